From an optimization exercise on the open Yosys and OpenROAD flow, aimed at small area, a short achievable clock period and few clock cycles per item; shortcuts taken in it are not production practice. In this exercise RTL edits were held to simulation tests only and were not proved equivalent to the original. Runs are listed by start time; runs that overlapped did not see each other's results, and the first one shown may already differ from the original design. Not every run is shown, and edits may drop behaviour that the tests do not exercise.

### flow/config.mk
export PLATFORM = sky130hd
export DESIGN_NAME = loop_stage
export DESIGN_NICKNAME = loop_stage
export VERILOG_FILES = /design/flow/design.v
export SDC_FILE = /design/flow/constraint.sdc
export NUM_CORES = 4
export LEC_CHECK = 0
export CAP_MARGIN = 20
export CORE_MARGIN = 2
export CORE_UTILIZATION = 40
export SLEW_MARGIN = 20
### flow/constraint.sdc
create_clock -name core_clock -period 20.0 [get_ports {clk}]
set_input_delay 4.0000 -clock core_clock [delete_from_list [all_inputs] [get_ports {clk}]]
set_output_delay 4.0000 -clock core_clock [all_outputs]
set_load 0.01 [all_outputs]
### flow/design.v
module fp32_round_pack (
    input  wire               sign,
    input  wire signed [11:0] e,
    input  wire [26:0]        m,
    output wire [31:0]        z
);
    wire        sub   = (e < 12'sd1);
    wire [11:0] shraw = 12'sd1 - e;
    wire [4:0]  sh    = (shraw > 12'd27) ? 5'd27 : shraw[4:0];
    wire [26:0] lost  = sub ? (m & ~(27'h7FF_FFFF << sh)) : 27'd0;
    wire [26:0] msh   = sub ? (m >> sh) : m;
    wire [26:0] mm    = {msh[26:1], msh[0] | (|lost)};
    wire [7:0]  ef    = sub ? 8'd0 : e[7:0];
    wire        big   = !sub && (e > 12'sd254);
    wire [30:0] word  = {ef, mm[25:3]};
    wire        lsb   = mm[3];
    wire        g     = mm[2];
    wire        rs    = mm[1] | mm[0];
    wire        up    = g & (rs | lsb);
    wire [30:0] wr    = word + {30'd0, up};
    wire        ovf   = big || (wr[30:23] == 8'hFF);
    assign z = ovf ? {sign, 8'hFF, 23'd0} : {sign, wr};
endmodule
module fp32_lzc28 (
    input  wire [27:0] x,
    output reg  [4:0]  n
);
    integer i;
    reg found;
    always @* begin
        n = 5'd28;
        found = 1'b0;
        for (i = 27; i >= 0; i = i - 1) begin
            if (!found && x[i]) begin
                n = 5'd27 - i[4:0];
                found = 1'b1;
            end
        end
    end
endmodule
module fp32_lzc48 (
    input  wire [47:0] x,
    output reg  [5:0]  n
);
    integer i;
    reg found;
    always @* begin
        n = 6'd48;
        found = 1'b0;
        for (i = 47; i >= 0; i = i - 1) begin
            if (!found && x[i]) begin
                n = 6'd47 - i[5:0];
                found = 1'b1;
            end
        end
    end
endmodule
module fp32_add (
    input  wire [31:0] a,
    input  wire [31:0] b,
    input  wire        sub,
    output wire [31:0] z
);
    wire       sa = a[31];
    wire       sb = b[31] ^ sub;
    wire [7:0] ea = a[30:23];
    wire [7:0] eb = b[30:23];
    wire       a_nan = (ea == 8'hFF) && (a[22:0] != 0);
    wire       b_nan = (eb == 8'hFF) && (b[22:0] != 0);
    wire       a_inf = (ea == 8'hFF) && (a[22:0] == 0);
    wire       b_inf = (eb == 8'hFF) && (b[22:0] == 0);
    wire       swap = (b[30:0] > a[30:0]);
    wire       sx = swap ? sb : sa;
    wire       sy = swap ? sa : sb;
    wire [7:0] ex = swap ? eb : ea;
    wire [7:0] ey = swap ? ea : eb;
    wire [22:0] fx = swap ? b[22:0] : a[22:0];
    wire [22:0] fy = swap ? a[22:0] : b[22:0];
    wire [7:0] exe = (ex == 0) ? 8'd1 : ex;
    wire [7:0] eye = (ey == 0) ? 8'd1 : ey;
    wire [23:0] mx = {ex != 0, fx};
    wire [23:0] my = {ey != 0, fy};
    wire [7:0]  d    = exe - eye;
    wire [4:0]  dsh  = (d > 8'd27) ? 5'd27 : d[4:0];
    wire [26:0] myx  = {my, 3'b000};
    wire [26:0] mys  = myx >> dsh;
    wire        myst = |(myx & ~(27'h7FF_FFFF << dsh));
    wire [26:0] myal = {mys[26:1], mys[0] | myst};
    wire [26:0] mxx  = {mx, 3'b000};
    wire        eff_sub = sx ^ sy;
    wire [27:0] s = eff_sub ? ({1'b0, mxx} - {1'b0, myal}) : ({1'b0, mxx} + {1'b0, myal});
    wire [4:0]  lz;
    fp32_lzc28 u_lz (.x(s), .n(lz));
    wire [27:0] sl = s << ((lz == 5'd0) ? 5'd0 : (lz - 5'd1));
    wire [26:0] m  = (lz == 5'd0) ? {s[27:2], s[1] | s[0]} : sl[26:0];
    wire signed [11:0] e = $signed({4'd0, exe}) + 12'sd1 - $signed({7'd0, lz});
    wire [31:0] rp;
    fp32_round_pack u_rp (.sign(sx), .e(e), .m(m), .z(rp));
    assign z = (a_nan || b_nan || (a_inf && b_inf && eff_sub)) ? 32'h7FC0_0000 :
               (a_inf || b_inf) ? {sx, 8'hFF, 23'd0} :
               (s == 28'd0) ? {sa & sb, 31'd0} :
               rp;
endmodule
module fp32_mul (
    input  wire [31:0] a,
    input  wire [31:0] b,
    output wire [31:0] z
);
    wire       sz = a[31] ^ b[31];
    wire [7:0] ea = a[30:23];
    wire [7:0] eb = b[30:23];
    wire       a_nan = (ea == 8'hFF) && (a[22:0] != 0);
    wire       b_nan = (eb == 8'hFF) && (b[22:0] != 0);
    wire       a_inf = (ea == 8'hFF) && (a[22:0] == 0);
    wire       b_inf = (eb == 8'hFF) && (b[22:0] == 0);
    wire       a_zero = (a[30:0] == 0);
    wire       b_zero = (b[30:0] == 0);
    wire [23:0] ma = {ea != 0, a[22:0]};
    wire [23:0] mb = {eb != 0, b[22:0]};
    wire [7:0] eae = (ea == 0) ? 8'd1 : ea;
    wire [7:0] ebe = (eb == 0) ? 8'd1 : eb;
    wire [47:0] p = ma * mb;
    wire [5:0]  lz;
    fp32_lzc48 u_lz (.x(p), .n(lz));
    wire [47:0] pn = p << lz;
    wire [26:0] m  = {pn[47:22], |pn[21:0]};
    wire signed [11:0] e = $signed({4'd0, eae}) + $signed({4'd0, ebe}) - 12'sd126
                           - $signed({6'd0, lz});
    wire [31:0] rp;
    fp32_round_pack u_rp (.sign(sz), .e(e), .m(m), .z(rp));
    assign z = (a_nan || b_nan || (a_inf && b_zero) || (b_inf && a_zero)) ? 32'h7FC0_0000 :
               (a_inf || b_inf) ? {sz, 8'hFF, 23'd0} :
               (a_zero || b_zero) ? {sz, 31'd0} :
               rp;
endmodule
module fp32_div (
    input  wire        clk,
    input  wire        rst,
    input  wire        start,
    input  wire [31:0] a,
    input  wire [31:0] b,
    output reg         done,
    output reg  [31:0] z
);
    wire       sz = a[31] ^ b[31];
    wire [7:0] ea = a[30:23];
    wire [7:0] eb = b[30:23];
    wire       a_nan = (ea == 8'hFF) && (a[22:0] != 0);
    wire       b_nan = (eb == 8'hFF) && (b[22:0] != 0);
    wire       a_inf = (ea == 8'hFF) && (a[22:0] == 0);
    wire       b_inf = (eb == 8'hFF) && (b[22:0] == 0);
    wire       a_zero = (a[30:0] == 0);
    wire       b_zero = (b[30:0] == 0);
    wire [23:0] ma = {ea != 0, a[22:0]};
    wire [23:0] mb = {eb != 0, b[22:0]};
    wire [7:0] eae = (ea == 0) ? 8'd1 : ea;
    wire [7:0] ebe = (eb == 0) ? 8'd1 : eb;
    wire [5:0] lza, lzb;
    fp32_lzc48 u_lza (.x({ma, 24'd0}), .n(lza));
    fp32_lzc48 u_lzb (.x({mb, 24'd0}), .n(lzb));
    wire [23:0] man = ma << lza;
    wire [23:0] mbn = mb << lzb;
    wire signed [11:0] eq = $signed({4'd0, eae}) - $signed({6'd0, lza})
                            - $signed({4'd0, ebe}) + $signed({6'd0, lzb}) + 12'sd127;
    reg         busy;
    reg  [4:0]  cnt;
    reg  [24:0] rem;
    reg  [23:0] dvs;
    reg  [26:0] q;
    reg  signed [11:0] eqr;
    reg         sgn;
    wire [25:0] rem_sub = {1'b0, rem} - {2'b00, dvs};
    wire        bit_q   = !rem_sub[25];
    wire [24:0] rem_nx  = bit_q ? rem_sub[24:0] : rem;
    wire [26:0] q_nx    = {q[25:0], bit_q};
    wire [26:0] qm  = q_nx[26] ? {q_nx[26:1], q_nx[0] | (rem_nx != 0)}
                               : {q_nx[25:0], (rem_nx != 0)};
    wire signed [11:0] qe = q_nx[26] ? eqr : (eqr - 12'sd1);
    wire [31:0] rp;
    fp32_round_pack u_rp (.sign(sgn), .e(qe), .m(qm), .z(rp));
    always @(posedge clk) begin
        if (rst) begin
            busy <= 1'b0;
            done <= 1'b0;
        end else begin
            done <= 1'b0;
            if (!busy) begin
                if (start) begin
                    if (a_nan || b_nan || (a_inf && b_inf) || (a_zero && b_zero)) begin
                        z    <= 32'h7FC0_0000;
                        done <= 1'b1;
                    end else if (a_inf || b_zero) begin
                        z    <= {sz, 8'hFF, 23'd0};
                        done <= 1'b1;
                    end else if (a_zero || b_inf) begin
                        z    <= {sz, 31'd0};
                        done <= 1'b1;
                    end else begin
                        busy <= 1'b1;
                        cnt  <= 5'd26;
                        rem  <= {1'b0, man};
                        dvs  <= mbn;
                        q    <= 27'd0;
                        eqr  <= eq;
                        sgn  <= sz;
                    end
                end
            end else begin
                rem <= {rem_nx[23:0], 1'b0};
                q   <= q_nx;
                cnt <= cnt - 5'd1;
                if (cnt == 5'd0) begin
                    busy <= 1'b0;
                    done <= 1'b1;
                    z    <= rp;
                end
            end
        end
    end
endmodule
module fp32_lt (
    input  wire [31:0] a,
    input  wire [31:0] b,
    output wire        lt
);
    wire a_nan = (a[30:23] == 8'hFF) && (a[22:0] != 0);
    wire b_nan = (b[30:23] == 8'hFF) && (b[22:0] != 0);
    wire both_zero = (a[30:0] == 0) && (b[30:0] == 0);
    wire mag_lt = a[30:0] < b[30:0];
    wire mag_gt = a[30:0] > b[30:0];
    wire ord = (a[31] != b[31]) ? a[31] :
               a[31] ? mag_gt : mag_lt;
    assign lt = !a_nan && !b_nan && !both_zero && ord;
endmodule
module loop_stage (
    input  wire        clk,
    input  wire        rst,
    input  wire        start,
    output wire        ready,
    output reg         done,
    input  wire        first,
    input  wire [31:0] y,
    input  wire [31:0] r,
    input  wire [31:0] f,
    input  wire [31:0] dt,
    input  wire [31:0] i_in,
    input  wire [31:0] dy_in,
    input  wire [31:0] y_prev,
    input  wire [31:0] kp,
    input  wire [31:0] ki,
    input  wire [31:0] kd,
    input  wire [31:0] kff,
    input  wire [31:0] tf,
    input  wire [31:0] i_min,
    input  wire [31:0] i_max,
    input  wire [31:0] u_lo,
    input  wire [31:0] u_hi,
    output reg  [31:0] u,
    output reg  [31:0] i_out,
    output reg  [31:0] dy_out
);
    localparam [4:0] S_IDLE  = 5'd0,
                     S_E     = 5'd1,
                     S_P     = 5'd2,
                     S_FF    = 5'd3,
                     S_FIRST = 5'd4,
                     S_T1    = 5'd5,
                     S_T2    = 5'd6,
                     S_T3    = 5'd7,
                     S_T4    = 5'd8,
                     S_DIVGO = 5'd9,
                     S_DIVW  = 5'd10,
                     S_T5    = 5'd11,
                     S_T6    = 5'd12,
                     S_T7    = 5'd13,
                     S_ICL   = 5'd14,
                     S_D     = 5'd15,
                     S_A1    = 5'd16,
                     S_A2    = 5'd17,
                     S_W     = 5'd18,
                     S_CHK   = 5'd19,
                     S_A2B   = 5'd20,
                     S_WB    = 5'd21,
                     S_OUT   = 5'd22,
                     S_DONE  = 5'd23;
    reg [4:0] state;
    reg        q_first;
    reg [31:0] q_y, q_r, q_f, q_dt, q_i, q_dy, q_yp;
    reg [31:0] q_kp, q_ki, q_kd, q_kff, q_tf, q_imin, q_imax, q_ulo, q_uhi;
    reg [31:0] v_e, v_p, v_ff, v_t, v_t2, v_dy, v_in, v_d, v_a1, v_a2, v_w;
    assign ready = (state == S_IDLE) || (state == S_DONE);
    reg  [31:0] add_a, add_b;
    reg         add_sub;
    wire [31:0] add_z;
    fp32_add u_add (.a(add_a), .b(add_b), .sub(add_sub), .z(add_z));
    always @* begin
        add_a = 32'd0;
        add_b = 32'd0;
        add_sub = 1'b0;
        case (state)
            S_E:   begin add_a = q_r;  add_b = q_y;  add_sub = 1'b1; end
            S_T2:  begin add_a = q_y;  add_b = q_yp; add_sub = 1'b1; end
            S_T3:  begin add_a = v_t;  add_b = v_t2; end
            S_T4:  begin add_a = q_tf; add_b = q_dt; end
            S_T7:  begin add_a = q_i;  add_b = v_t;  end
            S_A1:  begin add_a = v_ff; add_b = v_p;  end
            S_A2:  begin add_a = v_a1; add_b = v_in; end
            S_W:   begin add_a = v_a2; add_b = v_d;  end
            S_A2B: begin add_a = v_a1; add_b = v_in; end
            S_WB:  begin add_a = v_a2; add_b = v_d;  end
            default: ;
        endcase
    end
    reg  [31:0] mul_a, mul_b;
    wire [31:0] mul_z;
    fp32_mul u_mul (.a(mul_a), .b(mul_b), .z(mul_z));
    always @* begin
        mul_a = 32'd0;
        mul_b = 32'd0;
        case (state)
            S_P:  begin mul_a = q_kp;  mul_b = v_e;  end
            S_FF: begin mul_a = q_kff; mul_b = q_f;  end
            S_T1: begin mul_a = q_tf;  mul_b = q_dy; end
            S_T5: begin mul_a = q_ki;  mul_b = v_e;  end
            S_T6: begin mul_a = v_t;   mul_b = q_dt; end
            S_D:  begin mul_a = q_kd;  mul_b = v_dy; end
            default: ;
        endcase
    end
    wire        div_done;
    wire [31:0] div_z;
    fp32_div u_div (
        .clk(clk), .rst(rst), .start(state == S_DIVGO),
        .a(v_t), .b(v_t2), .done(div_done), .z(div_z)
    );
    reg  [31:0] cl_x, cl_lo, cl_hi;
    wire        cl_x_lt_lo, cl_hi_lt_m;
    wire [31:0] cl_m = cl_x_lt_lo ? cl_lo : cl_x;
    wire [31:0] cl_z = cl_hi_lt_m ? cl_hi : cl_m;
    fp32_lt u_lt0 (.a(cl_x), .b(cl_lo), .lt(cl_x_lt_lo));
    fp32_lt u_lt1 (.a(cl_hi), .b(cl_m), .lt(cl_hi_lt_m));
    always @* begin
        cl_x = v_w;
        cl_lo = q_ulo;
        cl_hi = q_uhi;
        case (state)
            S_FIRST, S_CHK: begin cl_x = q_i; cl_lo = q_imin; cl_hi = q_imax; end
            S_ICL:          begin cl_x = v_t; cl_lo = q_imin; cl_hi = q_imax; end
            default: ;
        endcase
    end
    wire uhi_lt_w, in_gt_i, w_lt_ulo, in_lt_i;
    fp32_lt u_lt2 (.a(q_uhi), .b(v_w),  .lt(uhi_lt_w));
    fp32_lt u_lt3 (.a(q_i),   .b(v_in), .lt(in_gt_i));
    fp32_lt u_lt4 (.a(v_w),   .b(q_ulo), .lt(w_lt_ulo));
    fp32_lt u_lt5 (.a(v_in),  .b(q_i),  .lt(in_lt_i));
    wire windup = (uhi_lt_w && in_gt_i) || (w_lt_ulo && in_lt_i);
    always @(posedge clk) begin
        if (rst) begin
            state <= S_IDLE;
            done  <= 1'b0;
        end else begin
            done <= 1'b0;
            case (state)
                S_IDLE, S_DONE: begin
                    if (start) begin
                        q_first <= first;
                        q_y    <= y;
                        q_r    <= r;
                        q_f    <= f;
                        q_dt   <= dt;
                        q_i    <= i_in;
                        q_dy   <= dy_in;
                        q_yp   <= y_prev;
                        q_kp   <= kp;
                        q_ki   <= ki;
                        q_kd   <= kd;
                        q_kff  <= kff;
                        q_tf   <= tf;
                        q_imin <= i_min;
                        q_imax <= i_max;
                        q_ulo  <= u_lo;
                        q_uhi  <= u_hi;
                        state  <= S_E;
                    end else begin
                        state <= S_IDLE;
                    end
                end
                S_E:  begin v_e  <= add_z; state <= S_P;  end
                S_P:  begin v_p  <= mul_z; state <= S_FF; end
                S_FF: begin v_ff <= mul_z; state <= q_first ? S_FIRST : S_T1; end
                S_FIRST: begin
                    v_dy  <= 32'd0;
                    v_in  <= cl_z;
                    state <= S_D;
                end
                S_T1: begin v_t  <= mul_z; state <= S_T2; end
                S_T2: begin v_t2 <= add_z; state <= S_T3; end
                S_T3: begin v_t  <= add_z; state <= S_T4; end
                S_T4: begin v_t2 <= add_z; state <= S_DIVGO; end
                S_DIVGO: state <= S_DIVW;
                S_DIVW: begin
                    if (div_done) begin
                        v_dy  <= div_z;
                        state <= S_T5;
                    end
                end
                S_T5: begin v_t  <= mul_z; state <= S_T6; end
                S_T6: begin v_t  <= mul_z; state <= S_T7; end
                S_T7: begin v_t  <= add_z; state <= S_ICL; end
                S_ICL: begin v_in <= cl_z; state <= S_D; end
                S_D:  begin v_d  <= {~mul_z[31], mul_z[30:0]}; state <= S_A1; end
                S_A1: begin v_a1 <= add_z; state <= S_A2; end
                S_A2: begin v_a2 <= add_z; state <= S_W;  end
                S_W:  begin v_w  <= add_z; state <= S_CHK; end
                S_CHK: begin
                    if (windup) begin
                        v_in  <= cl_z;
                        state <= S_A2B;
                    end else begin
                        state <= S_OUT;
                    end
                end
                S_A2B: begin v_a2 <= add_z; state <= S_WB; end
                S_WB:  begin v_w  <= add_z; state <= S_OUT; end
                S_OUT: begin
                    u      <= cl_z;
                    i_out  <= v_in;
                    dy_out <= v_dy;
                    done   <= 1'b1;
                    state  <= S_DONE;
                end
                default: state <= S_IDLE;
            endcase
        end
    end
endmodule
### flow/run.sh
#!/bin/bash
# synth_recipe.tcl (not shown) runs the flow's synth.tcl, then flattens the netlist and writes it again
# the make line also repeats each setting of config.mk as NAME=value (left out here)
make -C /OpenROAD-flow-scripts/flow DESIGN_CONFIG=/design/flow/config.mk WORK_HOME=/design/flow/orfs CLKGATE_MAP_FILE= SYNTH_SCRIPT=/design/flow/synth_recipe.tcl finish
==> key figures, run 1 <==
Floorplan
  – Die X: 497.7 um
  – Core ar.: 242800 sq um
  – Top-Level Pins: 614
  – Die Area: 247700 sq um
  – Cell Rows: 181
  – Chip height: 497.7 um
  – Starting density of the core: 40.16%

Timing
  – Hold Vio Cnt, Final: 0
  – Worst Skew: 0.07299 ns
  – Final Setup Violations: 0
  – Period utilisation layout: 95.92%
  – Pins Over Slew Limit: 0
  – Worst rel slew slack: 18.09%
  – Post-route minimum period: 19.18 ns
  – Fmax: 52.13 MHz
  – Worst Max-Slew Pin Slew: 1.222 ns

Placed design
  – Port Buf Inserts: 613
  – Placer Congestion: 1.078
  – Dpl hpwl: 429.1 mm
  – Placed instance count: 15290

Critical path
  – Nature of the critical path endpoint: register
  – Worst R2R Start: state[2]
  – Kind of critical path: register to register
  – Cells on worst reg2reg path: 87
  – Max incr delay on CP: 0.52 ns
  – Worst Path Required: 20.55 ns
  – Slowest CP cell: a211oi_1
  – Startpoint Class: register
  – Crit path max fanout: 29
  – Most frequent CP cell: buf_4
  – Register-to-Register Setup Slack: 0.82 ns
  – WP data arrival: 19.74 ns
  – Worst reg2reg path endpoint: v_a2[3]

Final layout
  – Final std cells w/o fill: 15560
  – Area growth from synthesis to layout: 24.94%
  – Final layout net count: 13730
  – Share of post-route cells with drive strength above 1: 16.10%

Clock network
  – # hold bufs at CTS: 0
  – Clock Latency Late Sink: 0.84 ns
  – H-tree lvl count: 3
  – Root Driver: clkbuf_16
  – Reg clk slew, reported paths: 0.06 ns
  – TritonCTS clock tree: done
  – TritonCTS Sinks: 1094
  – Inserted Clock Buffers: 120
  – Clock buffer depth: 3

Routing
  – Via-per-instance ratio: 6.441
  – Detail Route Antenna Nets: 0
  – Pre-antenna DRT Iters: 14
  – DRT Wirelength: 529.0 mm
  – Total number of vias: 100200
  – DR iter-0 viols: 13940
  – Routed length per instance: 33.99 um
  – DR DRC count: 0

Status
  – Status: complete, no violations

Synth
  – Fraction of registers with async set/reset: 0%
  – Synth top area share: 33.45%
  – Syn avg cell area: 9.137 sq um
  – Post-synthesis sequential area ratio: 33.62%
  – EDFF count, synth: 1086
  – Synth Register Bits: 1094
  – Synthesis Warnings: 4
  – Synthesized area: 97490 sq um
  – Most frequent cell after synthesis: nand2_1
  – Post-synthesis instance total: 10670
  – Leading area contributor after synthesis: edfxtp_1
  – Cell variety after synth: 128
  – Post-Syn Nets: 12180
  – Ranking of synthesized cells by area: edfxtp_1 33%, fa_1 10%, ha_1 6.4%, nand2_1 4.8%, inv_1 3.7%
  – Post-synth top cells: 1236 x nand2_1, 1086 x edfxtp_1, 952 x inv_1, 839 x nor2_1, 562 x a21oi_1
  – Top FF cell, synth: edfxtp_1

Min path
  – Worst Hold Launch: v_dy[11]
  – Hold endpoint: dy_out[11]
  – HP Class: register to register
  – Hold depth: 0

Global route
  – Global-route wire length before repair: 735.1 mm
  – GRT Util Overall: 41.24%
  – Pin count of the biggest net entering global routing: 165
  – Initial antenna violation count: 44
  – Final global-route overflow total: 0
  – Number of global-route vias before repair: 96920

Run
  – Max_cap viols: 0
placed cells by master, fill, tap and decap left out, drive strengths merged, types with 104 or more instances in the layout:
master         Yosys  routed
and3             133     133
buf              161    1445
nand4            160     160
nor3             243     243
nor2b            110     110
xnor2            140     140
a22oi            242     242
nand2           1239    1239
a21o             117     117
edfxtp          1086    1086
nand3            303     303
inv              961     980
ha               495     495
a31oi            115     115
nor4             149     149
o21ai            472     472
clkdlybuf4s50      0     613
o211ai           104     104
a21oi            567     567
o22ai            106     106
fa               496     496
clkbuf           467     138
nor2             845     846
mux2i            339     339
a211oi           151     151
and2             124     124
kinds of logic after synthesis:
kind of cell	share of synthesized area, %
muxes	4.020
adders and majority gates	16.57
buffers and inverters	6.359
AOI/OAI and AO/OA	19.68
and+or+nand+nor	17.65
DFF	33.62
xor gates and xnor gates	2.104
worst max-delay path by stage:
stage	from	depth (start not counted)	to
floorplan	start	1	q_dt[0]
global placement	state[2]	87	v_e[0]
detailed placement	state[2]	86	v_a1[17]
CTS	state[2]	90	v_w[10]
global route	state[2]	88	v_e[10]
finish	state[2]	87	v_a2[3]
critical path: cells and delay by family, from the launching register on:
family	cells	cell delay, ns
multiplexers	4	0.92
adder cells (fa/ha/maj)	5	1.45
XOR/XNOR	1	0.33
AO/OA/AOI/OAI	32	7.79
flip-flops	1	0.38
buffers and inverters	21	3.39
AND/OR/NAND/NOR	24	4.59
timing repair:
item | 4_1_cts | 5_1_grt
resized for setup | 2 | 127
pin swaps | 0 | 27
cloned | 0 | 3
setup endpoints to repair | 14 | 279
setup buffers | 0 | 9
hold endpoints to repair | 0 | 0
area by class of cell:
cell class	instances	area [sq um]
Sequential cell	1094	32790
Fill cell	22760	121000
Tap cell	3202	4006
Clock buffer	136	3084
Clock inverter	93	1151
Antenna cell	29	72.57
Multi-Input combinational cell	7983	59440
Timing Repair Buffer	2060	17620
Inverter	966	3627
metal layers:
metal	up-vias	GRT usage, %	wire [um]	part of all wire (%)
met5	-	0	149	0.028
met4	22	27.79	42980	8.1
met3	1438	9.823	55580	11
met2	6845	63.68	231700	44
met1	49540	51.20	198600	38
li1	42390	-	-	-
metrics by stage:
stage | setup TNS, ns | setup WS, ns | hold slack (ns) | instance area (sq um) | utilization, %
after global placement | -9.661 | -1.210 | 0.4333 | 116800 | 48.10
after floorplan | -380.73 | -0.7422 | 0.4252 | 97510 | -
after detailed placement | 0 | 0.01316 | 0.4435 | 116800 | 48.11
final | 0 | 0.8153 | 0.4608 | 121800 | 50.17
after global routing | -0.04856 | -0.02268 | 0.4750 | 121800 | 50.15
after CTS | 0 | 0.02340 | 0.4579 | 121000 | 49.86
Testbench counts, summed over its fixed seeds: cycles 70,462, items 1,600.
Power of run 1 is left out: the tool's default activity adds up to more than one toggle a clock period on the data nets, which glitch-free logic cannot reach.
==> run 2, diff against run 1 <==
==> flow/design.v (replaced) <==
module fp32_round_pack (
    input  wire               sign,
    input  wire signed [11:0] e,
    input  wire [26:0]        m,
    output wire [31:0]        z
);
    wire        sub   = (e < 12'sd1);
    wire [11:0] shraw = 12'sd1 - e;
    wire [4:0]  sh    = (shraw > 12'd27) ? 5'd27 : shraw[4:0];
    wire [26:0] lost  = sub ? (m & ~(27'h7FF_FFFF << sh)) : 27'd0;
    wire [26:0] msh   = sub ? (m >> sh) : m;
    wire [26:0] mm    = {msh[26:1], msh[0] | (|lost)};
    wire [7:0]  ef    = sub ? 8'd0 : e[7:0];
    wire        big   = !sub && (e > 12'sd254);
    wire [30:0] word  = {ef, mm[25:3]};
    wire        lsb   = mm[3];
    wire        g     = mm[2];
    wire        rs    = mm[1] | mm[0];
    wire        up    = g & (rs | lsb);
    wire [30:0] wr    = word + {30'd0, up};
    wire        ovf   = big || (wr[30:23] == 8'hFF);
    assign z = ovf ? {sign, 8'hFF, 23'd0} : {sign, wr};
endmodule
module fp32_lzc28 (
    input  wire [27:0] x,
    output reg  [4:0]  n
);
    integer i;
    reg found;
    always @* begin
        n = 5'd28;
        found = 1'b0;
        for (i = 27; i >= 0; i = i - 1) begin
            if (!found && x[i]) begin
                n = 5'd27 - i[4:0];
                found = 1'b1;
            end
        end
    end
endmodule
module fp32_lzc48 (
    input  wire [47:0] x,
    output reg  [5:0]  n
);
    integer i;
    reg found;
    always @* begin
        n = 6'd48;
        found = 1'b0;
        for (i = 47; i >= 0; i = i - 1) begin
            if (!found && x[i]) begin
                n = 6'd47 - i[5:0];
                found = 1'b1;
            end
        end
    end
endmodule
module fp32_add (
    input  wire [31:0] a,
    input  wire [31:0] b,
    input  wire        sub,
    output wire [31:0] z
);
    wire       sa = a[31];
    wire       sb = b[31] ^ sub;
    wire [7:0] ea = a[30:23];
    wire [7:0] eb = b[30:23];
    wire       a_nan = (ea == 8'hFF) && (a[22:0] != 0);
    wire       b_nan = (eb == 8'hFF) && (b[22:0] != 0);
    wire       a_inf = (ea == 8'hFF) && (a[22:0] == 0);
    wire       b_inf = (eb == 8'hFF) && (b[22:0] == 0);
    wire       swap = (b[30:0] > a[30:0]);
    wire       sx = swap ? sb : sa;
    wire       sy = swap ? sa : sb;
    wire [7:0] ex = swap ? eb : ea;
    wire [7:0] ey = swap ? ea : eb;
    wire [22:0] fx = swap ? b[22:0] : a[22:0];
    wire [22:0] fy = swap ? a[22:0] : b[22:0];
    wire [7:0] exe = (ex == 0) ? 8'd1 : ex;
    wire [7:0] eye = (ey == 0) ? 8'd1 : ey;
    wire [23:0] mx = {ex != 0, fx};
    wire [23:0] my = {ey != 0, fy};
    wire [7:0]  d    = exe - eye;
    wire [4:0]  dsh  = (d > 8'd27) ? 5'd27 : d[4:0];
    wire [26:0] myx  = {my, 3'b000};
    wire [26:0] mys  = myx >> dsh;
    wire        myst = |(myx & ~(27'h7FF_FFFF << dsh));
    wire [26:0] myal = {mys[26:1], mys[0] | myst};
    wire [26:0] mxx  = {mx, 3'b000};
    wire        eff_sub = sx ^ sy;
    wire [27:0] s = eff_sub ? ({1'b0, mxx} - {1'b0, myal}) : ({1'b0, mxx} + {1'b0, myal});
    wire [4:0]  lz;
    fp32_lzc28 u_lz (.x(s), .n(lz));
    wire [27:0] sl = s << ((lz == 5'd0) ? 5'd0 : (lz - 5'd1));
    wire [26:0] m  = (lz == 5'd0) ? {s[27:2], s[1] | s[0]} : sl[26:0];
    wire signed [11:0] e = $signed({4'd0, exe}) + 12'sd1 - $signed({7'd0, lz});
    wire [31:0] rp;
    fp32_round_pack u_rp (.sign(sx), .e(e), .m(m), .z(rp));
    assign z = (a_nan || b_nan || (a_inf && b_inf && eff_sub)) ? 32'h7FC0_0000 :
               (a_inf || b_inf) ? {sx, 8'hFF, 23'd0} :
               (s == 28'd0) ? {sa & sb, 31'd0} :
               rp;
endmodule
module fp32_mul (
    input  wire [31:0] a,
    input  wire [31:0] b,
    output wire [31:0] z
);
    wire       sz = a[31] ^ b[31];
    wire [7:0] ea = a[30:23];
    wire [7:0] eb = b[30:23];
    wire       a_nan = (ea == 8'hFF) && (a[22:0] != 0);
    wire       b_nan = (eb == 8'hFF) && (b[22:0] != 0);
    wire       a_inf = (ea == 8'hFF) && (a[22:0] == 0);
    wire       b_inf = (eb == 8'hFF) && (b[22:0] == 0);
    wire       a_zero = (a[30:0] == 0);
    wire       b_zero = (b[30:0] == 0);
    wire [23:0] ma = {ea != 0, a[22:0]};
    wire [23:0] mb = {eb != 0, b[22:0]};
    wire [7:0] eae = (ea == 0) ? 8'd1 : ea;
    wire [7:0] ebe = (eb == 0) ? 8'd1 : eb;
    wire [47:0] p = ma * mb;
    wire [5:0]  lz;
    fp32_lzc48 u_lz (.x(p), .n(lz));
    wire [47:0] pn = p << lz;
    wire [26:0] m  = {pn[47:22], |pn[21:0]};
    wire signed [11:0] e = $signed({4'd0, eae}) + $signed({4'd0, ebe}) - 12'sd126
                           - $signed({6'd0, lz});
    wire [31:0] rp;
    fp32_round_pack u_rp (.sign(sz), .e(e), .m(m), .z(rp));
    assign z = (a_nan || b_nan || (a_inf && b_zero) || (b_inf && a_zero)) ? 32'h7FC0_0000 :
               (a_inf || b_inf) ? {sz, 8'hFF, 23'd0} :
               (a_zero || b_zero) ? {sz, 31'd0} :
               rp;
endmodule
module fp32_divk (
    input  wire        clk,
    input  wire        load,
    input  wire        step,
    input  wire [31:0] a,
    input  wire [31:0] b,
    output wire [31:0] z_nx
);
    wire       sz = a[31] ^ b[31];
    wire [7:0] ea = a[30:23];
    wire [7:0] eb = b[30:23];
    wire       a_nan = (ea == 8'hFF) && (a[22:0] != 0);
    wire       b_nan = (eb == 8'hFF) && (b[22:0] != 0);
    wire       a_inf = (ea == 8'hFF) && (a[22:0] == 0);
    wire       b_inf = (eb == 8'hFF) && (b[22:0] == 0);
    wire       a_zero = (a[30:0] == 0);
    wire       b_zero = (b[30:0] == 0);
    wire [23:0] ma = {ea != 0, a[22:0]};
    wire [23:0] mb = {eb != 0, b[22:0]};
    wire [7:0] eae = (ea == 0) ? 8'd1 : ea;
    wire [7:0] ebe = (eb == 0) ? 8'd1 : eb;
    wire [4:0] lza, lzb;
    fp32_lzc24 u_lza (.x(ma), .n(lza));
    fp32_lzc24 u_lzb (.x(mb), .n(lzb));
    wire [23:0] man = ma << lza;
    wire [23:0] mbn = mb << lzb;
    wire signed [11:0] eq = $signed({4'd0, eae}) - $signed({7'd0, lza})
                            - $signed({4'd0, ebe}) + $signed({7'd0, lzb}) + 12'sd127;
    reg  [24:0] rem;
    reg  [23:0] dvs;
    reg  [27:0] q;
    reg         st;
    reg  signed [11:0] eqr;
    reg         sgn;
    reg  [1:0]  spec;    
    always @(posedge clk) begin
        if (load) begin
            rem  <= {1'b0, man};
            dvs  <= mbn;
            q    <= 28'd0;
            eqr  <= eq;
            sgn  <= sz;
            spec <= (a_nan || b_nan || (a_inf && b_inf) || (a_zero && b_zero)) ? 2'd1 :
                    (a_inf || b_zero) ? 2'd2 :
                    (a_zero || b_inf) ? 2'd3 : 2'd0;
        end else if (step) begin
            rem <= rem_o;
            q   <= {q[20:0], qb};
            st  <= (r != 25'd0);
        end
    end
    reg  [24:0] r;
    reg  [24:0] rem_o;
    reg  [6:0]  qb;
    reg  [25:0] d;
    integer i;
    always @* begin
        r = rem;
        for (i = 6; i >= 0; i = i - 1) begin
            d = {1'b0, r} - {2'b00, dvs};
            qb[i] = !d[25];
            r = qb[i] ? d[24:0] : r;
            if (i != 0) r = {r[23:0], 1'b0};
        end
        rem_o = {r[23:0], 1'b0};
    end
    wire [26:0] qm = q[27] ? {q[27:2], q[1] | q[0] | st}
                           : {q[26:1], q[0] | st};
    wire signed [11:0] qe = q[27] ? eqr : (eqr - 12'sd1);
    wire [31:0] rp;
    fp32_round_pack u_rp (.sign(sgn), .e(qe), .m(qm), .z(rp));
    assign z_nx = (spec == 2'd1) ? 32'h7FC0_0000 :
                  (spec == 2'd2) ? {sgn, 8'hFF, 23'd0} :
                  (spec == 2'd3) ? {sgn, 31'd0} : rp;
endmodule
module fp32_lzc24 (
    input  wire [23:0] x,
    output reg  [4:0]  n
);
    integer i;
    reg found;
    always @* begin
        n = 5'd24;
        found = 1'b0;
        for (i = 23; i >= 0; i = i - 1) begin
            if (!found && x[i]) begin
                n = 5'd23 - i[4:0];
                found = 1'b1;
            end
        end
    end
endmodule
module fp32_lt (
    input  wire [31:0] a,
    input  wire [31:0] b,
    output wire        lt
);
    wire a_nan = (a[30:23] == 8'hFF) && (a[22:0] != 0);
    wire b_nan = (b[30:23] == 8'hFF) && (b[22:0] != 0);
    wire both_zero = (a[30:0] == 0) && (b[30:0] == 0);
    wire mag_lt = a[30:0] < b[30:0];
    wire mag_gt = a[30:0] > b[30:0];
    wire ord = (a[31] != b[31]) ? a[31] :
               a[31] ? mag_gt : mag_lt;
    assign lt = !a_nan && !b_nan && !both_zero && ord;
endmodule
module fp32_clamp (
    input  wire [31:0] x,
    input  wire [31:0] lo,
    input  wire [31:0] hi,
    output wire [31:0] z
);
    wire x_lt_lo, hi_lt_m;
    wire [31:0] m = x_lt_lo ? lo : x;
    fp32_lt u_lt0 (.a(x), .b(lo), .lt(x_lt_lo));
    fp32_lt u_lt1 (.a(hi), .b(m), .lt(hi_lt_m));
    assign z = hi_lt_m ? hi : m;
endmodule
module loop_stage (
    input  wire        clk,
    input  wire        rst,
    input  wire        start,
    output wire        ready,
    output wire        done,
    input  wire        first,
    input  wire [31:0] y,
    input  wire [31:0] r,
    input  wire [31:0] f,
    input  wire [31:0] dt,
    input  wire [31:0] i_in,
    input  wire [31:0] dy_in,
    input  wire [31:0] y_prev,
    input  wire [31:0] kp,
    input  wire [31:0] ki,
    input  wire [31:0] kd,
    input  wire [31:0] kff,
    input  wire [31:0] tf,
    input  wire [31:0] i_min,
    input  wire [31:0] i_max,
    input  wire [31:0] u_lo,
    input  wire [31:0] u_hi,
    output wire [31:0] u,
    output wire [31:0] i_out,
    output wire [31:0] dy_out
);
    wire [31:0] cl_i;      
    localparam N_ST = 12;
    localparam IDLE = 0, S1 = 1, S2 = 2, S3 = 3, S4 = 4, S5 = 5, S6 = 6, S7 = 7,
               S8 = 8, TA = 9, TB = 10, DN = 11;
    reg [N_ST-1:0] st;
    reg        q_first;
    reg [31:0] q_y, q_r, q_f, q_dt, q_i, q_dy, q_yp;
    reg [31:0] q_kp, q_ki, q_kd, q_kff, q_tf, q_imin, q_imax, q_ulo, q_uhi;
    reg [31:0] ra, rb, rc, rd, re, rf, rin, rdy;
    assign ready = st[IDLE] | st[DN];
    assign done  = st[DN];
    wire take = start & ready;
    wire nf = ~q_first;
    reg  [31:0] m_a, m_b;
    wire [31:0] m_z;
    fp32_mul u_mul (.a(m_a), .b(m_b), .z(m_z));
    always @* begin
        m_a = q_kff; m_b = q_f;                        
        if (st[S1] & nf) begin m_a = q_tf; m_b = q_dy; end
        if (st[S2] & q_first) begin m_a = q_kp; m_b = re; end
        if (st[S3])      begin m_a = q_kp; m_b = re;   end
        if (st[S4])      begin m_a = q_ki; m_b = re;   end
        if (st[S5])      begin m_a = rb;   m_b = q_dt; end
        if (st[TA])      begin m_a = q_kd; m_b = rdy;  end
    end
    reg  [31:0] a0_a, a0_b;
    reg         a0_s;
    wire [31:0] a0_z;
    fp32_add u_add0 (.a(a0_a), .b(a0_b), .sub(a0_s), .z(a0_z));
    reg  [31:0] a1_a, a1_b;
    reg         a1_s;
    wire [31:0] a1_z;
    fp32_add u_add1 (.a(a1_a), .b(a1_b), .sub(a1_s), .z(a1_z));
    always @* begin
        a0_a = rb; a0_b = ra; a0_s = 1'b0;             
        if (st[S1])  begin a0_a = q_y; a0_b = q_yp; a0_s = 1'b1; end
        if (st[S2])  begin a0_a = ra;  a0_b = rc;   end
        if (st[S6])  begin a0_a = q_i; a0_b = ra;   end
        if (st[TA])  begin a0_a = rf;  a0_b = rin;  end
        if (st[TB])  begin a0_a = rc;  a0_b = ra;   end
        a1_a = q_r; a1_b = q_y; a1_s = 1'b1;           
        if (st[S1] & nf) begin a1_a = q_tf; a1_b = q_dt; a1_s = 1'b0; end
        if (st[TA])  begin a1_a = rf; a1_b = cl_i; a1_s = 1'b0; end
        if (st[TB])  begin a1_a = rd; a1_b = ra;   a1_s = 1'b0; end
    end
    wire [31:0] div_z;
    fp32_divk u_div (
        .clk(clk), .load(st[S3] & nf), .step(st[S4] | st[S5] | st[S6] | st[S7]),
        .a(rc), .b(rd), .z_nx(div_z)
    );
    wire uhi_lt_w, in_gt_i, w_lt_ulo, in_lt_i;
    fp32_lt u_lt2 (.a(q_uhi), .b(rc),    .lt(uhi_lt_w));
    fp32_lt u_lt3 (.a(q_i),   .b(rin),   .lt(in_gt_i));
    fp32_lt u_lt4 (.a(rc),    .b(q_ulo), .lt(w_lt_ulo));
    fp32_lt u_lt5 (.a(rin),   .b(q_i),   .lt(in_lt_i));
    wire windup = (uhi_lt_w && in_gt_i) || (w_lt_ulo && in_lt_i);
    wire [31:0] w_sel = windup ? rd : rc;
    fp32_clamp u_cli (.x(q_i), .lo(q_imin), .hi(q_imax), .z(cl_i));
    wire [31:0] cl_x  = st[DN] ? w_sel : rc;
    wire [31:0] cl_lo = st[DN] ? q_ulo : q_imin;
    wire [31:0] cl_hi = st[DN] ? q_uhi : q_imax;
    wire [31:0] cl_z;
    fp32_clamp u_cl (.x(cl_x), .lo(cl_lo), .hi(cl_hi), .z(cl_z));
    assign u      = cl_z;
    assign i_out  = windup ? cl_i : rin;
    assign dy_out = rdy;
    always @(posedge clk) begin
        if (rst) begin
            st <= {{(N_ST-1){1'b0}}, 1'b1};
        end else begin
            st <= {N_ST{1'b0}};
            if (take) st[S1] <= 1'b1;
            else if (ready) st[IDLE] <= 1'b1;
            if (st[S1]) st[S2] <= 1'b1;
            if (st[S2]) st[S3] <= 1'b1;
            if (st[S3]) begin
                if (q_first) st[TA] <= 1'b1; else st[S4] <= 1'b1;
            end
            if (st[S4]) st[S5] <= 1'b1;
            if (st[S5]) st[S6] <= 1'b1;
            if (st[S6]) st[S7] <= 1'b1;
            if (st[S7]) st[S8] <= 1'b1;
            if (st[S8]) st[TA] <= 1'b1;
            if (st[TA]) st[TB] <= 1'b1;
            if (st[TB]) st[DN] <= 1'b1;
        end
    end
    always @(posedge clk) begin
        if (take) begin
            q_first <= first;
            q_y    <= y;
            q_r    <= r;
            q_f    <= f;
            q_dt   <= dt;
            q_i    <= i_in;
            q_dy   <= dy_in;
            q_yp   <= y_prev;
            q_kp   <= kp;
            q_ki   <= ki;
            q_kd   <= kd;
            q_kff  <= kff;
            q_tf   <= tf;
            q_imin <= i_min;
            q_imax <= i_max;
            q_ulo  <= u_lo;
            q_uhi  <= u_hi;
        end
        if ((st[S1] & nf) | st[S3] | st[S5] | (st[S2] & q_first)) ra <= m_z;
        if (st[TA]) ra <= {~m_z[31], m_z[30:0]};
        if ((st[S1] & q_first) | (st[S2] & nf) | st[S4]) rb <= m_z;
        if ((st[S1] & nf) | (st[S2] & nf) | st[S6] | st[TA] | st[TB]) rc <= a0_z;
        if ((st[S1] & nf) | st[TA] | st[TB]) rd <= a1_z;
        if ((st[S1] & q_first) | (st[S2] & nf)) re <= a1_z;
        if (st[S4] | (st[S3] & q_first)) rf <= a0_z;
        if (st[S1] & q_first) rin <= cl_i;
        if (st[S7]) rin <= cl_z;
        if (st[S1] & q_first) rdy <= 32'd0;
        if (st[S8]) rdy <= div_z;
    end
endmodule
==> key figures, run 2 <==
Status
  – Status: complete, but fails checks (was complete, no violations)
  – Fail Reasons: negative setup slack

Clock network
  – Clock Latency Late Sink: 0.91 ns (was 0.84 ns)
  – TritonCTS Sinks: 874 (was 1094)
  – # hold bufs at CTS: 0 (unchanged)
  – TritonCTS clock tree: done (unchanged)
  – Root Driver: clkbuf_16 (unchanged)
  – Inserted Clock Buffers: 112 (was 120)
  – H-tree lvl count: 3 (unchanged)
  – Reg clk slew, reported paths: 0.06 ns (about the same)
  – Clock buffer depth: 4 (was 3)

Critical path
  – Worst Path Required: 20.62 ns (was 20.55 ns)
  – Startpoint Class: register (unchanged)
  – CP Capture Point: u_div.st (was v_a2[3])
  – Nature of the critical path endpoint: register (unchanged)
  – Max incr delay on CP: 0.53 ns (was 0.52 ns)
  – Kind of critical path: register to register (unchanged)
  – Worst setup path startpoint: u_div.dvs[1] (was state[2])
  – Crit path max fanout: 7 (was 29)
  – Slowest CP cell: or4_1 (was a211oi_1)
  – Most frequent CP cell: a21o_1 (was buf_4)
  – Worst reg2reg path endpoint: u_div.st (was v_a2[3])
  – Worst R2R Start: u_div.dvs[1] (was state[2])
  – WP data arrival: 32.05 ns (was 19.74 ns)
  – Cells on worst reg2reg path: 203 (was 87)
  – Register-to-Register Setup Slack: -11.42 ns (was 0.82 ns)

Floorplan
  – Starting density of the core: 40.23% (was 40.16%)
  – Top-Level Pins: 614 (unchanged)
  – Die Area: 288400 sq um (was 247700 sq um)
  – Chip height: 537.1 um (was 497.7 um)
  – Die X: 537.1 um (was 497.7 um)
  – Core ar.: 282500 sq um (was 242800 sq um)
  – Cell Rows: 195 (was 181)

Synth
  – Synth Register Bits: 874 (was 1094)
  – EDFF count, synth: 833 (was 1086)
  – Post-Syn Nets: 16130 (was 12180)
  – Top FF cell, synth: edfxtp_1 (unchanged)
  – Fraction of registers with async set/reset: 0% (unchanged)
  – Post-synthesis instance total: 14330 (was 10670)
  – Synth top area share: 22.01% (was 33.45%)
  – Synthesized area: 113700 sq um (was 97490 sq um)
  – Cell variety after synth: 132 (was 128)
  – Syn avg cell area: 7.929 sq um (was 9.137 sq um)
  – Synthesis Warnings: 5 (was 4)
  – Post-synthesis sequential area ratio: 22.73% (was 33.62%)
  – Most frequent cell after synthesis: nand2_1 (unchanged)
  – Post-synth top cells: 1713 x nand2_1, 1491 x nor2_1, 1164 x a21oi_1, 1131 x inv_1, 833 x edfxtp_1 (was 1236 x nand2_1, 1086 x edfxtp_1, 952 x inv_1, 839 x nor2_1, 562 x a21oi_1)
  – Ranking of synthesized cells by area: edfxtp_1 22%, fa_1 8.8%, ha_1 8.6%, nand2_1 5.7%, a21oi_1 5.1% (was edfxtp_1 33%, fa_1 10%, ha_1 6.4%, nand2_1 4.8%, inv_1 3.7%)
  – Leading area contributor after synthesis: edfxtp_1 (unchanged)

Min path
  – HP Class: register to register (unchanged)
  – Worst Hold Launch: u_div.q[22] (was v_dy[11])

Timing
  – Worst rel slew slack: 11.96% (was 18.09%)
  – Hold WS: 0.4762 ns (was 0.4608 ns)
  – Worst Skew: 0.1199 ns (was 0.07299 ns)
  – Fmax: 31.82 MHz (was 52.13 MHz)
  – Period utilisation layout: 157.1% (was 95.92%)
  – Hold Vio Cnt, Final: 0 (unchanged)
  – Pins Over Slew Limit: 0 (unchanged)
  – Setup WS post-layout: -11.42 ns (was 0.8153 ns)
  – Post-route minimum period: 31.42 ns (was 19.18 ns)
  – RSZ-0062 raised after global routing: true
  – Worst Max-Slew Pin Slew: 1.284 ns (was 1.222 ns)
  – Final Setup Violations: 98 (was 0)
  – Total negative setup slack: -485.93 ns (was 0 ns)

Final layout
  – Share of post-route cells with drive strength above 1: 23.93% (was 16.10%)
  – Area growth from synthesis to layout: 34.66% (was 24.94%)
  – Final layout net count: 19250 (was 13730)
  – Commonest cells after routing, fill and taps aside: 3064 x buf_4, 1701 x nand2_1, 1456 x nor2_1 (was 1395 x buf_4, 1236 x nand2_1, 1086 x edfxtp_1)
  – Core Util, Final: 54.17% (was 50.17%)
  – Most common cell after layout, fill and taps aside: buf_4 (unchanged)

Placed design
  – Placer Congestion: 1.178 (was 1.078)
  – Port Buf Inserts: 613 (unchanged)
  – Dpl hpwl: 557.8 mm (was 429.1 mm)
  – Place WS: -13.23 ns (was 0.01316 ns)

Routing
  – Routed length per instance: 31.32 um (was 33.99 um)
  – DR DRC count: 0 (unchanged)
  – Total number of vias: 132800 (was 100200)
  – DRT Wirelength: 668.1 mm (was 529.0 mm)
  – DR iter-0 viols: 19030 (was 13940)
  – Via-per-instance ratio: 6.225 (was 6.441)
  – Pre-antenna DRT Iters: 7 (was 14)
  – Detail Route Antenna Nets: 0 (unchanged)

Global route
  – Initial antenna violation count: 77 (was 44)
  – GRT Util Overall: 44.53% (was 41.24%)
  – Pin count of the biggest net entering global routing: 172 (was 165)
  – Final global-route overflow total: 0 (unchanged)
  – Number of global-route vias before repair: 124100 (was 96920)
  – Global-route wire length before repair: 921.8 mm (was 735.1 mm)

Run
  – Max_cap viols: 0 (unchanged)
-- run 2: changes by cell type in the layout (fill, tap and decap cells not counted), sizes merged, moves of 118 or more --
cell / previous run / this run
a21o: 117 / 235
a21oi: 567 / 1165
a22oi: 242 / 62
buf: 1445 / 3197
edfxtp: 1086 / 833
ha: 495 / 781
inv: 980 / 1154
mux2i: 339 / 543
nand2: 1239 / 1714
nor2: 846 / 1494
nor3: 243 / 387
o21a: 34 / 182
o21ai: 472 / 778
-- run 2: layout make-up --
type                    instances  area (sq um)
inverters                    1147          4320
well taps                    3743          4683
flip-flops and latches        874         25870
repair buffers               3812         31330
fillers                     26950        129500
multi-input cells           11510         83190
clock buffers                 131          2937
diodes                         40         100.1
clock inverters                71         633.1
-- run 2: critical path, delay by kind of cell (launching register included) --
family,cells,cell delay [ns]
and+or+nand+nor,34,4.99
adders and majority gates,7,1.70
DFF,1,0.43
xor gates and xnor gates,2,0.27
AOI/OAI and AO/OA,126,19.46
buffers and inverters,34,4.21
-- run 2: through the flow --
step | cell area [sq um] | cells
2_1_floorplan | 114700 | 14330
3_3_place_gp | 145000 | 20820
3_5_place_dp | 145000 | 20820
4_1_cts | 151300 | 21230
5_1_grt | 153000 | 21300
6_report | 153100 | 21330
-- run 2: layer usage --
metal | global-route usage (%) | routed length (um) | share of wire (%)
met2 | 64.48 | 273000 | 41
met4 | 24.62 | 45690 | 6.8
met3 | 14.28 | 84730 | 13
met5 | 0.5099 | 503 | 0.075
met1 | 58.36 | 264100 | 40
-- run 2: cell families after synthesis --
kind of cell / share of synthesized area (%)
mux: 6.243
simple gates: 21.01
compound gates: 23.25
buf+inv: 6.708
flops: 22.73
xor+xnor: 2.651
fa+ha+maj: 17.41
-- run 2: worst min path at each step --
stage,end,slack [ns],cells past startpoint
after floorplan,u_div.q[22],0.44,2
after global placement,u_div.q[22],0.46,2
after detailed placement,u_div.q[22],0.47,2
after CTS,u_div.q[22],0.48,2
after global routing,u_div.q[22],0.50,2
final,u_div.q[22],0.48,2
-- run 2: timing repair --
action,in CTS,in global routing
setup buffers,198,80
endpoints found under the setup margin,116,232
gates cloned,3,0
resized for setup,278,243
pin swaps,224,222
Testbench counts for the RTL of run 2, summed over its fixed seeds: cycles 16,748, items 1,600.
Power of run 2 is left out for the same reason.
==> run 3, diff against run 2 <==
--- a/flow/design.v
+++ b/flow/design.v
@@ -279,29 +279,28 @@
     output wire [31:0] dy_out
 );
-    wire [31:0] cl_i;      
-    localparam N_ST = 12;
-    localparam IDLE = 0, S1 = 1, S2 = 2, S3 = 3, S4 = 4, S5 = 5, S6 = 6, S7 = 7,
-               S8 = 8, TA = 9, TB = 10, DN = 11;
-    reg [N_ST-1:0] st;
+    reg [6:1] ph;
+    reg       vy, vo;
     reg        q_first;
     reg [31:0] q_y, q_r, q_f, q_dt, q_i, q_dy, q_yp;
     reg [31:0] q_kp, q_ki, q_kd, q_kff, q_tf, q_imin, q_imax, q_ulo, q_uhi;
-    reg [31:0] ra, rb, rc, rd, re, rf, rin, rdy;
-    assign ready = st[IDLE] | st[DN];
-    assign done  = st[DN];
+    reg        o_first;
+    reg [31:0] o_i, o_imin, o_imax, o_kd, o_ulo, o_uhi;
+    reg [31:0] ra, rb, rc, rd, re, rf, rg, rh, ri;
+    wire idle = ~vy & ~vo;
+    assign ready = idle | ph[6];
+    assign done  = vo & ph[6];
     wire take = start & ready;
-    wire nf = ~q_first;
     reg  [31:0] m_a, m_b;
     wire [31:0] m_z;
     fp32_mul u_mul (.a(m_a), .b(m_b), .z(m_z));
     always @* begin
-        m_a = q_kff; m_b = q_f;                        
-        if (st[S1] & nf) begin m_a = q_tf; m_b = q_dy; end
-        if (st[S2] & q_first) begin m_a = q_kp; m_b = re; end
-        if (st[S3])      begin m_a = q_kp; m_b = re;   end
-        if (st[S4])      begin m_a = q_ki; m_b = re;   end
-        if (st[S5])      begin m_a = rb;   m_b = q_dt; end
-        if (st[TA])      begin m_a = q_kd; m_b = rdy;  end
+        m_a = q_tf; m_b = q_dy;                        
+        if (ph[2]) begin m_a = q_kff; m_b = q_f;  end
+        if (ph[3]) begin m_a = o_kd;  m_b = re;   end
+        if (ph[4]) begin m_a = q_kp;  m_b = rg;   end
+        if (ph[5]) begin m_a = q_ki;  m_b = rg;   end
+        if (ph[6]) begin m_a = ra;    m_b = q_dt; end
     end
+    wire [31:0] cl_i;      
     reg  [31:0] a0_a, a0_b;
     reg         a0_s;
@@ -309,59 +308,56 @@
     fp32_add u_add0 (.a(a0_a), .b(a0_b), .sub(a0_s), .z(a0_z));
     reg  [31:0] a1_a, a1_b;
-    reg         a1_s;
     wire [31:0] a1_z;
-    fp32_add u_add1 (.a(a1_a), .b(a1_b), .sub(a1_s), .z(a1_z));
+    fp32_add u_add1 (.a(a1_a), .b(a1_b), .sub(1'b0), .z(a1_z));
     always @* begin
-        a0_a = rb; a0_b = ra; a0_s = 1'b0;             
-        if (st[S1])  begin a0_a = q_y; a0_b = q_yp; a0_s = 1'b1; end
-        if (st[S2])  begin a0_a = ra;  a0_b = rc;   end
-        if (st[S6])  begin a0_a = q_i; a0_b = ra;   end
-        if (st[TA])  begin a0_a = rf;  a0_b = rin;  end
-        if (st[TB])  begin a0_a = rc;  a0_b = ra;   end
-        a1_a = q_r; a1_b = q_y; a1_s = 1'b1;           
-        if (st[S1] & nf) begin a1_a = q_tf; a1_b = q_dt; a1_s = 1'b0; end
-        if (st[TA])  begin a1_a = rf; a1_b = cl_i; a1_s = 1'b0; end
-        if (st[TB])  begin a1_a = rd; a1_b = ra;   a1_s = 1'b0; end
+        a0_a = q_y; a0_b = q_yp; a0_s = 1'b1;          
+        if (ph[2]) begin a0_a = re;  a0_b = rd;   a0_s = 1'b0; end
+        if (ph[3]) begin a0_a = q_r; a0_b = q_y;  a0_s = 1'b1; end
+        if (ph[4]) begin a0_a = rb;  a0_b = rd;   a0_s = 1'b0; end
+        if (ph[5]) begin a0_a = ra;  a0_b = rc;   a0_s = 1'b0; end
+        if (ph[6]) begin a0_a = rb;  a0_b = cl_i; a0_s = 1'b0; end
+        a1_a = q_tf; a1_b = q_dt;                      
+        if (ph[2]) begin a1_a = o_i; a1_b = ra; end
+        if (ph[4]) begin a1_a = rc;  a1_b = rf; end
+        if (ph[5]) begin a1_a = rb;  a1_b = rf; end
     end
     wire [31:0] div_z;
     fp32_divk u_div (
-        .clk(clk), .load(st[S3] & nf), .step(st[S4] | st[S5] | st[S6] | st[S7]),
-        .a(rc), .b(rd), .z_nx(div_z)
+        .clk(clk), .load(ph[3]), .step(ph[4] | ph[5] | ph[6] | ph[1]),
+        .a(rg), .b(rf), .z_nx(div_z)
     );
+    fp32_clamp u_cli (.x(q_i), .lo(q_imin), .hi(q_imax), .z(cl_i));
     wire uhi_lt_w, in_gt_i, w_lt_ulo, in_lt_i;
-    fp32_lt u_lt2 (.a(q_uhi), .b(rc),    .lt(uhi_lt_w));
-    fp32_lt u_lt3 (.a(q_i),   .b(rin),   .lt(in_gt_i));
-    fp32_lt u_lt4 (.a(rc),    .b(q_ulo), .lt(w_lt_ulo));
-    fp32_lt u_lt5 (.a(rin),   .b(q_i),   .lt(in_lt_i));
+    fp32_lt u_lt2 (.a(o_uhi), .b(rc),    .lt(uhi_lt_w));
+    fp32_lt u_lt3 (.a(o_i),   .b(rd),    .lt(in_gt_i));
+    fp32_lt u_lt4 (.a(rc),    .b(o_ulo), .lt(w_lt_ulo));
+    fp32_lt u_lt5 (.a(rd),    .b(o_i),   .lt(in_lt_i));
     wire windup = (uhi_lt_w && in_gt_i) || (w_lt_ulo && in_lt_i);
-    wire [31:0] w_sel = windup ? rd : rc;
-    fp32_clamp u_cli (.x(q_i), .lo(q_imin), .hi(q_imax), .z(cl_i));
-    wire [31:0] cl_x  = st[DN] ? w_sel : rc;
-    wire [31:0] cl_lo = st[DN] ? q_ulo : q_imin;
-    wire [31:0] cl_hi = st[DN] ? q_uhi : q_imax;
+    wire [31:0] w_sel = windup ? rh : rc;
+    wire [31:0] cl_x  = ph[6] ? w_sel : rd;
+    wire [31:0] cl_lo = ph[6] ? o_ulo : o_imin;
+    wire [31:0] cl_hi = ph[6] ? o_uhi : o_imax;
     wire [31:0] cl_z;
     fp32_clamp u_cl (.x(cl_x), .lo(cl_lo), .hi(cl_hi), .z(cl_z));
     assign u      = cl_z;
-    assign i_out  = windup ? cl_i : rin;
-    assign dy_out = rdy;
+    assign i_out  = windup ? ri : rd;
+    assign dy_out = re;
     always @(posedge clk) begin
         if (rst) begin
-            st <= {{(N_ST-1){1'b0}}, 1'b1};
+            vy <= 1'b0;
+            vo <= 1'b0;
+            ph <= 6'b000001;
         end else begin
-            st <= {N_ST{1'b0}};
-            if (take) st[S1] <= 1'b1;
-            else if (ready) st[IDLE] <= 1'b1;
-            if (st[S1]) st[S2] <= 1'b1;
-            if (st[S2]) st[S3] <= 1'b1;
-            if (st[S3]) begin
-                if (q_first) st[TA] <= 1'b1; else st[S4] <= 1'b1;
+            if (take) begin
+                vy <= 1'b1;
+                vo <= vy & ph[6];
+                ph <= 6'b000001;
+            end else if (!idle) begin
+                ph <= {ph[5:1], ph[6]};
+                if (ph[6]) begin
+                    vo <= vy;
+                    vy <= 1'b0;
+                end
             end
-            if (st[S4]) st[S5] <= 1'b1;
-            if (st[S5]) st[S6] <= 1'b1;
-            if (st[S6]) st[S7] <= 1'b1;
-            if (st[S7]) st[S8] <= 1'b1;
-            if (st[S8]) st[TA] <= 1'b1;
-            if (st[TA]) st[TB] <= 1'b1;
-            if (st[TB]) st[DN] <= 1'b1;
         end
     end
@@ -386,15 +382,28 @@
             q_uhi  <= u_hi;
         end
-        if ((st[S1] & nf) | st[S3] | st[S5] | (st[S2] & q_first)) ra <= m_z;
-        if (st[TA]) ra <= {~m_z[31], m_z[30:0]};
-        if ((st[S1] & q_first) | (st[S2] & nf) | st[S4]) rb <= m_z;
-        if ((st[S1] & nf) | (st[S2] & nf) | st[S6] | st[TA] | st[TB]) rc <= a0_z;
-        if ((st[S1] & nf) | st[TA] | st[TB]) rd <= a1_z;
-        if ((st[S1] & q_first) | (st[S2] & nf)) re <= a1_z;
-        if (st[S4] | (st[S3] & q_first)) rf <= a0_z;
-        if (st[S1] & q_first) rin <= cl_i;
-        if (st[S7]) rin <= cl_z;
-        if (st[S1] & q_first) rdy <= 32'd0;
-        if (st[S8]) rdy <= div_z;
+        if (ph[6]) begin
+            o_first <= q_first;
+            o_i     <= q_i;
+            o_imin  <= q_imin;
+            o_imax  <= q_imax;
+            o_kd    <= q_kd;
+            o_ulo   <= q_ulo;
+            o_uhi   <= q_uhi;
+            ri      <= cl_i;
+        end
+        if (ph[2] | ph[5] | ph[6]) ra <= m_z;
+        if (ph[4] | ph[5]) rb <= a0_z;
+        if (ph[4]) rc <= m_z;
+        if (ph[5]) rc <= a1_z;
+        if (ph[6]) rc <= a0_z;
+        if (ph[1]) rd <= a0_z;
+        if (ph[2]) rd <= a1_z;
+        if (ph[3]) rd <= o_first ? ri : cl_z;
+        if (ph[1]) re <= m_z;
+        if (ph[2]) re <= o_first ? 32'd0 : div_z;
+        if (ph[1]) rf <= a1_z;
+        if (ph[3]) rf <= {~m_z[31], m_z[30:0]};
+        if (ph[2] | ph[3]) rg <= a0_z;
+        if (ph[4]) rh <= a1_z;
     end
 endmodule
==> key figures, run 3 <==
Min path
  – HP Class: register to register (unchanged)
  – Worst Hold Launch: q_ulo[16] (was u_div.q[22])

Final layout
  – Share of post-route cells with drive strength above 1: 29.46% (was 23.93%)
  – Final std cells w/o fill: 23580 (was 21330)
  – Most common cell after layout, fill and taps aside: buf_4 (unchanged)
  – Sequential cell area: 32530 sq um (was 25870 sq um)
  – Final layout net count: 21110 (was 19250)
  – Commonest cells after routing, fill and taps aside: 4157 x buf_4, 1542 x nand2_1, 1441 x nor2_1 (was 3064 x buf_4, 1701 x nand2_1, 1456 x nor2_1)
  – Layout filler cell count: 28400 (was 26950)
  – Area growth from synthesis to layout: 41.66% (was 34.66%)
  – Multi-input gate area: 89010 sq um (was 83190 sq um)

Clock network
  – TritonCTS Sinks: 1095 (was 874)
  – Inserted Clock Buffers: 136 (was 112)
  – Root Driver: clkbuf_16 (unchanged)
  – Clock Latency Late Sink: 0.96 ns (was 0.91 ns)
  – Reg clk slew, reported paths: 0.06 ns (about the same)
  – H-tree lvl count: 4 (was 3)
  – Clock buffer depth: 4 (unchanged)
  – # hold bufs at CTS: 0 (unchanged)
  – TritonCTS clock tree: done (unchanged)

Synth
  – Post-synth top cells: 1570 x nand2_1, 1515 x nor2_1, 1188 x inv_1, 1148 x a21oi_1, 1058 x edfxtp_1 (was 1713 x nand2_1, 1491 x nor2_1, 1164 x a21oi_1, 1131 x inv_1, 833 x edfxtp_1)
  – Post-Syn Nets: 16840 (was 16130)
  – Ranking of synthesized cells by area: edfxtp_1 26%, fa_1 8.0%, ha_1 8.0%, nand2_1 4.7%, a21oi_1 4.6% (was edfxtp_1 22%, fa_1 8.8%, ha_1 8.6%, nand2_1 5.7%, a21oi_1 5.1%)
  – Most frequent cell after synthesis: nand2_1 (unchanged)
  – Synthesized area: 124200 sq um (was 113700 sq um)
  – Synth top area share: 25.59% (was 22.01%)
  – Fraction of registers with async set/reset: 0% (unchanged)
  – Synth Register Bits: 1095 (was 874)
  – Fraction of the mapped netlist area in simple logic gates: 19.05% (was 21.01%)
  – Post-synthesis instance total: 15030 (was 14330)
  – Cell variety after synth: 130 (was 132)
  – Proportion of synthesized area in mux cells: 6.593% (was 6.243%)
  – Top FF cell, synth: edfxtp_1 (unchanged)
  – Largest family of logic cells by synthesized area: compound AO/OA/AOI/OAI gates (unchanged)
  – Compound-Gate Fraction of Synth Area: 23.59% (was 23.25%)
  – Post-synthesis sequential area ratio: 26.18% (was 22.73%)
  – EDFF count, synth: 1058 (was 833)
  – Syn avg cell area: 8.260 sq um (was 7.929 sq um)
  – Leading area contributor after synthesis: edfxtp_1 (unchanged)
  – Adder-cell area share of the yosys netlist: 15.98% (was 17.41%)
  – Xor/xnor share of the synthesized area: 2.338% (was 2.651%)
  – Synthesis Warnings: 5 (unchanged)

Floorplan
  – Cell Rows: 204 (was 195)
  – Die Area: 314900 sq um (was 288400 sq um)
  – Chip height: 561.2 um (was 537.1 um)
  – Starting density of the core: 40.21% (was 40.23%)
  – Core ar.: 308800 sq um (was 282500 sq um)
  – Top-Level Pins: 614 (unchanged)
  – Die X: 561.2 um (was 537.1 um)

Routing
  – Via-per-instance ratio: 6.195 (was 6.225)
  – DR DRC count: 0 (unchanged)
  – Routed length per instance: 31.36 um (was 31.32 um)
  – DRT Wirelength: 739.5 mm (was 668.1 mm)
  – Total number of vias: 146100 (was 132800)
  – Pre-antenna DRT Iters: 7 (unchanged)
  – DR iter-0 viols: 19250 (was 19030)
  – Detail Route Antenna Nets: 0 (unchanged)

Critical path
  – Nature of the critical path endpoint: register (unchanged)
  – Kind of critical path: register to register (unchanged)
  – Startpoint Class: register (unchanged)
  – WP data arrival: 32.43 ns (was 32.05 ns)
  – Worst setup path startpoint: u_div.dvs[1] (unchanged)
  – Worst R2R Start: u_div.dvs[1] (unchanged)
  – Most frequent CP cell: buf_4 (was a21o_1)
  – Slowest CP cell: or3_4 (was or4_1)
  – Max incr delay on CP: 0.47 ns (was 0.53 ns)
  – Worst Path Required: 20.53 ns (was 20.62 ns)
  – Crit path max fanout: 4 (was 7)

Placed design
  – Dpl hpwl: 600.5 mm (was 557.8 mm)
  – Placed instance count: 22760 (was 20820)
  – Port Buf Inserts: 613 (unchanged)
  – Placer Congestion: 1.128 (was 1.178)

Timing
  – RSZ-0062 raised after global routing: true (unchanged)
  – Final Setup Violations: 209 (was 98)
  – Period utilisation layout: 159.5% (was 157.1%)
  – Fmax: 31.35 MHz (was 31.82 MHz)
  – Setup WS post-layout: -11.90 ns (was -11.42 ns)
  – Post-route minimum period: 31.90 ns (was 31.42 ns)
  – Pins Over Slew Limit: 0 (unchanged)
  – Worst rel slew slack: 14.58% (was 11.96%)
  – Worst Skew: 0.1981 ns (was 0.1199 ns)
  – Worst Max-Slew Pin Slew: 1.281 ns (was 1.284 ns)
  – Hold Vio Cnt, Final: 0 (unchanged)

Run
  – Max_cap viols: 0 (unchanged)

Global route
  – Pin count of the biggest net entering global routing: 131 (was 172)
  – Final global-route overflow total: 0 (unchanged)
  – Number of global-route vias before repair: 140200 (was 124100)
  – GRT Util Overall: 45.17% (was 44.53%)
  – Global-route wire length before repair: 1029 mm (was 921.8 mm)
  – Initial antenna violation count: 60 (was 77)

Status
  – Fail Reasons: negative setup slack (unchanged)
  – Status: complete, but fails checks (unchanged)
run 3: cell count changes after synthesis, sizes merged, moves of 57 or more:
| cell | change |
|---|---|
| inv | +62 |
| edfxtp | +225 |
| mux2 | +69 |
| o21ai | +141 |
| nor4 | +57 |
| nand2 | -143 |
| o22ai | +75 |
run 3: worst paths after layout:
kind | endpoint | slack, ns | depth (start not counted)
setup reg to reg | u_div.st | -11.90 | 216
hold reg to reg | o_ulo[16] | 0.40 | 0
setup / recovery | u_div.st | -11.90 | 216
hold / removal | o_ulo[16] | 0.40 | 0
run 3: logic make-up after synthesis:
group           after synthesis
xor+xnor                    329
compound gates             4430
buf+inv                    2023
flops                      1095
mux                         781
simple gates               5089
fa+ha+maj                  1287
run 3: final cells by class:
type | count | share of cell area [%]
Antenna cell | 45 | 0.06402
Clock buffer | 167 | 2.036
Clock inverter | 76 | 0.4552
Inverter | 1209 | 2.597
Multi-Input combinational cell | 11920 | 50.60
Sequential cell | 1095 | 18.49
Tap cell | 4120 | 2.931
Timing Repair Buffer | 4951 | 22.82
run 3: metrics by stage:
step / cell area [sq um] / setup slack (ns) / TNS (ns) / utilization (%) / hold slack, ns
after floorplan: 125900 / -9.602 / -357.26 / - / 0.4003
after global placement: 162900 / -13.55 / -799.33 / 52.76 / 0.4007
after detailed placement: 163000 / -13.70 / -795.03 / 52.77 / 0.4045
after CTS: 173500 / -10.36 / -457.35 / 56.17 / 0.4107
after global routing: 175900 / -13.16 / -779.16 / 56.94 / 0.4171
final: 175900 / -11.90 / -566.41 / 56.96 / 0.4013
run 3: what timing repair did:
item,4_1_cts,5_1_grt
endpoints found under the setup margin,218,278
hold endpoints to repair,0,0
setup buffers,447,115
resized for setup,599,336
gates cloned,10,0
pin swaps,270,237
run 3: layer usage:
layer | part of all wire [%] | global-route usage (%) | up-vias
met4 | 9.4 | 33.69 | 30
met2 | 43 | 68.99 | 9222
li1 | - | - | 63840
met1 | 37 | 55.29 | 70630
met3 | 10 | 10.87 | 2362
met5 | 0.036 | 0 | -
run 3: worst max-delay path, delay by kind of cell (launching register included):
family	cells	cell delay, ns
adder cells (fa/ha/maj)	7	1.68
AND/OR/NAND/NOR	31	4.50
buffers and inverters	62	7.73
XOR/XNOR	1	0.19
AO/OA/AOI/OAI	112	15.96
multiplexers	3	1.02
flip-flops	1	0.40
Testbench counts for the RTL of run 3, summed over its fixed seeds: cycles 9,656, items 1,600.
Power of run 3 is left out for the same reason.
==> run 4, diff against run 3 <==
==> flow/design.v (replaced) <==
module pfx_add #(parameter W = 27) (
    input  wire [W-1:0] a,
    input  wire [W-1:0] b,
    input  wire         cin,
    output wire [W-1:0] s,
    output wire         cout
);
    localparam L = (W < 2) ? 1 : (W < 4) ? 2 : (W < 8) ? 3 : (W < 16) ? 4 : (W < 32) ? 5 : 6;
    wire [W:0] g [0:L];
    wire [W:0] p [0:L];
    assign g[0][0] = cin;
    assign p[0][0] = 1'b0;
    assign g[0][W:1] = a & b;
    assign p[0][W:1] = a ^ b;
    genvar k, i;
    generate
        for (k = 0; k < L; k = k + 1) begin : lev
            for (i = 0; i <= W; i = i + 1) begin : bit_
                if (i >= (1 << k)) begin : comb
                    assign g[k+1][i] = g[k][i] | (p[k][i] & g[k][i - (1 << k)]);
                    assign p[k+1][i] = p[k][i] & p[k][i - (1 << k)];
                end else begin : pass
                    assign g[k+1][i] = g[k][i];
                    assign p[k+1][i] = p[k][i];
                end
            end
        end
    endgenerate
    assign s = p[0][W:1] ^ g[L][W-1:0];
    assign cout = g[L][W];
endmodule
module fp32_lzc32 (
    input  wire [31:0] x,
    output wire [5:0]  n
);
    wire [15:0] v1;
    wire [15:0] c1;
    genvar i;
    generate
        for (i = 0; i < 16; i = i + 1) begin : l1
            assign v1[i] = x[2*i+1] | x[2*i];
            assign c1[i] = ~x[2*i+1];
        end
    endgenerate
    wire [7:0] v2;
    wire [15:0] c2;
    generate
        for (i = 0; i < 8; i = i + 1) begin : l2
            assign v2[i] = v1[2*i+1] | v1[2*i];
            assign c2[2*i+1:2*i] = v1[2*i+1] ? {1'b0, c1[2*i+1]} : {1'b1, c1[2*i]};
        end
    endgenerate
    wire [3:0] v3;
    wire [11:0] c3;
    generate
        for (i = 0; i < 4; i = i + 1) begin : l3
            assign v3[i] = v2[2*i+1] | v2[2*i];
            assign c3[3*i+2:3*i] = v2[2*i+1] ? {1'b0, c2[4*i+3:4*i+2]} : {1'b1, c2[4*i+1:4*i]};
        end
    endgenerate
    wire [1:0] v4;
    wire [7:0] c4;
    generate
        for (i = 0; i < 2; i = i + 1) begin : l4
            assign v4[i] = v3[2*i+1] | v3[2*i];
            assign c4[4*i+3:4*i] = v3[2*i+1] ? {1'b0, c3[6*i+5:6*i+3]} : {1'b1, c3[6*i+2:6*i]};
        end
    endgenerate
    assign n = (v4[1] | v4[0]) ? (v4[1] ? {2'b00, c4[7:4]} : {2'b01, c4[3:0]}) : 6'd32;
endmodule
module fp32_add (
    input  wire [31:0] a,
    input  wire [31:0] b,
    input  wire        sub,
    output wire [31:0] z
);
    wire       sa = a[31];
    wire       sb = b[31] ^ sub;
    wire [7:0] ea = a[30:23];
    wire [7:0] eb = b[30:23];
    wire       a_nan = (ea == 8'hFF) && (a[22:0] != 0);
    wire       b_nan = (eb == 8'hFF) && (b[22:0] != 0);
    wire       a_inf = (ea == 8'hFF) && (a[22:0] == 0);
    wire       b_inf = (eb == 8'hFF) && (b[22:0] == 0);
    wire [7:0] eae = (ea == 0) ? 8'd1 : ea;
    wire [7:0] ebe = (eb == 0) ? 8'd1 : eb;
    wire [7:0] dab = eae - ebe;
    wire [7:0] dba = ebe - eae;
    wire [30:0] cmp_s;
    wire        a_ge_b;
    pfx_add #(31) u_cmp (.a(a[30:0]), .b(~b[30:0]), .cin(1'b1), .s(cmp_s), .cout(a_ge_b));
    wire       swap = !a_ge_b;
    wire       sx = swap ? sb : sa;
    wire       sy = swap ? sa : sb;
    wire [7:0] exe = swap ? ebe : eae;
    wire [23:0] mx = swap ? {eb != 0, b[22:0]} : {ea != 0, a[22:0]};
    wire [23:0] my = swap ? {ea != 0, a[22:0]} : {eb != 0, b[22:0]};
    wire [7:0] d  = swap ? dba : dab;
    wire [4:0]  dsh  = (d > 8'd27) ? 5'd27 : d[4:0];
    wire [26:0] myx  = {my, 3'b000};
    wire [26:0] mys  = myx >> dsh;
    wire        myst = |(myx & ~(27'h7FF_FFFF << dsh));
    wire [26:0] myal = {mys[26:1], mys[0] | myst};
    wire [26:0] mxx  = {mx, 3'b000};
    wire        eff_sub = sx ^ sy;
    wire [27:0] s;
    wire        s_co;
    pfx_add #(28) u_sum (.a({1'b0, mxx}), .b(eff_sub ? {1'b1, ~myal} : {1'b0, myal}),
                         .cin(eff_sub), .s(s), .cout(s_co));
    wire [31:0] mark = (exe > 8'd27) ? 32'd0 : (32'h8000_0000 >> exe);
    wire [5:0]  lzm;
    fp32_lzc32 u_lz (.x({s, 4'b0000} | mark), .n(lzm));
    wire        top = s[27];
    wire [4:0]  shl = (lzm[4:0] == 5'd0) ? 5'd0 : (lzm[4:0] - 5'd1);
    wire [27:0] sl  = s << shl;
    wire [26:0] m   = top ? {s[27:2], s[1] | s[0]} : sl[26:0];
    wire [8:0]  e_n = {1'b0, exe} + 9'd1 - {3'b000, lzm};
    wire [8:0]  ef  = top ? ({1'b0, exe} + 9'd1) : (sl[26] ? e_n : 9'd0);
    wire        lsb = m[3];
    wire        g   = m[2];
    wire        rs  = m[1] | m[0];
    wire        up  = g & (rs | lsb);
    wire [30:0] wr;
    wire        wr_co;
    pfx_add #(31) u_rnd (.a({ef[7:0], m[25:3]}), .b(31'd0), .cin(up), .s(wr), .cout(wr_co));
    wire        ovf = ef[8] || (ef[7:0] == 8'hFF) || (wr[30:23] == 8'hFF);
    assign z = (a_nan || b_nan || (a_inf && b_inf && eff_sub)) ? 32'h7FC0_0000 :
               (a_inf || b_inf) ? {sx, 8'hFF, 23'd0} :
               (s == 28'd0) ? {sa & sb, 31'd0} :
               ovf ? {sx, 8'hFF, 23'd0} :
               {sx, wr};
endmodule
module fp32_mul (
    input  wire [31:0] a,
    input  wire [31:0] b,
    output wire [31:0] z
);
    wire       sz = a[31] ^ b[31];
    wire [7:0] ea = a[30:23];
    wire [7:0] eb = b[30:23];
    wire       a_nan = (ea == 8'hFF) && (a[22:0] != 0);
    wire       b_nan = (eb == 8'hFF) && (b[22:0] != 0);
    wire       a_inf = (ea == 8'hFF) && (a[22:0] == 0);
    wire       b_inf = (eb == 8'hFF) && (b[22:0] == 0);
    wire       a_zero = (a[30:0] == 0);
    wire       b_zero = (b[30:0] == 0);
    wire [23:0] ma = {ea != 0, a[22:0]};
    wire [23:0] mb = {eb != 0, b[22:0]};
    wire [7:0] eae = (ea == 0) ? 8'd1 : ea;
    wire [7:0] ebe = (eb == 0) ? 8'd1 : eb;
    wire [5:0] lza, lzb;
    fp32_lzc32 u_lza (.x({ma, 8'hFF}), .n(lza));
    fp32_lzc32 u_lzb (.x({mb, 8'hFF}), .n(lzb));
    wire [5:0] lsum = lza + lzb;
    wire [47:0] p;
    fp32_mul24 u_pm (.a(ma), .b(mb), .p(p));
    wire signed [11:0] e0 = $signed({4'd0, eae}) + $signed({4'd0, ebe}) - 12'sd126
                            - $signed({6'd0, lsum});
    wire signed [11:0] k  = $signed({4'd0, eae}) + $signed({4'd0, ebe}) - 12'sd127;
    wire        norm = (e0 > 12'sd0);                  
    wire [11:0] nk   = -k;
    wire [5:0]  rsh  = (nk > 12'd63) ? 6'd63 : nk[5:0];
    wire [5:0]  lsh  = norm ? lsum : k[5:0];           
    wire        right = !norm && k[11];
    wire [47:0] pl  = p << lsh;
    wire [47:0] pr  = p >> rsh;
    wire        prs = (rsh > 6'd47) ? (p != 48'd0) : |(p & ~(48'hFFFF_FFFF_FFFF << rsh));
    wire [47:0] pc  = right ? pr : pl;
    wire        pcs = right & prs;
    wire        fine = (e0 > 12'sd1) && !pc[47];
    wire [26:0] m = fine ? {pc[46:21], |pc[20:0] | pcs} : {pc[47:22], |pc[21:0] | pcs};
    wire signed [11:0] ef = fine ? (e0 - 12'sd1) : (pc[47] ? e0 : 12'sd0);
    wire        big = (ef > 12'sd254);
    wire        lsb = m[3];
    wire        g   = m[2];
    wire        rs  = m[1] | m[0];
    wire        up  = g & (rs | lsb);
    wire [30:0] wr;
    wire        wr_co;
    pfx_add #(31) u_rnd (.a({ef[7:0], m[25:3]}), .b(31'd0), .cin(up), .s(wr), .cout(wr_co));
    wire        ovf = big || (wr[30:23] == 8'hFF);
    assign z = (a_nan || b_nan || (a_inf && b_zero) || (b_inf && a_zero)) ? 32'h7FC0_0000 :
               (a_inf || b_inf) ? {sz, 8'hFF, 23'd0} :
               (a_zero || b_zero) ? {sz, 31'd0} :
               ovf ? {sz, 8'hFF, 23'd0} :
               {sz, wr};
endmodule
module fp32_div (
    input  wire        clk,
    input  wire        load,
    input  wire        step,
    input  wire [31:0] a,
    input  wire [31:0] b,
    output wire [31:0] z_nx
);
    wire       sz = a[31] ^ b[31];
    wire [7:0] ea = a[30:23];
    wire [7:0] eb = b[30:23];
    wire       a_nan = (ea == 8'hFF) && (a[22:0] != 0);
    wire       b_nan = (eb == 8'hFF) && (b[22:0] != 0);
    wire       a_inf = (ea == 8'hFF) && (a[22:0] == 0);
    wire       b_inf = (eb == 8'hFF) && (b[22:0] == 0);
    wire       a_zero = (a[30:0] == 0);
    wire       b_zero = (b[30:0] == 0);
    wire [23:0] ma = {ea != 0, a[22:0]};
    wire [23:0] mb = {eb != 0, b[22:0]};
    wire [7:0] eae = (ea == 0) ? 8'd1 : ea;
    wire [7:0] ebe = (eb == 0) ? 8'd1 : eb;
    wire [5:0] lza, lzb;
    fp32_lzc32 u_lza (.x({ma, 8'hFF}), .n(lza));
    fp32_lzc32 u_lzb (.x({mb, 8'hFF}), .n(lzb));
    wire [23:0] man = ma << lza[4:0];
    wire [23:0] mbn = mb << lzb[4:0];
    wire signed [11:0] eq = $signed({4'd0, eae}) - $signed({6'd0, lza})
                            - $signed({4'd0, ebe}) + $signed({6'd0, lzb}) + 12'sd127;
    wire [24:0] d0  = {1'b0, man} - {1'b0, mbn};
    wire        q0  = !d0[24];
    wire [23:0] r0  = q0 ? d0[23:0] : man;
    reg  [23:0] rem;       
    reg  [23:0] dv1;
    reg  [25:0] dv3;
    reg  [32:0] q;
    reg  signed [11:0] eqr;
    reg         sgn;
    reg  [1:0]  spec;      
    reg         st;
    wire [23:0] rr [0:4];
    wire [7:0]  qd;
    assign rr[0] = rem;
    genvar gi;
    generate
        for (gi = 0; gi < 4; gi = gi + 1) begin : dig
            wire [26:0] x = {1'b0, rr[gi], 2'b00};
            wire [26:0] t1, t2, t3;
            wire        c1, c2, c3;
            pfx_add #(27) u_t1 (.a(x), .b(~{3'b000, dv1}),       .cin(1'b1), .s(t1), .cout(c1));
            pfx_add #(27) u_t2 (.a(x), .b(~{2'b00, dv1, 1'b0}),  .cin(1'b1), .s(t2), .cout(c2));
            pfx_add #(27) u_t3 (.a(x), .b(~{1'b0, dv3}),         .cin(1'b1), .s(t3), .cout(c3));
            assign qd[7-2*gi -: 2] = c3 ? 2'd3 : c2 ? 2'd2 : c1 ? 2'd1 : 2'd0;
            assign rr[gi+1] = c3 ? t3[23:0] : c2 ? t2[23:0] : c1 ? t1[23:0] : x[23:0];
        end
    endgenerate
    always @(posedge clk) begin
        if (load) begin
            rem  <= r0;
            dv1  <= mbn;
            dv3  <= {2'b00, mbn} + {1'b0, mbn, 1'b0};
            q    <= {32'd0, q0};
            eqr  <= eq;
            sgn  <= sz;
            spec <= (a_nan || b_nan || (a_inf && b_inf) || (a_zero && b_zero)) ? 2'd1 :
                    (a_inf || b_zero) ? 2'd2 :
                    (a_zero || b_inf) ? 2'd3 : 2'd0;
        end else if (step) begin
            rem <= rr[4];
            q   <= {q[24:0], qd};
            st  <= (rr[4] != 24'd0);
        end
    end
    wire [26:0] qm = q[32] ? {q[32:7], (|q[6:0]) | st}
                           : {q[31:6], (|q[5:0]) | st};
    wire signed [11:0] e = q[32] ? eqr : (eqr - 12'sd1);
    wire        sub   = (e < 12'sd1);
    wire [11:0] shraw = 12'sd1 - e;
    wire [4:0]  sh    = (shraw > 12'd27) ? 5'd27 : shraw[4:0];
    wire [26:0] lost  = sub ? (qm & ~(27'h7FF_FFFF << sh)) : 27'd0;
    wire [26:0] msh   = sub ? (qm >> sh) : qm;
    wire [26:0] mm    = {msh[26:1], msh[0] | (|lost)};
    wire [7:0]  ef    = sub ? 8'd0 : e[7:0];
    wire        big   = !sub && (e > 12'sd254);
    wire        up    = mm[2] & (mm[1] | mm[0] | mm[3]);
    wire [30:0] wr    = {ef, mm[25:3]} + {30'd0, up};
    wire        ovf   = big || (wr[30:23] == 8'hFF);
    assign z_nx = (spec == 2'd1) ? 32'h7FC0_0000 :
                  (spec == 2'd2 || (spec == 2'd0 && ovf)) ? {sgn, 8'hFF, 23'd0} :
                  (spec == 2'd3) ? {sgn, 31'd0} : {sgn, wr};
endmodule
module fp32_lt (
    input  wire [31:0] a,
    input  wire [31:0] b,
    output wire        lt
);
    wire a_nan = (a[30:23] == 8'hFF) && (a[22:0] != 0);
    wire b_nan = (b[30:23] == 8'hFF) && (b[22:0] != 0);
    wire both_zero = (a[30:0] == 0) && (b[30:0] == 0);
    wire [30:0] dab, dba;
    wire        a_ge_b, b_ge_a;
    pfx_add #(31) u_ab (.a(a[30:0]), .b(~b[30:0]), .cin(1'b1), .s(dab), .cout(a_ge_b));
    pfx_add #(31) u_ba (.a(b[30:0]), .b(~a[30:0]), .cin(1'b1), .s(dba), .cout(b_ge_a));
    wire mag_lt = !a_ge_b;
    wire mag_gt = !b_ge_a;
    wire ord = (a[31] != b[31]) ? a[31] :
               a[31] ? mag_gt : mag_lt;
    assign lt = !a_nan && !b_nan && !both_zero && ord;
endmodule
module fp32_clamp (
    input  wire [31:0] x,
    input  wire [31:0] lo,
    input  wire [31:0] hi,
    output wire [31:0] z
);
    wire x_lt_lo, hi_lt_m;
    wire [31:0] m = x_lt_lo ? lo : x;
    fp32_lt u_lt0 (.a(x), .b(lo), .lt(x_lt_lo));
    fp32_lt u_lt1 (.a(hi), .b(m), .lt(hi_lt_m));
    assign z = hi_lt_m ? hi : m;
endmodule
module fp32_mul24 (
    input  wire [23:0] a,
    input  wire [23:0] b,
    output wire [47:0] p
);
    wire [575:0] pp;
    genvar i, j;
    generate
        for (i = 0; i < 24; i = i + 1) begin : ppi
            for (j = 0; j < 24; j = j + 1) begin : ppj
                assign pp[i*24+j] = a[i] & b[j];
            end
        end
    endgenerate
    wire s1, c2, s3, c4, s5, c6, s7, c8, s9, c10, s11, c12, s13, c14, s15, c16;
    wire s17, c18, s19, c20, s21, c22, s23, c24, s25, c26, s27, c28, s29, c30, s31, c32;
    wire s33, c34, s35, c36, s37, c38, s39, c40, s41, c42, s43, c44, s45, c46, s47, c48;
    wire s49, c50, s51, c52, s53, c54, s55, c56, s57, c58, s59, c60, s61, c62, s63, c64;
    wire s65, c66, s67, c68, s69, c70, s71, c72, s73, c74, s75, c76, s77, c78, s79, c80;
    wire s81, c82, s83, c84, s85, c86, s87, c88, s89, c90, s91, c92, s93, c94, s95, c96;
    wire s97, c98, s99, c100, s101, c102, s103, c104, s105, c106, s107, c108, s109, c110, s111, c112;
    wire s113, c114, s115, c116, s117, c118, s119, c120, s121, c122, s123, c124, s125, c126, s127, c128;
    wire s129, c130, s131, c132, s133, c134, s135, c136, s137, c138, s139, c140, s141, c142, s143, c144;
    wire s145, c146, s147, c148, s149, c150, s151, c152, s153, c154, s155, c156, s157, c158, s159, c160;
    wire s161, c162, s163, c164, s165, c166, s167, c168, s169, c170, s171, c172, s173, c174, s175, c176;
    wire s177, c178, s179, c180, s181, c182, s183, c184, s185, c186, s187, c188, s189, c190, s191, c192;
    wire s193, c194, s195, c196, s197, c198, s199, c200, s201, c202, s203, c204, s205, c206, s207, c208;
    wire s209, c210, s211, c212, s213, c214, s215, c216, s217, c218, s219, c220, s221, c222, s223, c224;
    wire s225, c226, s227, c228, s229, c230, s231, c232, s233, c234, s235, c236, s237, c238, s239, c240;
    wire s241, c242, s243, c244, s245, c246, s247, c248, s249, c250, s251, c252, s253, c254, s255, c256;
    wire s257, c258, s259, c260, s261, c262, s263, c264, s265, c266, s267, c268, s269, c270, s271, c272;
    wire s273, c274, s275, c276, s277, c278, s279, c280, s281, c282, s283, c284, s285, c286, s287, c288;
    wire s289, c290, s291, c292, s293, c294, s295, c296, s297, c298, s299, c300, s301, c302, s303, c304;
    wire s305, c306, s307, c308, s309, c310, s311, c312, s313, c314, s315, c316, s317, c318, s319, c320;
    wire s321, c322, s323, c324, s325, c326, s327, c328, s329, c330, s331, c332, s333, c334, s335, c336;
    wire s337, c338, s339, c340, s341, c342, s343, c344, s345, c346, s347, c348, s349, c350, s351, c352;
    wire s353, c354, s355, c356, s357, c358, s359, c360, s361, c362, s363, c364, s365, c366, s367, c368;
    wire s369, c370, s371, c372, s373, c374, s375, c376, s377, c378, s379, c380, s381, c382, s383, c384;
    wire s385, c386, s387, c388, s389, c390, s391, c392, s393, c394, s395, c396, s397, c398, s399, c400;
    wire s401, c402, s403, c404, s405, c406, s407, c408, s409, c410, s411, c412, s413, c414, s415, c416;
    wire s417, c418, s419, c420, s421, c422, s423, c424, s425, c426, s427, c428, s429, c430, s431, c432;
    wire s433, c434, s435, c436, s437, c438, s439, c440, s441, c442, s443, c444, s445, c446, s447, c448;
    wire s449, c450, s451, c452, s453, c454, s455, c456, s457, c458, s459, c460, s461, c462, s463, c464;
    wire s465, c466, s467, c468, s469, c470, s471, c472, s473, c474, s475, c476, s477, c478, s479, c480;
    wire s481, c482, s483, c484, s485, c486, s487, c488, s489, c490, s491, c492, s493, c494, s495, c496;
    wire s497, c498, s499, c500, s501, c502, s503, c504, s505, c506, s507, c508, s509, c510, s511, c512;
    wire s513, c514, s515, c516, s517, c518, s519, c520, s521, c522, s523, c524, s525, c526, s527, c528;
    wire s529, c530, s531, c532, s533, c534, s535, c536, s537, c538, s539, c540, s541, c542, s543, c544;
    wire s545, c546, s547, c548, s549, c550, s551, c552, s553, c554, s555, c556, s557, c558, s559, c560;
    wire s561, c562, s563, c564, s565, c566, s567, c568, s569, c570, s571, c572, s573, c574, s575, c576;
    wire s577, c578, s579, c580, s581, c582, s583, c584, s585, c586, s587, c588, s589, c590, s591, c592;
    wire s593, c594, s595, c596, s597, c598, s599, c600, s601, c602, s603, c604, s605, c606, s607, c608;
    wire s609, c610, s611, c612, s613, c614, s615, c616, s617, c618, s619, c620, s621, c622, s623, c624;
    wire s625, c626, s627, c628, s629, c630, s631, c632, s633, c634, s635, c636, s637, c638, s639, c640;
    wire s641, c642, s643, c644, s645, c646, s647, c648, s649, c650, s651, c652, s653, c654, s655, c656;
    wire s657, c658, s659, c660, s661, c662, s663, c664, s665, c666, s667, c668, s669, c670, s671, c672;
    wire s673, c674, s675, c676, s677, c678, s679, c680, s681, c682, s683, c684, s685, c686, s687, c688;
    wire s689, c690, s691, c692, s693, c694, s695, c696, s697, c698, s699, c700, s701, c702, s703, c704;
    wire s705, c706, s707, c708, s709, c710, s711, c712, s713, c714, s715, c716, s717, c718, s719, c720;
    wire s721, c722, s723, c724, s725, c726, s727, c728, s729, c730, s731, c732, s733, c734, s735, c736;
    wire s737, c738, s739, c740, s741, c742, s743, c744, s745, c746, s747, c748, s749, c750, s751, c752;
    wire s753, c754, s755, c756, s757, c758, s759, c760, s761, c762, s763, c764, s765, c766, s767, c768;
    wire s769, c770, s771, c772, s773, c774, s775, c776, s777, c778, s779, c780, s781, c782, s783, c784;
    wire s785, c786, s787, c788, s789, c790, s791, c792, s793, c794, s795, c796, s797, c798, s799, c800;
    wire s801, c802, s803, c804, s805, c806, s807, c808, s809, c810, s811, c812, s813, c814, s815, c816;
    wire s817, c818, s819, c820, s821, c822, s823, c824, s825, c826, s827, c828, s829, c830, s831, c832;
    wire s833, c834, s835, c836, s837, c838, s839, c840, s841, c842, s843, c844, s845, c846, s847, c848;
    wire s849, c850, s851, c852, s853, c854, s855, c856, s857, c858, s859, c860, s861, c862, s863, c864;
    wire s865, c866, s867, c868, s869, c870, s871, c872, s873, c874, s875, c876, s877, c878, s879, c880;
    wire s881, c882, s883, c884, s885, c886, s887, c888, s889, c890, s891, c892, s893, c894, s895, c896;
    wire s897, c898, s899, c900, s901, c902, s903, c904, s905, c906, s907, c908, s909, c910, s911, c912;
    wire s913, c914, s915, c916, s917, c918, s919, c920, s921, c922, s923, c924, s925, c926, s927, c928;
    wire s929, c930, s931, c932, s933, c934, s935, c936, s937, c938, s939, c940, s941, c942, s943, c944;
    wire s945, c946, s947, c948, s949, c950, s951, c952, s953, c954, s955, c956, s957, c958, s959, c960;
    wire s961, c962, s963, c964, s965, c966, s967, c968, s969, c970, s971, c972, s973, c974, s975, c976;
    wire s977, c978, s979, c980, s981, c982, s983, c984, s985, c986, s987, c988, s989, c990, s991, c992;
    wire s993, c994, s995, c996, s997, c998, s999, c1000, s1001, c1002, s1003, c1004, s1005, c1006, s1007, c1008;
    wire s1009, c1010, s1011, c1012;
    assign s1 = pp[19] ^ pp[42];
    assign c2 = pp[19] & pp[42];
    assign s3 = pp[20] ^ pp[43] ^ pp[66];
    assign c4 = (pp[20] & pp[43]) | (pp[20] & pp[66]) | (pp[43] & pp[66]);
    assign s5 = pp[89] ^ pp[112];
    assign c6 = pp[89] & pp[112];
    assign s7 = pp[21] ^ pp[44] ^ pp[67];
    assign c8 = (pp[21] & pp[44]) | (pp[21] & pp[67]) | (pp[44] & pp[67]);
    assign s9 = pp[90] ^ pp[113] ^ pp[136];
    assign c10 = (pp[90] & pp[113]) | (pp[90] & pp[136]) | (pp[113] & pp[136]);
    assign s11 = pp[159] ^ pp[182];
    assign c12 = pp[159] & pp[182];
    assign s13 = pp[22] ^ pp[45] ^ pp[68];
    assign c14 = (pp[22] & pp[45]) | (pp[22] & pp[68]) | (pp[45] & pp[68]);
    assign s15 = pp[91] ^ pp[114] ^ pp[137];
    assign c16 = (pp[91] & pp[114]) | (pp[91] & pp[137]) | (pp[114] & pp[137]);
    assign s17 = pp[160] ^ pp[183] ^ pp[206];
    assign c18 = (pp[160] & pp[183]) | (pp[160] & pp[206]) | (pp[183] & pp[206]);
    assign s19 = pp[229] ^ pp[252];
    assign c20 = pp[229] & pp[252];
    assign s21 = pp[23] ^ pp[46] ^ pp[69];
    assign c22 = (pp[23] & pp[46]) | (pp[23] & pp[69]) | (pp[46] & pp[69]);
    assign s23 = pp[92] ^ pp[115] ^ pp[138];
    assign c24 = (pp[92] & pp[115]) | (pp[92] & pp[138]) | (pp[115] & pp[138]);
    assign s25 = pp[161] ^ pp[184] ^ pp[207];
    assign c26 = (pp[161] & pp[184]) | (pp[161] & pp[207]) | (pp[184] & pp[207]);
    assign s27 = pp[230] ^ pp[253] ^ pp[276];
    assign c28 = (pp[230] & pp[253]) | (pp[230] & pp[276]) | (pp[253] & pp[276]);
    assign s29 = pp[299] ^ pp[322];
    assign c30 = pp[299] & pp[322];
    assign s31 = pp[47] ^ pp[70] ^ pp[93];
    assign c32 = (pp[47] & pp[70]) | (pp[47] & pp[93]) | (pp[70] & pp[93]);
    assign s33 = pp[116] ^ pp[139] ^ pp[162];
    assign c34 = (pp[116] & pp[139]) | (pp[116] & pp[162]) | (pp[139] & pp[162]);
    assign s35 = pp[185] ^ pp[208] ^ pp[231];
    assign c36 = (pp[185] & pp[208]) | (pp[185] & pp[231]) | (pp[208] & pp[231]);
    assign s37 = pp[254] ^ pp[277] ^ pp[300];
    assign c38 = (pp[254] & pp[277]) | (pp[254] & pp[300]) | (pp[277] & pp[300]);
    assign s39 = pp[323] ^ pp[346];
    assign c40 = pp[323] & pp[346];
    assign s41 = pp[71] ^ pp[94] ^ pp[117];
    assign c42 = (pp[71] & pp[94]) | (pp[71] & pp[117]) | (pp[94] & pp[117]);
    assign s43 = pp[140] ^ pp[163] ^ pp[186];
    assign c44 = (pp[140] & pp[163]) | (pp[140] & pp[186]) | (pp[163] & pp[186]);
    assign s45 = pp[209] ^ pp[232] ^ pp[255];
    assign c46 = (pp[209] & pp[232]) | (pp[209] & pp[255]) | (pp[232] & pp[255]);
    assign s47 = pp[278] ^ pp[301] ^ pp[324];
    assign c48 = (pp[278] & pp[301]) | (pp[278] & pp[324]) | (pp[301] & pp[324]);
    assign s49 = pp[95] ^ pp[118] ^ pp[141];
    assign c50 = (pp[95] & pp[118]) | (pp[95] & pp[141]) | (pp[118] & pp[141]);
    assign s51 = pp[164] ^ pp[187] ^ pp[210];
    assign c52 = (pp[164] & pp[187]) | (pp[164] & pp[210]) | (pp[187] & pp[210]);
    assign s53 = pp[233] ^ pp[256] ^ pp[279];
    assign c54 = (pp[233] & pp[256]) | (pp[233] & pp[279]) | (pp[256] & pp[279]);
    assign s55 = pp[119] ^ pp[142] ^ pp[165];
    assign c56 = (pp[119] & pp[142]) | (pp[119] & pp[165]) | (pp[142] & pp[165]);
    assign s57 = pp[188] ^ pp[211] ^ pp[234];
    assign c58 = (pp[188] & pp[211]) | (pp[188] & pp[234]) | (pp[211] & pp[234]);
    assign s59 = pp[143] ^ pp[166] ^ pp[189];
    assign c60 = (pp[143] & pp[166]) | (pp[143] & pp[189]) | (pp[166] & pp[189]);
    assign s61 = pp[13] ^ pp[36];
    assign c62 = pp[13] & pp[36];
    assign s63 = pp[14] ^ pp[37] ^ pp[60];
    assign c64 = (pp[14] & pp[37]) | (pp[14] & pp[60]) | (pp[37] & pp[60]);
    assign s65 = pp[83] ^ pp[106];
    assign c66 = pp[83] & pp[106];
    assign s67 = pp[15] ^ pp[38] ^ pp[61];
    assign c68 = (pp[15] & pp[38]) | (pp[15] & pp[61]) | (pp[38] & pp[61]);
    assign s69 = pp[84] ^ pp[107] ^ pp[130];
    assign c70 = (pp[84] & pp[107]) | (pp[84] & pp[130]) | (pp[107] & pp[130]);
    assign s71 = pp[153] ^ pp[176];
    assign c72 = pp[153] & pp[176];
    assign s73 = pp[16] ^ pp[39] ^ pp[62];
    assign c74 = (pp[16] & pp[39]) | (pp[16] & pp[62]) | (pp[39] & pp[62]);
    assign s75 = pp[85] ^ pp[108] ^ pp[131];
    assign c76 = (pp[85] & pp[108]) | (pp[85] & pp[131]) | (pp[108] & pp[131]);
    assign s77 = pp[154] ^ pp[177] ^ pp[200];
    assign c78 = (pp[154] & pp[177]) | (pp[154] & pp[200]) | (pp[177] & pp[200]);
    assign s79 = pp[223] ^ pp[246];
    assign c80 = pp[223] & pp[246];
    assign s81 = pp[17] ^ pp[40] ^ pp[63];
    assign c82 = (pp[17] & pp[40]) | (pp[17] & pp[63]) | (pp[40] & pp[63]);
    assign s83 = pp[86] ^ pp[109] ^ pp[132];
    assign c84 = (pp[86] & pp[109]) | (pp[86] & pp[132]) | (pp[109] & pp[132]);
    assign s85 = pp[155] ^ pp[178] ^ pp[201];
    assign c86 = (pp[155] & pp[178]) | (pp[155] & pp[201]) | (pp[178] & pp[201]);
    assign s87 = pp[224] ^ pp[247] ^ pp[270];
    assign c88 = (pp[224] & pp[247]) | (pp[224] & pp[270]) | (pp[247] & pp[270]);
    assign s89 = pp[293] ^ pp[316];
    assign c90 = pp[293] & pp[316];
    assign s91 = pp[18] ^ pp[41] ^ pp[64];
    assign c92 = (pp[18] & pp[41]) | (pp[18] & pp[64]) | (pp[41] & pp[64]);
    assign s93 = pp[87] ^ pp[110] ^ pp[133];
    assign c94 = (pp[87] & pp[110]) | (pp[87] & pp[133]) | (pp[110] & pp[133]);
    assign s95 = pp[156] ^ pp[179] ^ pp[202];
    assign c96 = (pp[156] & pp[179]) | (pp[156] & pp[202]) | (pp[179] & pp[202]);
    assign s97 = pp[225] ^ pp[248] ^ pp[271];
    assign c98 = (pp[225] & pp[248]) | (pp[225] & pp[271]) | (pp[248] & pp[271]);
    assign s99 = pp[294] ^ pp[317] ^ pp[340];
    assign c100 = (pp[294] & pp[317]) | (pp[294] & pp[340]) | (pp[317] & pp[340]);
    assign s101 = pp[363] ^ pp[386];
    assign c102 = pp[363] & pp[386];
    assign s103 = s1 ^ pp[65] ^ pp[88];
    assign c104 = (s1 & pp[65]) | (s1 & pp[88]) | (pp[65] & pp[88]);
    assign s105 = pp[111] ^ pp[134] ^ pp[157];
    assign c106 = (pp[111] & pp[134]) | (pp[111] & pp[157]) | (pp[134] & pp[157]);
    assign s107 = pp[180] ^ pp[203] ^ pp[226];
    assign c108 = (pp[180] & pp[203]) | (pp[180] & pp[226]) | (pp[203] & pp[226]);
    assign s109 = pp[249] ^ pp[272] ^ pp[295];
    assign c110 = (pp[249] & pp[272]) | (pp[249] & pp[295]) | (pp[272] & pp[295]);
    assign s111 = pp[318] ^ pp[341] ^ pp[364];
    assign c112 = (pp[318] & pp[341]) | (pp[318] & pp[364]) | (pp[341] & pp[364]);
    assign s113 = pp[387] ^ pp[410] ^ pp[433];
    assign c114 = (pp[387] & pp[410]) | (pp[387] & pp[433]) | (pp[410] & pp[433]);
    assign s115 = s3 ^ s5 ^ pp[135];
    assign c116 = (s3 & s5) | (s3 & pp[135]) | (s5 & pp[135]);
    assign s117 = pp[158] ^ pp[181] ^ pp[204];
    assign c118 = (pp[158] & pp[181]) | (pp[158] & pp[204]) | (pp[181] & pp[204]);
    assign s119 = pp[227] ^ pp[250] ^ pp[273];
    assign c120 = (pp[227] & pp[250]) | (pp[227] & pp[273]) | (pp[250] & pp[273]);
    assign s121 = pp[296] ^ pp[319] ^ pp[342];
    assign c122 = (pp[296] & pp[319]) | (pp[296] & pp[342]) | (pp[319] & pp[342]);
    assign s123 = pp[365] ^ pp[388] ^ pp[411];
    assign c124 = (pp[365] & pp[388]) | (pp[365] & pp[411]) | (pp[388] & pp[411]);
    assign s125 = pp[434] ^ pp[457] ^ pp[480];
    assign c126 = (pp[434] & pp[457]) | (pp[434] & pp[480]) | (pp[457] & pp[480]);
    assign s127 = s7 ^ s9 ^ s11;
    assign c128 = (s7 & s9) | (s7 & s11) | (s9 & s11);
    assign s129 = pp[205] ^ pp[228] ^ pp[251];
    assign c130 = (pp[205] & pp[228]) | (pp[205] & pp[251]) | (pp[228] & pp[251]);
    assign s131 = pp[274] ^ pp[297] ^ pp[320];
    assign c132 = (pp[274] & pp[297]) | (pp[274] & pp[320]) | (pp[297] & pp[320]);
    assign s133 = pp[343] ^ pp[366] ^ pp[389];
    assign c134 = (pp[343] & pp[366]) | (pp[343] & pp[389]) | (pp[366] & pp[389]);
    assign s135 = pp[412] ^ pp[435] ^ pp[458];
    assign c136 = (pp[412] & pp[435]) | (pp[412] & pp[458]) | (pp[435] & pp[458]);
    assign s137 = pp[481] ^ pp[504] ^ c4;
    assign c138 = (pp[481] & pp[504]) | (pp[481] & c4) | (pp[504] & c4);
    assign s139 = s13 ^ s15 ^ s17;
    assign c140 = (s13 & s15) | (s13 & s17) | (s15 & s17);
    assign s141 = s19 ^ pp[275] ^ pp[298];
    assign c142 = (s19 & pp[275]) | (s19 & pp[298]) | (pp[275] & pp[298]);
    assign s143 = pp[321] ^ pp[344] ^ pp[367];
    assign c144 = (pp[321] & pp[344]) | (pp[321] & pp[367]) | (pp[344] & pp[367]);
    assign s145 = pp[390] ^ pp[413] ^ pp[436];
    assign c146 = (pp[390] & pp[413]) | (pp[390] & pp[436]) | (pp[413] & pp[436]);
    assign s147 = pp[459] ^ pp[482] ^ pp[505];
    assign c148 = (pp[459] & pp[482]) | (pp[459] & pp[505]) | (pp[482] & pp[505]);
    assign s149 = pp[528] ^ c8 ^ c10;
    assign c150 = (pp[528] & c8) | (pp[528] & c10) | (c8 & c10);
    assign s151 = s21 ^ s23 ^ s25;
    assign c152 = (s21 & s23) | (s21 & s25) | (s23 & s25);
    assign s153 = s27 ^ s29 ^ pp[345];
    assign c154 = (s27 & s29) | (s27 & pp[345]) | (s29 & pp[345]);
    assign s155 = pp[368] ^ pp[391] ^ pp[414];
    assign c156 = (pp[368] & pp[391]) | (pp[368] & pp[414]) | (pp[391] & pp[414]);
    assign s157 = pp[437] ^ pp[460] ^ pp[483];
    assign c158 = (pp[437] & pp[460]) | (pp[437] & pp[483]) | (pp[460] & pp[483]);
    assign s159 = pp[506] ^ pp[529] ^ pp[552];
    assign c160 = (pp[506] & pp[529]) | (pp[506] & pp[552]) | (pp[529] & pp[552]);
    assign s161 = c14 ^ c16 ^ c18;
    assign c162 = (c14 & c16) | (c14 & c18) | (c16 & c18);
    assign s163 = s31 ^ s33 ^ s35;
    assign c164 = (s31 & s33) | (s31 & s35) | (s33 & s35);
    assign s165 = s37 ^ s39 ^ pp[369];
    assign c166 = (s37 & s39) | (s37 & pp[369]) | (s39 & pp[369]);
    assign s167 = pp[392] ^ pp[415] ^ pp[438];
    assign c168 = (pp[392] & pp[415]) | (pp[392] & pp[438]) | (pp[415] & pp[438]);
    assign s169 = pp[461] ^ pp[484] ^ pp[507];
    assign c170 = (pp[461] & pp[484]) | (pp[461] & pp[507]) | (pp[484] & pp[507]);
    assign s171 = pp[530] ^ pp[553] ^ c22;
    assign c172 = (pp[530] & pp[553]) | (pp[530] & c22) | (pp[553] & c22);
    assign s173 = c24 ^ c26 ^ c28;
    assign c174 = (c24 & c26) | (c24 & c28) | (c26 & c28);
    assign s175 = s41 ^ s43 ^ s45;
    assign c176 = (s41 & s43) | (s41 & s45) | (s43 & s45);
    assign s177 = s47 ^ pp[347] ^ pp[370];
    assign c178 = (s47 & pp[347]) | (s47 & pp[370]) | (pp[347] & pp[370]);
    assign s179 = pp[393] ^ pp[416] ^ pp[439];
    assign c180 = (pp[393] & pp[416]) | (pp[393] & pp[439]) | (pp[416] & pp[439]);
    assign s181 = pp[462] ^ pp[485] ^ pp[508];
    assign c182 = (pp[462] & pp[485]) | (pp[462] & pp[508]) | (pp[485] & pp[508]);
    assign s183 = pp[531] ^ pp[554] ^ c32;
    assign c184 = (pp[531] & pp[554]) | (pp[531] & c32) | (pp[554] & c32);
    assign s185 = c34 ^ c36 ^ c38;
    assign c186 = (c34 & c36) | (c34 & c38) | (c36 & c38);
    assign s187 = s49 ^ s51 ^ s53;
    assign c188 = (s49 & s51) | (s49 & s53) | (s51 & s53);
    assign s189 = pp[302] ^ pp[325] ^ pp[348];
    assign c190 = (pp[302] & pp[325]) | (pp[302] & pp[348]) | (pp[325] & pp[348]);
    assign s191 = pp[371] ^ pp[394] ^ pp[417];
    assign c192 = (pp[371] & pp[394]) | (pp[371] & pp[417]) | (pp[394] & pp[417]);
    assign s193 = pp[440] ^ pp[463] ^ pp[486];
    assign c194 = (pp[440] & pp[463]) | (pp[440] & pp[486]) | (pp[463] & pp[486]);
    assign s195 = pp[509] ^ pp[532] ^ pp[555];
    assign c196 = (pp[509] & pp[532]) | (pp[509] & pp[555]) | (pp[532] & pp[555]);
    assign s197 = c42 ^ c44 ^ c46;
    assign c198 = (c42 & c44) | (c42 & c46) | (c44 & c46);
    assign s199 = s55 ^ s57 ^ pp[257];
    assign c200 = (s55 & s57) | (s55 & pp[257]) | (s57 & pp[257]);
    assign s201 = pp[280] ^ pp[303] ^ pp[326];
    assign c202 = (pp[280] & pp[303]) | (pp[280] & pp[326]) | (pp[303] & pp[326]);
    assign s203 = pp[349] ^ pp[372] ^ pp[395];
    assign c204 = (pp[349] & pp[372]) | (pp[349] & pp[395]) | (pp[372] & pp[395]);
    assign s205 = pp[418] ^ pp[441] ^ pp[464];
    assign c206 = (pp[418] & pp[441]) | (pp[418] & pp[464]) | (pp[441] & pp[464]);
    assign s207 = pp[487] ^ pp[510] ^ pp[533];
    assign c208 = (pp[487] & pp[510]) | (pp[487] & pp[533]) | (pp[510] & pp[533]);
    assign s209 = pp[556] ^ c50 ^ c52;
    assign c210 = (pp[556] & c50) | (pp[556] & c52) | (c50 & c52);
    assign s211 = s59 ^ pp[212] ^ pp[235];
    assign c212 = (s59 & pp[212]) | (s59 & pp[235]) | (pp[212] & pp[235]);
    assign s213 = pp[258] ^ pp[281] ^ pp[304];
    assign c214 = (pp[258] & pp[281]) | (pp[258] & pp[304]) | (pp[281] & pp[304]);
    assign s215 = pp[327] ^ pp[350] ^ pp[373];
    assign c216 = (pp[327] & pp[350]) | (pp[327] & pp[373]) | (pp[350] & pp[373]);
    assign s217 = pp[396] ^ pp[419] ^ pp[442];
    assign c218 = (pp[396] & pp[419]) | (pp[396] & pp[442]) | (pp[419] & pp[442]);
    assign s219 = pp[465] ^ pp[488] ^ pp[511];
    assign c220 = (pp[465] & pp[488]) | (pp[465] & pp[511]) | (pp[488] & pp[511]);
    assign s221 = pp[534] ^ pp[557] ^ c56;
    assign c222 = (pp[534] & pp[557]) | (pp[534] & c56) | (pp[557] & c56);
    assign s223 = pp[167] ^ pp[190] ^ pp[213];
    assign c224 = (pp[167] & pp[190]) | (pp[167] & pp[213]) | (pp[190] & pp[213]);
    assign s225 = pp[236] ^ pp[259] ^ pp[282];
    assign c226 = (pp[236] & pp[259]) | (pp[236] & pp[282]) | (pp[259] & pp[282]);
    assign s227 = pp[305] ^ pp[328] ^ pp[351];
    assign c228 = (pp[305] & pp[328]) | (pp[305] & pp[351]) | (pp[328] & pp[351]);
    assign s229 = pp[374] ^ pp[397] ^ pp[420];
    assign c230 = (pp[374] & pp[397]) | (pp[374] & pp[420]) | (pp[397] & pp[420]);
    assign s231 = pp[443] ^ pp[466] ^ pp[489];
    assign c232 = (pp[443] & pp[466]) | (pp[443] & pp[489]) | (pp[466] & pp[489]);
    assign s233 = pp[512] ^ pp[535] ^ pp[558];
    assign c234 = (pp[512] & pp[535]) | (pp[512] & pp[558]) | (pp[535] & pp[558]);
    assign s235 = pp[191] ^ pp[214] ^ pp[237];
    assign c236 = (pp[191] & pp[214]) | (pp[191] & pp[237]) | (pp[214] & pp[237]);
    assign s237 = pp[260] ^ pp[283] ^ pp[306];
    assign c238 = (pp[260] & pp[283]) | (pp[260] & pp[306]) | (pp[283] & pp[306]);
    assign s239 = pp[329] ^ pp[352] ^ pp[375];
    assign c240 = (pp[329] & pp[352]) | (pp[329] & pp[375]) | (pp[352] & pp[375]);
    assign s241 = pp[398] ^ pp[421] ^ pp[444];
    assign c242 = (pp[398] & pp[421]) | (pp[398] & pp[444]) | (pp[421] & pp[444]);
    assign s243 = pp[467] ^ pp[490] ^ pp[513];
    assign c244 = (pp[467] & pp[490]) | (pp[467] & pp[513]) | (pp[490] & pp[513]);
    assign s245 = pp[215] ^ pp[238] ^ pp[261];
    assign c246 = (pp[215] & pp[238]) | (pp[215] & pp[261]) | (pp[238] & pp[261]);
    assign s247 = pp[284] ^ pp[307] ^ pp[330];
    assign c248 = (pp[284] & pp[307]) | (pp[284] & pp[330]) | (pp[307] & pp[330]);
    assign s249 = pp[353] ^ pp[376] ^ pp[399];
    assign c250 = (pp[353] & pp[376]) | (pp[353] & pp[399]) | (pp[376] & pp[399]);
    assign s251 = pp[422] ^ pp[445] ^ pp[468];
    assign c252 = (pp[422] & pp[445]) | (pp[422] & pp[468]) | (pp[445] & pp[468]);
    assign s253 = pp[239] ^ pp[262] ^ pp[285];
    assign c254 = (pp[239] & pp[262]) | (pp[239] & pp[285]) | (pp[262] & pp[285]);
    assign s255 = pp[308] ^ pp[331] ^ pp[354];
    assign c256 = (pp[308] & pp[331]) | (pp[308] & pp[354]) | (pp[331] & pp[354]);
    assign s257 = pp[377] ^ pp[400] ^ pp[423];
    assign c258 = (pp[377] & pp[400]) | (pp[377] & pp[423]) | (pp[400] & pp[423]);
    assign s259 = pp[263] ^ pp[286] ^ pp[309];
    assign c260 = (pp[263] & pp[286]) | (pp[263] & pp[309]) | (pp[286] & pp[309]);
    assign s261 = pp[332] ^ pp[355] ^ pp[378];
    assign c262 = (pp[332] & pp[355]) | (pp[332] & pp[378]) | (pp[355] & pp[378]);
    assign s263 = pp[287] ^ pp[310] ^ pp[333];
    assign c264 = (pp[287] & pp[310]) | (pp[287] & pp[333]) | (pp[310] & pp[333]);
    assign s265 = pp[9] ^ pp[32];
    assign c266 = pp[9] & pp[32];
    assign s267 = pp[10] ^ pp[33] ^ pp[56];
    assign c268 = (pp[10] & pp[33]) | (pp[10] & pp[56]) | (pp[33] & pp[56]);
    assign s269 = pp[79] ^ pp[102];
    assign c270 = pp[79] & pp[102];
    assign s271 = pp[11] ^ pp[34] ^ pp[57];
    assign c272 = (pp[11] & pp[34]) | (pp[11] & pp[57]) | (pp[34] & pp[57]);
    assign s273 = pp[80] ^ pp[103] ^ pp[126];
    assign c274 = (pp[80] & pp[103]) | (pp[80] & pp[126]) | (pp[103] & pp[126]);
    assign s275 = pp[149] ^ pp[172];
    assign c276 = pp[149] & pp[172];
    assign s277 = pp[12] ^ pp[35] ^ pp[58];
    assign c278 = (pp[12] & pp[35]) | (pp[12] & pp[58]) | (pp[35] & pp[58]);
    assign s279 = pp[81] ^ pp[104] ^ pp[127];
    assign c280 = (pp[81] & pp[104]) | (pp[81] & pp[127]) | (pp[104] & pp[127]);
    assign s281 = pp[150] ^ pp[173] ^ pp[196];
    assign c282 = (pp[150] & pp[173]) | (pp[150] & pp[196]) | (pp[173] & pp[196]);
    assign s283 = pp[219] ^ pp[242];
    assign c284 = pp[219] & pp[242];
    assign s285 = s61 ^ pp[59] ^ pp[82];
    assign c286 = (s61 & pp[59]) | (s61 & pp[82]) | (pp[59] & pp[82]);
    assign s287 = pp[105] ^ pp[128] ^ pp[151];
    assign c288 = (pp[105] & pp[128]) | (pp[105] & pp[151]) | (pp[128] & pp[151]);
    assign s289 = pp[174] ^ pp[197] ^ pp[220];
    assign c290 = (pp[174] & pp[197]) | (pp[174] & pp[220]) | (pp[197] & pp[220]);
    assign s291 = pp[243] ^ pp[266] ^ pp[289];
    assign c292 = (pp[243] & pp[266]) | (pp[243] & pp[289]) | (pp[266] & pp[289]);
    assign s293 = s63 ^ s65 ^ pp[129];
    assign c294 = (s63 & s65) | (s63 & pp[129]) | (s65 & pp[129]);
    assign s295 = pp[152] ^ pp[175] ^ pp[198];
    assign c296 = (pp[152] & pp[175]) | (pp[152] & pp[198]) | (pp[175] & pp[198]);
    assign s297 = pp[221] ^ pp[244] ^ pp[267];
    assign c298 = (pp[221] & pp[244]) | (pp[221] & pp[267]) | (pp[244] & pp[267]);
    assign s299 = pp[290] ^ pp[313] ^ pp[336];
    assign c300 = (pp[290] & pp[313]) | (pp[290] & pp[336]) | (pp[313] & pp[336]);
    assign s301 = s67 ^ s69 ^ s71;
    assign c302 = (s67 & s69) | (s67 & s71) | (s69 & s71);
    assign s303 = pp[199] ^ pp[222] ^ pp[245];
    assign c304 = (pp[199] & pp[222]) | (pp[199] & pp[245]) | (pp[222] & pp[245]);
    assign s305 = pp[268] ^ pp[291] ^ pp[314];
    assign c306 = (pp[268] & pp[291]) | (pp[268] & pp[314]) | (pp[291] & pp[314]);
    assign s307 = pp[337] ^ pp[360] ^ c64;
    assign c308 = (pp[337] & pp[360]) | (pp[337] & c64) | (pp[360] & c64);
    assign s309 = s73 ^ s75 ^ s77;
    assign c310 = (s73 & s75) | (s73 & s77) | (s75 & s77);
    assign s311 = s79 ^ pp[269] ^ pp[292];
    assign c312 = (s79 & pp[269]) | (s79 & pp[292]) | (pp[269] & pp[292]);
    assign s313 = pp[315] ^ pp[338] ^ pp[361];
    assign c314 = (pp[315] & pp[338]) | (pp[315] & pp[361]) | (pp[338] & pp[361]);
    assign s315 = pp[384] ^ c68 ^ c70;
    assign c316 = (pp[384] & c68) | (pp[384] & c70) | (c68 & c70);
    assign s317 = s81 ^ s83 ^ s85;
    assign c318 = (s81 & s83) | (s81 & s85) | (s83 & s85);
    assign s319 = s87 ^ s89 ^ pp[339];
    assign c320 = (s87 & s89) | (s87 & pp[339]) | (s89 & pp[339]);
    assign s321 = pp[362] ^ pp[385] ^ pp[408];
    assign c322 = (pp[362] & pp[385]) | (pp[362] & pp[408]) | (pp[385] & pp[408]);
    assign s323 = c74 ^ c76 ^ c78;
    assign c324 = (c74 & c76) | (c74 & c78) | (c76 & c78);
    assign s325 = s91 ^ s93 ^ s95;
    assign c326 = (s91 & s93) | (s91 & s95) | (s93 & s95);
    assign s327 = s97 ^ s99 ^ s101;
    assign c328 = (s97 & s99) | (s97 & s101) | (s99 & s101);
    assign s329 = pp[409] ^ pp[432] ^ c82;
    assign c330 = (pp[409] & pp[432]) | (pp[409] & c82) | (pp[432] & c82);
    assign s331 = c84 ^ c86 ^ c88;
    assign c332 = (c84 & c86) | (c84 & c88) | (c86 & c88);
    assign s333 = s103 ^ s105 ^ s107;
    assign c334 = (s103 & s105) | (s103 & s107) | (s105 & s107);
    assign s335 = s109 ^ s111 ^ s113;
    assign c336 = (s109 & s111) | (s109 & s113) | (s111 & s113);
    assign s337 = pp[456] ^ c92 ^ c94;
    assign c338 = (pp[456] & c92) | (pp[456] & c94) | (c92 & c94);
    assign s339 = c96 ^ c98 ^ c100;
    assign c340 = (c96 & c98) | (c96 & c100) | (c98 & c100);
    assign s341 = s115 ^ s117 ^ s119;
    assign c342 = (s115 & s117) | (s115 & s119) | (s117 & s119);
    assign s343 = s121 ^ s123 ^ s125;
    assign c344 = (s121 & s123) | (s121 & s125) | (s123 & s125);
    assign s345 = c2 ^ c104 ^ c106;
    assign c346 = (c2 & c104) | (c2 & c106) | (c104 & c106);
    assign s347 = c108 ^ c110 ^ c112;
    assign c348 = (c108 & c110) | (c108 & c112) | (c110 & c112);
    assign s349 = s127 ^ s129 ^ s131;
    assign c350 = (s127 & s129) | (s127 & s131) | (s129 & s131);
    assign s351 = s133 ^ s135 ^ s137;
    assign c352 = (s133 & s135) | (s133 & s137) | (s135 & s137);
    assign s353 = c6 ^ c116 ^ c118;
    assign c354 = (c6 & c116) | (c6 & c118) | (c116 & c118);
    assign s355 = c120 ^ c122 ^ c124;
    assign c356 = (c120 & c122) | (c120 & c124) | (c122 & c124);
    assign s357 = s139 ^ s141 ^ s143;
    assign c358 = (s139 & s141) | (s139 & s143) | (s141 & s143);
    assign s359 = s145 ^ s147 ^ s149;
    assign c360 = (s145 & s147) | (s145 & s149) | (s147 & s149);
    assign s361 = c12 ^ c128 ^ c130;
    assign c362 = (c12 & c128) | (c12 & c130) | (c128 & c130);
    assign s363 = c132 ^ c134 ^ c136;
    assign c364 = (c132 & c134) | (c132 & c136) | (c134 & c136);
    assign s365 = s151 ^ s153 ^ s155;
    assign c366 = (s151 & s153) | (s151 & s155) | (s153 & s155);
    assign s367 = s157 ^ s159 ^ s161;
    assign c368 = (s157 & s159) | (s157 & s161) | (s159 & s161);
    assign s369 = c20 ^ c140 ^ c142;
    assign c370 = (c20 & c140) | (c20 & c142) | (c140 & c142);
    assign s371 = c144 ^ c146 ^ c148;
    assign c372 = (c144 & c146) | (c144 & c148) | (c146 & c148);
    assign s373 = s163 ^ s165 ^ s167;
    assign c374 = (s163 & s165) | (s163 & s167) | (s165 & s167);
    assign s375 = s169 ^ s171 ^ s173;
    assign c376 = (s169 & s171) | (s169 & s173) | (s171 & s173);
    assign s377 = c30 ^ c152 ^ c154;
    assign c378 = (c30 & c152) | (c30 & c154) | (c152 & c154);
    assign s379 = c156 ^ c158 ^ c160;
    assign c380 = (c156 & c158) | (c156 & c160) | (c158 & c160);
    assign s381 = s175 ^ s177 ^ s179;
    assign c382 = (s175 & s177) | (s175 & s179) | (s177 & s179);
    assign s383 = s181 ^ s183 ^ s185;
    assign c384 = (s181 & s183) | (s181 & s185) | (s183 & s185);
    assign s385 = c40 ^ c164 ^ c166;
    assign c386 = (c40 & c164) | (c40 & c166) | (c164 & c166);
    assign s387 = c168 ^ c170 ^ c172;
    assign c388 = (c168 & c170) | (c168 & c172) | (c170 & c172);
    assign s389 = s187 ^ s189 ^ s191;
    assign c390 = (s187 & s189) | (s187 & s191) | (s189 & s191);
    assign s391 = s193 ^ s195 ^ s197;
    assign c392 = (s193 & s195) | (s193 & s197) | (s195 & s197);
    assign s393 = c48 ^ c176 ^ c178;
    assign c394 = (c48 & c176) | (c48 & c178) | (c176 & c178);
    assign s395 = c180 ^ c182 ^ c184;
    assign c396 = (c180 & c182) | (c180 & c184) | (c182 & c184);
    assign s397 = s199 ^ s201 ^ s203;
    assign c398 = (s199 & s201) | (s199 & s203) | (s201 & s203);
    assign s399 = s205 ^ s207 ^ s209;
    assign c400 = (s205 & s207) | (s205 & s209) | (s207 & s209);
    assign s401 = c54 ^ c188 ^ c190;
    assign c402 = (c54 & c188) | (c54 & c190) | (c188 & c190);
    assign s403 = c192 ^ c194 ^ c196;
    assign c404 = (c192 & c194) | (c192 & c196) | (c194 & c196);
    assign s405 = s211 ^ s213 ^ s215;
    assign c406 = (s211 & s213) | (s211 & s215) | (s213 & s215);
    assign s407 = s217 ^ s219 ^ s221;
    assign c408 = (s217 & s219) | (s217 & s221) | (s219 & s221);
    assign s409 = c58 ^ c200 ^ c202;
    assign c410 = (c58 & c200) | (c58 & c202) | (c200 & c202);
    assign s411 = c204 ^ c206 ^ c208;
    assign c412 = (c204 & c206) | (c204 & c208) | (c206 & c208);
    assign s413 = s223 ^ s225 ^ s227;
    assign c414 = (s223 & s225) | (s223 & s227) | (s225 & s227);
    assign s415 = s229 ^ s231 ^ s233;
    assign c416 = (s229 & s231) | (s229 & s233) | (s231 & s233);
    assign s417 = c60 ^ c212 ^ c214;
    assign c418 = (c60 & c212) | (c60 & c214) | (c212 & c214);
    assign s419 = c216 ^ c218 ^ c220;
    assign c420 = (c216 & c218) | (c216 & c220) | (c218 & c220);
    assign s421 = s235 ^ s237 ^ s239;
    assign c422 = (s235 & s237) | (s235 & s239) | (s237 & s239);
    assign s423 = s241 ^ s243 ^ pp[536];
    assign c424 = (s241 & s243) | (s241 & pp[536]) | (s243 & pp[536]);
    assign s425 = pp[559] ^ c224 ^ c226;
    assign c426 = (pp[559] & c224) | (pp[559] & c226) | (c224 & c226);
    assign s427 = c228 ^ c230 ^ c232;
    assign c428 = (c228 & c230) | (c228 & c232) | (c230 & c232);
    assign s429 = s245 ^ s247 ^ s249;
    assign c430 = (s245 & s247) | (s245 & s249) | (s247 & s249);
    assign s431 = s251 ^ pp[491] ^ pp[514];
    assign c432 = (s251 & pp[491]) | (s251 & pp[514]) | (pp[491] & pp[514]);
    assign s433 = pp[537] ^ pp[560] ^ c236;
    assign c434 = (pp[537] & pp[560]) | (pp[537] & c236) | (pp[560] & c236);
    assign s435 = c238 ^ c240 ^ c242;
    assign c436 = (c238 & c240) | (c238 & c242) | (c240 & c242);
    assign s437 = s253 ^ s255 ^ s257;
    assign c438 = (s253 & s255) | (s253 & s257) | (s255 & s257);
    assign s439 = pp[446] ^ pp[469] ^ pp[492];
    assign c440 = (pp[446] & pp[469]) | (pp[446] & pp[492]) | (pp[469] & pp[492]);
    assign s441 = pp[515] ^ pp[538] ^ pp[561];
    assign c442 = (pp[515] & pp[538]) | (pp[515] & pp[561]) | (pp[538] & pp[561]);
    assign s443 = c246 ^ c248 ^ c250;
    assign c444 = (c246 & c248) | (c246 & c250) | (c248 & c250);
    assign s445 = s259 ^ s261 ^ pp[401];
    assign c446 = (s259 & s261) | (s259 & pp[401]) | (s261 & pp[401]);
    assign s447 = pp[424] ^ pp[447] ^ pp[470];
    assign c448 = (pp[424] & pp[447]) | (pp[424] & pp[470]) | (pp[447] & pp[470]);
    assign s449 = pp[493] ^ pp[516] ^ pp[539];
    assign c450 = (pp[493] & pp[516]) | (pp[493] & pp[539]) | (pp[516] & pp[539]);
    assign s451 = pp[562] ^ c254 ^ c256;
    assign c452 = (pp[562] & c254) | (pp[562] & c256) | (c254 & c256);
    assign s453 = s263 ^ pp[356] ^ pp[379];
    assign c454 = (s263 & pp[356]) | (s263 & pp[379]) | (pp[356] & pp[379]);
    assign s455 = pp[402] ^ pp[425] ^ pp[448];
    assign c456 = (pp[402] & pp[425]) | (pp[402] & pp[448]) | (pp[425] & pp[448]);
    assign s457 = pp[471] ^ pp[494] ^ pp[517];
    assign c458 = (pp[471] & pp[494]) | (pp[471] & pp[517]) | (pp[494] & pp[517]);
    assign s459 = pp[540] ^ pp[563] ^ c260;
    assign c460 = (pp[540] & pp[563]) | (pp[540] & c260) | (pp[563] & c260);
    assign s461 = pp[311] ^ pp[334] ^ pp[357];
    assign c462 = (pp[311] & pp[334]) | (pp[311] & pp[357]) | (pp[334] & pp[357]);
    assign s463 = pp[380] ^ pp[403] ^ pp[426];
    assign c464 = (pp[380] & pp[403]) | (pp[380] & pp[426]) | (pp[403] & pp[426]);
    assign s465 = pp[449] ^ pp[472] ^ pp[495];
    assign c466 = (pp[449] & pp[472]) | (pp[449] & pp[495]) | (pp[472] & pp[495]);
    assign s467 = pp[518] ^ pp[541] ^ pp[564];
    assign c468 = (pp[518] & pp[541]) | (pp[518] & pp[564]) | (pp[541] & pp[564]);
    assign s469 = pp[335] ^ pp[358] ^ pp[381];
    assign c470 = (pp[335] & pp[358]) | (pp[335] & pp[381]) | (pp[358] & pp[381]);
    assign s471 = pp[404] ^ pp[427] ^ pp[450];
    assign c472 = (pp[404] & pp[427]) | (pp[404] & pp[450]) | (pp[427] & pp[450]);
    assign s473 = pp[473] ^ pp[496] ^ pp[519];
    assign c474 = (pp[473] & pp[496]) | (pp[473] & pp[519]) | (pp[496] & pp[519]);
    assign s475 = pp[359] ^ pp[382] ^ pp[405];
    assign c476 = (pp[359] & pp[382]) | (pp[359] & pp[405]) | (pp[382] & pp[405]);
    assign s477 = pp[428] ^ pp[451] ^ pp[474];
    assign c478 = (pp[428] & pp[451]) | (pp[428] & pp[474]) | (pp[451] & pp[474]);
    assign s479 = pp[383] ^ pp[406] ^ pp[429];
    assign c480 = (pp[383] & pp[406]) | (pp[383] & pp[429]) | (pp[406] & pp[429]);
    assign s481 = pp[6] ^ pp[29];
    assign c482 = pp[6] & pp[29];
    assign s483 = pp[7] ^ pp[30] ^ pp[53];
    assign c484 = (pp[7] & pp[30]) | (pp[7] & pp[53]) | (pp[30] & pp[53]);
    assign s485 = pp[76] ^ pp[99];
    assign c486 = pp[76] & pp[99];
    assign s487 = pp[8] ^ pp[31] ^ pp[54];
    assign c488 = (pp[8] & pp[31]) | (pp[8] & pp[54]) | (pp[31] & pp[54]);
    assign s489 = pp[77] ^ pp[100] ^ pp[123];
    assign c490 = (pp[77] & pp[100]) | (pp[77] & pp[123]) | (pp[100] & pp[123]);
    assign s491 = pp[146] ^ pp[169];
    assign c492 = pp[146] & pp[169];
    assign s493 = s265 ^ pp[55] ^ pp[78];
    assign c494 = (s265 & pp[55]) | (s265 & pp[78]) | (pp[55] & pp[78]);
    assign s495 = pp[101] ^ pp[124] ^ pp[147];
    assign c496 = (pp[101] & pp[124]) | (pp[101] & pp[147]) | (pp[124] & pp[147]);
    assign s497 = pp[170] ^ pp[193] ^ pp[216];
    assign c498 = (pp[170] & pp[193]) | (pp[170] & pp[216]) | (pp[193] & pp[216]);
    assign s499 = s267 ^ s269 ^ pp[125];
    assign c500 = (s267 & s269) | (s267 & pp[125]) | (s269 & pp[125]);
    assign s501 = pp[148] ^ pp[171] ^ pp[194];
    assign c502 = (pp[148] & pp[171]) | (pp[148] & pp[194]) | (pp[171] & pp[194]);
    assign s503 = pp[217] ^ pp[240] ^ c266;
    assign c504 = (pp[217] & pp[240]) | (pp[217] & c266) | (pp[240] & c266);
    assign s505 = s271 ^ s273 ^ s275;
    assign c506 = (s271 & s273) | (s271 & s275) | (s273 & s275);
    assign s507 = pp[195] ^ pp[218] ^ pp[241];
    assign c508 = (pp[195] & pp[218]) | (pp[195] & pp[241]) | (pp[218] & pp[241]);
    assign s509 = pp[264] ^ c268 ^ c270;
    assign c510 = (pp[264] & c268) | (pp[264] & c270) | (c268 & c270);
    assign s511 = s277 ^ s279 ^ s281;
    assign c512 = (s277 & s279) | (s277 & s281) | (s279 & s281);
    assign s513 = s283 ^ pp[265] ^ pp[288];
    assign c514 = (s283 & pp[265]) | (s283 & pp[288]) | (pp[265] & pp[288]);
    assign s515 = c272 ^ c274 ^ c276;
    assign c516 = (c272 & c274) | (c272 & c276) | (c274 & c276);
    assign s517 = s285 ^ s287 ^ s289;
    assign c518 = (s285 & s287) | (s285 & s289) | (s287 & s289);
    assign s519 = s291 ^ pp[312] ^ c278;
    assign c520 = (s291 & pp[312]) | (s291 & c278) | (pp[312] & c278);
    assign s521 = c280 ^ c282 ^ c284;
    assign c522 = (c280 & c282) | (c280 & c284) | (c282 & c284);
    assign s523 = s293 ^ s295 ^ s297;
    assign c524 = (s293 & s295) | (s293 & s297) | (s295 & s297);
    assign s525 = s299 ^ c62 ^ c286;
    assign c526 = (s299 & c62) | (s299 & c286) | (c62 & c286);
    assign s527 = c288 ^ c290 ^ c292;
    assign c528 = (c288 & c290) | (c288 & c292) | (c290 & c292);
    assign s529 = s301 ^ s303 ^ s305;
    assign c530 = (s301 & s303) | (s301 & s305) | (s303 & s305);
    assign s531 = s307 ^ c66 ^ c294;
    assign c532 = (s307 & c66) | (s307 & c294) | (c66 & c294);
    assign s533 = c296 ^ c298 ^ c300;
    assign c534 = (c296 & c298) | (c296 & c300) | (c298 & c300);
    assign s535 = s309 ^ s311 ^ s313;
    assign c536 = (s309 & s311) | (s309 & s313) | (s311 & s313);
    assign s537 = s315 ^ c72 ^ c302;
    assign c538 = (s315 & c72) | (s315 & c302) | (c72 & c302);
    assign s539 = c304 ^ c306 ^ c308;
    assign c540 = (c304 & c306) | (c304 & c308) | (c306 & c308);
    assign s541 = s317 ^ s319 ^ s321;
    assign c542 = (s317 & s319) | (s317 & s321) | (s319 & s321);
    assign s543 = s323 ^ c80 ^ c310;
    assign c544 = (s323 & c80) | (s323 & c310) | (c80 & c310);
    assign s545 = c312 ^ c314 ^ c316;
    assign c546 = (c312 & c314) | (c312 & c316) | (c314 & c316);
    assign s547 = s325 ^ s327 ^ s329;
    assign c548 = (s325 & s327) | (s325 & s329) | (s327 & s329);
    assign s549 = s331 ^ c90 ^ c318;
    assign c550 = (s331 & c90) | (s331 & c318) | (c90 & c318);
    assign s551 = c320 ^ c322 ^ c324;
    assign c552 = (c320 & c322) | (c320 & c324) | (c322 & c324);
    assign s553 = s333 ^ s335 ^ s337;
    assign c554 = (s333 & s335) | (s333 & s337) | (s335 & s337);
    assign s555 = s339 ^ c102 ^ c326;
    assign c556 = (s339 & c102) | (s339 & c326) | (c102 & c326);
    assign s557 = c328 ^ c330 ^ c332;
    assign c558 = (c328 & c330) | (c328 & c332) | (c330 & c332);
    assign s559 = s341 ^ s343 ^ s345;
    assign c560 = (s341 & s343) | (s341 & s345) | (s343 & s345);
    assign s561 = s347 ^ c114 ^ c334;
    assign c562 = (s347 & c114) | (s347 & c334) | (c114 & c334);
    assign s563 = c336 ^ c338 ^ c340;
    assign c564 = (c336 & c338) | (c336 & c340) | (c338 & c340);
    assign s565 = s349 ^ s351 ^ s353;
    assign c566 = (s349 & s351) | (s349 & s353) | (s351 & s353);
    assign s567 = s355 ^ c126 ^ c342;
    assign c568 = (s355 & c126) | (s355 & c342) | (c126 & c342);
    assign s569 = c344 ^ c346 ^ c348;
    assign c570 = (c344 & c346) | (c344 & c348) | (c346 & c348);
    assign s571 = s357 ^ s359 ^ s361;
    assign c572 = (s357 & s359) | (s357 & s361) | (s359 & s361);
    assign s573 = s363 ^ c138 ^ c350;
    assign c574 = (s363 & c138) | (s363 & c350) | (c138 & c350);
    assign s575 = c352 ^ c354 ^ c356;
    assign c576 = (c352 & c354) | (c352 & c356) | (c354 & c356);
    assign s577 = s365 ^ s367 ^ s369;
    assign c578 = (s365 & s367) | (s365 & s369) | (s367 & s369);
    assign s579 = s371 ^ c150 ^ c358;
    assign c580 = (s371 & c150) | (s371 & c358) | (c150 & c358);
    assign s581 = c360 ^ c362 ^ c364;
    assign c582 = (c360 & c362) | (c360 & c364) | (c362 & c364);
    assign s583 = s373 ^ s375 ^ s377;
    assign c584 = (s373 & s375) | (s373 & s377) | (s375 & s377);
    assign s585 = s379 ^ c162 ^ c366;
    assign c586 = (s379 & c162) | (s379 & c366) | (c162 & c366);
    assign s587 = c368 ^ c370 ^ c372;
    assign c588 = (c368 & c370) | (c368 & c372) | (c370 & c372);
    assign s589 = s381 ^ s383 ^ s385;
    assign c590 = (s381 & s383) | (s381 & s385) | (s383 & s385);
    assign s591 = s387 ^ c174 ^ c374;
    assign c592 = (s387 & c174) | (s387 & c374) | (c174 & c374);
    assign s593 = c376 ^ c378 ^ c380;
    assign c594 = (c376 & c378) | (c376 & c380) | (c378 & c380);
    assign s595 = s389 ^ s391 ^ s393;
    assign c596 = (s389 & s391) | (s389 & s393) | (s391 & s393);
    assign s597 = s395 ^ c186 ^ c382;
    assign c598 = (s395 & c186) | (s395 & c382) | (c186 & c382);
    assign s599 = c384 ^ c386 ^ c388;
    assign c600 = (c384 & c386) | (c384 & c388) | (c386 & c388);
    assign s601 = s397 ^ s399 ^ s401;
    assign c602 = (s397 & s399) | (s397 & s401) | (s399 & s401);
    assign s603 = s403 ^ c198 ^ c390;
    assign c604 = (s403 & c198) | (s403 & c390) | (c198 & c390);
    assign s605 = c392 ^ c394 ^ c396;
    assign c606 = (c392 & c394) | (c392 & c396) | (c394 & c396);
    assign s607 = s405 ^ s407 ^ s409;
    assign c608 = (s405 & s407) | (s405 & s409) | (s407 & s409);
    assign s609 = s411 ^ c210 ^ c398;
    assign c610 = (s411 & c210) | (s411 & c398) | (c210 & c398);
    assign s611 = c400 ^ c402 ^ c404;
    assign c612 = (c400 & c402) | (c400 & c404) | (c402 & c404);
    assign s613 = s413 ^ s415 ^ s417;
    assign c614 = (s413 & s415) | (s413 & s417) | (s415 & s417);
    assign s615 = s419 ^ c222 ^ c406;
    assign c616 = (s419 & c222) | (s419 & c406) | (c222 & c406);
    assign s617 = c408 ^ c410 ^ c412;
    assign c618 = (c408 & c410) | (c408 & c412) | (c410 & c412);
    assign s619 = s421 ^ s423 ^ s425;
    assign c620 = (s421 & s423) | (s421 & s425) | (s423 & s425);
    assign s621 = s427 ^ c234 ^ c414;
    assign c622 = (s427 & c234) | (s427 & c414) | (c234 & c414);
    assign s623 = c416 ^ c418 ^ c420;
    assign c624 = (c416 & c418) | (c416 & c420) | (c418 & c420);
    assign s625 = s429 ^ s431 ^ s433;
    assign c626 = (s429 & s431) | (s429 & s433) | (s431 & s433);
    assign s627 = s435 ^ c244 ^ c422;
    assign c628 = (s435 & c244) | (s435 & c422) | (c244 & c422);
    assign s629 = c424 ^ c426 ^ c428;
    assign c630 = (c424 & c426) | (c424 & c428) | (c426 & c428);
    assign s631 = s437 ^ s439 ^ s441;
    assign c632 = (s437 & s439) | (s437 & s441) | (s439 & s441);
    assign s633 = s443 ^ c252 ^ c430;
    assign c634 = (s443 & c252) | (s443 & c430) | (c252 & c430);
    assign s635 = c432 ^ c434 ^ c436;
    assign c636 = (c432 & c434) | (c432 & c436) | (c434 & c436);
    assign s637 = s445 ^ s447 ^ s449;
    assign c638 = (s445 & s447) | (s445 & s449) | (s447 & s449);
    assign s639 = s451 ^ c258 ^ c438;
    assign c640 = (s451 & c258) | (s451 & c438) | (c258 & c438);
    assign s641 = c440 ^ c442 ^ c444;
    assign c642 = (c440 & c442) | (c440 & c444) | (c442 & c444);
    assign s643 = s453 ^ s455 ^ s457;
    assign c644 = (s453 & s455) | (s453 & s457) | (s455 & s457);
    assign s645 = s459 ^ c262 ^ c446;
    assign c646 = (s459 & c262) | (s459 & c446) | (c262 & c446);
    assign s647 = c448 ^ c450 ^ c452;
    assign c648 = (c448 & c450) | (c448 & c452) | (c450 & c452);
    assign s649 = s461 ^ s463 ^ s465;
    assign c650 = (s461 & s463) | (s461 & s465) | (s463 & s465);
    assign s651 = s467 ^ c264 ^ c454;
    assign c652 = (s467 & c264) | (s467 & c454) | (c264 & c454);
    assign s653 = c456 ^ c458 ^ c460;
    assign c654 = (c456 & c458) | (c456 & c460) | (c458 & c460);
    assign s655 = s469 ^ s471 ^ s473;
    assign c656 = (s469 & s471) | (s469 & s473) | (s471 & s473);
    assign s657 = pp[542] ^ pp[565] ^ c462;
    assign c658 = (pp[542] & pp[565]) | (pp[542] & c462) | (pp[565] & c462);
    assign s659 = c464 ^ c466 ^ c468;
    assign c660 = (c464 & c466) | (c464 & c468) | (c466 & c468);
    assign s661 = s475 ^ s477 ^ pp[497];
    assign c662 = (s475 & s477) | (s475 & pp[497]) | (s477 & pp[497]);
    assign s663 = pp[520] ^ pp[543] ^ pp[566];
    assign c664 = (pp[520] & pp[543]) | (pp[520] & pp[566]) | (pp[543] & pp[566]);
    assign s665 = c470 ^ c472 ^ c474;
    assign c666 = (c470 & c472) | (c470 & c474) | (c472 & c474);
    assign s667 = s479 ^ pp[452] ^ pp[475];
    assign c668 = (s479 & pp[452]) | (s479 & pp[475]) | (pp[452] & pp[475]);
    assign s669 = pp[498] ^ pp[521] ^ pp[544];
    assign c670 = (pp[498] & pp[521]) | (pp[498] & pp[544]) | (pp[521] & pp[544]);
    assign s671 = pp[567] ^ c476 ^ c478;
    assign c672 = (pp[567] & c476) | (pp[567] & c478) | (c476 & c478);
    assign s673 = pp[407] ^ pp[430] ^ pp[453];
    assign c674 = (pp[407] & pp[430]) | (pp[407] & pp[453]) | (pp[430] & pp[453]);
    assign s675 = pp[476] ^ pp[499] ^ pp[522];
    assign c676 = (pp[476] & pp[499]) | (pp[476] & pp[522]) | (pp[499] & pp[522]);
    assign s677 = pp[545] ^ pp[568] ^ c480;
    assign c678 = (pp[545] & pp[568]) | (pp[545] & c480) | (pp[568] & c480);
    assign s679 = pp[431] ^ pp[454] ^ pp[477];
    assign c680 = (pp[431] & pp[454]) | (pp[431] & pp[477]) | (pp[454] & pp[477]);
    assign s681 = pp[500] ^ pp[523] ^ pp[546];
    assign c682 = (pp[500] & pp[523]) | (pp[500] & pp[546]) | (pp[523] & pp[546]);
    assign s683 = pp[455] ^ pp[478] ^ pp[501];
    assign c684 = (pp[455] & pp[478]) | (pp[455] & pp[501]) | (pp[478] & pp[501]);
    assign s685 = pp[4] ^ pp[27];
    assign c686 = pp[4] & pp[27];
    assign s687 = pp[5] ^ pp[28] ^ pp[51];
    assign c688 = (pp[5] & pp[28]) | (pp[5] & pp[51]) | (pp[28] & pp[51]);
    assign s689 = pp[74] ^ pp[97];
    assign c690 = pp[74] & pp[97];
    assign s691 = s481 ^ pp[52] ^ pp[75];
    assign c692 = (s481 & pp[52]) | (s481 & pp[75]) | (pp[52] & pp[75]);
    assign s693 = pp[98] ^ pp[121] ^ pp[144];
    assign c694 = (pp[98] & pp[121]) | (pp[98] & pp[144]) | (pp[121] & pp[144]);
    assign s695 = s483 ^ s485 ^ pp[122];
    assign c696 = (s483 & s485) | (s483 & pp[122]) | (s485 & pp[122]);
    assign s697 = pp[145] ^ pp[168] ^ c482;
    assign c698 = (pp[145] & pp[168]) | (pp[145] & c482) | (pp[168] & c482);
    assign s699 = s487 ^ s489 ^ s491;
    assign c700 = (s487 & s489) | (s487 & s491) | (s489 & s491);
    assign s701 = pp[192] ^ c484 ^ c486;
    assign c702 = (pp[192] & c484) | (pp[192] & c486) | (c484 & c486);
    assign s703 = s493 ^ s495 ^ s497;
    assign c704 = (s493 & s495) | (s493 & s497) | (s495 & s497);
    assign s705 = c488 ^ c490 ^ c492;
    assign c706 = (c488 & c490) | (c488 & c492) | (c490 & c492);
    assign s707 = s499 ^ s501 ^ s503;
    assign c708 = (s499 & s501) | (s499 & s503) | (s501 & s503);
    assign s709 = c494 ^ c496 ^ c498;
    assign c710 = (c494 & c496) | (c494 & c498) | (c496 & c498);
    assign s711 = s505 ^ s507 ^ s509;
    assign c712 = (s505 & s507) | (s505 & s509) | (s507 & s509);
    assign s713 = c500 ^ c502 ^ c504;
    assign c714 = (c500 & c502) | (c500 & c504) | (c502 & c504);
    assign s715 = s511 ^ s513 ^ s515;
    assign c716 = (s511 & s513) | (s511 & s515) | (s513 & s515);
    assign s717 = c506 ^ c508 ^ c510;
    assign c718 = (c506 & c508) | (c506 & c510) | (c508 & c510);
    assign s719 = s517 ^ s519 ^ s521;
    assign c720 = (s517 & s519) | (s517 & s521) | (s519 & s521);
    assign s721 = c512 ^ c514 ^ c516;
    assign c722 = (c512 & c514) | (c512 & c516) | (c514 & c516);
    assign s723 = s523 ^ s525 ^ s527;
    assign c724 = (s523 & s525) | (s523 & s527) | (s525 & s527);
    assign s725 = c518 ^ c520 ^ c522;
    assign c726 = (c518 & c520) | (c518 & c522) | (c520 & c522);
    assign s727 = s529 ^ s531 ^ s533;
    assign c728 = (s529 & s531) | (s529 & s533) | (s531 & s533);
    assign s729 = c524 ^ c526 ^ c528;
    assign c730 = (c524 & c526) | (c524 & c528) | (c526 & c528);
    assign s731 = s535 ^ s537 ^ s539;
    assign c732 = (s535 & s537) | (s535 & s539) | (s537 & s539);
    assign s733 = c530 ^ c532 ^ c534;
    assign c734 = (c530 & c532) | (c530 & c534) | (c532 & c534);
    assign s735 = s541 ^ s543 ^ s545;
    assign c736 = (s541 & s543) | (s541 & s545) | (s543 & s545);
    assign s737 = c536 ^ c538 ^ c540;
    assign c738 = (c536 & c538) | (c536 & c540) | (c538 & c540);
    assign s739 = s547 ^ s549 ^ s551;
    assign c740 = (s547 & s549) | (s547 & s551) | (s549 & s551);
    assign s741 = c542 ^ c544 ^ c546;
    assign c742 = (c542 & c544) | (c542 & c546) | (c544 & c546);
    assign s743 = s553 ^ s555 ^ s557;
    assign c744 = (s553 & s555) | (s553 & s557) | (s555 & s557);
    assign s745 = c548 ^ c550 ^ c552;
    assign c746 = (c548 & c550) | (c548 & c552) | (c550 & c552);
    assign s747 = s559 ^ s561 ^ s563;
    assign c748 = (s559 & s561) | (s559 & s563) | (s561 & s563);
    assign s749 = c554 ^ c556 ^ c558;
    assign c750 = (c554 & c556) | (c554 & c558) | (c556 & c558);
    assign s751 = s565 ^ s567 ^ s569;
    assign c752 = (s565 & s567) | (s565 & s569) | (s567 & s569);
    assign s753 = c560 ^ c562 ^ c564;
    assign c754 = (c560 & c562) | (c560 & c564) | (c562 & c564);
    assign s755 = s571 ^ s573 ^ s575;
    assign c756 = (s571 & s573) | (s571 & s575) | (s573 & s575);
    assign s757 = c566 ^ c568 ^ c570;
    assign c758 = (c566 & c568) | (c566 & c570) | (c568 & c570);
    assign s759 = s577 ^ s579 ^ s581;
    assign c760 = (s577 & s579) | (s577 & s581) | (s579 & s581);
    assign s761 = c572 ^ c574 ^ c576;
    assign c762 = (c572 & c574) | (c572 & c576) | (c574 & c576);
    assign s763 = s583 ^ s585 ^ s587;
    assign c764 = (s583 & s585) | (s583 & s587) | (s585 & s587);
    assign s765 = c578 ^ c580 ^ c582;
    assign c766 = (c578 & c580) | (c578 & c582) | (c580 & c582);
    assign s767 = s589 ^ s591 ^ s593;
    assign c768 = (s589 & s591) | (s589 & s593) | (s591 & s593);
    assign s769 = c584 ^ c586 ^ c588;
    assign c770 = (c584 & c586) | (c584 & c588) | (c586 & c588);
    assign s771 = s595 ^ s597 ^ s599;
    assign c772 = (s595 & s597) | (s595 & s599) | (s597 & s599);
    assign s773 = c590 ^ c592 ^ c594;
    assign c774 = (c590 & c592) | (c590 & c594) | (c592 & c594);
    assign s775 = s601 ^ s603 ^ s605;
    assign c776 = (s601 & s603) | (s601 & s605) | (s603 & s605);
    assign s777 = c596 ^ c598 ^ c600;
    assign c778 = (c596 & c598) | (c596 & c600) | (c598 & c600);
    assign s779 = s607 ^ s609 ^ s611;
    assign c780 = (s607 & s609) | (s607 & s611) | (s609 & s611);
    assign s781 = c602 ^ c604 ^ c606;
    assign c782 = (c602 & c604) | (c602 & c606) | (c604 & c606);
    assign s783 = s613 ^ s615 ^ s617;
    assign c784 = (s613 & s615) | (s613 & s617) | (s615 & s617);
    assign s785 = c608 ^ c610 ^ c612;
    assign c786 = (c608 & c610) | (c608 & c612) | (c610 & c612);
    assign s787 = s619 ^ s621 ^ s623;
    assign c788 = (s619 & s621) | (s619 & s623) | (s621 & s623);
    assign s789 = c614 ^ c616 ^ c618;
    assign c790 = (c614 & c616) | (c614 & c618) | (c616 & c618);
    assign s791 = s625 ^ s627 ^ s629;
    assign c792 = (s625 & s627) | (s625 & s629) | (s627 & s629);
    assign s793 = c620 ^ c622 ^ c624;
    assign c794 = (c620 & c622) | (c620 & c624) | (c622 & c624);
    assign s795 = s631 ^ s633 ^ s635;
    assign c796 = (s631 & s633) | (s631 & s635) | (s633 & s635);
    assign s797 = c626 ^ c628 ^ c630;
    assign c798 = (c626 & c628) | (c626 & c630) | (c628 & c630);
    assign s799 = s637 ^ s639 ^ s641;
    assign c800 = (s637 & s639) | (s637 & s641) | (s639 & s641);
    assign s801 = c632 ^ c634 ^ c636;
    assign c802 = (c632 & c634) | (c632 & c636) | (c634 & c636);
    assign s803 = s643 ^ s645 ^ s647;
    assign c804 = (s643 & s645) | (s643 & s647) | (s645 & s647);
    assign s805 = c638 ^ c640 ^ c642;
    assign c806 = (c638 & c640) | (c638 & c642) | (c640 & c642);
    assign s807 = s649 ^ s651 ^ s653;
    assign c808 = (s649 & s651) | (s649 & s653) | (s651 & s653);
    assign s809 = c644 ^ c646 ^ c648;
    assign c810 = (c644 & c646) | (c644 & c648) | (c646 & c648);
    assign s811 = s655 ^ s657 ^ s659;
    assign c812 = (s655 & s657) | (s655 & s659) | (s657 & s659);
    assign s813 = c650 ^ c652 ^ c654;
    assign c814 = (c650 & c652) | (c650 & c654) | (c652 & c654);
    assign s815 = s661 ^ s663 ^ s665;
    assign c816 = (s661 & s663) | (s661 & s665) | (s663 & s665);
    assign s817 = c656 ^ c658 ^ c660;
    assign c818 = (c656 & c658) | (c656 & c660) | (c658 & c660);
    assign s819 = s667 ^ s669 ^ s671;
    assign c820 = (s667 & s669) | (s667 & s671) | (s669 & s671);
    assign s821 = c662 ^ c664 ^ c666;
    assign c822 = (c662 & c664) | (c662 & c666) | (c664 & c666);
    assign s823 = s673 ^ s675 ^ s677;
    assign c824 = (s673 & s675) | (s673 & s677) | (s675 & s677);
    assign s825 = c668 ^ c670 ^ c672;
    assign c826 = (c668 & c670) | (c668 & c672) | (c670 & c672);
    assign s827 = s679 ^ s681 ^ pp[569];
    assign c828 = (s679 & s681) | (s679 & pp[569]) | (s681 & pp[569]);
    assign s829 = c674 ^ c676 ^ c678;
    assign c830 = (c674 & c676) | (c674 & c678) | (c676 & c678);
    assign s831 = s683 ^ pp[524] ^ pp[547];
    assign c832 = (s683 & pp[524]) | (s683 & pp[547]) | (pp[524] & pp[547]);
    assign s833 = pp[570] ^ c680 ^ c682;
    assign c834 = (pp[570] & c680) | (pp[570] & c682) | (c680 & c682);
    assign s835 = pp[479] ^ pp[502] ^ pp[525];
    assign c836 = (pp[479] & pp[502]) | (pp[479] & pp[525]) | (pp[502] & pp[525]);
    assign s837 = pp[548] ^ pp[571] ^ c684;
    assign c838 = (pp[548] & pp[571]) | (pp[548] & c684) | (pp[571] & c684);
    assign s839 = pp[503] ^ pp[526] ^ pp[549];
    assign c840 = (pp[503] & pp[526]) | (pp[503] & pp[549]) | (pp[526] & pp[549]);
    assign s841 = pp[3] ^ pp[26];
    assign c842 = pp[3] & pp[26];
    assign s843 = s685 ^ pp[50] ^ pp[73];
    assign c844 = (s685 & pp[50]) | (s685 & pp[73]) | (pp[50] & pp[73]);
    assign s845 = s687 ^ s689 ^ pp[120];
    assign c846 = (s687 & s689) | (s687 & pp[120]) | (s689 & pp[120]);
    assign s847 = s691 ^ s693 ^ c688;
    assign c848 = (s691 & s693) | (s691 & c688) | (s693 & c688);
    assign s849 = s695 ^ s697 ^ c692;
    assign c850 = (s695 & s697) | (s695 & c692) | (s697 & c692);
    assign s851 = s699 ^ s701 ^ c696;
    assign c852 = (s699 & s701) | (s699 & c696) | (s701 & c696);
    assign s853 = s703 ^ s705 ^ c700;
    assign c854 = (s703 & s705) | (s703 & c700) | (s705 & c700);
    assign s855 = s707 ^ s709 ^ c704;
    assign c856 = (s707 & s709) | (s707 & c704) | (s709 & c704);
    assign s857 = s711 ^ s713 ^ c708;
    assign c858 = (s711 & s713) | (s711 & c708) | (s713 & c708);
    assign s859 = s715 ^ s717 ^ c712;
    assign c860 = (s715 & s717) | (s715 & c712) | (s717 & c712);
    assign s861 = s719 ^ s721 ^ c716;
    assign c862 = (s719 & s721) | (s719 & c716) | (s721 & c716);
    assign s863 = s723 ^ s725 ^ c720;
    assign c864 = (s723 & s725) | (s723 & c720) | (s725 & c720);
    assign s865 = s727 ^ s729 ^ c724;
    assign c866 = (s727 & s729) | (s727 & c724) | (s729 & c724);
    assign s867 = s731 ^ s733 ^ c728;
    assign c868 = (s731 & s733) | (s731 & c728) | (s733 & c728);
    assign s869 = s735 ^ s737 ^ c732;
    assign c870 = (s735 & s737) | (s735 & c732) | (s737 & c732);
    assign s871 = s739 ^ s741 ^ c736;
    assign c872 = (s739 & s741) | (s739 & c736) | (s741 & c736);
    assign s873 = s743 ^ s745 ^ c740;
    assign c874 = (s743 & s745) | (s743 & c740) | (s745 & c740);
    assign s875 = s747 ^ s749 ^ c744;
    assign c876 = (s747 & s749) | (s747 & c744) | (s749 & c744);
    assign s877 = s751 ^ s753 ^ c748;
    assign c878 = (s751 & s753) | (s751 & c748) | (s753 & c748);
    assign s879 = s755 ^ s757 ^ c752;
    assign c880 = (s755 & s757) | (s755 & c752) | (s757 & c752);
    assign s881 = s759 ^ s761 ^ c756;
    assign c882 = (s759 & s761) | (s759 & c756) | (s761 & c756);
    assign s883 = s763 ^ s765 ^ c760;
    assign c884 = (s763 & s765) | (s763 & c760) | (s765 & c760);
    assign s885 = s767 ^ s769 ^ c764;
    assign c886 = (s767 & s769) | (s767 & c764) | (s769 & c764);
    assign s887 = s771 ^ s773 ^ c768;
    assign c888 = (s771 & s773) | (s771 & c768) | (s773 & c768);
    assign s889 = s775 ^ s777 ^ c772;
    assign c890 = (s775 & s777) | (s775 & c772) | (s777 & c772);
    assign s891 = s779 ^ s781 ^ c776;
    assign c892 = (s779 & s781) | (s779 & c776) | (s781 & c776);
    assign s893 = s783 ^ s785 ^ c780;
    assign c894 = (s783 & s785) | (s783 & c780) | (s785 & c780);
    assign s895 = s787 ^ s789 ^ c784;
    assign c896 = (s787 & s789) | (s787 & c784) | (s789 & c784);
    assign s897 = s791 ^ s793 ^ c788;
    assign c898 = (s791 & s793) | (s791 & c788) | (s793 & c788);
    assign s899 = s795 ^ s797 ^ c792;
    assign c900 = (s795 & s797) | (s795 & c792) | (s797 & c792);
    assign s901 = s799 ^ s801 ^ c796;
    assign c902 = (s799 & s801) | (s799 & c796) | (s801 & c796);
    assign s903 = s803 ^ s805 ^ c800;
    assign c904 = (s803 & s805) | (s803 & c800) | (s805 & c800);
    assign s905 = s807 ^ s809 ^ c804;
    assign c906 = (s807 & s809) | (s807 & c804) | (s809 & c804);
    assign s907 = s811 ^ s813 ^ c808;
    assign c908 = (s811 & s813) | (s811 & c808) | (s813 & c808);
    assign s909 = s815 ^ s817 ^ c812;
    assign c910 = (s815 & s817) | (s815 & c812) | (s817 & c812);
    assign s911 = s819 ^ s821 ^ c816;
    assign c912 = (s819 & s821) | (s819 & c816) | (s821 & c816);
    assign s913 = s823 ^ s825 ^ c820;
    assign c914 = (s823 & s825) | (s823 & c820) | (s825 & c820);
    assign s915 = s827 ^ s829 ^ c824;
    assign c916 = (s827 & s829) | (s827 & c824) | (s829 & c824);
    assign s917 = s831 ^ s833 ^ c828;
    assign c918 = (s831 & s833) | (s831 & c828) | (s833 & c828);
    assign s919 = s835 ^ s837 ^ c832;
    assign c920 = (s835 & s837) | (s835 & c832) | (s837 & c832);
    assign s921 = s839 ^ pp[572] ^ c836;
    assign c922 = (s839 & pp[572]) | (s839 & c836) | (pp[572] & c836);
    assign s923 = pp[527] ^ pp[550] ^ pp[573];
    assign c924 = (pp[527] & pp[550]) | (pp[527] & pp[573]) | (pp[550] & pp[573]);
    assign s925 = pp[2] ^ pp[25];
    assign c926 = pp[2] & pp[25];
    assign s927 = s841 ^ pp[49] ^ pp[72];
    assign c928 = (s841 & pp[49]) | (s841 & pp[72]) | (pp[49] & pp[72]);
    assign s929 = s843 ^ pp[96] ^ c842;
    assign c930 = (s843 & pp[96]) | (s843 & c842) | (pp[96] & c842);
    assign s931 = s845 ^ c686 ^ c844;
    assign c932 = (s845 & c686) | (s845 & c844) | (c686 & c844);
    assign s933 = s847 ^ c690 ^ c846;
    assign c934 = (s847 & c690) | (s847 & c846) | (c690 & c846);
    assign s935 = s849 ^ c694 ^ c848;
    assign c936 = (s849 & c694) | (s849 & c848) | (c694 & c848);
    assign s937 = s851 ^ c698 ^ c850;
    assign c938 = (s851 & c698) | (s851 & c850) | (c698 & c850);
    assign s939 = s853 ^ c702 ^ c852;
    assign c940 = (s853 & c702) | (s853 & c852) | (c702 & c852);
    assign s941 = s855 ^ c706 ^ c854;
    assign c942 = (s855 & c706) | (s855 & c854) | (c706 & c854);
    assign s943 = s857 ^ c710 ^ c856;
    assign c944 = (s857 & c710) | (s857 & c856) | (c710 & c856);
    assign s945 = s859 ^ c714 ^ c858;
    assign c946 = (s859 & c714) | (s859 & c858) | (c714 & c858);
    assign s947 = s861 ^ c718 ^ c860;
    assign c948 = (s861 & c718) | (s861 & c860) | (c718 & c860);
    assign s949 = s863 ^ c722 ^ c862;
    assign c950 = (s863 & c722) | (s863 & c862) | (c722 & c862);
    assign s951 = s865 ^ c726 ^ c864;
    assign c952 = (s865 & c726) | (s865 & c864) | (c726 & c864);
    assign s953 = s867 ^ c730 ^ c866;
    assign c954 = (s867 & c730) | (s867 & c866) | (c730 & c866);
    assign s955 = s869 ^ c734 ^ c868;
    assign c956 = (s869 & c734) | (s869 & c868) | (c734 & c868);
    assign s957 = s871 ^ c738 ^ c870;
    assign c958 = (s871 & c738) | (s871 & c870) | (c738 & c870);
    assign s959 = s873 ^ c742 ^ c872;
    assign c960 = (s873 & c742) | (s873 & c872) | (c742 & c872);
    assign s961 = s875 ^ c746 ^ c874;
    assign c962 = (s875 & c746) | (s875 & c874) | (c746 & c874);
    assign s963 = s877 ^ c750 ^ c876;
    assign c964 = (s877 & c750) | (s877 & c876) | (c750 & c876);
    assign s965 = s879 ^ c754 ^ c878;
    assign c966 = (s879 & c754) | (s879 & c878) | (c754 & c878);
    assign s967 = s881 ^ c758 ^ c880;
    assign c968 = (s881 & c758) | (s881 & c880) | (c758 & c880);
    assign s969 = s883 ^ c762 ^ c882;
    assign c970 = (s883 & c762) | (s883 & c882) | (c762 & c882);
    assign s971 = s885 ^ c766 ^ c884;
    assign c972 = (s885 & c766) | (s885 & c884) | (c766 & c884);
    assign s973 = s887 ^ c770 ^ c886;
    assign c974 = (s887 & c770) | (s887 & c886) | (c770 & c886);
    assign s975 = s889 ^ c774 ^ c888;
    assign c976 = (s889 & c774) | (s889 & c888) | (c774 & c888);
    assign s977 = s891 ^ c778 ^ c890;
    assign c978 = (s891 & c778) | (s891 & c890) | (c778 & c890);
    assign s979 = s893 ^ c782 ^ c892;
    assign c980 = (s893 & c782) | (s893 & c892) | (c782 & c892);
    assign s981 = s895 ^ c786 ^ c894;
    assign c982 = (s895 & c786) | (s895 & c894) | (c786 & c894);
    assign s983 = s897 ^ c790 ^ c896;
    assign c984 = (s897 & c790) | (s897 & c896) | (c790 & c896);
    assign s985 = s899 ^ c794 ^ c898;
    assign c986 = (s899 & c794) | (s899 & c898) | (c794 & c898);
    assign s987 = s901 ^ c798 ^ c900;
    assign c988 = (s901 & c798) | (s901 & c900) | (c798 & c900);
    assign s989 = s903 ^ c802 ^ c902;
    assign c990 = (s903 & c802) | (s903 & c902) | (c802 & c902);
    assign s991 = s905 ^ c806 ^ c904;
    assign c992 = (s905 & c806) | (s905 & c904) | (c806 & c904);
    assign s993 = s907 ^ c810 ^ c906;
    assign c994 = (s907 & c810) | (s907 & c906) | (c810 & c906);
    assign s995 = s909 ^ c814 ^ c908;
    assign c996 = (s909 & c814) | (s909 & c908) | (c814 & c908);
    assign s997 = s911 ^ c818 ^ c910;
    assign c998 = (s911 & c818) | (s911 & c910) | (c818 & c910);
    assign s999 = s913 ^ c822 ^ c912;
    assign c1000 = (s913 & c822) | (s913 & c912) | (c822 & c912);
    assign s1001 = s915 ^ c826 ^ c914;
    assign c1002 = (s915 & c826) | (s915 & c914) | (c826 & c914);
    assign s1003 = s917 ^ c830 ^ c916;
    assign c1004 = (s917 & c830) | (s917 & c916) | (c830 & c916);
    assign s1005 = s919 ^ c834 ^ c918;
    assign c1006 = (s919 & c834) | (s919 & c918) | (c834 & c918);
    assign s1007 = s921 ^ c838 ^ c920;
    assign c1008 = (s921 & c838) | (s921 & c920) | (c838 & c920);
    assign s1009 = s923 ^ c840 ^ c922;
    assign c1010 = (s923 & c840) | (s923 & c922) | (c840 & c922);
    assign s1011 = pp[551] ^ pp[574] ^ c924;
    assign c1012 = (pp[551] & pp[574]) | (pp[551] & c924) | (pp[574] & c924);
    wire [47:0] ra = {1'b0, pp[575], s1011, s1009, s1007, s1005, s1003, s1001, s999, s997, s995, s993, s991, s989, s987, s985, s983, s981, s979, s977, s975, s973, s971, s969, s967, s965, s963, s961, s959, s957, s955, s953, s951, s949, s947, s945, s943, s941, s939, s937, s935, s933, s931, s929, s927, s925, pp[1], pp[0]};
    wire [47:0] rb = {1'b0, c1012, c1010, c1008, c1006, c1004, c1002, c1000, c998, c996, c994, c992, c990, c988, c986, c984, c982, c980, c978, c976, c974, c972, c970, c968, c966, c964, c962, c960, c958, c956, c954, c952, c950, c948, c946, c944, c942, c940, c938, c936, c934, c932, c930, c928, c926, pp[48], pp[24], 1'b0};
    wire co;
    pfx_add #(48) u_fa (.a(ra), .b(rb), .cin(1'b0), .s(p), .cout(co));
endmodule
module loop_stage (
    input  wire        clk,
    input  wire        rst,
    input  wire        start,
    output wire        ready,
    output reg         done,
    input  wire        first,
    input  wire [31:0] y,
    input  wire [31:0] r,
    input  wire [31:0] f,
    input  wire [31:0] dt,
    input  wire [31:0] i_in,
    input  wire [31:0] dy_in,
    input  wire [31:0] y_prev,
    input  wire [31:0] kp,
    input  wire [31:0] ki,
    input  wire [31:0] kd,
    input  wire [31:0] kff,
    input  wire [31:0] tf,
    input  wire [31:0] i_min,
    input  wire [31:0] i_max,
    input  wire [31:0] u_lo,
    input  wire [31:0] u_hi,
    output reg  [31:0] u,
    output reg  [31:0] i_out,
    output reg  [31:0] dy_out
);
    reg [6:1] ph;
    reg       vy, vo;
    reg        q_first;
    reg [31:0] q_y, q_r, q_f, q_dt, q_i, q_dy, q_yp;
    reg [31:0] q_kp, q_ki, q_kd, q_kff, q_tf, q_imin, q_imax, q_ulo, q_uhi;
    reg        o_first;
    reg [31:0] o_i, o_imin, o_imax, o_kd, o_ulo, o_uhi;
    reg [31:0] ra, rb, rc, rd, re, rf, rg, rh, ri, rci;
    wire idle = ~vy & ~vo;
    assign ready = idle | ph[6];
    wire take = start & ready;
    reg  [31:0] m_a, m_b;
    wire [31:0] m_z;
    fp32_mul u_mul (.a(m_a), .b(m_b), .z(m_z));
    always @* begin
        m_a = q_tf; m_b = q_dy;                        
        if (ph[2]) begin m_a = q_kff; m_b = q_f;  end
        if (ph[3]) begin m_a = o_kd;  m_b = re;   end
        if (ph[4]) begin m_a = q_kp;  m_b = rg;   end
        if (ph[5]) begin m_a = q_ki;  m_b = rg;   end
        if (ph[6]) begin m_a = ra;    m_b = q_dt; end
    end
    wire [31:0] cl_i;      
    reg  [31:0] a0_a, a0_b;
    reg         a0_s;
    wire [31:0] a0_z;
    fp32_add u_add0 (.a(a0_a), .b(a0_b), .sub(a0_s), .z(a0_z));
    reg  [31:0] a1_a, a1_b;
    wire [31:0] a1_z;
    fp32_add u_add1 (.a(a1_a), .b(a1_b), .sub(1'b0), .z(a1_z));
    always @* begin
        a0_a = q_y; a0_b = q_yp; a0_s = 1'b1;          
        if (ph[2]) begin a0_a = re;  a0_b = rd;   a0_s = 1'b0; end
        if (ph[3]) begin a0_a = q_r; a0_b = q_y;  a0_s = 1'b1; end
        if (ph[4]) begin a0_a = rb;  a0_b = rd;   a0_s = 1'b0; end
        if (ph[5]) begin a0_a = ra;  a0_b = rc;   a0_s = 1'b0; end
        if (ph[6]) begin a0_a = rb;  a0_b = rci;  a0_s = 1'b0; end
        a1_a = q_tf; a1_b = q_dt;                      
        if (ph[2]) begin a1_a = o_i; a1_b = ra; end
        if (ph[4]) begin a1_a = rc;  a1_b = rf; end
        if (ph[5]) begin a1_a = rb;  a1_b = rf; end
    end
    wire [31:0] div_z;
    fp32_div u_div (
        .clk(clk), .load(ph[3]), .step(ph[4] | ph[5] | ph[6] | ph[1]),
        .a(rg), .b(rf), .z_nx(div_z)
    );
    fp32_clamp u_cli (.x(q_i), .lo(q_imin), .hi(q_imax), .z(cl_i));
    wire uhi_lt_w, in_gt_i, w_lt_ulo, in_lt_i;
    fp32_lt u_lt2 (.a(o_uhi), .b(rc),    .lt(uhi_lt_w));
    fp32_lt u_lt3 (.a(o_i),   .b(rd),    .lt(in_gt_i));
    fp32_lt u_lt4 (.a(rc),    .b(o_ulo), .lt(w_lt_ulo));
    fp32_lt u_lt5 (.a(rd),    .b(o_i),   .lt(in_lt_i));
    wire windup = (uhi_lt_w && in_gt_i) || (w_lt_ulo && in_lt_i);
    wire [31:0] w_sel = windup ? rh : rc;
    wire [31:0] cl_x  = ph[6] ? w_sel : rd;
    wire [31:0] cl_lo = ph[6] ? o_ulo : o_imin;
    wire [31:0] cl_hi = ph[6] ? o_uhi : o_imax;
    wire [31:0] cl_z;
    fp32_clamp u_cl (.x(cl_x), .lo(cl_lo), .hi(cl_hi), .z(cl_z));
    always @(posedge clk) begin
        u      <= cl_z;
        i_out  <= windup ? ri : rd;
        dy_out <= re;
    end
    always @(posedge clk) begin
        if (rst) begin
            vy   <= 1'b0;
            vo   <= 1'b0;
            ph   <= 6'b000001;
            done <= 1'b0;
        end else begin
            done <= vo & ph[6];
            if (take) begin
                vy <= 1'b1;
                vo <= vy & ph[6];
                ph <= 6'b000001;
            end else if (!idle) begin
                ph <= {ph[5:1], ph[6]};
                if (ph[6]) begin
                    vo <= vy;
                    vy <= 1'b0;
                end
            end
        end
    end
    always @(posedge clk) begin
        if (take) begin
            q_first <= first;
            q_y    <= y;
            q_r    <= r;
            q_f    <= f;
            q_dt   <= dt;
            q_i    <= i_in;
            q_dy   <= dy_in;
            q_yp   <= y_prev;
            q_kp   <= kp;
            q_ki   <= ki;
            q_kd   <= kd;
            q_kff  <= kff;
            q_tf   <= tf;
            q_imin <= i_min;
            q_imax <= i_max;
            q_ulo  <= u_lo;
            q_uhi  <= u_hi;
        end
        if (ph[6]) begin
            o_first <= q_first;
            o_i     <= q_i;
            o_imin  <= q_imin;
            o_imax  <= q_imax;
            o_kd    <= q_kd;
            o_ulo   <= q_ulo;
            o_uhi   <= q_uhi;
            ri      <= rci;
        end
        if (ph[1]) rci <= cl_i;
        if (ph[2] | ph[5] | ph[6]) ra <= m_z;
        if (ph[4] | ph[5]) rb <= a0_z;
        if (ph[4]) rc <= m_z;
        if (ph[5]) rc <= a1_z;
        if (ph[6]) rc <= a0_z;
        if (ph[1]) rd <= a0_z;
        if (ph[2]) rd <= a1_z;
        if (ph[3]) rd <= o_first ? ri : cl_z;
        if (ph[1]) re <= m_z;
        if (ph[2]) re <= o_first ? 32'd0 : div_z;
        if (ph[1]) rf <= a1_z;
        if (ph[3]) rf <= {~m_z[31], m_z[30:0]};
        if (ph[2] | ph[3]) rg <= a0_z;
        if (ph[4]) rh <= a1_z;
    end
endmodule
==> key figures, run 4 <==
Synth
  – Leading area contributor after synthesis: edfxtp_1 (unchanged)
  – Post-synthesis instance total: 15950 (was 15030)
  – EDFF count, synth: 1116 (was 1058)
  – Post-synthesis sequential area ratio: 27.05% (was 26.18%)
  – Post-synth top cells: 1748 x nor2_1, 1422 x inv_1, 1349 x a21oi_1, 1275 x nand2_1, 1116 x edfxtp_1 (was 1570 x nand2_1, 1515 x nor2_1, 1188 x inv_1, 1148 x a21oi_1, 1058 x edfxtp_1)
  – Cell variety after synth: 130 (unchanged)
  – Fraction of registers with async set/reset: 0% (unchanged)
  – Syn avg cell area: 8.406 sq um (was 8.260 sq um)
  – Top FF cell, synth: edfxtp_1 (unchanged)
  – Ranking of synthesized cells by area: edfxtp_1 25%, ha_1 9.6%, fa_1 7.5%, a21oi_1 5.0%, nor2_1 4.9% (was edfxtp_1 26%, fa_1 8.0%, ha_1 8.0%, nand2_1 4.7%, a21oi_1 4.6%)
  – Synthesized area: 134000 sq um (was 124200 sq um)
  – Post-Syn Nets: 17990 (was 16840)
  – Most frequent cell after synthesis: nor2_1 (was nand2_1)
  – Synthesis Warnings: 6 (was 5)
  – Synth top area share: 25.00% (was 25.59%)
  – Synth Register Bits: 1253 (was 1095)

Floorplan
  – Starting density of the core: 40.20% (was 40.21%)
  – Core ar.: 333400 sq um (was 308800 sq um)
  – Chip height: 582.9 um (was 561.2 um)
  – Cell Rows: 212 (was 204)
  – Top-Level Pins: 614 (unchanged)
  – Die X: 582.9 um (was 561.2 um)
  – Die Area: 339700 sq um (was 314900 sq um)

Clock network
  – Reg clk slew, reported paths: 0.07 ns (was 0.06 ns)
  – Clock Latency Late Sink: 0.93 ns (was 0.96 ns)
  – H-tree lvl count: 4 (unchanged)
  – Inserted Clock Buffers: 149 (was 136)
  – Clock buffer depth: 4 (unchanged)
  – TritonCTS clock tree: done (unchanged)
  – Root Driver: clkbuf_16 (unchanged)
  – TritonCTS Sinks: 1253 (was 1095)
  – # hold bufs at CTS: 0 (unchanged)

Routing
  – Detail Route Antenna Nets: 0 (unchanged)
  – Via-per-instance ratio: 6.278 (was 6.195)
  – Pre-antenna DRT Iters: 9 (was 7)
  – DR DRC count: 0 (unchanged)
  – DRT Wirelength: 698.2 mm (was 739.5 mm)
  – DR iter-0 viols: 17650 (was 19250)
  – Routed length per instance: 32.49 um (was 31.36 um)
  – Total number of vias: 134900 (was 146100)

Final layout
  – Area growth from synthesis to layout: 16.69% (was 41.66%)
  – Biggest register: u_div.q
  – Max reg flops: 33
  – Commonest cells after routing, fill and taps aside: 1735 x nor2_1, 1419 x inv_1, 1309 x a21oi_1 (was 4157 x buf_4, 1542 x nand2_1, 1441 x nor2_1)
  – Share of post-route cells with drive strength above 1: 11.04% (was 29.46%)
  – Final layout net count: 18970 (was 21110)
  – Most common cell after layout, fill and taps aside: nor2_1 (was buf_4)

Critical path
  – Kind of critical path: register to register (unchanged)
  – Crit path max fanout: 67 (was 4)
  – Max incr delay on CP: 0.82 ns (was 0.47 ns)
  – Startpoint Class: register (unchanged)
  – Register-to-Register Setup Slack: 1.16 ns (was -11.90 ns)
  – WP data arrival: 19.48 ns (was 32.43 ns)
  – Most frequent CP cell: nor2_1 (was buf_4)
  – Nature of the critical path endpoint: register (unchanged)
  – Slowest CP cell: dfxtp_4 (was or3_4)
  – Worst Path Required: 20.64 ns (was 20.53 ns)

Timing
  – Worst rel slew slack: 10.67% (was 14.58%)
  – Worst Max-Slew Pin Slew: 1.340 ns (was 1.281 ns)
  – Pins Over Slew Limit: 0 (unchanged)
  – Worst Skew: 0.1164 ns (was 0.1981 ns)
  – Fmax: 53.07 MHz (was 31.35 MHz)
  – Total negative setup slack: 0 ns (was -566.41 ns)
  – Hold Vio Cnt, Final: 0 (unchanged)
  – Period utilisation layout: 94.22% (was 159.5%)
  – Post-route minimum period: 18.84 ns (was 31.90 ns)
  – Final Setup Violations: 0 (was 209)

Global route
  – GRT Util Overall: 39.69% (was 45.17%)
  – Pin count of the biggest net entering global routing: 146 (was 131)
  – Final global-route overflow total: 0 (unchanged)
  – Global-route wire length before repair: 967.0 mm (was 1029 mm)
  – Initial antenna violation count: 80 (was 60)
  – Number of global-route vias before repair: 125600 (was 140200)

Min path
  – HP Class: register to register (unchanged)

Status
  – Status: complete, no violations (was complete, but fails checks)

Placed design
  – Port Buf Inserts: 613 (unchanged)
  – Dpl hpwl: 559.8 mm (was 600.5 mm)
  – Placer Congestion: 1.055 (was 1.128)

Run
  – Max_cap viols: 0 (unchanged)
run 4: worst max-delay path: cells and delay by family, from the launching register on:
kind                       cells  cell delay, ns
AOI/OAI and AO/OA             23            7.04
xor gates and xnor gates       2            0.28
adders and majority gates      4            1.73
buffers and inverters          6            1.81
DFF                            1            0.82
and+or+nand+nor               24            6.75
run 4: through the flow:
step / hold WS (ns) / cell area, sq um / setup WS, ns / instances / util [%]
after floorplan: 0.3647 / 134100 / 0.1135 / 15950 / -
after global placement: 0.4006 / 150800 / -1.523 / 21150 / 45.23
after detailed placement: 0.4045 / 150800 / -1.324 / 21150 / 45.24
after CTS: 0.4150 / 155800 / 0.007853 / 21420 / 46.74
after global routing: 0.4186 / 156300 / -0.04459 / 21450 / 46.88
final: 0.4140 / 156400 / 1.156 / 21490 / 46.91
run 4: per-layer routing:
| layer | vias to the layer above | share of wire, % | track usage, % |
|---|---|---|---|
| li1 | 59670 | - | - |
| met1 | 65210 | 39 | 50.13 |
| met2 | 8228 | 42 | 59.36 |
| met3 | 1762 | 10 | 8.965 |
| met4 | 26 | 8.9 | 29.21 |
| met5 | - | 0.024 | 0 |
run 4: layout make-up:
class / instances / area [sq um]
fillers: 32620 / 177000
multi-input cells: 12440 / 89930
flip-flops and latches: 1253 / 36280
repair buffers: 1642 / 14260
well taps: 4387 / 5489
inverters: 1440 / 5420
clock buffers: 180 / 4003
clock inverters: 91 / 907.1
diodes: 51 / 127.6
run 4: final timing paths:
path                            startpoint       end  cells after the start
worst max register to register       ph[4]    rd[30]                     59
worst min-delay path              q_uhi[6]  o_uhi[6]                      0
worst max-delay path                 ph[4]    rd[30]                     59
worst min register to register    q_uhi[6]  o_uhi[6]                      0
run 4: what timing repair did:
action,4_1_cts,5_1_grt
setup endpoints to repair,27,27
gates resized for setup,39,130
endpoints found under the hold margin,0,0
cloned,0,1
setup buffers,3,7
pin swaps,4,32
run 4: cell families (layout without fill, tap and decap cells):
group	after synthesis	count (layout)	share of synthesized area [%]
mux	819	819	6.388
compound gates	4554	4554	21.97
fa+ha+maj	1527	1527	17.07
simple gates	5047	5047	17.78
other cells	0	51	0
flops	1253	1253	27.05
xor+xnor	497	497	3.253
buf+inv	2249	3353	6.491
Testbench counts for the RTL of run 4, summed over its fixed seeds: cycles 9,664, items 1,600.
Power of run 4 is left out for the same reason.
==> run 5, diff against run 4 <==
--- a/flow/config.mk
+++ b/flow/config.mk
@@ -9,3 +9,4 @@
 export CORE_MARGIN = 2
 export CORE_UTILIZATION = 40
+export SETUP_SLACK_MARGIN = 3
 export SLEW_MARGIN = 20
==> key figures, run 5 <==
Status
  – Status: complete, no violations (unchanged)

Synth
  – Synth Register Bits: 1253 (unchanged)
  – Post-synthesis sequential area ratio: 27.05% (unchanged)
  – Post-Syn Nets: 17990 (unchanged)
  – Synthesis Warnings: 6 (unchanged)
  – Top FF cell, synth: edfxtp_1 (unchanged)
  – Synth top area share: 25.00% (unchanged)
  – Post-synthesis instance total: 15950 (unchanged)
  – EDFF count, synth: 1116 (unchanged)
  – Cell variety after synth: 130 (unchanged)
  – Synthesized area: 134000 sq um (unchanged)
  – Ranking of synthesized cells by area: edfxtp_1 25%, ha_1 9.6%, fa_1 7.5%, a21oi_1 5.0%, nor2_1 4.9% (unchanged)
  – Fraction of registers with async set/reset: 0% (unchanged)
  – Syn avg cell area: 8.406 sq um (unchanged)
  – Most frequent cell after synthesis: nor2_1 (unchanged)
  – Post-synth top cells: 1748 x nor2_1, 1422 x inv_1, 1349 x a21oi_1, 1275 x nand2_1, 1116 x edfxtp_1 (unchanged)
  – Leading area contributor after synthesis: edfxtp_1 (unchanged)

Critical path
  – Worst setup path startpoint: u_div.rem[0] (was ph[4])
  – Nature of the critical path endpoint: register (unchanged)
  – Register-to-Register Setup Slack: 2.53 ns (was 1.16 ns)
  – Worst R2R Start: u_div.rem[0] (was ph[4])
  – Worst Path Required: 20.56 ns (was 20.64 ns)
  – Cells on worst reg2reg path: 107 (was 59)
  – Max incr delay on CP: 0.40 ns (was 0.82 ns)
  – Worst reg2reg path endpoint: u_div.st (was rd[30])
  – CP Capture Point: u_div.st (was rd[30])
  – WP data arrival: 18.03 ns (was 19.48 ns)
  – Crit path max fanout: 7 (was 67)
  – Most frequent CP cell: buf_4 (was nor2_1)
  – Kind of critical path: register to register (unchanged)
  – Slowest CP cell: edfxtp_1 (was dfxtp_4)
  – Startpoint Class: register (unchanged)

Final layout
  – Most common cell after layout, fill and taps aside: nor2_1 (unchanged)
  – Area growth from synthesis to layout: 18.60% (was 16.69%)
  – Cell area after layout: 159000 sq um (was 156400 sq um)
  – Biggest register: u_div.q (unchanged)
  – Final std cells w/o fill: 21540 (was 21490)
  – Max reg flops: 33 (unchanged)
  – Commonest cells after routing, fill and taps aside: 1716 x nor2_1, 1413 x inv_1, 1264 x nand2_1 (was 1735 x nor2_1, 1419 x inv_1, 1309 x a21oi_1)
  – Share of post-route cells with drive strength above 1: 12.78% (was 11.04%)
  – Final layout net count: 19030 (was 18970)

Clock network
  – Root Driver: clkbuf_16 (unchanged)
  – TritonCTS clock tree: done (unchanged)
  – H-tree lvl count: 4 (unchanged)
  – Clock Latency Late Sink: 0.92 ns (was 0.93 ns)
  – Reg clk slew, reported paths: 0.06 ns (was 0.07 ns)
  – Inserted Clock Buffers: 150 (was 149)
  – TritonCTS Sinks: 1253 (unchanged)
  – Clock buffer depth: 4 (unchanged)
  – # hold bufs at CTS: 0 (unchanged)

Floorplan
  – Die X: 582.9 um (unchanged)
  – Core ar.: 333400 sq um (unchanged)
  – Chip height: 582.9 um (unchanged)
  – Cell Rows: 212 (unchanged)
  – Top-Level Pins: 614 (unchanged)
  – Die Area: 339700 sq um (unchanged)
  – Starting density of the core: 40.20% (unchanged)

Timing
  – Final Setup Violations: 0 (unchanged)
  – Pins Over Slew Limit: 0 (unchanged)
  – RSZ-0062 raised after global routing: true
  – Total negative setup slack: 0 ns (unchanged)
  – Worst Skew: 0.1408 ns (was 0.1164 ns)
  – Fmax: 57.24 MHz (was 53.07 MHz)
  – Period utilisation layout: 87.35% (was 94.22%)
  – Worst Max-Slew Pin Slew: 1.389 ns (was 1.340 ns)
  – Worst rel slew slack: 7.179% (was 10.67%)
  – Post-route minimum period: 17.47 ns (was 18.84 ns)
  – Hold Vio Cnt, Final: 0 (unchanged)

Placed design
  – Placed cell area: 149000 sq um (was 150800 sq um)
  – Placer Congestion: 1.072 (was 1.055)
  – Port Buf Inserts: 613 (unchanged)
  – Placed instance count: 20910 (was 21150)
  – Dpl hpwl: 547.0 mm (was 559.8 mm)

Routing
  – Total number of vias: 135900 (was 134900)
  – DRT Wirelength: 694.5 mm (was 698.2 mm)
  – Detail Route Antenna Nets: 0 (unchanged)
  – Pre-antenna DRT Iters: 8 (was 9)
  – DR DRC count: 0 (unchanged)
  – Routed length per instance: 32.24 um (was 32.49 um)
  – Via-per-instance ratio: 6.308 (was 6.278)
  – DR iter-0 viols: 17560 (was 17650)

Global route
  – Final global-route overflow total: 0 (unchanged)
  – Global-route wire length before repair: 958.0 mm (was 967.0 mm)
  – Pin count of the biggest net entering global routing: 132 (was 146)
  – Initial antenna violation count: 77 (was 80)
  – Number of global-route vias before repair: 126200 (was 125600)
  – GRT Util Overall: 39.20% (was 39.69%)

Min path
  – HP Class: register to register (unchanged)

Run
  – Max_cap viols: 0 (unchanged)
-- run 5: critical path: cells and delay by family, from the launching register on --
family	cells	cell delay, ns
mux	1	0.37
buf+inv	38	4.98
simple gates	11	2.00
flops	1	0.40
fa+ha+maj	4	1.04
compound gates	53	8.35
-- run 5: how the worst min path moves through the flow --
stage / from / endpoint / slack (ns) / cells past startpoint
floorplan: re[10] / dy_out[10] / 0.36 / 0
finish: q_ulo[7] / o_ulo[7] / 0.38 / 0
CTS: q_kd[9] / o_kd[9] / 0.38 / 0
global placement: q_kd[18] / o_kd[18] / 0.40 / 0
global route: q_kd[9] / o_kd[9] / 0.39 / 0
detailed placement: q_uhi[26] / o_uhi[26] / 0.40 / 0
-- run 5: area by class of cell --
cell class | instances | area (sq um)
Antenna cell | 51 | 127.6
Clock buffer | 198 | 4066
Clock inverter | 73 | 825.8
Fill cell | 32470 | 174400
Inverter | 1440 | 5428
Multi-Input combinational cell | 12450 | 91660
Sequential cell | 1253 | 36280
Tap cell | 4387 | 5489
Timing Repair Buffer | 1691 | 15110
-- run 5: metal layers --
metal	vias to the layer above	part of all wire [%]	global-route usage [%]
li1	59810	-	-
met1	65670	38	49.06
met2	8410	42	58.18
met3	1967	10	9.445
met4	34	9.4	30.06
met5	-	0.055	0
-- run 5: logic make-up after synthesis --
kind of cell	count (synthesis)	synth area share, %
compound gates	4554	21.97
xor+xnor	497	3.253
fa+ha+maj	1527	17.07
buf+inv	2249	6.491
flops	1253	27.05
mux	819	6.388
simple gates	5047	17.78
-- run 5: what timing repair did --
action,CTS,global route
gates resized for setup,275,367
endpoints found under the setup margin,191,260
gates cloned,5,3
pin swaps,138,176
setup buffers,230,71
-- run 5: per-stage QoR --
| step | setup slack [ns] | utilization [%] | hold slack (ns) |
|---|---|---|---|
| after floorplan | 3.001 | - | 0.3647 |
| after global placement | 0.3941 | 44.68 | 0.4015 |
| after detailed placement | 0.3752 | 44.68 | 0.4045 |
| after CTS | 2.486 | 46.98 | 0.3781 |
| after global routing | 1.846 | 47.65 | 0.3887 |
| final | 2.529 | 47.68 | 0.3788 |
Power of run 5 is left out for the same reason.
==> run 6, diff against run 5 <==
--- a/flow/design.v
+++ b/flow/design.v
@@ -284,10 +284,6 @@
     wire b_nan = (b[30:23] == 8'hFF) && (b[22:0] != 0);
     wire both_zero = (a[30:0] == 0) && (b[30:0] == 0);
-    wire [30:0] dab, dba;
-    wire        a_ge_b, b_ge_a;
-    pfx_add #(31) u_ab (.a(a[30:0]), .b(~b[30:0]), .cin(1'b1), .s(dab), .cout(a_ge_b));
-    pfx_add #(31) u_ba (.a(b[30:0]), .b(~a[30:0]), .cin(1'b1), .s(dba), .cout(b_ge_a));
-    wire mag_lt = !a_ge_b;
-    wire mag_gt = !b_ge_a;
+    wire mag_lt = a[30:0] < b[30:0];
+    wire mag_gt = a[30:0] > b[30:0];
     wire ord = (a[31] != b[31]) ? a[31] :
                a[31] ? mag_gt : mag_lt;
@@ -1482,12 +1478,11 @@
     fp32_lt u_lt5 (.a(rd),    .b(o_i),   .lt(in_lt_i));
     wire windup = (uhi_lt_w && in_gt_i) || (w_lt_ulo && in_lt_i);
-    wire [31:0] w_sel = windup ? rh : rc;
-    wire [31:0] cl_x  = ph[6] ? w_sel : rd;
-    wire [31:0] cl_lo = ph[6] ? o_ulo : o_imin;
-    wire [31:0] cl_hi = ph[6] ? o_uhi : o_imax;
     wire [31:0] cl_z;
-    fp32_clamp u_cl (.x(cl_x), .lo(cl_lo), .hi(cl_hi), .z(cl_z));
+    fp32_clamp u_cl (.x(rd), .lo(o_imin), .hi(o_imax), .z(cl_z));
+    wire [31:0] u_w, u_wb;
+    fp32_clamp u_clw  (.x(rc), .lo(o_ulo), .hi(o_uhi), .z(u_w));
+    fp32_clamp u_clwb (.x(rh), .lo(o_ulo), .hi(o_uhi), .z(u_wb));
     always @(posedge clk) begin
-        u      <= cl_z;
+        u      <= windup ? u_wb : u_w;
         i_out  <= windup ? ri : rd;
         dy_out <= re;
--- a/flow/config.mk
+++ b/flow/config.mk
@@ -9,4 +9,4 @@
 export CORE_MARGIN = 2
 export CORE_UTILIZATION = 40
-export SETUP_SLACK_MARGIN = 3
+export SETUP_SLACK_MARGIN = 5
 export SLEW_MARGIN = 20
==> key figures, run 6 <==
Synth
  – Most frequent cell after synthesis: nor2_1 (unchanged)
  – Syn avg cell area: 8.456 sq um (was 8.406 sq um)
  – Ranking of synthesized cells by area: edfxtp_1 26%, ha_1 8.7%, fa_1 7.7%, a21oi_1 4.9%, nor2_1 4.8% (was edfxtp_1 25%, ha_1 9.6%, fa_1 7.5%, a21oi_1 5.0%, nor2_1 4.9%)
  – Leading area contributor after synthesis: edfxtp_1 (unchanged)
  – Post-synthesis sequential area ratio: 27.62% (was 27.05%)
  – Cell variety after synth: 136 (was 130)
  – Synth top area share: 25.53% (was 25.00%)
  – Synth Register Bits: 1253 (unchanged)
  – Post-Syn Nets: 17460 (was 17990)
  – Synthesized area: 131300 sq um (was 134000 sq um)
  – Top FF cell, synth: edfxtp_1 (unchanged)
  – Fraction of registers with async set/reset: 0% (unchanged)
  – Post-synth top cells: 1695 x nor2_1, 1285 x a21oi_1, 1263 x inv_1, 1237 x nand2_1, 1116 x edfxtp_1 (was 1748 x nor2_1, 1422 x inv_1, 1349 x a21oi_1, 1275 x nand2_1, 1116 x edfxtp_1)
  – Post-synthesis instance total: 15520 (was 15950)
  – Synthesis Warnings: 6 (unchanged)
  – EDFF count, synth: 1116 (unchanged)

Global route
  – Number of global-route vias before repair: 125900 (was 126200)
  – GRT Util Overall: 39.08% (was 39.20%)
  – Global-route wire length before repair: 937.5 mm (was 958.0 mm)
  – Initial antenna violation count: 58 (was 77)
  – Pin count of the biggest net entering global routing: 146 (was 132)
  – Final global-route overflow total: 0 (unchanged)

Routing
  – Total number of vias: 137100 (was 135900)
  – Via-per-instance ratio: 6.503 (was 6.308)
  – DR DRC count: 0 (unchanged)
  – DRT Wirelength: 681.5 mm (was 694.5 mm)
  – DR iter-0 viols: 19850 (was 17560)
  – Detail Route Antenna Nets: 0 (unchanged)
  – Routed length per instance: 32.32 um (was 32.24 um)
  – Pre-antenna DRT Iters: 13 (was 8)

Clock network
  – Inserted Clock Buffers: 152 (was 150)
  – # hold bufs at CTS: 0 (unchanged)
  – H-tree lvl count: 4 (unchanged)
  – Reg clk slew, reported paths: 0.08 ns (was 0.06 ns)
  – Clock buffer depth: 4 (unchanged)
  – Clock Latency Late Sink: 0.92 ns (about the same)
  – TritonCTS Sinks: 1253 (unchanged)
  – Root Driver: clkbuf_16 (unchanged)
  – TritonCTS clock tree: done (unchanged)

Placed design
  – Dpl hpwl: 525.8 mm (was 547.0 mm)
  – Placer Congestion: 1.114 (was 1.072)
  – Placed instance count: 20280 (was 20910)
  – Port Buf Inserts: 613 (unchanged)

Timing
  – RSZ-0062 raised after global routing: true (unchanged)
  – Total negative setup slack: 0 ns (unchanged)
  – Worst rel slew slack: 8.337% (was 7.179%)
  – Pins Over Slew Limit: 0 (unchanged)
  – Worst Skew: 0.1036 ns (was 0.1408 ns)
  – Hold Vio Cnt, Final: 0 (unchanged)
  – Period utilisation layout: 85.30% (was 87.35%)
  – Hold WS: 0.4061 ns (was 0.3788 ns)
  – Worst Max-Slew Pin Slew: 1.361 ns (was 1.389 ns)
  – Fmax: 58.62 MHz (was 57.24 MHz)
  – Final Setup Violations: 0 (unchanged)
  – Post-route minimum period: 17.06 ns (was 17.47 ns)

Critical path
  – Buf+Inv Stages, Crit Path: 44 (was 38)
  – Slowest CP cell: edfxtp_1 (unchanged)
  – Crit path max fanout: 19 (was 7)
  – Most frequent CP cell: buf_4 (unchanged)
  – Top delay family on crit path: compound AO/OA/AOI/OAI gates (unchanged)
  – Startpoint Class: register (unchanged)
  – Kind of critical path: register to register (unchanged)
  – Nature of the critical path endpoint: register (unchanged)
  – WP data arrival: 17.66 ns (was 18.03 ns)
  – Worst Path Required: 20.60 ns (was 20.56 ns)
  – Max incr delay on CP: 0.52 ns (was 0.40 ns)

Floorplan
  – Top-Level Pins: 614 (unchanged)
  – Die X: 576.8 um (was 582.9 um)
  – Starting density of the core: 40.16% (was 40.20%)
  – Chip height: 576.8 um (was 582.9 um)
  – Die Area: 332700 sq um (was 339700 sq um)
  – Cell Rows: 210 (was 212)
  – Core ar.: 326900 sq um (was 333400 sq um)

Run
  – Max_cap viols: 0 (unchanged)

Final layout
  – Core Util, Final: 48.66% (was 47.68%)
  – Most common cell after layout, fill and taps aside: nor2_1 (unchanged)
  – Share of post-route cells with drive strength above 1: 15.12% (was 12.78%)
  – Final std cells w/o fill: 21090 (was 21540)
  – Area growth from synthesis to layout: 21.18% (was 18.60%)
  – Commonest cells after routing, fill and taps aside: 1649 x nor2_1, 1246 x inv_1, 1221 x nand2_1 (was 1716 x nor2_1, 1413 x inv_1, 1264 x nand2_1)
  – Final layout net count: 18510 (was 19030)
  – Biggest register: u_div.q (unchanged)
  – Max reg flops: 33 (unchanged)

Min path
  – HP Class: register to register (unchanged)

Status
  – Status: complete, no violations (unchanged)
[run 6: routing by layer]
layer | track usage [%] | part of all wire [%] | vias to the layer above
li1 | - | - | 58810
met1 | 48.41 | 37 | 66090
met2 | 57.18 | 41 | 9704
met3 | 11.16 | 12 | 2481
met4 | 30.26 | 9.9 | 36
met5 | 0.02869 | 0.041 | -
[run 6: stage by stage]
| step | worst slack (ns) | cell area (sq um) |
|---|---|---|
| after floorplan | 3.671 | 131800 |
| after global placement | 0.5775 | 145000 |
| after detailed placement | 0.7254 | 145000 |
| after CTS | 3.318 | 154900 |
| after global routing | 2.290 | 159000 |
| final | 2.940 | 159100 |
[run 6: cell type report]
class | instances | area [sq um]
clock buffers | 174 | 3970
well taps | 4346 | 5438
diodes | 39 | 97.59
fillers | 31310 | 167800
inverters | 1277 | 4846
clock inverters | 103 | 1257
multi-input cells | 12210 | 91920
flip-flops and latches | 1253 | 36280
repair buffers | 1684 | 15260
[run 6: cell families (layout without fill, tap and decap cells)]
group           Yosys count  in the layout  share of synthesized area, %
buf+inv                2067           3238                         6.060
simple gates           5128           5133                         18.77
other cells               0             39                             0
flops                  1253           1253                         27.62
compound gates         4395           4397                         21.74
fa+ha+maj              1420           1420                         16.41
mux                     767            767                         6.087
xor+xnor                493            493                         3.315
[run 6: timing repair]
action / CTS / global route
setup endpoints to repair: 275 / 275
pin swaps: 206 / 186
hold endpoints to repair: 0 / 0
cloned: 8 / 8
resized for setup: 550 / 491
setup buffers: 273 / 198
[run 6: worst paths after layout]
check / startpoint / to / slack [ns] / depth (start not counted)
worst max register to register: u_div.rem[0] / u_div.st / 2.94 / 111
worst min register to register: q_uhi[30] / o_uhi[30] / 0.41 / 0
worst max-delay path: u_div.rem[0] / u_div.st / 2.94 / 111
worst min-delay path: q_uhi[30] / o_uhi[30] / 0.41 / 0
Testbench counts for the RTL of run 6, summed over its fixed seeds: cycles 9,664, items 1,600.
Power of run 6 is left out for the same reason.

port drivers added, routing unchanged:
The flow's constraints put no driver on any port. The routed layouts listed below were extracted and timed again, unchanged, in two steps.
Step 1 assumes that a clkbuf_16 drives the clock port and a buf_2 every other input.
Step 2 moves the port delays by t, midway between the first and last clock arrival at a register: inputs arrive t later, outputs are due t later. That takes back most of the time a late clock gives input paths.
Three values: ideal ports, drivers, drivers and shift; two values: the first two.
run | shift t [ns] | slack for setup (ns) | worst slew at a driven data input, ns | cell pins on the clock port's net
run 1 | 0.912 | 0.815 / 0.815 / 0.815 | 0.18 | 1
run 2 | 0.943 | -11.424 / -11.424 / -11.424 | 0.21 | 1
run 3 | 0.969 | -11.895 / -11.895 / -11.895 | 0.15 | 1
run 4 | 0.993 | 1.156 / 1.156 / 1.156 | 0.15 | 1
run 5 | 0.986 | 2.529 / 2.529 / 2.529 | 0.14 | 1
run 6 | 0.981 | 2.940 / 2.940 / 2.940 | 0.16 | 1
